What follows belongs to an exercise in optimizing a design on an open flow for small area, a short achievable clock period and few clock cycles per item; a production flow would make more cautious choices. Function was checked by simulation only, so behaviour that the tests miss may differ from the original. Runs are listed by start time; runs that overlapped did not see each other's results, and the first one shown may already differ from the original design. Some runs may be left out. An edit can pass the tests and still lose a function that they never use. Power is estimated from default activity; no workload was simulated.

### design/flow/design.v
module press_f0_enc (
    input  wire        clk,
    input  wire        rst,
    input  wire        in_valid,
    output wire        in_ready,
    input  wire [31:0] in_data,
    input  wire        in_first,
    input  wire        in_last,
    input  wire [31:0] in_base,
    input  wire [31:0] in_first_run,
    output wire        out_valid,
    input  wire        out_ready,
    output wire [31:0] out_data,
    output wire        out_last,
    output wire [31:0] out_bits
);
    localparam [31:0] NO_RUN = 32'hC000_0000;
    localparam [1:0] C_M = 2'd0, C_G = 2'd1, C_S = 2'd2, C_L = 2'd3;
    localparam [2:0] S_IN    = 3'd0,    
                     S_DISP  = 3'd1,    
                     S_RU    = 3'd2,    
                     S_RR    = 3'd3,    
                     S_GAP   = 3'd4,    
                     S_RAW   = 3'd5,    
                     S_FLUSH = 3'd6;    
    reg [2:0]  state;
    reg [31:0] w;
    reg        w_last;
    reg [31:0] p;
    reg [31:0] q;
    reg [19:0] ps;
    reg [10:0] need;
    reg [2:0]  body;
    reg [31:0] ctx_a [0:3];
    reg [5:0]  ctx_n [0:3];
    reg [1:0]  cur;         
    reg [31:0] u;           
    reg [4:0]  k_r;         
    reg        esc_r;       
    reg [31:0] rr;
    reg [5:0]  pos;         
    reg [63:0] acc;
    reg [6:0]  nb;
    reg [31:0] bits_total;
    reg        o_valid;
    reg [31:0] o_data;
    reg        o_last;
    reg [31:0] o_bits;
    assign in_ready  = (state == S_IN);
    assign out_valid = o_valid;
    assign out_data  = o_data;
    assign out_last  = o_last;
    assign out_bits  = o_bits;
    function [4:0] rice_k;
        input [31:0] a;
        input [5:0]  n;
        integer i;
        reg [63:0] t;
        begin
            rice_k = 5'd31;
            for (i = 30; i >= 0; i = i - 1) begin
                t = {58'd0, n} << i;
                if (t >= {32'd0, a})
                    rice_k = i[4:0];
            end
        end
    endfunction
    function [6:0] rice_len;
        input [31:0] v;
        input [4:0]  k;
        reg [31:0] qq;
        begin
            qq = v >> k;
            if (qq < 32'd24)
                rice_len = qq[6:0] + 7'd1 + {2'd0, k};
            else
                rice_len = 7'd56;
        end
    endfunction
    function [5:0] popcount;
        input [31:0] v;
        integer i;
        begin
            popcount = 6'd0;
            for (i = 0; i < 32; i = i + 1)
                popcount = popcount + {5'd0, v[i]};
        end
    endfunction
    function [4:0] lowest;
        input [31:0] v;
        integer i;
        begin
            lowest = 5'd0;
            for (i = 31; i >= 0; i = i - 1)
                if (v[i])
                    lowest = i[4:0];
        end
    endfunction
    wire is_value = (need != 11'd0);
    wire is_body  = !is_value && (body != 3'd0);
    wire is_run   = (w[31:30] == 2'b00);
    wire is_abs   = (w[31:30] == 2'b10);
    wire [31:0] resid = w ^ p;
    wire signed [21:0] skip_d = $signed({2'b00, w[19:0]}) - $signed({2'b00, ps});
    wire [21:0] skip_z = skip_d[21] ? ((~skip_d) << 1) | 22'd1 : (skip_d << 1);
    wire [31:0] z32    = {10'd0, skip_z};
    wire [31:0] n1     = {22'd0, w[29:20]};
    wire [4:0] k_s = rice_k(ctx_a[C_S], ctx_n[C_S]);
    wire [4:0] k_l = rice_k(ctx_a[C_L], ctx_n[C_L]);
    wire [7:0] run_len = 8'd1 + {1'b0, rice_len(z32, k_s)} + {1'b0, rice_len(n1, k_l)};
    wire       run_short = is_run && (run_len <= 8'd33);
    wire [4:0]  k_c   = rice_k(ctx_a[cur], ctx_n[cur]);
    wire [31:0] q_c   = u >> k_c;
    wire        esc_c = (q_c >= 32'd24);
    reg        em_v;
    reg [31:0] em_val;
    reg [5:0]  em_len;
    always @(*) begin
        em_v   = 1'b0;
        em_val = 32'd0;
        em_len = 6'd0;
        case (state)
            S_DISP: begin
                em_v = 1'b1;
                if (is_value) begin
                    em_val = (resid == q) ? 32'd1 : 32'd0;
                    em_len = 6'd1;
                end else if (is_body) begin
                    em_val = w;
                    em_len = 6'd32;
                end else begin
                    em_val = run_short ? 32'd0 : 32'd1;
                    em_len = 6'd1;
                end
            end
            S_RU: begin
                em_v = 1'b1;
                if (esc_c) begin
                    em_val = 32'h00FF_FFFF;
                    em_len = 6'd24;
                end else begin
                    em_val = (32'd1 << q_c[4:0]) - 32'd1;
                    em_len = q_c[5:0] + 6'd1;
                end
            end
            S_RR: begin
                em_v = 1'b1;
                if (esc_r) begin
                    em_val = u;
                    em_len = 6'd32;
                end else begin
                    em_val = u & ((32'd1 << k_r) - 32'd1);
                    em_len = {1'b0, k_r};
                end
            end
            S_RAW: begin
                em_v   = 1'b1;
                em_val = w;
                em_len = 6'd32;
            end
            default: ;
        endcase
    end
    wire        out_free = !o_valid || out_ready;
    wire        drain    = out_free && (nb > 7'd32);
    wire [63:0] acc_d    = drain ? (acc >> 32) : acc;
    wire [6:0]  nb_d     = drain ? (nb - 7'd32) : nb;
    wire        can_emit = (nb_d <= 7'd32);
    wire        go       = !em_v || can_emit;
    wire        fin      = (state == S_FLUSH) && !drain && (nb <= 7'd32) && out_free;
    always @(posedge clk) begin
        if (rst) begin
            o_valid <= 1'b0;
            o_last  <= 1'b0;
            acc     <= 64'd0;
            nb      <= 7'd0;
        end else begin
            if (out_ready)
                o_valid <= 1'b0;
            if (drain) begin
                o_valid <= 1'b1;
                o_data  <= acc[31:0];
                o_last  <= 1'b0;
            end
            if (fin) begin
                o_valid <= 1'b1;
                o_data  <= acc[31:0];
                o_last  <= 1'b1;
                o_bits  <= bits_total;
                acc     <= 64'd0;
                nb      <= 7'd0;
            end else if (em_v && can_emit) begin
                acc <= acc_d | ({32'd0, em_val} << nb_d);
                nb  <= nb_d + {1'b0, em_len};
            end else begin
                acc <= acc_d;
                nb  <= nb_d;
            end
        end
    end
    integer c;
    always @(posedge clk) begin
        if (rst) begin
            state <= S_IN;
        end else begin
            case (state)
                S_IN: begin
                    if (in_valid) begin
                        w      <= in_data;
                        w_last <= in_last;
                        if (in_first) begin
                            p    <= in_base;
                            q    <= 32'd0;
                            body <= 3'd0;
                            if (in_first_run != NO_RUN) begin
                                ps   <= in_first_run[19:0];
                                need <= {1'b0, in_first_run[29:20]} + 11'd1;
                            end else begin
                                ps   <= 20'd0;
                                need <= 11'd0;
                            end
                            for (c = 0; c < 4; c = c + 1) begin
                                ctx_a[c] <= 32'd1;
                                ctx_n[c] <= 6'd1;
                            end
                            bits_total <= 32'd0;
                        end
                        state <= S_DISP;
                    end
                end
                S_DISP: begin
                    if (go) begin
                        bits_total <= bits_total + {26'd0, em_len};
                        if (is_value) begin
                            q    <= resid;
                            p    <= w;
                            need <= need - 11'd1;
                            if (resid == q) begin
                                state <= w_last ? S_FLUSH : S_IN;
                            end else begin
                                rr    <= resid;
                                pos   <= 6'd0;
                                cur   <= C_M;
                                u     <= {26'd0, popcount(resid)};
                                state <= S_RU;
                            end
                        end else if (is_body) begin
                            body  <= body - 3'd1;
                            state <= w_last ? S_FLUSH : S_IN;
                        end else begin
                            if (is_run) begin
                                ps   <= w[19:0];
                                need <= {1'b0, w[29:20]} + 11'd1;
                            end else if (is_abs) begin
                                body <= 3'd5;
                            end
                            if (run_short) begin
                                cur   <= C_S;
                                u     <= z32;
                                state <= S_RU;
                            end else begin
                                state <= S_RAW;
                            end
                        end
                    end
                end
                S_RU: begin
                    if (go) begin
                        bits_total <= bits_total + {26'd0, em_len};
                        k_r   <= k_c;
                        esc_r <= esc_c;
                        if (ctx_n[cur] == 6'd31) begin
                            ctx_a[cur] <= (ctx_a[cur] + u) >> 1;
                            ctx_n[cur] <= 6'd16;
                        end else begin
                            ctx_a[cur] <= ctx_a[cur] + u;
                            ctx_n[cur] <= ctx_n[cur] + 6'd1;
                        end
                        if (esc_c || k_c != 5'd0) begin
                            state <= S_RR;
                        end else begin
                            case (cur)
                                C_M:     state <= (rr != 32'd0) ? S_GAP : (w_last ? S_FLUSH : S_IN);
                                C_G:     state <= (rr != 32'd0) ? S_GAP : (w_last ? S_FLUSH : S_IN);
                                C_S:     begin cur <= C_L; u <= n1; state <= S_RU; end
                                default: state <= w_last ? S_FLUSH : S_IN;
                            endcase
                        end
                    end
                end
                S_RR: begin
                    if (go) begin
                        bits_total <= bits_total + {26'd0, em_len};
                        case (cur)
                            C_M:     state <= (rr != 32'd0) ? S_GAP : (w_last ? S_FLUSH : S_IN);
                            C_G:     state <= (rr != 32'd0) ? S_GAP : (w_last ? S_FLUSH : S_IN);
                            C_S:     begin cur <= C_L; u <= n1; state <= S_RU; end
                            default: state <= w_last ? S_FLUSH : S_IN;
                        endcase
                    end
                end
                S_GAP: begin
                    cur   <= C_G;
                    u     <= {27'd0, lowest(rr)} - {26'd0, pos};
                    pos   <= {1'b0, lowest(rr)} + 6'd1;
                    rr    <= rr & ~(32'd1 << lowest(rr));
                    state <= S_RU;
                end
                S_RAW: begin
                    if (go) begin
                        bits_total <= bits_total + {26'd0, em_len};
                        state <= w_last ? S_FLUSH : S_IN;
                    end
                end
                S_FLUSH: begin
                    if (fin)
                        state <= S_IN;
                end
                default: state <= S_IN;
            endcase
        end
    end
endmodule
### design/flow/constraint.sdc
create_clock -name core_clock -period 12.0 [get_ports {clk}]
set_input_delay 2.4000 -clock core_clock [delete_from_list [all_inputs] [get_ports {clk}]]
set_output_delay 2.4000 -clock core_clock [all_outputs]
set_load 0.01 [all_outputs]
### design/flow/config.mk
export PLATFORM = sky130hd
export DESIGN_NAME = press_f0_enc
export DESIGN_NICKNAME = press_f0_enc
export VERILOG_FILES = /design/flow/design.v
export SDC_FILE = /design/flow/constraint.sdc
export NUM_CORES = 4
export LEC_CHECK = 0
export CAP_MARGIN = 20
export CORE_MARGIN = 2
export CORE_UTILIZATION = 40
export PLACE_DENSITY = 0.6
export SLEW_MARGIN = 20
### design/flow/run.sh
#!/bin/bash
# synth_recipe.tcl (not shown) runs the flow's synth.tcl, then flattens the netlist and writes it again
# the make line also repeats each setting of config.mk as NAME=value (left out here)
make -C /OpenROAD-flow-scripts/flow DESIGN_CONFIG=/design/flow/config.mk WORK_HOME=/design/flow/orfs CLKGATE_MAP_FILE= SYNTH_SCRIPT=/design/flow/synth_recipe.tcl finish
==> results_dict.tcl, run 1 <==
set metrics [dict create \
    fin_worst_skew_ps 42.16 \
    ios 169 \
    period_needed_ps 11080 \
    syn-instance-count 5561 \
    max_slew.worst_pin.slew_ps 1204 \
    grtUsageTotal_pct 26.02 \
    area_growth_pct 11.41 \
    wire_per_inst_um 23.16 \
    start_util_pct 40.22 \
    ant_nets 0 \
    routed_wl_mm 170.1 \
    cp_max_fo 28 \
    syn_avg_cell_area_um2 8.931 \
    ys_ff_latch 525 \
    htreeDepth 2 \
    slew_headroom_pct 19.36 \
    synth_cell_types 117 \
    post-route-period-util_pct 92.32 \
    criticalPathCategory "reg -> reg" \
    critical_path.max_stage_delay_ps 780 \
    chipWidth_um 356.4 \
    via_count 45010 \
    hold_path.class "reg -> reg" \
    powerDensity_nw_per_um2 321.8 \
    place_congestion 0.9692 \
    drive_gt1_share_pct 7.097 \
    cts_hold_buf 0 \
    maxCapViolCount 0 \
    cp.arrival_ps 11620 \
    ys_seq_area_share_pct 30.17 \
    row_count 129 \
    cts_buffers 59 \
    worstSetupEndpointType "flop" \
    gr-total-overflow 0 \
    grt_pass1_vias 42570 \
    hold_ws_ps 432.1 \
    clock_latency_ps 670 \
    io_buffers 168 \
    clock-sinks 525 \
    grt_pass1_wl_mm 260.4 \
    total_power_w 0.01780 \
    rsz0062_at_grt "false" \
    hpwl_mm 127.3 \
    yosysTopAreaCell "edfxtp_1" \
    fmax_ghz 0.09027 \
    slew_violations 0 \
    antenna_found_initial 3 \
    grt_max_degree 74 \
    root_buffer "clkbuf_16" \
    post_cts_buffers 0 \
    irDropWorstVdd_mv 0.5738 \
    clk_pin_slew_worst_paths_ps 70 \
    synth_area_um2 49670 \
    synth-main-ff-cell "edfxtp_1" \
    drt-initial-drc-count 4522 \
    yosysTopAreaCellShare_pct 27.03 \
    crit_path_start_kind "flop" \
    cp_data_required_time_ps 12540 \
    core_um2 123500 \
    firstDrtPassIters 6 \
    crit_top_cell "o21ai_0" \
    fin_nets 6435 \
    hold_viol_final 0 \
    die_height_um 356.4 \
    post-route-drc-count 0 \
    async_reset_ff_share_pct 0 \
    avgViaCountPerCell 6.126 \
    synth_area_leaders "edfxtp_1 27%, ha_1 16%, nand2_1 4.3%" \
    outcome "finished clean" \
    cts_tree "done" \
    cp_slowest_cell "a31oi_4" \
    die_area_um2 127000 \
    final_util_pct 44.81 \
    yosys_warnings 1 \
    setup_tns_ps 0 \
    nFillCells 12020 \
    cts_buffer_depth 3 \
    p_leak_nw 22.80 \
    cts_resized 0 \
    finalSetupViolCount 0 \
    synth_edf_count 447 \
]
-- cell families (layout without fill, tap and decap cells) --
logic type | Yosys count | in the layout | share of synthesized area [%]
flops | 525 | 525 | 30.17
mux | 190 | 190 | 5.006
compound gates | 1593 | 1593 | 21.74
fa+ha+maj | 672 | 672 | 17.41
simple gates | 1849 | 1849 | 17.91
xor+xnor | 199 | 199 | 3.565
buf+inv | 532 | 677 | 4.194
other cells | 1 | 5 | 0.007550
-- power by group --
group | switching [W] | total, W | leakage (nW) | internal [W]
combinational | 0.00813 | 0.0130 | 17.1 | 0.00485
sequential | 0.000380 | 0.00299 | 4.78 | 0.00261
clock | 0.000798 | 0.00183 | 0.947 | 0.00103
total | 0.00931 | 0.0178 | 22.8 | 0.00849
-- routing by layer --
layer	vias up	wire length (um)	global-route usage [%]
li1	21120	-	-
met1	21610	74620	36.90
met4	2	5129	7.916
met2	1986	76340	41.21
met3	293	14040	3.304
met5	-	13	0
-- synthesized netlist by cell type (78+ instances only) --
| cell | instances |
|---|---|
| nand3_1 | 112 |
| a31oi_1 | 81 |
| xnor2_1 | 123 |
| mux2i_1 | 121 |
| nand2_1 | 575 |
| ha_1 | 640 |
| o21ai_0 | 299 |
| nor2_1 | 496 |
| dfxtp_1 | 78 |
| a21o_1 | 180 |
| clkbuf_1 | 188 |
| edfxtp_1 | 447 |
| a21oi_1 | 354 |
| nor3_1 | 140 |
| inv_1 | 281 |
-- final cells by class --
class                           count  area, um2  share of cell area, %
Clock buffer                       78       1652                  2.985
Tap cell                         1637       2048                  3.702
Multi-Input combinational cell   4505      32740                  59.16
Clock inverter                     29      266.5                 0.4816
Antenna cell                        3      7.507                0.01357
Sequential cell                   525      14990                  27.09
Timing Repair Buffer              281       2550                  4.608
Inverter                          289       1085                  1.960
-- worst paths after layout --
check	from	to	slack, ps	cells after the start
worst min register to register	acc[0]	o_data[0]	430	0
worst max-delay path	ctx_a[2][0]	acc[29]	920	41
worst min-delay path	acc[0]	o_data[0]	430	0
worst max register to register	ctx_a[2][0]	acc[29]	920	41
-- cell usage in the layout (no fill, tap or decap), types with 44 or more instances in the layout --
cell and count:
a211oi_1 57, a21o_1 180, a21oi_1 349, a31oi_1 80, and2_1 70, and3_1 46
buf_4 112, clkbuf_16 62, clkdlybuf4s50_1 168, dfxtp_1 74, edfxtp_1 447, ha_1 640
inv_1 281, mux2i_1 121, mux4_2 44, nand2_1 572, nand2b_1 62, nand3_1 112
nand4_1 56, nor2_1 490, nor2b_1 75, nor3_1 137, nor4_1 46, o211ai_1 68
o21a_1 62, o21ai_0 298, xnor2_1 123, xor2_1 74
-- registers in the layout (all words and copies together) (netlist names), named ones only --
signal,cells
bits_total,32
ctx_a,128
need,11
p,32
o_last,1
o_data,32
w,32
o_valid,1
k_r,5
q,32
u,22
body,3
ctx_n,24
acc,64
w_last,1
esc_r,1
pos,6
ps,20
o_bits,32
cur,2
state,3
rr,32
nb,7
-- worst max-delay path, delay by kind of cell, from the launching register on --
family / cells / cell delay [ps]
DFF: 1 / 490
adders and majority gates: 3 / 1050
xor gates and xnor gates: 2 / 190
AOI/OAI and AO/OA: 23 / 5510
buffers and inverters: 2 / 390
muxes: 1 / 230
and+or+nand+nor: 10 / 3110
-- metrics by stage --
stage	cell area [um2]	std cells	setup slack, ps
floorplan	49670	5562	2144
global placement	53370	7236	1147
detailed placement	53370	7236	1088
CTS	55290	7343	1117
global route	55330	7344	208.1
finish	55330	7347	921.7
Testbench counts, summed over its fixed seeds: cycles 1,333,670, items 152,338.
==> inputs of run 2 (changes only) <==
==> design/flow/design.v (replaced) <==
module press_f0_enc (
    input  wire        clk,
    input  wire        rst,
    input  wire        in_valid,
    output wire        in_ready,
    input  wire [31:0] in_data,
    input  wire        in_first,
    input  wire        in_last,
    input  wire [31:0] in_base,
    input  wire [31:0] in_first_run,
    output wire        out_valid,
    input  wire        out_ready,
    output wire [31:0] out_data,
    output wire        out_last,
    output wire [31:0] out_bits
);
    localparam [1:0] CV = 2'd0, CB = 2'd1, CH = 2'd2;           
    localparam [1:0] KV = 2'd0, KS = 2'd1, KB = 2'd2, KH = 2'd3;  
    function [31:0] pfx_or;              
        input [31:0] x;
        reg [31:0] y;
        integer s, i;
        begin
            y = x;
            for (s = 1; s < 32; s = s * 2)
                for (i = 2 * s - 1; i < 32; i = i + 2 * s) y[i] = y[i] | y[i - s];
            for (s = 8; s >= 1; s = s / 2)
                for (i = 3 * s - 1; i < 32; i = i + 2 * s) y[i] = y[i] | y[i - s];
            pfx_or = y;
        end
    endfunction
    function [4:0] enc32;                
        input [31:0] oh;
        integer i;
        begin
            enc32 = 5'd0;
            for (i = 0; i < 32; i = i + 1)
                if (oh[i]) enc32 = enc32 | i[4:0];
        end
    endfunction
    function [5:0] popcount;
        input [31:0] v;
        integer i;
        begin
            popcount = 6'd0;
            for (i = 0; i < 32; i = i + 1)
                popcount = popcount + {5'd0, v[i]};
        end
    endfunction
    function [4:0] kfun;
        input [26:0] a;
        input [4:0]  n;
        integer j, i;
        reg [26:0] c;
        reg        hi, lo, gt, eq;
        reg [4:0]  w, kk;
        begin
            for (j = 0; j < 27; j = j + 1) begin
                hi = 1'b0; lo = 1'b0;
                for (i = j + 5; i < 27; i = i + 1) hi = hi | a[i];
                for (i = 0; i < j; i = i + 1) lo = lo | a[i];
                for (i = 0; i < 5; i = i + 1) w[i] = (j + i < 27) ? a[j + i] : 1'b0;
                gt = 1'b0; eq = 1'b1;
                for (i = 4; i >= 0; i = i - 1) begin
                    gt = gt | (eq & w[i] & ~n[i]);
                    eq = eq & ~(w[i] ^ n[i]);
                end
                c[j] = hi | gt | (eq & lo);
            end
            kk = 5'd0;                   
            for (j = 0; j < 27; j = j + 1)
                if (c[j] & ((j == 26) ? 1'b1 : ~c[j + 1])) kk = kk | (j + 1);
            kfun = kk;
        end
    endfunction
    reg        h_full;
    reg [31:0] h_d;
    reg [1:0]  h_cls;
    reg        h_eq, h_first, h_last;
    reg [31:0] p, pred;
    reg        inrun;
    reg [9:0]  nleft;
    reg [2:0]  body;
    reg [19:0] ps_init;
    assign in_ready = !h_full;
    wire take = in_valid && !h_full;
    wire        fr_run   = !in_first_run[31];
    wire [31:0] p_eff    = in_first ? in_base : p;
    wire [31:0] pred_eff = in_first ? in_base : pred;
    wire        i_inrun  = in_first ? fr_run : inrun;
    wire [2:0]  i_body   = in_first ? 3'd0 : body;
    wire [9:0]  i_nleft  = in_first ? in_first_run[29:20] : nleft;
    wire [1:0]  i_cls    = i_inrun ? CV : ((i_body != 3'd0) ? CB : CH);
    wire [31:0] i_d      = i_inrun ? (in_data ^ p_eff) : in_data;
    wire        i_eq     = (in_data == pred_eff);
    always @(posedge clk) begin
        if (take) begin
            inrun <= i_inrun;
            nleft <= i_nleft;
            body  <= i_body;
            p     <= p_eff;
            pred  <= pred_eff;
            if (in_first)
                ps_init <= fr_run ? in_first_run[19:0] : 20'd0;
            case (i_cls)
                CV: begin
                    p    <= in_data;
                    pred <= p_eff;
                    if (i_nleft == 10'd0) inrun <= 1'b0;
                    else                  nleft <= i_nleft - 10'd1;
                end
                CB: body <= i_body - 3'd1;
                default: begin
                    if (in_data[31:30] == 2'b00) begin
                        inrun <= 1'b1;
                        nleft <= in_data[29:20];
                    end else if (in_data[31:30] == 2'b10) begin
                        body <= 3'd5;
                    end
                end
            endcase
        end
    end
    reg        x_valid;
    reg [31:0] x_r;
    reg [1:0]  x_cls;
    reg        x_eq, x_first, x_last, x_start;
    reg [5:0]  x_pos;
    reg [19:0] ps;
    wire [31:0] xl   = pfx_or(x_r);
    wire [31:0] xz   = xl & ~x_r;
    wire [31:0] xlz  = pfx_or(xz);
    wire [4:0]  xa   = enc32(xl & ~(xl << 1));
    wire [5:0]  xb   = {xlz == 32'd0, enc32(xlz & ~(xlz << 1))};
    wire [4:0]  xg   = xa - x_pos[4:0];
    wire [5:0]  xm6  = xb - {1'b0, xa} - 6'd1;
    wire [31:0] xr_n = x_r & xlz;
    wire        x_nz = (x_r != 32'd0);
    wire        x_more = (xr_n != 32'd0);
    wire [5:0]  x_pc = popcount(x_r);
    wire        x_done = (x_cls != CV) || x_eq || !x_more;
    wire [19:0] ps_eff = x_first ? ps_init : ps;
    wire [20:0] sk_d   = {1'b0, x_r[19:0]} - {1'b0, ps_eff};
    wire [21:0] sk_d2  = {sk_d, 1'b0};
    wire [20:0] x_z    = sk_d[20] ? ~sk_d2[20:0] : sk_d2[20:0];
    wire        x_isrun = (x_r[31:30] == 2'b00);
    wire [1:0]  x_kind = (x_cls == CB) ? KB : (x_cls == CH) ? KH : (x_eq ? KS : KV);
    wire [20:0] x_aux  = (x_cls == CH) ? x_z :
                         {x_start, x_nz, x_pc, xg, 3'd0, (x_nz ? xm6[4:0] : 5'd0)};
    reg        d_valid;
    reg [1:0]  d_kind;
    reg        d_first, d_last;
    reg [31:0] d_w;
    reg [20:0] d_aux;
    reg [1:0]  rph;                      
    reg [10:0] aM, aG;
    reg [4:0]  nM, nG;
    reg [2:0]  kM, kG;
    reg [26:0] aS;
    reg [4:0]  nS, kS;
    reg [15:0] aL;
    reg [4:0]  nL;
    reg [3:0]  kL;
    wire        hasm = d_aux[20];
    wire        hasg = d_aux[19];
    wire [5:0]  pc   = d_aux[18:13];
    wire [4:0]  g    = d_aux[12:8];
    wire [4:0]  m    = d_aux[4:0];
    wire [20:0] z    = d_aux;
    wire [9:0]  n1   = d_w[29:20];
    wire        isrun = (d_w[31:30] == 2'b00);
    wire        is_v = (d_kind == KV);
    wire        is_h = (d_kind == KH);
    wire [5:0]  qMf  = pc >> kM;
    wire        escM = (qMf >= 6'd24);
    wire [5:0]  lenM = escM ? 6'd56 : (qMf + 6'd1 + {3'd0, kM});
    wire [5:0]  pcL  = pc & ~(6'h3F << kM);
    wire [31:0] valM = escM ? {2'b00, pc, 24'hFF_FFFF} :
                       (({26'd0, pcL} << (qMf[4:0] + 5'd1)) | ~(32'hFFFF_FFFF << qMf[4:0]));
    wire [4:0]  qG   = g >> kG;
    wire        escG = (qG >= 5'd24);
    wire [5:0]  lenG = escG ? 6'd56 : ({1'b0, qG} + 6'd1 + {3'd0, kG});
    wire [4:0]  gL   = g & ~(5'h1F << kG);
    wire [31:0] valG = escG ? {3'b000, g, 24'hFF_FFFF} :
                       (({27'd0, gL} << (qG + 5'd1)) | ~(32'hFFFF_FFFF << qG));
    wire        split_a = is_v && hasm && hasg && ((qMf >= 6'd10) || (qG >= 5'd10));
    wire        useg    = is_v && hasg && !split_a;
    wire [4:0]  offG    = lenM[4:0] + 5'd1;
    wire [32:0] valMG   = (hasm ? {valM, 1'b0} : 33'd0) |
                          (useg ? (hasm ? ({17'd0, valG[15:0]} << offG) : {1'b0, valG}) : 33'd0);
    wire [5:0]  lenMG   = (hasm ? lenM + 6'd1 : 6'd0) + (useg ? lenG : 6'd0);
    wire [11:0] aG_p = {1'b0, aG} + {7'd0, g};
    wire [10:0] A1   = !useg ? aG : ((nG == 5'd31) ? aG_p[11:1] : aG_p[10:0]);
    wire [4:0]  N1   = !useg ? nG : ((nG == 5'd31) ? 5'd16 : nG + 5'd1);
    wire [5:0]  N1m  = {1'b0, N1} + {1'b0, m};
    wire        zrun = is_v && !split_a;
    wire        split_b = zrun && (N1m > 6'd32);
    wire [4:0]  zc   = !zrun ? 5'd0 : (split_b ? (5'd0 - N1) : m);    
    wire [5:0]  N2s  = {1'b0, N1} + {1'b0, zc};
    wire [10:0] A2   = (N2s == 6'd32) ? {1'b0, A1[10:1]} : A1;
    wire [4:0]  N2   = (N2s == 6'd32) ? 5'd16 : N2s[4:0];
    wire [11:0] aM_p = {1'b0, aM} + {6'd0, pc};
    wire        updM = is_v && hasm;
    wire [10:0] aM_n = !updM ? aM : ((nM == 5'd31) ? aM_p[11:1] : aM_p[10:0]);
    wire [4:0]  nM_n = !updM ? nM : ((nM == 5'd31) ? 5'd16 : nM + 5'd1);
    wire [20:0] qSf  = z >> kS;
    wire        escS = (qSf >= 21'd24);
    wire [4:0]  qS   = qSf[4:0];
    wire [9:0]  qLf  = n1 >> kL;
    wire        escL = (qLf >= 10'd24);
    wire [4:0]  qL   = qLf[4:0];
    wire [6:0]  sumSL = {2'd0, qS} + {2'd0, kS} + {2'd0, qL} + {3'd0, kL};
    wire        short = !escS && !escL && (sumSL <= 7'd30);
    wire        run_s = is_h && isrun && short;           
    wire [20:0] zL   = z & ~(21'h1F_FFFF << kS);
    wire [9:0]  nL1  = n1 & ~(10'h3FF << kL);
    wire [31:0] thq  = ~(32'hFFFF_FFFF << ((rph == 2'd0) ? qS : qL));
    wire        upd_sl = run_s && (rph == 2'd0);
    wire [27:0] aS_p = {1'b0, aS} + {7'd0, z};
    wire [26:0] aS_n = !upd_sl ? aS : ((nS == 5'd31) ? aS_p[27:1] : aS_p[26:0]);
    wire [4:0]  nS_n = !upd_sl ? nS : ((nS == 5'd31) ? 5'd16 : nS + 5'd1);
    wire [16:0] aL_p = {1'b0, aL} + {7'd0, n1};
    wire [15:0] aL_n = !upd_sl ? aL : ((nL == 5'd31) ? aL_p[16:1] : aL_p[15:0]);
    wire [4:0]  nL_n = !upd_sl ? nL : ((nL == 5'd31) ? 5'd16 : nL + 5'd1);
    reg  [1:0]  rph_n;
    reg         rmore;
    always @(*) begin
        rph_n = 2'd0;
        rmore = 1'b0;
        case (rph)
            2'd0: if (run_s) begin rmore = 1'b1; rph_n = (kS != 5'd0) ? 2'd1 : 2'd2; end
            2'd1: begin rmore = 1'b1; rph_n = 2'd2; end
            2'd2: if (kL != 4'd0) begin rmore = 1'b1; rph_n = 2'd3; end
            default: ;
        endcase
    end
    reg  [32:0] tok_v;
    reg  [5:0]  tok_l;
    always @(*) begin
        case (d_kind)
            KS: begin tok_v = 33'd1;       tok_l = 6'd1;  end
            KB: begin tok_v = {1'b0, d_w}; tok_l = 6'd32; end
            KH: begin
                case (rph)
                    2'd0: if (run_s) begin tok_v = {thq, 1'b0};   tok_l = {1'b0, qS} + 6'd2; end
                          else       begin tok_v = {d_w, 1'b1};  tok_l = 6'd33; end
                    2'd1: begin tok_v = {12'd0, zL};   tok_l = {1'b0, kS}; end
                    2'd2: begin tok_v = {1'b0, thq};   tok_l = {1'b0, qL} + 6'd1; end
                    default: begin tok_v = {23'd0, nL1}; tok_l = {2'd0, kL}; end
                endcase
            end
            default: begin tok_v = valMG; tok_l = lenMG; end
        endcase
    end
    wire hold_h = is_h && rmore;
    wire split  = d_valid && (split_a || split_b || hold_h);
    reg        t_valid;
    reg [32:0] t_val;
    reg [5:0]  t_lenc;
    reg [10:0] t_a1;
    reg [4:0]  t_n1, t_zc;
    reg        t_last;
    reg [31:0] lo, hi;
    reg [8:0]  nb;
    reg [24:0] total;
    reg        flush;
    assign out_valid = flush || (nb >= 9'd32);
    assign out_last  = flush && (nb <= 9'd32);
    assign out_data  = lo;
    assign out_bits  = {7'd0, total};
    wire drain  = out_valid && out_ready;
    wire dlast  = drain && out_last;
    wire accept = t_valid && !flush && ((nb < 9'd32) || (drain && nb < 9'd64));
    wire adv    = !t_valid || accept;
    wire fire   = d_valid && adv;
    wire adv_x  = adv && !split;
    wire ctx_rst = rst || (fire && d_last && !split);
    wire [10:0] zam1 = t_a1 - 11'd1;
    wire        za_nz = (t_a1 != 11'd0);
    wire [4:0]  zn1m1 = t_n1 - 5'd1;
    reg  [4:0]  zcnt [0:4];
    reg  [10:0] zF;
    reg  [6:0]  zd;
    integer zj;
    always @(*) begin
        for (zj = 0; zj < 5; zj = zj + 1) begin
            zF = zam1 >> zj;
            zd = {1'b0, zF[5:0]} - {2'b00, zn1m1};
            if (!za_nz)                      zcnt[zj] = 5'd0;
            else if (zF[10:6] != 5'd0)       zcnt[zj] = t_zc;
            else if (zd[6] || zd == 7'd0)    zcnt[zj] = 5'd0;
            else if (zd[5:0] >= {1'b0, t_zc}) zcnt[zj] = t_zc;
            else                             zcnt[zj] = zd[4:0];
        end
    end
    wire [7:0] t_len = {2'd0, t_lenc} + {3'd0, t_zc} + {3'd0, zcnt[0]} + {3'd0, zcnt[1]} +
                       {3'd0, zcnt[2]} + {3'd0, zcnt[3]} + {3'd0, zcnt[4]};
    wire [63:0] ins    = {31'd0, t_val} << nb[4:0];
    wire [31:0] keep   = ~(32'hFFFF_FFFF << nb[4:0]);
    wire [31:0] lo_src = drain ? hi : lo;
    wire [31:0] hi_src = drain ? 32'd0 : hi;
    always @(posedge clk) begin
        if (accept) begin
            lo <= (lo_src & keep) | (ins[31:0] & ~keep);
            hi <= ins[63:32];
        end else begin
            lo <= lo_src;
            hi <= hi_src;
        end
    end
    always @(posedge clk) begin
        if (rst) begin
            nb    <= 9'd0;
            total <= 25'd0;
            flush <= 1'b0;
        end else begin
            nb    <= (drain ? (out_last ? 9'd0 : nb - 9'd32) : nb) + (accept ? {1'b0, t_len} : 9'd0);
            total <= (dlast ? 25'd0 : total) + (accept ? {17'd0, t_len} : 25'd0);
            if (dlast)
                flush <= 1'b0;
            else if (accept && t_last)
                flush <= 1'b1;
        end
    end
    always @(posedge clk) begin
        if (rst) begin
            t_valid <= 1'b0;
        end else if (adv) begin
            t_valid <= d_valid;
        end
    end
    always @(posedge clk) begin
        if (fire) begin
            t_val  <= tok_v;
            t_lenc <= tok_l;
            t_a1   <= A1;
            t_n1   <= N1;
            t_zc   <= zc;
            t_last <= d_last && !split;
        end
    end
    wire hold_k = d_valid && is_h && isrun;
    always @(posedge clk) begin
        if (ctx_rst) begin
            aM <= 11'd1; nM <= 5'd1; kM <= 3'd0;
            aG <= 11'd1; nG <= 5'd1; kG <= 3'd0;
            aS <= 27'd1; nS <= 5'd1; kS <= 5'd0;
            aL <= 16'd1; nL <= 5'd1; kL <= 4'd0;
        end else begin
            if (!hold_k) begin
                kS <= kfun(aS, nS);
                kL <= kfun({11'd0, aL}, nL);
            end
            if (fire) begin
                aM <= aM_n; nM <= nM_n; kM <= kfun({16'd0, aM_n}, nM_n);
                aG <= A2;   nG <= N2;   kG <= kfun({16'd0, A2}, N2);
                aS <= aS_n; nS <= nS_n;
                aL <= aL_n; nL <= nL_n;
            end
        end
    end
    always @(posedge clk) begin
        if (rst) begin
            d_valid <= 1'b0;
            rph     <= 2'd0;
        end else if (adv) begin
            if (split) begin
                d_first <= 1'b0;
                if (hold_h) begin
                    rph <= rph_n;
                end else begin
                    d_aux[20] <= 1'b0;
                    if (!split_a) begin
                        d_aux[19]  <= 1'b0;
                        d_aux[4:0] <= m - zc;
                    end
                end
            end else begin
                rph     <= 2'd0;
                d_valid <= x_valid;
                d_kind  <= x_kind;
                d_first <= x_first && x_start;
                d_last  <= x_last && x_done;
                d_w     <= x_r;
                d_aux   <= x_aux;
            end
        end
    end
    wire x_free = !x_valid || (x_done && adv_x);
    always @(posedge clk) begin
        if (rst) begin
            x_valid <= 1'b0;
            h_full  <= 1'b0;
        end else begin
            if (x_valid && adv_x) begin
                if (x_cls == CH && x_isrun) ps <= x_r[19:0];
                else if (x_first)           ps <= ps_init;
            end
            if (x_valid && adv_x && !x_done) begin
                x_r     <= xr_n;
                x_pos   <= xb;
                x_start <= 1'b0;
            end
            if (x_free) begin
                if (h_full) begin
                    x_valid <= 1'b1;
                    x_r     <= h_d;
                    x_cls   <= h_cls;
                    x_eq    <= h_eq;
                    x_first <= h_first;
                    x_last  <= h_last;
                    x_start <= 1'b1;
                    x_pos   <= 6'd0;
                    h_full  <= 1'b0;
                end else if (take) begin
                    x_valid <= 1'b1;
                    x_r     <= i_d;
                    x_cls   <= i_cls;
                    x_eq    <= i_eq;
                    x_first <= in_first;
                    x_last  <= in_last;
                    x_start <= 1'b1;
                    x_pos   <= 6'd0;
                end else begin
                    x_valid <= 1'b0;
                end
            end else if (take) begin
                h_full  <= 1'b1;
                h_d     <= i_d;
                h_cls   <= i_cls;
                h_eq    <= i_eq;
                h_first <= in_first;
                h_last  <= in_last;
            end
        end
    end
endmodule
==> run 2 against run 1 <==
Effect of this change:
- sequential power down 16%
- core utilization down 0.23 points
- via count barely moved
- critical endpoint is now kG[0]
==> results_dict.tcl, run 2 <==
set metrics [dict create \
    worstSetupEndpointType "flop" \
    syn_avg_cell_area_um2 8.347 \
    switching_share_pct 46.34 \
    synth-main-ff-cell "edfxtp_1" \
    chipWidth_um 352.9 \
    htreeDepth 3 \
    synth-simple-area-share_pct 18.11 \
    ys_seq_area_share_pct 28.54 \
    cts_buffer_depth 3 \
    synth_cell_types 113 \
    hold_viol_final 0 \
    p_sw_w 0.005011 \
    start_util_pct 40.16 \
    synth_compound_area_share_pct 22.04 \
    fin_worst_skew_ps 27.59 \
    power.share.clock_pct 19.8 \
    post-route-period-util_pct 91.73 \
    powerDensity_nw_per_um2 200.1 \
    ios 169 \
    cp-endpoint "kG[0]" \
    cp_data_required_time_ps 12540 \
    period_needed_ps 11010 \
    grt_max_degree 99 \
    p_leak_nw 21.16 \
    place_congestion 1.042 \
    synth_edf_count 348 \
    yosysTopAreaCellShare_pct 21.46 \
    antenna_cells 0 \
    r2r_end "kG[0]" \
    ff2ff_path_depth 32 \
    die_height_um 352.9 \
    rrSetupSlack_ps 990 \
    yosys_warnings 2 \
    instances_no_fill 7472 \
    pwr-share-seq_pct 23.1 \
    cts_buffers 68 \
    die_area_um2 124500 \
    io_buffers 160 \
    slew_headroom_pct 21.84 \
    hold_path.class "reg -> reg" \
    post_cts_buffers 0 \
    p_int_w 0.005803 \
    grt_pass1_vias 42660 \
    post-route-drc-count 0 \
    cp.arrival_ps 11550 \
    cts_tree "done" \
    core_um2 121200 \
    yosysTopAreaCell "edfxtp_1" \
    cp_max_fo 20 \
    r2r_start "kG[1]" \
    cp_slowest_cell "dfxtp_1" \
    drt-initial-drc-count 4357 \
    layout_commonest_cell "nor2_1" \
    avgViaCountPerCell 6.025 \
    antenna_found_initial 7 \
    largest_reg_flops 33 \
    setup_tns_ps 0 \
    maxCapViolCount 0 \
    largest-register "t_val" \
    crit_path_start_kind "flop" \
    slew_violations 0 \
    area_growth_pct 11.01 \
    row_count 128 \
    irDropWorstVdd_mv 0.2888 \
    syn-instance-count 5833 \
    firstDrtPassIters 8 \
    cts_resized 0 \
    grt_pass1_wl_mm 261.2 \
    clock-sinks 520 \
    synthAdderAreaFrac_pct 12.50 \
    clock_latency_ps 680 \
    cp.depth 32 \
    criticalPathCategory "reg -> reg" \
    root_buffer "clkbuf_16" \
    synthXorXnorAreaFrac_pct 4.785 \
    async_reset_ff_share_pct 0 \
    worst_slack_ps 992.2 \
    clk_pin_slew_worst_paths_ps 60 \
    gr-total-overflow 0 \
    grtUsageTotal_pct 26.49 \
    wire_per_inst_um 22.81 \
    critical_path.max_stage_delay_ps 780 \
    fmax_ghz 0.09084 \
    via_count 45020 \
    startpoint "kG[1]" \
    synth_most_common_cell "nor2_1" \
    ys_ff_latch 520 \
    crit_family "compound AO/OA/AOI/OAI gates" \
    outcome "finished clean" \
    p_comb_share_pct 57.1 \
    cts_hold_buf 0 \
    critPathBufInv 3 \
    mostFrequentLayoutCells "583 x nor2_1, 536 x nand2_1, 515 x a21oi_1" \
    routed_wl_mm 170.4 \
    synth_area_leaders "edfxtp_1 21%, dfxtp_1 7.1%, ha_1 6.8%" \
    synth.area.mux_share_pct 8.753 \
    dp_slack_ps 1267 \
    max_slew.worst_pin.slew_ps 1168 \
    finalSetupViolCount 0 \
    rsz0062_at_grt "false" \
    fin_nets 6234 \
    place_inst 7344 \
    synthTopCellsByCount "586 x nor2_1, 539 x nand2_1, 515 x a21oi_1" \
    synth_area_um2 48690 \
    ant_nets 0 \
    hpwl_mm 126.1 \
    synth_comb_area_leader "compound AO/OA/AOI/OAI gates" \
    drive_gt1_share_pct 7.525 \
]
[run 2: cell types whose count changed in the layout (fill, tap and decap cells not counted), sizes merged, moves of 94 or more]
cell / change
mux2i: +136
a21oi: +164
ha: -376
dfxtp: +94
maj3: +125
a21o: -105
edfxtp: -99
[run 2: final cells by class]
| class | count | area [um2] |
|---|---|---|
| fillers | 11910 | 67190 |
| multi-input cells | 4660 | 32340 |
| flip-flops and latches | 520 | 13900 |
| repair buffers | 273 | 2460 |
| well taps | 1625 | 2033 |
| clock buffers | 88 | 1891 |
| inverters | 269 | 1012 |
| clock inverters | 37 | 411.6 |
[run 2: stage by stage]
step | instance area [um2] | total power, W | hold WS [ps] | utilization, %
3_3_place_gp | 51710 | 0.008548 | 472.8 | 42.65
2_1_floorplan | 48710 | 0.006641 | 424.4 | -
3_5_place_dp | 51710 | 0.008566 | 475.2 | 42.65
4_1_cts | 54010 | 0.01075 | 482.4 | 44.55
5_1_grt | 54050 | 0.01150 | 501.8 | 44.58
6_report | 54050 | 0.01081 | 480.8 | 44.58
[run 2: cell families (layout without fill, tap and decap cells)]
family          after synthesis  count (layout)
simple gates               1882            1882
compound gates             1681            1681
buf+inv                     659             667
flops                       520             520
fa+ha+maj                   465             465
mux                         359             359
xor+xnor                    266             266
other cells                   1               7
[run 2: worst reg2reg max path, delay by kind of cell (launching register included)]
kind	cells	cell delay [ps]
AO/OA/AOI/OAI	16	5710
AND/OR/NAND/NOR	6	1840
adder cells (fa/ha/maj)	5	1640
XOR/XNOR	1	130
flip-flops	1	780
multiplexers	1	270
buffers and inverters	3	540
[run 2: routing by layer]
layer	vias to the layer above	share of wire (%)	global-route usage, %
met3	363	6.4	3.700
met1	21600	43	35.61
met2	1636	45	42.43
li1	21410	-	-
met5	-	0.043	0
met4	10	4.6	11.65
[run 2: power by group through the flow]
| stage | registers, W | logic [W] | clock network [W] |
|---|---|---|---|
| 2_1_floorplan | 0.00242 | 0.00422 | 0 |
| 5_1_grt | 0.00253 | 0.00672 | 0.00225 |
| 6_report | 0.00250 | 0.00617 | 0.00214 |
| 3_5_place_dp | 0.00254 | 0.00603 | 0 |
| 3_3_place_gp | 0.00254 | 0.00601 | 0 |
| 4_1_cts | 0.00250 | 0.00606 | 0.00219 |
[run 2: worst min path at each step]
stage                     startpoint  endpoint  slack (ps)  depth (start not counted)
final                          aM[3]     aM[3]         480                          2
after global routing           aM[3]     aM[3]         500                          2
after CTS                      aM[3]     aM[3]         480                          2
after detailed placement       aM[3]     aM[3]         480                          2
after global placement         aM[3]     aM[3]         470                          2
after floorplan              x_r[23]   d_w[23]         420                          0
Testbench counts for the RTL of run 2, summed over its fixed seeds: cycles 227,291, items 152,338.
==> inputs of run 3 (changes only) <==
--- a/design/flow/design.v
+++ b/design/flow/design.v
@@ -184,5 +184,7 @@
     wire [31:0] valG = escG ? {3'b000, g, 24'hFF_FFFF} :
                        (({27'd0, gL} << (qG + 5'd1)) | ~(32'hFFFF_FFFF << qG));
-    wire        split_a = is_v && hasm && hasg && ((qMf >= 6'd10) || (qG >= 5'd10));
+    wire        bigM    = (kM == 3'd0) ? (pc >= 6'd10) : ((kM == 3'd1) && (pc >= 6'd20));
+    wire        bigG    = (kG == 3'd0) ? (g >= 5'd10)  : ((kG == 3'd1) && (g >= 5'd20));
+    wire        split_a = is_v && hasm && hasg && (bigM || bigG);
     wire        useg    = is_v && hasg && !split_a;
     wire [4:0]  offG    = lenM[4:0] + 5'd1;
@@ -190,14 +192,31 @@
                           (useg ? (hasm ? ({17'd0, valG[15:0]} << offG) : {1'b0, valG}) : 33'd0);
     wire [5:0]  lenMG   = (hasm ? lenM + 6'd1 : 6'd0) + (useg ? lenG : 6'd0);
-    wire [11:0] aG_p = {1'b0, aG} + {7'd0, g};
-    wire [10:0] A1   = !useg ? aG : ((nG == 5'd31) ? aG_p[11:1] : aG_p[10:0]);
-    wire [4:0]  N1   = !useg ? nG : ((nG == 5'd31) ? 5'd16 : nG + 5'd1);
-    wire [5:0]  N1m  = {1'b0, N1} + {1'b0, m};
-    wire        zrun = is_v && !split_a;
-    wire        split_b = zrun && (N1m > 6'd32);
-    wire [4:0]  zc   = !zrun ? 5'd0 : (split_b ? (5'd0 - N1) : m);    
-    wire [5:0]  N2s  = {1'b0, N1} + {1'b0, zc};
-    wire [10:0] A2   = (N2s == 6'd32) ? {1'b0, A1[10:1]} : A1;
-    wire [4:0]  N2   = (N2s == 6'd32) ? 5'd16 : N2s[4:0];
+    wire [11:0] aG_p  = {1'b0, aG} + {7'd0, g};
+    wire [10:0] A1g   = (nG == 5'd31) ? aG_p[11:1] : aG_p[10:0];
+    wire [11:0] aG_pm = {1'b0, aG} + {7'd0, g} - 12'd1;
+    wire [10:0] A1gm1 = (nG == 5'd31) ? (aG_p[11:1] - 11'd1) : aG_pm[10:0];
+    wire [4:0]  N1g   = (nG == 5'd31) ? 5'd16 : nG + 5'd1;
+    wire [5:0]  Ngm   = (nG == 5'd31) ? {1'b0, 5'd16} + {1'b0, m} : {1'b0, nG} + {1'b0, m} + 6'd1;
+    wire [5:0]  Nnm   = {1'b0, nG} + {1'b0, m};
+    wire        hvg   = (Ngm >= 6'd32);
+    wire        hvn   = (Nnm >= 6'd32);
+    wire [10:0] A2g   = hvg ? {1'b0, A1g[10:1]} : A1g;
+    wire [10:0] A2n   = hvn ? {1'b0, aG[10:1]} : aG;
+    wire [4:0]  N2g   = hvg ? 5'd16 : Ngm[4:0];
+    wire [4:0]  N2n   = hvn ? 5'd16 : Nnm[4:0];
+    wire [4:0]  zcg   = hvg ? (5'd0 - N1g) : m;
+    wire [4:0]  zcn   = hvn ? (5'd0 - nG) : m;
+    wire [2:0]  kG2g  = kfun({16'd0, A2g}, N2g);
+    wire [2:0]  kG2n  = kfun({16'd0, A2n}, N2n);
+    wire        zrun  = is_v && !split_a;
+    wire [10:0] A1    = useg ? A1g : aG;
+    wire [10:0] A1m1  = useg ? A1gm1 : (aG - 11'd1);
+    wire [4:0]  N1    = useg ? N1g : nG;
+    wire        hv    = useg ? hvg : hvn;
+    wire        split_b = zrun && (useg ? (Ngm > 6'd32) : (Nnm > 6'd32));
+    wire [4:0]  zc    = !zrun ? 5'd0 : (useg ? zcg : zcn);
+    wire [10:0] A2    = !zrun ? aG : (useg ? A2g : A2n);
+    wire [4:0]  N2    = !zrun ? nG : (useg ? N2g : N2n);
+    wire [2:0]  kG2   = !zrun ? kG : (useg ? kG2g : kG2n);
     wire [11:0] aM_p = {1'b0, aM} + {6'd0, pc};
     wire        updM = is_v && hasm;
@@ -223,16 +242,7 @@
     wire [15:0] aL_n = !upd_sl ? aL : ((nL == 5'd31) ? aL_p[16:1] : aL_p[15:0]);
     wire [4:0]  nL_n = !upd_sl ? nL : ((nL == 5'd31) ? 5'd16 : nL + 5'd1);
-    reg  [1:0]  rph_n;
-    reg         rmore;
-    always @(*) begin
-        rph_n = 2'd0;
-        rmore = 1'b0;
-        case (rph)
-            2'd0: if (run_s) begin rmore = 1'b1; rph_n = (kS != 5'd0) ? 2'd1 : 2'd2; end
-            2'd1: begin rmore = 1'b1; rph_n = 2'd2; end
-            2'd2: if (kL != 4'd0) begin rmore = 1'b1; rph_n = 2'd3; end
-            default: ;
-        endcase
-    end
+    reg         r_short;
+    wire [1:0]  rph_n = rph + 2'd1;
+    wire        rmore = isrun && ((rph == 2'd0) || (rph == 2'd2) || ((rph == 2'd1) && r_short));
     reg  [32:0] tok_v;
     reg  [5:0]  tok_l;
@@ -245,5 +255,5 @@
                     2'd0: if (run_s) begin tok_v = {thq, 1'b0};   tok_l = {1'b0, qS} + 6'd2; end
                           else       begin tok_v = {d_w, 1'b1};  tok_l = 6'd33; end
-                    2'd1: begin tok_v = {12'd0, zL};   tok_l = {1'b0, kS}; end
+                    2'd1: begin tok_v = {12'd0, zL};   tok_l = r_short ? {1'b0, kS} : 6'd0; end
                     2'd2: begin tok_v = {1'b0, thq};   tok_l = {1'b0, qL} + 6'd1; end
                     default: begin tok_v = {23'd0, nL1}; tok_l = {2'd0, kL}; end
@@ -258,7 +268,12 @@
     reg [32:0] t_val;
     reg [5:0]  t_lenc;
-    reg [10:0] t_a1;
-    reg [4:0]  t_n1, t_zc;
+    reg [10:0] t_a1m1;
+    reg        t_anz;
+    reg [4:0]  t_n1m1, t_zc;
     reg        t_last;
+    reg        u_valid;
+    reg [32:0] u_val;
+    reg [7:0]  u_len;
+    reg        u_last;
     reg [31:0] lo, hi;
     reg [8:0]  nb;
@@ -271,12 +286,13 @@
     wire drain  = out_valid && out_ready;
     wire dlast  = drain && out_last;
-    wire accept = t_valid && !flush && ((nb < 9'd32) || (drain && nb < 9'd64));
-    wire adv    = !t_valid || accept;
+    wire accept = u_valid && !flush && ((nb < 9'd32) || (drain && nb < 9'd64));
+    wire adv_u  = !u_valid || accept;
+    wire adv    = !t_valid || adv_u;
     wire fire   = d_valid && adv;
     wire adv_x  = adv && !split;
     wire ctx_rst = rst || (fire && d_last && !split);
-    wire [10:0] zam1 = t_a1 - 11'd1;
-    wire        za_nz = (t_a1 != 11'd0);
-    wire [4:0]  zn1m1 = t_n1 - 5'd1;
+    wire [10:0] zam1 = t_a1m1;
+    wire        za_nz = t_anz;
+    wire [4:0]  zn1m1 = t_n1m1;
     reg  [4:0]  zcnt [0:4];
     reg  [10:0] zF;
@@ -296,5 +312,5 @@
     wire [7:0] t_len = {2'd0, t_lenc} + {3'd0, t_zc} + {3'd0, zcnt[0]} + {3'd0, zcnt[1]} +
                        {3'd0, zcnt[2]} + {3'd0, zcnt[3]} + {3'd0, zcnt[4]};
-    wire [63:0] ins    = {31'd0, t_val} << nb[4:0];
+    wire [63:0] ins    = {31'd0, u_val} << nb[4:0];
     wire [31:0] keep   = ~(32'hFFFF_FFFF << nb[4:0]);
     wire [31:0] lo_src = drain ? hi : lo;
@@ -315,9 +331,9 @@
             flush <= 1'b0;
         end else begin
-            nb    <= (drain ? (out_last ? 9'd0 : nb - 9'd32) : nb) + (accept ? {1'b0, t_len} : 9'd0);
-            total <= (dlast ? 25'd0 : total) + (accept ? {17'd0, t_len} : 25'd0);
+            nb    <= (drain ? (out_last ? 9'd0 : nb - 9'd32) : nb) + (accept ? {1'b0, u_len} : 9'd0);
+            total <= (dlast ? 25'd0 : total) + (accept ? {17'd0, u_len} : 25'd0);
             if (dlast)
                 flush <= 1'b0;
-            else if (accept && t_last)
+            else if (accept && u_last)
                 flush <= 1'b1;
         end
@@ -326,6 +342,15 @@
         if (rst) begin
             t_valid <= 1'b0;
-        end else if (adv) begin
-            t_valid <= d_valid;
+            u_valid <= 1'b0;
+        end else begin
+            if (adv)   t_valid <= d_valid;
+            if (adv_u) u_valid <= t_valid;
+        end
+    end
+    always @(posedge clk) begin
+        if (t_valid && adv_u) begin
+            u_val  <= t_val;
+            u_len  <= t_len;
+            u_last <= t_last;
         end
     end
@@ -334,11 +359,13 @@
             t_val  <= tok_v;
             t_lenc <= tok_l;
-            t_a1   <= A1;
-            t_n1   <= N1;
+            t_a1m1 <= A1m1;
+            t_anz  <= (A1 != 11'd0);
+            t_n1m1 <= N1 - 5'd1;
             t_zc   <= zc;
             t_last <= d_last && !split;
         end
     end
-    wire hold_k = d_valid && is_h && isrun;
+    wire        ksl_s = (rph != 2'd3);
+    wire [4:0]  ksl   = kfun(ksl_s ? aS : {11'd0, aL}, ksl_s ? nS : nL);
     always @(posedge clk) begin
         if (ctx_rst) begin
@@ -348,11 +375,9 @@
             aL <= 16'd1; nL <= 5'd1; kL <= 4'd0;
         end else begin
-            if (!hold_k) begin
-                kS <= kfun(aS, nS);
-                kL <= kfun({11'd0, aL}, nL);
-            end
+            if (fire && is_h && r_short && (rph == 2'd1)) kS <= ksl;
+            if (fire && is_h && (rph == 2'd3))            kL <= ksl[3:0];
             if (fire) begin
                 aM <= aM_n; nM <= nM_n; kM <= kfun({16'd0, aM_n}, nM_n);
-                aG <= A2;   nG <= N2;   kG <= kfun({16'd0, A2}, N2);
+                aG <= A2;   nG <= N2;   kG <= kG2;
                 aS <= aS_n; nS <= nS_n;
                 aL <= aL_n; nL <= nL_n;
@@ -369,4 +394,5 @@
                 if (hold_h) begin
                     rph <= rph_n;
+                    if (rph == 2'd0) r_short <= run_s;
                 end else begin
                     d_aux[20] <= 1'b0;
--- a/design/flow/config.mk
+++ b/design/flow/config.mk
@@ -6,7 +6,9 @@
 export NUM_CORES = 4
 export LEC_CHECK = 0
+export ABC_CLOCK_PERIOD_IN_PS = 6000
 export CAP_MARGIN = 20
 export CORE_MARGIN = 2
 export CORE_UTILIZATION = 40
 export PLACE_DENSITY = 0.6
+export SETUP_SLACK_MARGIN = 5
 export SLEW_MARGIN = 20
==> run 3 against run 2 <==
Effect of this change:
- sequential power is 3% higher
- cell count increased by 6.0%
- highest routed layer unchanged
- still clean on timing, DRC and antenna
- core utilization increased by 0.27 points
- worst hold slack got worse by 120 ps
- register-to-register slack improved by 4000 ps
- worst setup slack better by 4000 ps
- power decreased by 9.1%
- largest cell class unchanged
- non-clock buffer count up 8
==> results_dict.tcl, run 3 <==
set metrics [dict create \
    holdPathStages 0 \
    hold_path.class "reg -> reg" \
    grt_pass1_vias 45210 \
    cp_cell_sequence "buf_4 > mux4_2 > mux2_2 > a21oi_1 > o22ai_1 > fa_1 > fa_1 > ha_1 > fa_1 > or4_1 > a21boi_0 > o21bai_1 > a22oi_1 > o2111ai_1 > buf_4 > inv_2 > nor2_2 > buf_4 > a32oi_1 > o211ai_1 > a222oi_1 > nand2_1" \
    fmax_ghz 0.1437 \
    ys_ff_latch 565 \
    io_buffers 160 \
    firstDrtPassIters 9 \
    instances_no_fill 7924 \
    place_congestion 0.9969 \
    area_growth_pct 10.94 \
    pwr-share-seq_pct 26.2 \
    cp_max_fo 23 \
    critical_path.max_stage_delay_ps 680 \
    switching_share_pct 42.98 \
    r2r_start "d_aux[18]" \
    p_comb_share_pct 50.7 \
    fin_worst_skew_ps 66.05 \
    synth_edf_count 392 \
    maxCapViolCount 0 \
    antenna_found_initial 7 \
    cts_tree "done" \
    place_inst 7783 \
    powerDensity_nw_per_um2 171.3 \
    cp.arrival_ps 7300 \
    drt-initial-drc-count 5131 \
    root_buffer "clkbuf_16" \
    grt_max_degree 75 \
    final_util_pct 44.85 \
    clock_latency_ps 710 \
    synth-main-ff-cell "edfxtp_1" \
    chipWidth_um 363.7 \
    ant_nets 0 \
    hold_end "u_val[26]" \
    max_slew.worst_pin.slew_ps 1111 \
    top_regs "t_val: 33 flops, u_val: 33 flops" \
    min_from "t_val[26]" \
    yosys_warnings 2 \
    yosysTopAreaCell "edfxtp_1" \
    row_count 131 \
    layout_commonest_cell "nand2_1" \
    rsz0062_at_grt "true" \
    synth_most_common_cell "nand2_1" \
    yosysTopAreaCellShare_pct 22.75 \
    hold_viol_final 0 \
    routed_wl_mm 175.0 \
    core_um2 128000 \
    avgViaCountPerCell 6.116 \
    ff2ff_path_depth 22 \
    via_count 48470 \
    die_height_um 363.7 \
    cts_buffer_depth 3 \
    mostFrequentLayoutCells "630 x nand2_1, 611 x nor2_1, 474 x a21oi_1" \
    htreeDepth 3 \
    cts_hold_buf 0 \
    post-route-drc-count 0 \
    rrSetupSlack_ps 5040 \
    clock-sinks 565 \
    ios 169 \
    ys_seq_area_share_pct 29.44 \
    worstSetupEndpointType "flop" \
    post-route-period-util_pct 57.99 \
    slew_violations 0 \
    start_util_pct 40.43 \
    synthTopCellsByCount "630 x nand2_1, 615 x nor2_1, 476 x a21oi_1" \
    period_needed_ps 6959 \
    setup_tns_ps 0 \
    wire_per_inst_um 22.08 \
    slew_headroom_pct 25.23 \
    criticalPathCategory "reg -> reg" \
    hpwl_mm 128.7 \
    syn-instance-count 6204 \
    irDropWorstVdd_mv 0.1759 \
    power.share.clock_pct 23.1 \
    fin_nets 6577 \
    die_area_um2 132300 \
    finalSetupViolCount 0 \
    crit_path_start_kind "flop" \
    p_leak_nw 22.08 \
    p_int_w 0.005607 \
    nFillCells 12720 \
    p_sw_w 0.004226 \
    synth_area_leaders "edfxtp_1 23%, dfxtp_1 6.7%, ha_1 6.3%" \
    async_reset_ff_share_pct 0 \
    r2r_end "t_val[10]" \
    grt_pass1_wl_mm 269.5 \
    drive_gt1_share_pct 7.831 \
    synth_cell_types 125 \
    outcome "finished clean" \
    gr-total-overflow 0 \
    cp_slowest_cell "a222oi_1" \
    synth_area_um2 51750 \
    syn_avg_cell_area_um2 8.341 \
    clk_pin_slew_worst_paths_ps 60 \
    grtUsageTotal_pct 25.75 \
    cp_data_required_time_ps 12350 \
    cts_buffers 72 \
]
run 3: cell types whose count changed after synthesis, sizes merged, moves of 26 or more:
cell    change
nand2      +91
maj3       -70
o21ai      +59
buf        +54
edfxtp     +44
a21oi      -37
nor2       +31
a211oi     +28
a22oi      +26
run 3: kinds of logic after synthesis:
logic type | count (synthesis) | share of synthesized area, %
buffers and inverters | 713 | 5.469
adder cells (fa/ha/maj) | 391 | 10.29
other | 1 | 0.007246
AO/OA/AOI/OAI | 1874 | 23.53
AND/OR/NAND/NOR | 2032 | 18.47
multiplexers | 368 | 8.332
XOR/XNOR | 260 | 4.456
flip-flops | 565 | 29.44
run 3: worst max path at each step:
stage	start	end	slack, ps	cells past startpoint
2_1_floorplan	in_valid	h_cls[0]	5290	4
3_3_place_gp	kS[1]	t_val[13]	4230	23
3_5_place_dp	kS[1]	t_val[13]	4170	23
4_1_cts	kS[1]	t_val[13]	4950	21
5_1_grt	kS[0]	t_val[13]	4900	23
6_report	d_aux[18]	t_val[10]	5040	22
run 3: worst max-delay path: cells and delay by family, from the launching register on:
family          cells  cell delay, ps
flops               1             360
compound gates      9            2080
mux                 2             840
simple gates        3             870
fa+ha+maj           4            1580
buf+inv             4             830
run 3: power by group through the flow:
stage,clock [W],combinational [W],sequential [W]
final,0.00227,0.00498,0.00258
after global placement,0,0.00482,0.00262
after floorplan,0,0.00346,0.00257
after detailed placement,0,0.00485,0.00263
after CTS,0.00232,0.00488,0.00258
after global routing,0.00239,0.00545,0.00259
run 3: layout make-up:
cell class              count  area [um2]  share of cell area [%]
multi-input cells        4932       33900                   59.05
repair buffers            281        2562                   4.464
inverters                 287        1084                   1.887
diodes                      2       5.005                0.008718
flip-flops and latches    565       15240                   26.55
clock inverters            44       564.3                  0.9829
clock buffers              84        1888                   3.289
well taps                1729        2163                   3.768
run 3: metrics by stage:
| step | hold WS [ps] | worst slack (ps) | power (W) | cell area [um2] |
|---|---|---|---|---|
| global route | 371.2 | 4903 | 0.01044 | 57400 |
| global placement | 403.8 | 4228 | 0.007437 | 54730 |
| detailed placement | 404.5 | 4169 | 0.007471 | 54740 |
| CTS | 357.0 | 4951 | 0.009774 | 57250 |
| finish | 360.2 | 5041 | 0.009833 | 57410 |
| floorplan | 400.3 | 5287 | 0.006029 | 51770 |
run 3: routing by layer:
metal  routed length, um  track usage (%)  up-vias
met3               12290            3.937      334
li1                    -                -    22810
met4                5751            8.421        6
met1               76510            34.87    23380
met5                  37                0        -
met2               80380            42.00     1935
run 3: timing repair:
| item | in CTS | in global routing |
|---|---|---|
| pin swaps | 1 | 1 |
| endpoints found under the setup margin | 62 | 25 |
| setup buffers | 2 | 7 |
| gates cloned | 0 | 1 |
| resized for setup | 11 | 17 |
Testbench counts for the RTL of run 3, summed over its fixed seeds: cycles 231,298, items 152,338.
==> inputs of run 4 (changes only) <==
--- a/design/flow/config.mk
+++ b/design/flow/config.mk
@@ -6,9 +6,8 @@
 export NUM_CORES = 4
 export LEC_CHECK = 0
-export ABC_CLOCK_PERIOD_IN_PS = 6000
 export CAP_MARGIN = 20
 export CORE_MARGIN = 2
-export CORE_UTILIZATION = 40
-export PLACE_DENSITY = 0.6
+export CORE_UTILIZATION = 55
+export PLACE_DENSITY = 0.75
 export SETUP_SLACK_MARGIN = 5
 export SLEW_MARGIN = 20
==> run 4 against run 3 <==
Effect of this change:
- wire length shrank 3.6%
- worst setup slack gained 170 ps
- die area shrank 27%
- clock power down 4%
- flip-flop and latch count is the same
==> results_dict.tcl, run 4 <==
set metrics [dict create \
    outcome "finished clean" \
    finalSetupViolCount 0 \
    cp_slowest_cell "a2111oi_0" \
    irDropWorstVdd_mv 0.2246 \
    fmax_ghz 0.1473 \
    powerDensity_nw_per_um2 172.3 \
    ff2ff_path_depth 22 \
    wire_per_inst_um 22.68 \
    post-route-drc-count 0 \
    rrSetupSlack_ps 5210 \
    routed_wl_mm 168.6 \
    syn-instance-count 6204 \
    criticalPathCategory "reg -> reg" \
    crit_path_start_kind "flop" \
    ios 169 \
    antenna_found_initial 2 \
    drive_gt1_share_pct 7.686 \
    via_count 49020 \
    r2r_end "t_val[16]" \
    instances_no_fill 7434 \
    core_um2 93330 \
    hold_viol_final 0 \
    synthTopCellsByCount "630 x nand2_1, 615 x nor2_1, 476 x a21oi_1" \
    cts_tree "done" \
    cts_buffers 69 \
    clock-sinks 565 \
    htreeDepth 3 \
    nFillCells 8295 \
    drt-initial-drc-count 5193 \
    yosys_warnings 2 \
    top_regs "t_val: 33 flops, u_val: 33 flops" \
    critical_path.max_stage_delay_ps 970 \
    yosysTopAreaCell "edfxtp_1" \
    critPathBufInv 6 \
    synth_cell_types 125 \
    fin_nets 6562 \
    chipWidth_um 310.7 \
    slew_violations 0 \
    async_reset_ff_share_pct 0 \
    ys_ff_latch 565 \
    min_from "t_val[22]" \
    post-route-period-util_pct 56.58 \
    start_util_pct 55.45 \
    slew_headroom_pct 23.59 \
    place_inst 7298 \
    maxCapViolCount 0 \
    cts_hold_buf 0 \
    setup_tns_ps 0 \
    synth_area_um2 51750 \
    syn_avg_cell_area_um2 8.341 \
    cp_max_fo 25 \
    cp_cell_sequence "buf_12 > mux4_2 > o21a_1 > a31oi_2 > o32ai_4 > inv_1 > fa_1 > inv_1 > fa_1 > ha_1 > fa_2 > or4_1 > a21boi_0 > o21bai_1 > a22oi_1 > o2111ai_1 > buf_4 > inv_2 > nor2_1 > buf_4 > a2111oi_0 > o221ai_1" \
    p_leak_nw 21.99 \
    firstDrtPassIters 8 \
    area_growth_pct 9.541 \
    cp.arrival_ps 7140 \
    synth_area_leaders "edfxtp_1 23%, dfxtp_1 6.7%, ha_1 6.3%" \
    synth_edf_count 392 \
    root_buffer "clkbuf_16" \
    grt_pass1_wl_mm 260.3 \
    avgViaCountPerCell 6.593 \
    clk_pin_slew_worst_paths_ps 60 \
    synth_most_common_cell "nand2_1" \
    hpwl_mm 123.4 \
    ys_seq_area_share_pct 29.44 \
    die_area_um2 96560 \
    hold_path.class "reg -> reg" \
    synth-main-ff-cell "edfxtp_1" \
    mostFrequentLayoutCells "628 x nand2_1, 611 x nor2_1, 475 x a21oi_1" \
    hold_end "u_val[22]" \
    max_slew.worst_pin.slew_ps 1117 \
    place_congestion 1.028 \
    ant_nets 0 \
    period_needed_ps 6790 \
    gr-total-overflow 0 \
    layout_commonest_cell "nand2_1" \
    worstSetupEndpointType "flop" \
    grt_max_degree 79 \
    rsz0062_at_grt "false" \
    row_count 112 \
    io_buffers 160 \
    clock_latency_ps 660 \
    die_height_um 310.7 \
    r2r_start "kS[0]" \
    antenna_cells 0 \
    grt_pass1_vias 45480 \
    yosysTopAreaCellShare_pct 22.75 \
    crit_family "compound AO/OA/AOI/OAI gates" \
    fin_worst_skew_ps 33.30 \
    holdPathStages 0 \
    cts_buffer_depth 3 \
    grtUsageTotal_pct 33.49 \
    cp_data_required_time_ps 12350 \
]
[run 4: cell counts after synthesis]
No cell type changed its count.
[run 4: how the worst max path moves through the flow]
| stage | from | to | slack [ps] | cells past startpoint |
|---|---|---|---|---|
| floorplan | in_valid | h_cls[0] | 5290 | 4 |
| finish | kS[0] | t_val[16] | 5210 | 22 |
| global route | t_n1m1[1] | u_len[7] | 5010 | 27 |
| detailed placement | kS[1] | t_val[13] | 4730 | 23 |
| CTS | kS[1] | t_val[13] | 5030 | 23 |
| global placement | kS[1] | t_val[13] | 4780 | 23 |
[run 4: layout make-up]
| cell class | count | area [um2] | area share, % |
|---|---|---|---|
| flip-flops and latches | 565 | 15250 | 26.89 |
| well taps | 1254 | 1569 | 2.768 |
| clock inverters | 40 | 506.7 | 0.8939 |
| inverters | 287 | 1084 | 1.911 |
| clock buffers | 87 | 1877 | 3.311 |
| repair buffers | 269 | 2487 | 4.388 |
| multi-input cells | 4932 | 33920 | 59.83 |
[run 4: per-layer routing]
metal / track usage, % / share of wire, % / vias to the layer above / wire (um)
met2: 54.87 / 46 / 2550 / 78340
met5: 0 / 0.0071 / - / 12
met3: 4.745 / 8.3 / 515 / 13950
met4: 16.08 / 5.2 / 2 / 8720
li1: - / - / 22750 / -
met1: 43.61 / 40 / 23200 / 67570
[run 4: what timing repair did]
| action | in CTS | in global routing |
|---|---|---|
| resized for setup | 3 | 30 |
| cloned | 0 | 2 |
| pin swaps | 1 | 1 |
| endpoints found under the setup margin | 9 | 14 |
| setup buffers | 0 | 7 |
[run 4: power breakdown]
group	internal (W)	switching, W
logic	0.00190	0.00310
registers	0.00240	0.000179
clock network	0.00128	0.000913
[run 4: per-stage QoR]
| stage | setup slack (ps) | instance area (um2) | hold WS, ps | utilization, % | total power (W) |
|---|---|---|---|---|---|
| after CTS | 5027 | 56480 | 403.5 | 60.51 | 0.009659 |
| after global routing | 5012 | 56690 | 415.8 | 60.74 | 0.01030 |
| after floorplan | 5287 | 51770 | 400.3 | - | 0.006029 |
| after detailed placement | 4732 | 54080 | 404.5 | 57.95 | 0.007454 |
| final | 5210 | 56690 | 400.1 | 60.74 | 0.009769 |
| after global placement | 4776 | 54070 | 402.7 | 57.93 | 0.007377 |
[run 4: worst reg2reg max path, stage by stage (launching register included)]
cell and delay, ps:
dfxtp_2 410, buf_12 200, mux4_2 550, o21a_1 210
a31oi_2 220, o32ai_4 140, inv_1 140, fa_1 410
inv_1 90, fa_1 420, ha_1 240, fa_2 380
or4_1 520, a21boi_0 170, o21bai_1 170, a22oi_1 220
o2111ai_1 130, buf_4 210, inv_2 110, nor2_1 70
buf_4 260, a2111oi_0 970, o221ai_1 250
[run 4: logic make-up after synthesis]
logic type	Yosys count	share of synthesized area (%)
xor gates and xnor gates	260	4.456
buffers and inverters	713	5.469
muxes	368	8.332
and+or+nand+nor	2032	18.47
AOI/OAI and AO/OA	1874	23.53
other	1	0.007246
DFF	565	29.44
adders and majority gates	391	10.29
==> inputs of run 5 (changes only) <==
--- a/design/flow/design.v
+++ b/design/flow/design.v
@@ -153,4 +153,5 @@
     reg [31:0] d_w;
     reg [20:0] d_aux;
+    reg [11:0] d_q;                      
     reg [1:0]  rph;                      
     reg [10:0] aM, aG;
@@ -162,4 +163,11 @@
     reg [4:0]  nL;
     reg [3:0]  kL;
+    reg         xfresh;
+    wire        xf    = x_first || xfresh;
+    wire [4:0]  xkS   = xf ? 5'd0 : kS;
+    wire [3:0]  xkL   = xf ? 4'd0 : kL;
+    wire [20:0] xqSf  = x_z >> xkS;
+    wire [9:0]  xqLf  = x_r[29:20] >> xkL;
+    wire [11:0] x_q   = {(xqLf >= 10'd24), xqLf[4:0], (xqSf >= 21'd24), xqSf[4:0]};
     wire        hasm = d_aux[20];
     wire        hasg = d_aux[19];
@@ -197,6 +205,7 @@
     wire [10:0] A1gm1 = (nG == 5'd31) ? (aG_p[11:1] - 11'd1) : aG_pm[10:0];
     wire [4:0]  N1g   = (nG == 5'd31) ? 5'd16 : nG + 5'd1;
-    wire [5:0]  Ngm   = (nG == 5'd31) ? {1'b0, 5'd16} + {1'b0, m} : {1'b0, nG} + {1'b0, m} + 6'd1;
-    wire [5:0]  Nnm   = {1'b0, nG} + {1'b0, m};
+    wire [2:0]  mm    = (m > 5'd7) ? 3'd7 : m[2:0];
+    wire [5:0]  Ngm   = (nG == 5'd31) ? {1'b0, 5'd16} + {3'd0, mm} : {1'b0, nG} + {3'd0, mm} + 6'd1;
+    wire [5:0]  Nnm   = {1'b0, nG} + {3'd0, mm};
     wire        hvg   = (Ngm >= 6'd32);
     wire        hvn   = (Nnm >= 6'd32);
@@ -205,6 +214,6 @@
     wire [4:0]  N2g   = hvg ? 5'd16 : Ngm[4:0];
     wire [4:0]  N2n   = hvn ? 5'd16 : Nnm[4:0];
-    wire [4:0]  zcg   = hvg ? (5'd0 - N1g) : m;
-    wire [4:0]  zcn   = hvn ? (5'd0 - nG) : m;
+    wire [4:0]  zcg   = hvg ? (5'd0 - N1g) : {2'd0, mm};
+    wire [4:0]  zcn   = hvn ? (5'd0 - nG) : {2'd0, mm};
     wire [2:0]  kG2g  = kfun({16'd0, A2g}, N2g);
     wire [2:0]  kG2n  = kfun({16'd0, A2n}, N2n);
@@ -214,6 +223,6 @@
     wire [4:0]  N1    = useg ? N1g : nG;
     wire        hv    = useg ? hvg : hvn;
-    wire        split_b = zrun && (useg ? (Ngm > 6'd32) : (Nnm > 6'd32));
     wire [4:0]  zc    = !zrun ? 5'd0 : (useg ? zcg : zcn);
+    wire        split_b = zrun && (zc != m);
     wire [10:0] A2    = !zrun ? aG : (useg ? A2g : A2n);
     wire [4:0]  N2    = !zrun ? nG : (useg ? N2g : N2n);
@@ -223,10 +232,8 @@
     wire [10:0] aM_n = !updM ? aM : ((nM == 5'd31) ? aM_p[11:1] : aM_p[10:0]);
     wire [4:0]  nM_n = !updM ? nM : ((nM == 5'd31) ? 5'd16 : nM + 5'd1);
-    wire [20:0] qSf  = z >> kS;
-    wire        escS = (qSf >= 21'd24);
-    wire [4:0]  qS   = qSf[4:0];
-    wire [9:0]  qLf  = n1 >> kL;
-    wire        escL = (qLf >= 10'd24);
-    wire [4:0]  qL   = qLf[4:0];
+    wire [4:0]  qS   = d_q[4:0];
+    wire        escS = d_q[5];
+    wire [4:0]  qL   = d_q[10:6];
+    wire        escL = d_q[11];
     wire [6:0]  sumSL = {2'd0, qS} + {2'd0, kS} + {2'd0, qL} + {3'd0, kL};
     wire        short = !escS && !escL && (sumSL <= 7'd30);
@@ -270,5 +277,6 @@
     reg [10:0] t_a1m1;
     reg        t_anz;
-    reg [4:0]  t_n1m1, t_zc;
+    reg [4:0]  t_n1m1;
+    reg [2:0]  t_zc;
     reg        t_last;
     reg        u_valid;
@@ -295,5 +303,5 @@
     wire        za_nz = t_anz;
     wire [4:0]  zn1m1 = t_n1m1;
-    reg  [4:0]  zcnt [0:4];
+    reg  [2:0]  zcnt [0:4];
     reg  [10:0] zF;
     reg  [6:0]  zd;
@@ -303,13 +311,13 @@
             zF = zam1 >> zj;
             zd = {1'b0, zF[5:0]} - {2'b00, zn1m1};
-            if (!za_nz)                      zcnt[zj] = 5'd0;
+            if (!za_nz)                      zcnt[zj] = 3'd0;
             else if (zF[10:6] != 5'd0)       zcnt[zj] = t_zc;
-            else if (zd[6] || zd == 7'd0)    zcnt[zj] = 5'd0;
-            else if (zd[5:0] >= {1'b0, t_zc}) zcnt[zj] = t_zc;
-            else                             zcnt[zj] = zd[4:0];
+            else if (zd[6] || zd == 7'd0)    zcnt[zj] = 3'd0;
+            else if (zd[5:0] >= {3'd0, t_zc}) zcnt[zj] = t_zc;
+            else                             zcnt[zj] = zd[2:0];
         end
     end
-    wire [7:0] t_len = {2'd0, t_lenc} + {3'd0, t_zc} + {3'd0, zcnt[0]} + {3'd0, zcnt[1]} +
-                       {3'd0, zcnt[2]} + {3'd0, zcnt[3]} + {3'd0, zcnt[4]};
+    wire [7:0] t_len = {2'd0, t_lenc} + {5'd0, t_zc} + {5'd0, zcnt[0]} + {5'd0, zcnt[1]} +
+                       {5'd0, zcnt[2]} + {5'd0, zcnt[3]} + {5'd0, zcnt[4]};
     wire [63:0] ins    = {31'd0, u_val} << nb[4:0];
     wire [31:0] keep   = ~(32'hFFFF_FFFF << nb[4:0]);
@@ -362,5 +370,5 @@
             t_anz  <= (A1 != 11'd0);
             t_n1m1 <= N1 - 5'd1;
-            t_zc   <= zc;
+            t_zc   <= zc[2:0];
             t_last <= d_last && !split;
         end
@@ -410,4 +418,5 @@
                 d_w     <= x_r;
                 d_aux   <= x_aux;
+                d_q     <= x_q;
             end
         end
@@ -420,4 +429,6 @@
         end else begin
             if (x_valid && adv_x) begin
+                if (x_cls == CH && x_isrun) xfresh <= 1'b0;
+                else if (x_first)           xfresh <= 1'b1;
                 if (x_cls == CH && x_isrun) ps <= x_r[19:0];
                 else if (x_first)           ps <= ps_init;
==> design/flow/flow/run.sh (new file) <==
#!/bin/bash
set -euo pipefail
MARGIN=6.5
sed "s/SETUP_SLACK_MARGIN=[0-9.]*/SETUP_SLACK_MARGIN=${MARGIN}/" standard.sh > standard_margin.sh
grep -q "SETUP_SLACK_MARGIN=${MARGIN}" standard_margin.sh
bash standard_margin.sh > standard.log 2>&1
==> design/flow/standard.sh (new file) <==
#!/bin/bash
# synth_recipe.tcl (not shown) runs the flow's synth.tcl, then flattens the netlist and writes it again
# the make line also repeats each setting of config.mk as NAME=value (left out here)
make -C /OpenROAD-flow-scripts/flow DESIGN_CONFIG=/design/flow/config.mk WORK_HOME=/design/flow/orfs CLKGATE_MAP_FILE= SYNTH_SCRIPT=/design/flow/synth_recipe.tcl "${@:-finish}"
removed: design/flow/run.sh
==> run 5 against run 4 <==
Effect of this change:
- still clean
- power up 1.0%
- flip-flop and latch count up 11
- global-route usage down 0.29 points
- cell count up 1.4%
- sequential power about the same
- first-iteration DRC count up 13%
- combinational power up 3%
- non-clock buffer count up 88
==> results_dict.tcl, run 5 <==
set metrics [dict create \
    critPathBufInv 2 \
    die_area_um2 96780 \
    area_growth_pct 11.78 \
    crit_family "adder cells" \
    top_regs "t_val: 33 flops, u_val: 33 flops" \
    setup_tns_ps 0 \
    fin_nets 6643 \
    hpwl_mm 120.7 \
    grt-busiest-layer "met2" \
    slew_violations 0 \
    crit_path_start_kind "flop" \
    synth-main-ff-cell "edfxtp_1" \
    p_comb_share_pct 52.2 \
    clock-sinks 576 \
    htreeDepth 3 \
    async_reset_ff_share_pct 0 \
    post-route-drc-count 0 \
    root_buffer "clkbuf_16" \
    synth_edf_count 403 \
    grtUsageMet1_pct 44.43 \
    avgViaCountPerCell 6.637 \
    cp_max_fo 5 \
    synth_area_um2 51870 \
    cp.depth 19 \
    ios 169 \
    dp_slack_ps 4862 \
    synth_most_common_cell "nor2_1" \
    power.share.clock_pct 21.7 \
    post-route-period-util_pct 48.55 \
    cts_buffers 68 \
    powerDensity_nw_per_um2 170.2 \
    maxCapViolCount 0 \
    min_from "t_val[6]" \
    worstSetupEndpointType "flop" \
    pwr-share-seq_pct 26.1 \
    firstDrtPassIters 7 \
    synth_area_leaders "edfxtp_1 23%, dfxtp_1 6.7%, ha_1 6.0%" \
    total_power_w 0.009869 \
    start_util_pct 55.58 \
    place_congestion 1.017 \
    hold_viol_final 0 \
    ant_nets 0 \
    nFillCells 8022 \
    io_buffers 160 \
    irDropWorstVdd_mv 0.1942 \
    crit_top_cell "fa_1" \
    final_util_pct 62.12 \
    max_slew.worst_pin.slew_ps 1131 \
    grt_pass1_vias 46030 \
    slew_headroom_pct 24.61 \
    ys_ff_latch 576 \
    die_height_um 311.1 \
    outcome "finished clean" \
    layout_commonest_cell "nor2_1" \
    cts_tree "done" \
    core_um2 93330 \
    criticalPathCategory "reg -> reg" \
    ys_seq_area_share_pct 30.01 \
    hold_path.class "reg -> reg" \
    r2r_start "t_n1m1[0]" \
    rrSetupSlack_ps 6170 \
    grt_pass1_wl_mm 259.7 \
    drt-initial-drc-count 5862 \
    period_needed_ps 5827 \
    p_sw_w 0.004230 \
    wire_per_inst_um 22.43 \
    syn-instance-count 6217 \
    cp_data_required_time_ps 12400 \
    startpoint "t_n1m1[0]" \
    worst_slack_ps 6173 \
    fmax_ghz 0.1716 \
    cp_cell_sequence "ha_2 > inv_2 > fa_1 > ha_1 > a21o_1 > a21o_1 > or4_4 > o22ai_2 > nand2_1 > fa_1 > inv_1 > fa_1 > fa_1 > fa_2 > fa_2 > a21o_1 > a21oi_2 > nor2b_1 > o21a_1" \
    mostFrequentLayoutCells "647 x nor2_1, 558 x nand2_1, 491 x a21oi_1" \
    cp.arrival_ps 6230 \
    use_met2_pct 53.30 \
    grtUsageTotal_pct 33.20 \
    antenna_found_initial 1 \
    synthTopCellsByCount "660 x nor2_1, 561 x nand2_1, 505 x a21oi_1" \
    yosysTopAreaCell "edfxtp_1" \
    fin_worst_skew_ps 38.95 \
    p_int_w 0.005639 \
    syn_avg_cell_area_um2 8.343 \
    grt_util_met3_pct 5.072 \
    synth_cell_types 115 \
    via_count 50010 \
    multi_input_area_um2 34290 \
    antenna_cells 0 \
    gr-total-overflow 0 \
    seq_area_um2 15570 \
    grt_max_degree 83 \
    chipWidth_um 311.1 \
    cp-endpoint "u_len[7]" \
    clk_pin_slew_worst_paths_ps 60 \
    cp_slowest_cell "fa_1" \
    yosys_warnings 2 \
    critical_path.max_stage_delay_ps 530 \
    clock_latency_ps 670 \
    row_count 112 \
    r2r_end "u_len[7]" \
    ff2ff_path_depth 19 \
    rsz0062_at_grt "true" \
    switching_share_pct 42.86 \
    finalSetupViolCount 0 \
    routed_wl_mm 169.0 \
    drive_gt1_share_pct 9.839 \
    cts_buffer_depth 3 \
    p_leak_nw 22.43 \
    yosysTopAreaCellShare_pct 23.33 \
]
## run 5: power by group through the flow
| stage | clock network, W | registers (W) | logic [W] |
|---|---|---|---|
| finish | 0.00214 | 0.00258 | 0.00515 |
| global route | 0.00224 | 0.00260 | 0.00558 |
| CTS | 0.00216 | 0.00258 | 0.00491 |
| detailed placement | 0 | 0.00264 | 0.00479 |
| global placement | 0 | 0.00263 | 0.00469 |
| floorplan | 0 | 0.00258 | 0.00342 |
## run 5: worst min-delay path by stage
stage	end	cells after the start
after floorplan	u_last	0
after global placement	u_val[27]	0
after detailed placement	u_val[6]	0
after CTS	u_val[30]	0
after global routing	u_val[6]	0
final	u_val[6]	0
## run 5: cell type report
cell class | count | share of cell area, %
Timing Repair Buffer | 357 | 5.583
Clock inverter | 23 | 0.5460
Clock buffer | 102 | 3.440
Multi-Input combinational cell | 4963 | 59.15
Tap cell | 1254 | 2.706
Inverter | 259 | 1.705
Timing Repair inverter | 1 | 0.008632
Sequential cell | 576 | 26.86
## run 5: timing repair
action	CTS	global route
gates resized for setup	64	75
hold buffers	0	0
setup buffers	35	61
endpoints found under the hold margin	0	0
endpoints found under the setup margin	323	245
pin swaps	23	24
cloned	4	4
## run 5: stage by stage
stage / hold WS (ps) / instance area [um2] / cells
finish: 413.9 / 57980 / 7535
global route: 420.8 / 57980 / 7535
CTS: 418.0 / 57160 / 7469
detailed placement: 405.4 / 54260 / 7305
global placement: 401.7 / 54260 / 7305
floorplan: 400.3 / 52070 / 6223
## run 5: cells by family after synthesis
| logic type | Yosys count | share of synthesized area [%] |
|---|---|---|
| DFF | 576 | 30.01 |
| buffers and inverters | 689 | 5.249 |
| muxes | 364 | 7.962 |
| AOI/OAI and AO/OA | 1960 | 24.74 |
| other | 1 | 0.007229 |
| and+or+nand+nor | 1995 | 17.98 |
| adders and majority gates | 365 | 9.530 |
| xor gates and xnor gates | 267 | 4.523 |
## run 5: layer usage
layer	vias to the layer above	routed length [um]
met5	-	10
met4	2	7679
met3	467	14560
met2	2550	77360
met1	23830	69370
li1	23160	-
Testbench counts for the RTL of run 5, summed over its fixed seeds: cycles 231,371, items 152,338.
==> inputs of run 6 (changes only) <==
--- a/design/flow/design.v
+++ b/design/flow/design.v
@@ -274,5 +274,5 @@
     reg        t_valid;
     reg [32:0] t_val;
-    reg [5:0]  t_lenc;
+    reg [6:0]  t_lenc;                   
     reg [10:0] t_a1m1;
     reg        t_anz;
@@ -318,6 +318,9 @@
         end
     end
-    wire [7:0] t_len = {2'd0, t_lenc} + {5'd0, t_zc} + {5'd0, zcnt[0]} + {5'd0, zcnt[1]} +
-                       {5'd0, zcnt[2]} + {5'd0, zcnt[3]} + {5'd0, zcnt[4]};
+    wire [3:0] zs01  = {1'b0, zcnt[0]} + {1'b0, zcnt[1]};
+    wire [3:0] zs23  = {1'b0, zcnt[2]} + {1'b0, zcnt[3]};
+    wire [4:0] zs03  = {1'b0, zs01} + {1'b0, zs23};
+    wire [7:0] zs4   = {5'd0, zcnt[4]} + {1'b0, t_lenc};
+    wire [7:0] t_len = zs4 + {3'd0, zs03};
     wire [63:0] ins    = {31'd0, u_val} << nb[4:0];
     wire [31:0] keep   = ~(32'hFFFF_FFFF << nb[4:0]);
@@ -366,5 +369,5 @@
         if (fire) begin
             t_val  <= tok_v;
-            t_lenc <= tok_l;
+            t_lenc <= {1'b0, tok_l} + {4'd0, zc[2:0]};
             t_a1m1 <= A1m1;
             t_anz  <= (A1 != 11'd0);
==> design/flow/flow/run.sh (replaced) <==
#!/bin/bash
set -euo pipefail
MARGIN=7
sed "s/SETUP_SLACK_MARGIN=[0-9.]*/SETUP_SLACK_MARGIN=${MARGIN}/" standard.sh > standard_margin.sh
grep -q "SETUP_SLACK_MARGIN=${MARGIN}" standard_margin.sh
bash standard_margin.sh > standard.log 2>&1
==> run 6 against run 5 <==
Effect of this change:
- critical path type unchanged
- sequential power rose by 2%
- combinational power rose by 12%
- cell count up 3.4%
- critical endpoint is now u_len[6]
- fmax increased by 10%
- largest cell class unchanged
- largest power group unchanged
- still clean on timing, DRC and antenna
- power rose by 7.1%
- worst hold slack better by 1.6 ps
==> results_dict.tcl, run 6 <==
set metrics [dict create \
    synth_area_um2 52710 \
    synthXorXnorAreaFrac_pct 4.735 \
    area_growth_pct 16.78 \
    synth_cell_types 111 \
    synth_comb_area_leader "compound AO/OA/AOI/OAI gates" \
    slew_headroom_pct 18.53 \
    powerDensity_nw_per_um2 171.7 \
    top_regs "t_val: 33 flops, u_val: 33 flops" \
    max_slew.worst_pin.slew_ps 1221 \
    cp_data_required_time_ps 12400 \
    start_util_pct 55.48 \
    finalSetupViolCount 0 \
    multi_input_area_um2 36400 \
    drt-initial-drc-count 6634 \
    holdPathStages 0 \
    synthTopCellsByCount "655 x nor2_1, 575 x nand2_1, 514 x a21oi_1" \
    row_count 113 \
    r2r_end "u_len[6]" \
    critical_path.max_stage_delay_ps 570 \
    grt_max_degree 84 \
    outcome "finished clean" \
    crit_path_start_kind "flop" \
    period_needed_ps 5296 \
    drive_gt1_share_pct 14.85 \
    layout_commonest_cell "nor2_1" \
    grt_pass1_vias 47910 \
    slew_violations 0 \
    ys_seq_area_share_pct 29.58 \
    wire_per_inst_um 23.59 \
    die_height_um 313.6 \
    yosysTopAreaCellShare_pct 23.01 \
    fmax_ghz 0.1888 \
    crit_top_cell "fa_1" \
    total_power_w 0.01057 \
    yosysTopAreaCell "edfxtp_1" \
    r2r_start "t_n1m1[0]" \
    firstDrtPassIters 10 \
    avgViaCountPerCell 6.755 \
    switching_share_pct 42.80 \
    clock_latency_ps 670 \
    p_sw_w 0.004524 \
    cp.arrival_ps 5690 \
    irDropWorstVdd_mv 0.1586 \
    cp_max_fo 4 \
    fin_nets 6884 \
    core_um2 95010 \
    nFillCells 7817 \
    cp_slowest_cell "fa_1" \
    chipWidth_um 313.6 \
    synth_most_common_cell "nor2_1" \
    setup_tns_ps 0 \
    syn_avg_cell_area_um2 8.321 \
    synth.area.mux_share_pct 8.196 \
    antenna_found_initial 0 \
    place_inst 7430 \
    seq_area_um2 15610 \
    hpwl_mm 127.0 \
    htreeDepth 3 \
    synth-simple-area-share_pct 18.08 \
    synth_edf_count 404 \
    cts_tree "done" \
    cp_cell_sequence "buf_4 > ha_1 > inv_1 > fa_1 > ha_1 > a21o_1 > a21o_1 > a21oi_2 > o21ai_1 > a22oi_1 > nor2b_1 > fa_1 > fa_1 > fa_1 > ha_4 > inv_2 > fa_2 > inv_2 > a21o_1 > a21oi_2 > xnor2_1" \
    worstSetupEndpointType "flop" \
    maxCapViolCount 0 \
    grt_pass1_wl_mm 276.5 \
    ys_ff_latch 577 \
    mostFrequentLayoutCells "632 x nor2_1, 561 x nand2_1, 478 x a21oi_1" \
    final_util_pct 64.79 \
    pwr-share-seq_pct 24.8 \
    synth-main-ff-cell "edfxtp_1" \
    clk_pin_slew_worst_paths_ps 60 \
    p_comb_share_pct 54.4 \
    ios 169 \
    critPathBufInv 4 \
    grtUsageTotal_pct 35.26 \
    cts_hold_buf 0 \
    root_buffer "clkbuf_16" \
    ant_nets 0 \
    gr-total-overflow 0 \
    crit_family "adder cells" \
    place_congestion 1.016 \
    p_leak_nw 23.96 \
    hold_ws_ps 415.5 \
    rsz0062_at_grt "true" \
    hold_end "u_val[7]" \
    hold_path.class "reg -> reg" \
    synth_area_leaders "edfxtp_1 23%, dfxtp_1 6.6%, ha_1 5.8%" \
    post-route-drc-count 0 \
    die_area_um2 98340 \
    cts_buffers 68 \
    post-route-period-util_pct 44.13 \
    rrSetupSlack_ps 6700 \
    synth_compound_area_share_pct 24.81 \
    ff2ff_path_depth 21 \
    power.share.clock_pct 20.8 \
    min_from "t_val[7]" \
    fin_worst_skew_ps 39.13 \
    clock-sinks 577 \
    instances_no_fill 7792 \
    io_buffers 160 \
    p_int_w 0.006045 \
    synthAdderAreaFrac_pct 9.549 \
    hold_viol_final 0 \
    async_reset_ff_share_pct 0 \
    via_count 52640 \
    routed_wl_mm 183.8 \
    syn-instance-count 6335 \
    yosys_warnings 2 \
    criticalPathCategory "reg -> reg" \
    cts_buffer_depth 3 \
]
-- run 6: area by class of cell --
class / count / area share, %
multi-input combinational: 5087 / 59.13
sequential: 577 / 25.36
timing repair buffer: 497 / 7.609
clock buffer: 76 / 2.917
tap: 1265 / 2.571
inverter: 240 / 1.532
clock inverter: 48 / 0.8760
antenna: 2 / 0.008130
-- run 6: worst register-to-register path, delay by kind of cell (launching register included) --
kind / cells / cell delay, ps
flops: 1 / 390
compound gates: 7 / 1060
xor+xnor: 1 / 110
buf+inv: 4 / 370
fa+ha+maj: 8 / 3000
simple gates: 1 / 100
-- run 6: per-stage QoR --
stage / cell area, um2 / worst slack [ps]
global placement: 55380 / 4984
detailed placement: 55380 / 4868
global route: 61560 / 6563
floorplan: 53130 / 6617
finish: 61560 / 6704
CTS: 59490 / 6752
-- run 6: what timing repair did --
| action | 4_1_cts | 5_1_grt |
|---|---|---|
| endpoints found under the setup margin | 345 | 317 |
| setup buffers | 109 | 107 |
| gates resized for setup | 180 | 235 |
| pin swaps | 69 | 136 |
| cloned | 6 | 13 |
-- run 6: power by group through the flow --
stage	clock network, W	logic [W]	registers [W]
2_1_floorplan	0	0.00344	0.00262
3_3_place_gp	0	0.00476	0.00269
3_5_place_dp	0	0.00482	0.00270
4_1_cts	0.00222	0.00524	0.00262
5_1_grt	0.00229	0.00614	0.00264
6_report	0.00220	0.00575	0.00262
-- run 6: worst max-delay path by stage --
stage,from,to,slack (ps),cells after the start
after floorplan,out_ready,total[24],6620,21
after global placement,d_aux[3],kG[2],4980,18
after detailed placement,d_aux[3],kG[2],4870,18
after CTS,t_n1m1[0],u_len[6],6750,22
after global routing,t_n1m1[0],u_len[6],6560,21
final,t_n1m1[0],u_len[6],6700,21
-- run 6: per-layer routing --
metal	GRT usage, %	vias to the layer above	part of all wire, %
met3	5.819	646	9.5
met5	0	-	0
met4	16.21	0	5.6
met2	57.28	3045	46
li1	-	23950	-
met1	46.09	25000	39
-- run 6: cell families (layout without fill, tap and decap cells) --
kind of cell | Yosys count | count (layout)
AOI/OAI and AO/OA | 1980 | 1980
xor gates and xnor gates | 285 | 285
DFF | 577 | 577
buffers and inverters | 686 | 861
and+or+nand+nor | 2041 | 2050
adders and majority gates | 376 | 376
muxes | 389 | 389
other | 1 | 9
Testbench counts for the RTL of run 6, summed over its fixed seeds: cycles 231,371, items 152,338.
==> inputs of run 7 (changes only) <==
--- a/design/flow/design.v
+++ b/design/flow/design.v
@@ -224,5 +224,7 @@
     wire        hv    = useg ? hvg : hvn;
     wire [4:0]  zc    = !zrun ? 5'd0 : (useg ? zcg : zcn);
-    wire        split_b = zrun && (zc != m);
+    wire [5:0]  nGmm  = {1'b0, nG} + {3'd0, mm};
+    wire        crossG = useg ? ((nG != 5'd31) && (nGmm >= 6'd32)) : (nGmm >= 6'd33);
+    wire        split_b = zrun && ((m > 5'd7) || crossG);
     wire [10:0] A2    = !zrun ? aG : (useg ? A2g : A2n);
     wire [4:0]  N2    = !zrun ? nG : (useg ? N2g : N2n);
==> design/flow/flow/run.sh (replaced) <==
#!/bin/bash
set -euo pipefail
MARGIN=7.5
sed "s/SETUP_SLACK_MARGIN=[0-9.]*/SETUP_SLACK_MARGIN=${MARGIN}/" standard.sh > standard_margin.sh
grep -q "SETUP_SLACK_MARGIN=${MARGIN}" standard_margin.sh
bash standard_margin.sh > standard.log 2>&1
==> run 7 against run 6 <==
Effect of this change:
- via count is 1.4% higher
- non-clock buffer count is 97 higher
- core utilization is 3.4 points higher
- critical path type unchanged
- largest power group unchanged
==> results_dict.tcl, run 7 <==
set metrics [dict create \
    outcome "finished clean" \
    synth_area_leaders "edfxtp_1 23%, dfxtp_1 6.7%, ha_1 6.0%" \
    fin_worst_skew_ps 43.31 \
    max_slew.worst_pin.slew_ps 1162 \
    routed_wl_mm 189.3 \
    criticalPathCategory "reg -> reg" \
    irDropWorstVdd_mv 0.2208 \
    synth_edf_count 404 \
    synth_cell_types 104 \
    die_height_um 311.1 \
    pwr-share-seq_pct 24.5 \
    ys_seq_area_share_pct 30.06 \
    clock_latency_ps 660 \
    clk_pin_slew_worst_paths_ps 60 \
    seq_area_um2 15630 \
    ys_ff_latch 577 \
    clock-sinks 577 \
    ff2ff_path_depth 22 \
    maxCapViolCount 0 \
    fmax_ghz 0.1874 \
    total_power_w 0.01067 \
    grt_pass1_wl_mm 280.1 \
    finalSetupViolCount 0 \
    post-route-drc-count 0 \
    syn_avg_cell_area_um2 8.266 \
    synth_most_common_cell "nor2_1" \
    syn-instance-count 6277 \
    synth-main-ff-cell "edfxtp_1" \
    row_count 112 \
    rsz0062_at_grt "true" \
    wire_per_inst_um 24.08 \
    hold_path.class "reg -> reg" \
    ios 169 \
    cp.arrival_ps 5720 \
    grt_max_degree 89 \
    cp_max_fo 4 \
    gr-total-overflow 0 \
    finalInstanceArea_um2 63730 \
    chipWidth_um 311.1 \
    htreeDepth 3 \
    core_um2 93470 \
    placed_area_um2 54800 \
    root_buffer "clkbuf_16" \
    cp_data_required_time_ps 12390 \
    firstDrtPassIters 9 \
    multi_input_area_um2 37370 \
    startpoint "t_n1m1[0]" \
    drive_gt1_share_pct 19.42 \
    slew_violations 0 \
    avgViaCountPerCell 6.789 \
    ant_nets 0 \
    cts_hold_buf 0 \
    r2r_start "t_n1m1[0]" \
    min_from "t_val[32]" \
    hpwl_mm 124.0 \
    slew_headroom_pct 21.71 \
    yosysTopAreaCell "edfxtp_1" \
    power.share.clock_pct 19.6 \
    layout_commonest_cell "nor2_1" \
    yosys_warnings 2 \
    mostFrequentLayoutCells "666 x nor2_1, 590 x nand2_1, 466 x a21oi_1" \
    holdPathStages 0 \
    cts_tree "done" \
    async_reset_ff_share_pct 0 \
    p_sw_w 0.004654 \
    p_int_w 0.006018 \
    die_area_um2 96810 \
    final_util_pct 68.18 \
    switching_share_pct 43.61 \
    via_count 53360 \
    post-route-period-util_pct 44.46 \
    p_comb_share_pct 55.9 \
    grtUsageTotal_pct 35.94 \
    hold_viol_final 0 \
    io_buffers 160 \
    period_needed_ps 5336 \
    synthTopCellsByCount "693 x nor2_1, 614 x nand2_1, 531 x a21oi_1" \
    area_growth_pct 22.82 \
    setup_tns_ps 0 \
    start_util_pct 55.51 \
    powerDensity_nw_per_um2 167.5 \
    fin_nets 6965 \
    p_leak_nw 24.31 \
    drt-initial-drc-count 7074 \
    synth_area_um2 51880 \
    crit_path_start_kind "flop" \
    yosysTopAreaCellShare_pct 23.38 \
    worstSetupEndpointType "flop" \
    cts_buffers 70 \
    nFillCells 7288 \
    antenna_found_initial 2 \
    place_congestion 0.9815 \
    top_regs "t_val: 33 flops, u_val: 33 flops" \
    grt_pass1_vias 48870 \
    cts_buffer_depth 3 \
]
run 7: changes by cell type in the layout (fill, tap and decap cells not counted), sizes merged, moves of 14 or more:
cell / delta
a22oi: -22
nand2: +42
a21oi: +15
nor2: +36
a21o: -23
mux2: -15
maj3: -24
clkbuf: +20
nand3: -14
o31ai: -14
buf: +89
xnor2: -17
run 7: kinds of logic (layout without fill, tap and decap cells):
group | after synthesis | count (layout) | share of synthesized area [%]
AND/OR/NAND/NOR | 2115 | 2124 | 18.95
adder cells (fa/ha/maj) | 355 | 355 | 9.304
other | 1 | 8 | 0.007228
AO/OA/AOI/OAI | 1924 | 1928 | 24.15
buffers and inverters | 666 | 975 | 5.011
XOR/XNOR | 267 | 267 | 4.507
flip-flops | 577 | 577 | 30.06
multiplexers | 372 | 372 | 8.021
run 7: timing repair:
| item | in CTS | in global routing |
|---|---|---|
| endpoints found under the setup margin | 433 | 302 |
| pin swaps | 145 | 199 |
| resized for setup | 399 | 408 |
| setup buffers | 182 | 136 |
| gates cloned | 29 | 11 |
run 7: cell type report:
cell class | instances | area share (%)
timing repair buffer | 594 | 9.279
timing repair inverter | 1 | 0.007853
multi-input combinational | 5053 | 58.64
antenna | 1 | 0.003927
tap | 1254 | 2.462
sequential | 577 | 24.53
clock buffer | 93 | 2.998
inverter | 252 | 1.620
clock inverter | 35 | 0.4594
run 7: power by group through the flow:
stage                     Clock [W]  Sequential (W)  Combinational (W)
final                       0.00209         0.00262            0.00596
after detailed placement          0         0.00269            0.00486
after floorplan                   0         0.00261            0.00356
after global placement            0         0.00268            0.00479
after global routing        0.00218         0.00264            0.00637
after CTS                   0.00210         0.00260            0.00537
run 7: worst paths after layout:
kind,to,slack (ps)
max,u_len[4],6660
min reg2reg,u_val[32],400
min,u_val[32],400
max reg2reg,u_len[4],6660
run 7: stage by stage:
stage / setup WS [ps] / hold WS, ps / cells
2_1_floorplan: 6911 / 400.3 / 6283
3_3_place_gp: 4999 / 400.2 / 7372
3_5_place_dp: 4955 / 404.5 / 7373
4_1_cts: 6811 / 400.2 / 7712
5_1_grt: 6456 / 409.5 / 7860
6_report: 6664 / 396.2 / 7860
run 7: worst max-delay path: stages (launching register included):
cell      delay (ps)
edfxtp_1         480
buf_4            160
ha_2             160
inv_2             50
fa_2             410
a21o_1           190
a21oi_2          170
nor2b_1           70
o31ai_2          450
o21ai_2          170
a22oi_1          220
nor2b_1           90
fa_1             480
inv_1             50
fa_1             510
fa_2             450
inv_2             80
ha_4             130
inv_2             30
fa_2             340
buf_4            140
buf_4            130
xnor2_2          120
run 7: metal layers:
| metal | part of all wire (%) | vias to the layer above | GRT usage (%) |
|---|---|---|---|
| li1 | - | 23910 | - |
| met1 | 38 | 25370 | 46.50 |
| met2 | 45 | 3306 | 57.81 |
| met3 | 10 | 768 | 6.632 |
| met4 | 6.1 | 2 | 17.78 |
| met5 | 0.0053 | - | 0 |
Testbench counts for the RTL of run 7, summed over its fixed seeds: cycles 231,371, items 152,338.
==> inputs of run 8 (changes only) <==
--- a/design/flow/design.v
+++ b/design/flow/design.v
@@ -82,5 +82,5 @@
     reg [9:0]  nleft;
     reg [2:0]  body;
-    reg [19:0] ps_init;
+    reg [19:0] ps;                       
     assign in_ready = !h_full;
     wire take = in_valid && !h_full;
@@ -101,6 +101,4 @@
             p     <= p_eff;
             pred  <= pred_eff;
-            if (in_first)
-                ps_init <= fr_run ? in_first_run[19:0] : 20'd0;
             case (i_cls)
                 CV: begin
@@ -127,5 +125,4 @@
     reg        x_eq, x_first, x_last, x_start;
     reg [5:0]  x_pos;
-    reg [19:0] ps;
     wire [31:0] xl   = pfx_or(x_r);
     wire [31:0] xz   = xl & ~x_r;
@@ -140,5 +137,5 @@
     wire [5:0]  x_pc = popcount(x_r);
     wire        x_done = (x_cls != CV) || x_eq || !x_more;
-    wire [19:0] ps_eff = x_first ? ps_init : ps;
+    wire [19:0] ps_eff = ps;
     wire [20:0] sk_d   = {1'b0, x_r[19:0]} - {1'b0, ps_eff};
     wire [21:0] sk_d2  = {sk_d, 1'b0};
@@ -437,5 +434,4 @@
                 else if (x_first)           xfresh <= 1'b1;
                 if (x_cls == CH && x_isrun) ps <= x_r[19:0];
-                else if (x_first)           ps <= ps_init;
             end
             if (x_valid && adv_x && !x_done) begin
@@ -444,4 +440,6 @@
                 x_start <= 1'b0;
             end
+            if (take && in_first)
+                ps <= fr_run ? in_first_run[19:0] : 20'd0;
             if (x_free) begin
                 if (h_full) begin
==> design/flow/flow/run.sh (replaced) <==
#!/bin/bash
set -euo pipefail
MARGIN=7
sed "s/SETUP_SLACK_MARGIN=[0-9.]*/SETUP_SLACK_MARGIN=${MARGIN}/" standard.sh > standard_margin.sh
grep -q "SETUP_SLACK_MARGIN=${MARGIN}" standard_margin.sh
bash standard_margin.sh > standard.log 2>&1
==> run 8 against run 7 <==
Effect of this change:
- still clean
- register-to-register slack better by 110 ps
- synthesized cell count is 1.1% lower
- sequential power is 3% lower
- worst setup slack better by 110 ps
- largest cell class unchanged
- largest power group unchanged
- highest routed layer is now met4
==> results_dict.tcl, run 8 <==
set metrics [dict create \
    grtUsageTotal_pct 36.66 \
    post-route-period-util_pct 43.56 \
    drt-initial-drc-count 6720 \
    mostFrequentLayoutCells "597 x nand2_1, 566 x nor2_1, 463 x a21oi_1" \
    final_util_pct 63.17 \
    worst_slack_ps 6773 \
    hpwl_mm 129.1 \
    powerDensity_nw_per_um2 171.2 \
    yosys_warnings 2 \
    hold_path.class "reg -> reg" \
    fin_nets 6662 \
    irDropWorstVdd_mv 0.2573 \
    synth-main-ff-cell "edfxtp_1" \
    row_count 112 \
    grt_pass1_vias 46920 \
    ys_ff_latch 557 \
    yosysTopAreaCell "edfxtp_1" \
    avgViaCountPerCell 6.764 \
    criticalPathCategory "reg -> reg" \
    ios 169 \
    gr-total-overflow 0 \
    chipWidth_um 309.5 \
    cts_tree "done" \
    max_slew.worst_pin.slew_ps 1089 \
    htreeDepth 3 \
    cp.arrival_ps 5620 \
    startpoint "t_a1m1[1]" \
    grt_max_degree 99 \
    min_from "t_last" \
    ys_seq_area_share_pct 29.21 \
    yosysTopAreaCellShare_pct 22.47 \
    synth_most_common_cell "nand2_1" \
    slew_headroom_pct 27.13 \
    clk_pin_slew_worst_paths_ps 60 \
    top_regs "t_val: 33 flops, u_val: 33 flops" \
    async_reset_ff_share_pct 0 \
    maxCapViolCount 0 \
    period_needed_ps 5227 \
    fmax_ghz 0.1913 \
    cts_buffer_depth 3 \
    outcome "finished clean" \
    setup_tns_ps 0 \
    layout_commonest_cell "nand2_1" \
    synthTopCellsByCount "604 x nand2_1, 579 x nor2_1, 499 x a21oi_1" \
    placed_area_um2 53920 \
    area_growth_pct 14.34 \
    place_inst 7316 \
    routed_wl_mm 182.9 \
    drive_gt1_share_pct 12.32 \
    finalSetupViolCount 0 \
    die_height_um 309.5 \
    clock_latency_ps 670 \
    synth_edf_count 384 \
    grt_pass1_wl_mm 274.9 \
    syn_avg_cell_area_um2 8.266 \
    finalInstanceArea_um2 58690 \
    p_leak_nw 22.51 \
    antenna_found_initial 4 \
    wire_per_inst_um 24.20 \
    post-route-drc-count 0 \
    cts_buffers 68 \
    worstSetupEndpointType "flop" \
    synth_area_leaders "edfxtp_1 22%, dfxtp_1 6.7%, ha_1 6.0%" \
    ant_nets 0 \
    die_area_um2 95780 \
    slew_violations 0 \
    core_um2 92910 \
    cp_max_fo 2 \
    ff2ff_path_depth 24 \
    holdPathStages 0 \
    firstDrtPassIters 8 \
    start_util_pct 55.24 \
    syn-instance-count 6209 \
    fin_worst_skew_ps 26.76 \
    hold_viol_final 0 \
    place_congestion 1.043 \
    synth_cell_types 119 \
    io_buffers 160 \
    rsz0062_at_grt "true" \
    clock-sinks 557 \
    cp_data_required_time_ps 12390 \
    root_buffer "clkbuf_16" \
    r2r_start "t_a1m1[1]" \
    instances_no_fill 7557 \
    synth_area_um2 51330 \
    via_count 51120 \
    dp_slack_ps 4811 \
    crit_path_start_kind "flop" \
]
## run 8: changes by cell type in the layout (fill, tap and decap cells not counted), sizes merged, moves of 15 or more
| cell | previous run | this run |
|---|---|---|
| o31ai | 35 | 54 |
| o2bb2ai | 31 | 16 |
| a21o | 85 | 112 |
| edfxtp | 404 | 384 |
| a21oi | 531 | 501 |
| nand3 | 129 | 157 |
| nor2 | 694 | 583 |
| inv | 236 | 268 |
| nor2b | 94 | 73 |
| or2 | 38 | 21 |
| buf | 421 | 207 |
| o21a | 39 | 60 |
## run 8: final cells by class
| cell class | count | area (um2) |
|---|---|---|
| fillers | 7876 | 34220 |
| diodes | 3 | 7.507 |
| clock buffers | 86 | 1873 |
| repair buffers | 370 | 3488 |
| repair inverters | 3 | 18.77 |
| clock inverters | 37 | 457.9 |
| multi-input cells | 4960 | 35120 |
| inverters | 287 | 1132 |
| well taps | 1254 | 1569 |
| flip-flops and latches | 557 | 15020 |
## run 8: kinds of logic (layout without fill, tap and decap cells)
group           count (synthesis)  in the layout  share of synthesized area (%)
fa+ha+maj                     363            363                          9.566
other cells                     1             10                       0.007306
compound gates               1988           1989                          25.64
flops                         557            557                          29.21
mux                           347            347                          7.596
simple gates                 1986           1987                          18.10
xor+xnor                      267            267                          4.571
buf+inv                       700            783                          5.307
## run 8: final timing paths
kind | slack (ps) | to
worst max-delay path | 6770 | u_len[6]
worst max register to register | 6770 | u_len[6]
worst min-delay path | 420 | u_last
worst min register to register | 420 | u_last
## run 8: critical path: stages, from the launching register on
cell      delay (ps)
edfxtp_1         430
inv_1             80
ha_2             170
inv_2             50
fa_2             600
ha_4             220
a21o_1           150
a21o_1           180
a21oi_2          160
o21ai_2          100
buf_4            200
a22oi_2          160
nor2b_2           80
fa_1             500
fa_2             550
inv_2             40
fa_2             360
inv_2             80
ha_4             130
inv_2             30
fa_2             340
inv_2             60
a21o_1           120
a21oi_2           60
xnor2_1          120
## run 8: layer usage
layer | part of all wire (%) | track usage, % | vias to the layer above
met5 | 0 | 0 | -
li1 | - | - | 23250
met2 | 45 | 57.76 | 2964
met1 | 39 | 47.78 | 24250
met3 | 9.9 | 6.394 | 652
met4 | 6.5 | 20.32 | 0
## run 8: power breakdown
part | internal (W) | switching (W) | leakage (nW)
clock network | 0.00127 | 0.000934 | 1.13
registers | 0.00235 | 0.000181 | 5.07
logic | 0.00207 | 0.00323 | 16.3
total | 0.00570 | 0.00435 | 22.5
## run 8: metrics by stage
step	hold WS [ps]	power (W)
floorplan	400.3	0.005768
global placement	403.2	0.007119
detailed placement	404.5	0.007186
CTS	416.0	0.009586
global route	421.1	0.01050
finish	417.8	0.01005
## run 8: timing repair
action                                  CTS  global route
setup buffers                            65            40
resized for setup                       181           148
hold buffers                              0             0
endpoints found under the setup margin  362           182
cloned                                    8             2
pin swaps                                49            87
Testbench counts for the RTL of run 8, summed over its fixed seeds: cycles 231,371, items 152,338.
==> inputs of run 9 (changes only) <==
--- a/design/flow/config.mk
+++ b/design/flow/config.mk
@@ -8,6 +8,6 @@
 export CAP_MARGIN = 20
 export CORE_MARGIN = 2
-export CORE_UTILIZATION = 55
-export PLACE_DENSITY = 0.75
+export CORE_UTILIZATION = 62
+export PLACE_DENSITY = 0.8
 export SETUP_SLACK_MARGIN = 5
 export SLEW_MARGIN = 20
==> run 9 against run 8 <==
Effect of this change:
- via count increased by 0.77%
- wire length increased by 0.58%
- clock power decreased by 11%
- critical path depth decreased by 6
- die area decreased by 11%
- largest power group unchanged
- sequential power about the same
==> results_dict.tcl, run 9 <==
set metrics [dict create \
    outcome "finished clean" \
    fin_nets 6678 \
    r2r_start "t_a1m1[7]" \
    syn-instance-count 6209 \
    grt_pass1_wl_mm 275.5 \
    startpoint "t_a1m1[7]" \
    cts_tree "done" \
    yosysTopAreaCell "edfxtp_1" \
    top_regs "t_val: 33 flops, u_val: 33 flops" \
    grt_pass1_vias 47880 \
    worstSetupEndpointType "flop" \
    cp_data_required_time_ps 12380 \
    firstDrtPassIters 9 \
    layout_commonest_cell "nand2_1" \
    mostFrequentLayoutCells "597 x nand2_1, 566 x nor2_1, 458 x a21oi_1" \
    cp_cell_sequence "nor4_2 > nor2b_1 > o31ai_2 > nor4b_4 > a22oi_2 > nor2b_1 > fa_1 > inv_2 > fa_1 > fa_1 > inv_1 > ha_2 > inv_2 > fa_2 > inv_1 > a21o_1 > a21oi_2 > xnor2_1" \
    finalSetupViolCount 0 \
    clk_pin_slew_worst_paths_ps 60 \
    ys_ff_latch 557 \
    async_reset_ff_share_pct 0 \
    grt_max_degree 111 \
    clock-sinks 557 \
    cp_max_fo 5 \
    chipWidth_um 291.7 \
    core_um2 81980 \
    ant_nets 0 \
    synth_edf_count 384 \
    yosysTopAreaCellShare_pct 22.47 \
    irDropWorstVdd_mv 0.2693 \
    place_inst 7133 \
    root_buffer "clkbuf_16" \
    routed_wl_mm 184.0 \
    critical_path.max_stage_delay_ps 970 \
    via_count 51510 \
    criticalPathCategory "reg -> reg" \
    area_growth_pct 13.51 \
    wire_per_inst_um 24.90 \
    setup_tns_ps 0 \
    rsz0062_at_grt "true" \
    powerDensity_nw_per_um2 167.8 \
    synth_cell_types 119 \
    synth_most_common_cell "nand2_1" \
    crit_top_cell "fa_1" \
    post-route-period-util_pct 46.08 \
    drive_gt1_share_pct 12.37 \
    cts_buffer_depth 3 \
    post-route-drc-count 0 \
    die_height_um 291.7 \
    hpwl_mm 129.0 \
    synth_area_um2 51330 \
    synthTopCellsByCount "604 x nand2_1, 579 x nor2_1, 499 x a21oi_1" \
    hold_viol_final 0 \
    ios 169 \
    crit_path_start_kind "flop" \
    synth_area_leaders "edfxtp_1 22%, dfxtp_1 6.7%, ha_1 6.0%" \
    cp.arrival_ps 5910 \
    synth-main-ff-cell "edfxtp_1" \
    slew_headroom_pct 16.41 \
    io_buffers 160 \
    instances_no_fill 7387 \
    period_needed_ps 5529 \
    clock_latency_ps 680 \
    fmax_ghz 0.1809 \
    place_congestion 1.045 \
    avgViaCountPerCell 6.973 \
    min_from "t_val[5]" \
    start_util_pct 62.61 \
    cts_hold_buf 0 \
    p_leak_nw 22.51 \
    antenna_found_initial 5 \
    critPathBufInv 4 \
    crit_family "simple AND/OR/NAND/NOR gates" \
    die_area_um2 85100 \
    max_slew.worst_pin.slew_ps 1252 \
    drt-initial-drc-count 6397 \
    final_util_pct 71.07 \
    hold_path.class "reg -> reg" \
    cts_buffers 61 \
    syn_avg_cell_area_um2 8.266 \
    gr-total-overflow 0 \
    yosys_warnings 2 \
    htreeDepth 2 \
    grtUsageTotal_pct 40.76 \
    fin_worst_skew_ps 52.64 \
    row_count 105 \
    cp_slowest_cell "nor4_2" \
    ys_seq_area_share_pct 29.21 \
    slew_violations 0 \
    maxCapViolCount 0 \
]
[run 9: repair_timing]
item | in CTS | in global routing
endpoints found under the hold margin | 0 | 0
pin swaps | 45 | 76
gates cloned | 3 | 1
resized for setup | 165 | 159
setup buffers | 72 | 61
setup endpoints to repair | 300 | 158
[run 9: path summary, 6_finish.rpt]
path / depth (start not counted) / slack (ps) / end
hold / removal: 0 / 410 / u_val[5]
setup / recovery: 18 / 6470 / u_len[6]
setup reg to reg: 18 / 6470 / u_len[6]
hold reg to reg: 0 / 410 / u_val[5]
[run 9: cell type report]
| cell class | instances | area (um2) |
|---|---|---|
| fill | 6408 | 23720 |
| clock inverter | 34 | 325.3 |
| multi-input combinational | 4959 | 35110 |
| inverter | 287 | 1107 |
| sequential | 557 | 15010 |
| antenna | 2 | 5.005 |
| timing repair buffer | 397 | 3627 |
| tap | 1070 | 1339 |
| clock buffer | 81 | 1733 |
[run 9: stage by stage]
step	cell area (um2)	hold slack [ps]	power, W	worst slack, ps
floorplan	51610	400.3	0.005768	6953
global placement	53690	403.8	0.007087	5100
detailed placement	53690	404.5	0.007158	4955
CTS	57040	412.9	0.009343	6782
global route	58250	424.0	0.01022	6294
finish	58260	406.5	0.009776	6471
[run 9: report_power, final]
group	switching (W)	total, W	internal (W)
logic	0.00324	0.00529	0.00205
registers	0.000168	0.00252	0.00235
clock network	0.000859	0.00196	0.00111
[run 9: worst reg2reg max path, cell delays in order, from the launching register on]
cell and delay (ps):
edfxtp_1 510, nor4_2 970, nor2b_1 370, o31ai_2 180, nor4b_4 390, a22oi_2 90, nor2b_1 240, fa_1 470
inv_2 100, fa_1 440, fa_1 430, inv_1 70, ha_2 180, inv_2 40, fa_2 330, inv_1 80
a21o_1 140, a21oi_2 70, xnor2_1 150
[run 9: routing by layer]
layer  vias to the layer above  part of all wire, %  track usage, %
met3                       754                   10           8.030
li1                      23260                    -               -
met2                      3132                   45           65.53
met1                     24360                   37           50.36
met4                         4                  7.4           25.69
met5                         -                0.016               0
[run 9: kinds of logic (layout without fill, tap and decap cells)]
kind of cell,after synthesis,count (layout),synth area share (%)
AO/OA/AOI/OAI,1988,1988,25.64
multiplexers,347,347,7.596
flip-flops,557,557,29.21
buffers and inverters,700,799,5.307
AND/OR/NAND/NOR,1986,1987,18.10
XOR/XNOR,267,267,4.571
adder cells (fa/ha/maj),363,363,9.566
other,1,9,0.007306
==> inputs of run 10 (changes only) <==
==> design/flow/flow/run.sh (replaced) <==
#!/bin/bash
set -euo pipefail
MARGIN=6.75
sed "s/SETUP_SLACK_MARGIN=[0-9.]*/SETUP_SLACK_MARGIN=${MARGIN}/" standard.sh > standard_margin.sh
grep -q "SETUP_SLACK_MARGIN=${MARGIN}" standard_margin.sh
bash standard_margin.sh > standard.log 2>&1
--- a/design/flow/config.mk
+++ b/design/flow/config.mk
@@ -8,6 +8,6 @@
 export CAP_MARGIN = 20
 export CORE_MARGIN = 2
-export CORE_UTILIZATION = 62
-export PLACE_DENSITY = 0.8
+export CORE_UTILIZATION = 55
+export PLACE_DENSITY = 0.75
 export SETUP_SLACK_MARGIN = 5
 export SLEW_MARGIN = 20
==> run 10 against run 9 <==
Effect of this change:
- non-clock buffer count fell by 32
- design area fell by 0.80%
- first-iteration DRC count fell by 0.14%
- combinational power fell by 4.2%
- flip-flop and latch count did not move
- count of clock-buffer cells in the layout did not move
- clock power rose by about 10%
- cell count rose by 2.2%
- area after synthesis did not move
- worst setup slack improved by 75 ps
- via count fell by 1.5%
- critical path type unchanged
- critical endpoint is now u_len[7]
- largest power group unchanged
==> results_dict.tcl, run 10 <==
set metrics [dict create \
    crit_path_start_kind "flop" \
    ys_ff_latch 557 \
    wl_met3_mm 17.07 \
    cts_buffer_depth 3 \
    die_area_um2 95780 \
    power.share.clock_pct 22.1 \
    cts_hold_buf 0 \
    row_count 112 \
    synth_cell_types 119 \
    highest_layer "met4" \
    fin_nets 6655 \
    grt_pass1_wl_mm 269.6 \
    routed_wl_mm 176.2 \
    clk_pin_slew_worst_paths_ps 70 \
    crit_top_cell "fa_1" \
    htreeDepth 3 \
    gr-total-overflow 0 \
    async_reset_ff_share_pct 0 \
    clock_latency_ps 670 \
    synth_edf_count 384 \
    layout_commonest_cell "nand2_1" \
    cp_data_required_time_ps 12390 \
    hold_viol_final 0 \
    syn_avg_cell_area_um2 8.266 \
    min_from "t_val[13]" \
    met2_length_mm 80.37 \
    max_slew.worst_pin.slew_ps 1099 \
    chipWidth_um 309.5 \
    slew_headroom_pct 26.41 \
    drive_gt1_share_pct 10.74 \
    maxCapViolCount 0 \
    switching_share_pct 43.08 \
    post-route-drc-count 0 \
    ios 169 \
    via_count 50730 \
    antenna_found_initial 0 \
    firstDrtPassIters 12 \
    critical_path.max_stage_delay_ps 530 \
    yosys_warnings 2 \
    core_um2 92910 \
    fin_worst_skew_ps 36.24 \
    start_util_pct 55.24 \
    finalSetupViolCount 0 \
    cp_max_fo 8 \
    powerDensity_nw_per_um2 168.9 \
    pwr-share-seq_pct 25.9 \
    grtUsageTotal_pct 35.57 \
    mostFrequentLayoutCells "601 x nand2_1, 571 x nor2_1, 472 x a21oi_1" \
    worstSetupEndpointType "flop" \
    p_leak_nw 22.29 \
    synth_most_common_cell "nand2_1" \
    irDropWorstVdd_mv 0.1786 \
    syn-instance-count 6209 \
    synth_area_leaders "edfxtp_1 22%, dfxtp_1 6.7%, ha_1 6.0%" \
    finalInstanceArea_um2 57790 \
    criticalPathCategory "reg -> reg" \
    yosysTopAreaCell "edfxtp_1" \
    rsz0062_at_grt "true" \
    grt_max_degree 98 \
    grt_pass1_vias 47240 \
    yosysTopAreaCellShare_pct 22.47 \
    cts_tree "done" \
    hold_path.class "reg -> reg" \
    r2r_start "t_n1m1[1]" \
    synth_area_um2 51330 \
    p_comb_share_pct 51.9 \
    ys_seq_area_share_pct 29.21 \
    fmax_ghz 0.1834 \
    synth-main-ff-cell "edfxtp_1" \
    place_congestion 1.042 \
    outcome "finished clean" \
    p_sw_w 0.004205 \
    cp.arrival_ps 5840 \
    cp_cell_sequence "clkinvlp_4 > buf_12 > buf_8 > fa_2 > a21o_1 > a21oi_2 > xor2_1 > nand3_2 > buf_4 > nor4b_4 > a22oi_2 > nor2b_2 > fa_1 > inv_2 > fa_1 > fa_1 > inv_2 > ha_4 > buf_6 > buf_6 > a21o_1 > a21oi_2 > nor2b_1 > o21a_1" \
    p_int_w 0.005557 \
    die_height_um 309.5 \
    top_regs "t_val: 33 flops, u_val: 33 flops" \
    met1_length_mm 66.64 \
    slew_violations 0 \
    startpoint "t_n1m1[1]" \
    area_growth_pct 12.60 \
    cp_slowest_cell "fa_1" \
    setup_tns_ps 0 \
    placed_area_um2 53790 \
    cts_buffers 68 \
    clock-sinks 557 \
    root_buffer "clkbuf_16" \
    avgViaCountPerCell 6.720 \
    ant_nets 0 \
    period_needed_ps 5454 \
    io_buffers 160 \
    hpwl_mm 126.3 \
    synthTopCellsByCount "604 x nand2_1, 579 x nor2_1, 499 x a21oi_1" \
    wire_per_inst_um 23.34 \
    nFillCells 8003 \
    antenna_cells 0 \
    post-route-period-util_pct 45.45 \
    drt-initial-drc-count 6388 \
]
-- run 10: metal layers --
metal  vias to the layer above  global-route usage (%)
met2                      2829                   57.49
met1                     23970                   44.23
met3                       684                   6.940
li1                      23240                       -
met4                         0                   20.85
met5                         -                       0
-- run 10: worst paths after layout --
| check | depth (start not counted) | slack [ps] | end |
|---|---|---|---|
| max | 24 | 6550 | u_len[7] |
| min | 0 | 380 | u_val[13] |
| max reg2reg | 24 | 6550 | u_len[7] |
| min reg2reg | 0 | 380 | u_val[13] |
-- run 10: final cells by class --
| cell class | instances | area, um2 | share of cell area, % |
|---|---|---|---|
| timing repair inverter | 2 | 10.01 | 0.01732 |
| sequential | 557 | 15010 | 25.97 |
| clock buffer | 81 | 1802 | 3.118 |
| multi-input combinational | 4959 | 34540 | 59.77 |
| tap | 1254 | 1569 | 2.715 |
| timing repair buffer | 365 | 3249 | 5.623 |
| inverter | 287 | 1122 | 1.942 |
| clock inverter | 43 | 489.2 | 0.8465 |
-- run 10: per-stage QoR --
step	utilization (%)	setup WS, ps	std cells	hold WS [ps]	power, W
CTS	61.47	6690	7514	375.8	0.009482
finish	62.20	6546	7548	383.9	0.009761
floorplan	-	6755	6215	400.3	0.005756
global placement	57.90	5372	7323	401.8	0.007119
global route	62.20	6373	7548	403.6	0.01025
detailed placement	57.90	5305	7323	404.5	0.007184
-- run 10: worst max-delay path: cells and delay by family, from the launching register on --
| family | cells | cell delay [ps] |
|---|---|---|
| xor+xnor | 1 | 240 |
| flops | 1 | 370 |
| compound gates | 6 | 1060 |
| simple gates | 4 | 670 |
| fa+ha+maj | 5 | 1920 |
| buf+inv | 8 | 890 |
-- run 10: power by group through the flow --
stage	clock network, W	registers, W	logic, W
after floorplan	0	0.00252	0.00323
after global placement	0	0.00257	0.00455
after detailed placement	0	0.00258	0.00461
after CTS	0.00218	0.00252	0.00478
after global routing	0.00225	0.00255	0.00545
final	0.00216	0.00253	0.00507
-- run 10: kinds of logic (layout without fill, tap and decap cells) --
| kind of cell | Yosys count | count (layout) | synth area share [%] |
|---|---|---|---|
| simple gates | 1986 | 1987 | 18.10 |
| other cells | 1 | 7 | 0.007306 |
| flops | 557 | 557 | 29.21 |
| fa+ha+maj | 363 | 363 | 9.566 |
| xor+xnor | 267 | 267 | 4.571 |
| buf+inv | 700 | 778 | 5.307 |
| mux | 347 | 347 | 7.596 |
| compound gates | 1988 | 1988 | 25.64 |
-- run 10: what timing repair did --
item,CTS,global route
gates resized for setup,117,104
gates cloned,4,0
setup buffers,63,34
endpoints found under the setup margin,241,138
pin swaps,53,50
==> inputs of run 11 (changes only) <==
==> design/flow/flow/run.sh (replaced) <==
#!/bin/bash
set -euo pipefail
MARGIN=7
sed "s/SETUP_SLACK_MARGIN=[0-9.]*/SETUP_SLACK_MARGIN=${MARGIN}/" standard.sh > standard_margin.sh
grep -q "SETUP_SLACK_MARGIN=${MARGIN}" standard_margin.sh
bash standard_margin.sh > standard.log 2>&1
--- a/design/flow/config.mk
+++ b/design/flow/config.mk
@@ -6,8 +6,8 @@
 export NUM_CORES = 4
 export LEC_CHECK = 0
-export CAP_MARGIN = 20
+export CAP_MARGIN = 10
 export CORE_MARGIN = 2
 export CORE_UTILIZATION = 55
 export PLACE_DENSITY = 0.75
 export SETUP_SLACK_MARGIN = 5
-export SLEW_MARGIN = 20
+export SLEW_MARGIN = 10
==> run 11 against run 10 <==
Effect of this change:
- still clean on timing, DRC and antenna
- clock power increased by 2%
- register-to-register slack better by 230 ps
- sequential share of layout area is 0.38 points lower
- worst setup slack improved by 230 ps
- via count rose by 0.70%
- fmax grew 4.3%
- global-route usage grew 1.1 points
- clock skew shrank 8.0 ps
- power grew 3.0%
- count of clock-buffer cells in the layout grew 5
- critical path depth unchanged
- core utilization up 0.96 points
==> results_dict.tcl, run 11 <==
set metrics [dict create \
    outcome "finished clean" \
    ys_ff_latch 557 \
    die_height_um 309.5 \
    hold_end "u_last" \
    synth-main-ff-cell "edfxtp_1" \
    hold_viol_final 0 \
    powerDensity_nw_per_um2 171.3 \
    grtUsageTotal_pct 36.66 \
    firstDrtPassIters 9 \
    yosysTopAreaCellShare_pct 22.47 \
    grt_max_degree 99 \
    ant_nets 0 \
    wire_per_inst_um 24.21 \
    start_util_pct 55.24 \
    chipWidth_um 309.5 \
    syn_avg_cell_area_um2 8.266 \
    cts_buffers 68 \
    irDropWorstVdd_mv 0.2579 \
    synthXorXnorAreaFrac_pct 4.571 \
    crit_family "adder cells" \
    r2r_end "u_len[6]" \
    gr-total-overflow 0 \
    area_growth_pct 14.33 \
    drive_gt1_share_pct 12.30 \
    synth_area_leaders "edfxtp_1 22%, dfxtp_1 6.7%, ha_1 6.0%" \
    cp.arrival_ps 5620 \
    htreeDepth 3 \
    min_from "t_last" \
    hold_path.class "reg -> reg" \
    synth_most_common_cell "nand2_1" \
    synthTopCellsByCount "604 x nand2_1, 579 x nor2_1, 499 x a21oi_1" \
    ff2ff_path_depth 24 \
    cp_cell_sequence "inv_1 > ha_2 > inv_2 > fa_2 > ha_4 > a21o_1 > a21o_1 > a21oi_2 > o21ai_2 > buf_4 > a22oi_2 > nor2b_2 > fa_1 > fa_2 > inv_2 > fa_2 > inv_2 > ha_4 > inv_2 > fa_2 > inv_2 > a21o_1 > a21oi_2 > xnor2_1" \
    rrSetupSlack_ps 6770 \
    clock_latency_ps 670 \
    maxCapViolCount 0 \
    slew_violations 0 \
    synth_cell_types 119 \
    startpoint "t_a1m1[1]" \
    worstSetupEndpointType "flop" \
    ys_seq_area_share_pct 29.21 \
    finalSetupViolCount 0 \
    max_slew.worst_pin.slew_ps 1203 \
    synth_comb_area_leader "compound AO/OA/AOI/OAI gates" \
    crit_path_start_kind "flop" \
    grt_pass1_wl_mm 274.9 \
    placed_area_um2 53920 \
    root_buffer "clkbuf_16" \
    total_power_w 0.01005 \
    criticalPathCategory "reg -> reg" \
    mostFrequentLayoutCells "597 x nand2_1, 567 x nor2_1, 462 x a21oi_1" \
    post-route-period-util_pct 43.56 \
    p_leak_nw 22.50 \
    hpwl_mm 129.1 \
    synthAdderAreaFrac_pct 9.566 \
    cp_slowest_cell "fa_2" \
    layout_commonest_cell "nand2_1" \
    post-route-drc-count 0 \
    fin_nets 6662 \
    grt_pass1_vias 46920 \
    synth_area_um2 51330 \
    clock-sinks 557 \
    setup_tns_ps 0 \
    holdPathStages 0 \
    crit_top_cell "inv_2" \
    yosys_warnings 2 \
    core_um2 92910 \
    place_congestion 1.043 \
    rsz0062_at_grt "true" \
    fin_worst_skew_ps 28.27 \
    via_count 51080 \
    synth_edf_count 384 \
    async_reset_ff_share_pct 0 \
    io_buffers 160 \
    synth-simple-area-share_pct 18.10 \
    cp_max_fo 2 \
    synth_compound_area_share_pct 25.64 \
    cts_tree "done" \
    cts_buffer_depth 3 \
    clk_pin_slew_worst_paths_ps 60 \
    r2r_start "t_a1m1[1]" \
    die_area_um2 95780 \
    drt-initial-drc-count 6661 \
    antenna_found_initial 4 \
    avgViaCountPerCell 6.760 \
    yosysTopAreaCell "edfxtp_1" \
    slew_headroom_pct 19.54 \
    cp_data_required_time_ps 12390 \
    finalInstanceArea_um2 58680 \
    syn-instance-count 6209 \
    row_count 112 \
    fmax_ghz 0.1913 \
    critical_path.max_stage_delay_ps 600 \
    critPathBufInv 7 \
    ios 169 \
    routed_wl_mm 182.9 \
    top_regs "t_val: 33 flops, u_val: 33 flops" \
    period_needed_ps 5227 \
    synth.area.mux_share_pct 7.596 \
]
==> run 11: worst max-delay path by stage <==
| stage | cells after the start | end | slack, ps |
|---|---|---|---|
| 3_3_place_gp | 15 | kG[0] | 4830 |
| 5_1_grt | 23 | u_len[6] | 6570 |
| 6_report | 24 | u_len[6] | 6770 |
| 2_1_floorplan | 18 | total[22] | 6950 |
| 4_1_cts | 24 | u_len[6] | 6750 |
| 3_5_place_dp | 15 | kG[0] | 4810 |
==> run 11: stage by stage <==
step                      worst slack [ps]  cells  util [%]  hold slack, ps
after floorplan                       6953   6215         -           400.3
after global placement                4826   7316     58.04           403.2
after detailed placement              4811   7316     58.04           404.5
after CTS                             6747   7512     62.07           416.0
after global routing                  6569   7554     63.15           421.1
final                                 6773   7556     63.16           417.8
==> run 11: area by class of cell <==
class                           instances  area (um2)
Antenna cell                            2       5.005
Timing Repair inverter                  3       18.77
Fill cell                            7875       34230
Clock inverter                         37       457.9
Clock buffer                           86        1873
Inverter                              287        1132
Tap cell                             1254        1569
Sequential cell                       557       15020
Timing Repair Buffer                  370        3488
Multi-Input combinational cell       4960       35120
==> run 11: what timing repair did <==
action | in CTS | in global routing
endpoints found under the setup margin | 362 | 184
cloned | 8 | 2
setup buffers | 65 | 40
hold buffers | 0 | 0
gates resized for setup | 181 | 150
pin swaps | 49 | 87
==> run 11: kinds of logic after synthesis <==
family | count (synthesis)
multiplexers | 347
flip-flops | 557
AO/OA/AOI/OAI | 1988
buffers and inverters | 700
AND/OR/NAND/NOR | 1986
adder cells (fa/ha/maj) | 363
XOR/XNOR | 267
other | 1
==> run 11: metal layers <==
layer	vias to the layer above	share of wire [%]	track usage [%]
met3	630	9.8	6.394
met2	2921	45	57.76
li1	23270	-	-
met1	24260	39	47.78
met4	0	6.5	20.32
met5	-	0	0
==> run 11: worst reg2reg max path, delay by kind of cell, from the launching register on <==
family | cells | cell delay (ps)
AOI/OAI and AO/OA | 7 | 930
xor gates and xnor gates | 1 | 120
adders and majority gates | 8 | 2870
buffers and inverters | 7 | 550
DFF | 1 | 430
and+or+nand+nor | 1 | 80
==> run 11: report_power, final <==
part	switching [W]	total [W]	internal (W)
combinational	0.00324	0.00531	0.00207
clock	0.000933	0.00221	0.00127
sequential	0.000181	0.00254	0.00235
total	0.00435	0.0100	0.00570
==> inputs of run 12 (changes only) <==
--- a/design/flow/design.v
+++ b/design/flow/design.v
@@ -240,5 +240,7 @@
     wire [20:0] zL   = z & ~(21'h1F_FFFF << kS);
     wire [9:0]  nL1  = n1 & ~(10'h3FF << kL);
-    wire [31:0] thq  = ~(32'hFFFF_FFFF << ((rph == 2'd0) ? qS : qL));
+    wire [31:0] thq  = ~(32'hFFFF_FFFF << qS);
+    wire [5:0]  kqL  = {1'b0, kS} + {1'b0, qL};
+    wire [31:0] onesL = ~(32'hFFFF_FFFF << kqL) & (32'hFFFF_FFFF << kS);
     wire        upd_sl = run_s && (rph == 2'd0);
     wire [27:0] aS_p = {1'b0, aS} + {7'd0, z};
@@ -250,5 +252,5 @@
     reg         r_short;
     wire [1:0]  rph_n = rph + 2'd1;
-    wire        rmore = isrun && ((rph == 2'd0) || (rph == 2'd2) || ((rph == 2'd1) && r_short));
+    wire        rmore = isrun && ((rph == 2'd0) || ((rph == 2'd1) && r_short));
     reg  [32:0] tok_v;
     reg  [5:0]  tok_l;
@@ -261,6 +263,8 @@
                     2'd0: if (run_s) begin tok_v = {thq, 1'b0};   tok_l = {1'b0, qS} + 6'd2; end
                           else       begin tok_v = {d_w, 1'b1};  tok_l = 6'd33; end
-                    2'd1: begin tok_v = {12'd0, zL};   tok_l = r_short ? {1'b0, kS} : 6'd0; end
-                    2'd2: begin tok_v = {1'b0, thq};   tok_l = {1'b0, qL} + 6'd1; end
+                    2'd1: begin
+                        tok_v = r_short ? {1'b0, onesL | {11'd0, zL}} : 33'd0;
+                        tok_l = r_short ? kqL + 6'd1 : 6'd0;
+                    end
                     default: begin tok_v = {23'd0, nL1}; tok_l = {2'd0, kL}; end
                 endcase
@@ -376,5 +380,5 @@
         end
     end
-    wire        ksl_s = (rph != 2'd3);
+    wire        ksl_s = (rph != 2'd2);
     wire [4:0]  ksl   = kfun(ksl_s ? aS : {11'd0, aL}, ksl_s ? nS : nL);
     always @(posedge clk) begin
@@ -386,5 +390,5 @@
         end else begin
             if (fire && is_h && r_short && (rph == 2'd1)) kS <= ksl;
-            if (fire && is_h && (rph == 2'd3))            kL <= ksl[3:0];
+            if (fire && is_h && (rph == 2'd2))            kL <= ksl[3:0];
             if (fire) begin
                 aM <= aM_n; nM <= nM_n; kM <= kfun({16'd0, aM_n}, nM_n);
--- a/design/flow/config.mk
+++ b/design/flow/config.mk
@@ -6,8 +6,8 @@
 export NUM_CORES = 4
 export LEC_CHECK = 0
-export CAP_MARGIN = 10
+export CAP_MARGIN = 20
 export CORE_MARGIN = 2
 export CORE_UTILIZATION = 55
 export PLACE_DENSITY = 0.75
 export SETUP_SLACK_MARGIN = 5
-export SLEW_MARGIN = 10
+export SLEW_MARGIN = 20
==> run 12 against run 11 <==
Effect of this change:
- worst setup slack worse by 210 ps
- die area up 0.24%
- synthesized cell count up 1.0%
- fmax down 3.9%
- global-route usage down 0.71 points
- area after synthesis up 0.24%
- flip-flop and latch count unchanged
- largest cell class unchanged
==> results_dict.tcl, run 12 <==
set metrics [dict create \
    outcome "finished clean" \
    ios 169 \
    setup_tns_ps 0 \
    root_buffer "clkbuf_16" \
    slew_violations 0 \
    ys_ff_latch 557 \
    r2r_start "t_n1m1[0]" \
    p_leak_nw 22.76 \
    synth_area_leaders "edfxtp_1 22%, dfxtp_1 6.7%, ha_1 6.2%" \
    antenna_found_initial 3 \
    placed_area_um2 54180 \
    hold_viol_final 0 \
    die_height_um 309.9 \
    clk_pin_slew_worst_paths_ps 60 \
    instances_no_fill 7670 \
    dp_slack_ps 4994 \
    finalSetupViolCount 0 \
    startpoint "t_n1m1[0]" \
    cp.arrival_ps 5900 \
    synth_area_um2 51450 \
    post-route-period-util_pct 45.33 \
    fin_worst_skew_ps 35.07 \
    syn-instance-count 6273 \
    grtUsageTotal_pct 35.94 \
    grt_pass1_wl_mm 271.6 \
    period_needed_ps 5440 \
    fmax_ghz 0.1838 \
    drt-initial-drc-count 6829 \
    synth_most_common_cell "nand2_1" \
    core_um2 93050 \
    nFillCells 7831 \
    slew_headroom_pct 23.29 \
    post-route-drc-count 0 \
    crit_path_start_kind "flop" \
    cts_buffers 67 \
    max_slew.worst_pin.slew_ps 1122 \
    top_regs "t_val: 33 flops, u_val: 33 flops" \
    grt_pass1_vias 47640 \
    synth_edf_count 384 \
    fin_nets 6785 \
    finalInstanceArea_um2 59130 \
    cp_data_required_time_ps 12460 \
    synth_cell_types 111 \
    row_count 112 \
    maxCapViolCount 0 \
    worstSetupEndpointType "flop" \
    cts_buffer_depth 3 \
    area_growth_pct 14.92 \
    hpwl_mm 127.5 \
    worst_slack_ps 6560 \
    ant_nets 0 \
    syn_avg_cell_area_um2 8.202 \
    powerDensity_nw_per_um2 170.0 \
    async_reset_ff_share_pct 0 \
    irDropWorstVdd_mv 0.2114 \
    chipWidth_um 309.9 \
    firstDrtPassIters 8 \
    mostFrequentLayoutCells "631 x nand2_1, 604 x nor2_1, 447 x a21oi_1" \
    grt_max_degree 88 \
    die_area_um2 96010 \
    routed_wl_mm 181.5 \
    wire_per_inst_um 23.67 \
    criticalPathCategory "reg -> reg" \
    gr-total-overflow 0 \
    ys_seq_area_share_pct 29.14 \
    yosysTopAreaCell "edfxtp_1" \
    layout_commonest_cell "nand2_1" \
    htreeDepth 3 \
    cp_max_fo 5 \
    io_buffers 160 \
    clock-sinks 557 \
    place_congestion 1.059 \
    avgViaCountPerCell 6.707 \
    synth-main-ff-cell "edfxtp_1" \
    clock_latency_ps 670 \
    hold_path.class "reg -> reg" \
    via_count 51450 \
    synthTopCellsByCount "641 x nand2_1, 623 x nor2_1, 482 x a21oi_1" \
    yosys_warnings 2 \
    rsz0062_at_grt "true" \
    yosysTopAreaCellShare_pct 22.41 \
    place_inst 7389 \
    drive_gt1_share_pct 12.37 \
    cts_tree "done" \
    min_from "t_val[7]" \
    start_util_pct 55.29 \
]
-- run 12: changes by cell type after synthesis, sizes merged, moves of 16 or more --
| cell | delta |
|---|---|
| o21ai | +46 |
| o211ai | +25 |
| nand2 | +36 |
| nor2b | -16 |
| nor2 | +42 |
| o21a | -20 |
| a21oi | -16 |
| o22ai | -17 |
| nand3 | -26 |
| a311oi | +29 |
-- run 12: timing repair --
action | CTS | global route
cloned | 3 | 5
setup endpoints to repair | 383 | 271
gates resized for setup | 159 | 170
pin swaps | 54 | 86
setup buffers | 79 | 67
hold buffers | 0 | 0
-- run 12: cell families (layout without fill, tap and decap cells) --
group           count (synthesis)  in the layout  share of synthesized area (%)
compound gates               1983           1985                          25.24
other cells                     1             11                       0.007289
xor+xnor                      285            285                          4.878
flops                         557            557                          29.14
fa+ha+maj                     388            388                          10.09
buf+inv                       688            817                          5.187
mux                           343            343                          7.303
simple gates                 2028           2030                          18.15
-- run 12: path summary, 6_finish.rpt --
kind / endpoint / slack (ps) / depth (start not counted)
worst max-delay path: u_len[6] / 6560 / 22
worst max register to register: u_len[6] / 6560 / 22
worst min register to register: u_val[7] / 420 / 0
worst min-delay path: u_val[7] / 420 / 0
-- run 12: area by class of cell --
cell class / count / area [um2] / area share [%]
multi-input cells: 5038 / 35400 / 59.87
flip-flops and latches: 557 / 15010 / 25.39
repair buffers: 419 / 3830 / 6.477
clock buffers: 91 / 1888 / 3.193
well taps: 1254 / 1569 / 2.654
inverters: 277 / 1070 / 1.809
clock inverters: 30 / 346.6 / 0.5862
diodes: 4 / 10.01 / 0.01693
-- run 12: critical path, cell delays in order, from the launching register on --
cell      delay, ps
edfxtp_1        500
buf_4           190
ha_2            170
inv_2            70
fa_2            470
ha_4            230
a21o_1          150
a21o_1          250
a21oi_2         220
o21ai_2         100
a22o_1          220
nand2_1          70
fa_1            450
fa_1            500
inv_1            60
fa_1            480
ha_2            190
inv_2            40
fa_2            370
inv_1            70
a21o_1          100
a21oi_1          80
xnor2_1         270
-- run 12: metal layers --
layer	track usage, %	wire (um)	vias up
li1	-	-	23470
met1	44.02	67960	24270
met2	58.17	82080	2961
met3	7.596	18300	741
met4	21.71	13160	2
met5	0	13	-
-- run 12: power by group --
part,internal (W),total [W],switching (W)
combinational,0.00208,0.00538,0.00330
clock,0.00121,0.00210,0.000896
sequential,0.00237,0.00257,0.000192
-- run 12: per-stage QoR --
step           total power, W  util (%)  hold WS (ps)
4_1_cts              0.009664     62.09         419.8
3_3_place_gp         0.007238     58.22         404.2
3_5_place_dp         0.007315     58.22         404.5
2_1_floorplan        0.005890         -         400.3
5_1_grt               0.01053     63.54         424.4
6_report              0.01005     63.54         418.6
Testbench counts for the RTL of run 12, summed over its fixed seeds: cycles 227,875, items 152,338.

port drivers added, routing unchanged:
No port has a modelled driver above. Below, the same layouts with a new extraction and two added sets of constraints.
Step 1: set_driving_cell puts a clkbuf_16 on clk and a buf_2 on each other input, an assumption about the parent block.
Step 2 adds t to the input delays and takes it off the output delays; t is the mean of the earliest and latest rising clock arrival at the registers after step 1. Input paths then give back, and output paths get back, about the clock's delay inside the block.
Slacks: ideal / step 1 / step 2; pairs: ideal / step 1.
| run | t (ns) | setup slack, ns | hold slack, ns | latest minus earliest clock arrival (ns) | worst data-port slew with drivers (ns) |
|---|---|---|---|---|---|
| run 1 | 0.719 | 0.922 / 0.922 / 0.922 | 0.432 / 0.432 / 0.432 | 0.042 / 0.042 | 0.11 |
| run 2 | 0.731 | 0.992 / 0.992 / 0.992 | 0.481 / 0.481 / 0.481 | 0.028 / 0.028 | 0.07 |
| run 3 | 0.758 | 5.041 / 5.041 / 4.451 | 0.360 / 0.360 / 0.360 | 0.072 / 0.072 | 0.09 |
| run 4 | 0.722 | 5.210 / 5.210 / 4.979 | 0.400 / 0.400 / 0.400 | 0.038 / 0.039 | 0.08 |
| run 5 | 0.726 | 6.173 / 6.173 / 6.173 | 0.414 / 0.414 / 0.414 | 0.044 / 0.044 | 0.07 |
| run 6 | 0.720 | 6.704 / 6.704 / 6.417 | 0.416 / 0.416 / 0.416 | 0.046 / 0.046 | 0.08 |
| run 7 | 0.710 | 6.664 / 6.664 / 6.458 | 0.396 / 0.396 / 0.396 | 0.047 / 0.047 | 0.10 |
| run 8 | 0.724 | 6.773 / 6.773 / 6.429 | 0.418 / 0.418 / 0.418 | 0.027 / 0.027 | 0.08 |
| run 9 | 0.728 | 6.471 / 6.471 / 6.471 | 0.406 / 0.406 / 0.406 | 0.053 / 0.053 | 0.09 |
| run 10 | 0.724 | 6.546 / 6.546 / 6.246 | 0.384 / 0.384 / 0.384 | 0.038 / 0.037 | 0.07 |
| run 11 | 0.725 | 6.773 / 6.773 / 6.462 | 0.418 / 0.418 / 0.418 | 0.029 / 0.028 | 0.08 |
| run 12 | 0.732 | 6.560 / 6.560 / 6.393 | 0.419 / 0.419 / 0.419 | 0.036 / 0.035 | 0.08 |
After both steps setup and hold are still met in every run listed. For run 3, which loses most, drivers alone change the setup slack by 0.000 ns; drivers and shift together by -0.590 ns.
